Background: an optimization exercise with open tools, aiming at small area, a short achievable clock period and few clock cycles per item. Do not read the settings as production practice. RTL that was checked went through simulation tests only; none was proved equivalent to the original. The runs stand in the order in which they began. Some may have run side by side, so a run need not build on the results above it, and the first need not be the original design. Some runs may be left out. An edit can pass the tests and still lose a function that they never use. Function not checked in runs 2 to 10 and 13 to 16: the RTL went through the layout flow alone.

File: design/flow/config.mk
export PLATFORM = sky130hd
export DESIGN_NAME = sr_bf16
export DESIGN_NICKNAME = sr_bf16
export VERILOG_FILES = /design/flow/design.v
export SDC_FILE = /design/flow/constraint.sdc
export NUM_CORES = 4
export LEC_CHECK = 0
export CAP_MARGIN = 20
export CORE_MARGIN = 2
export CORE_UTILIZATION = 40
export PLACE_DENSITY = 0.6
export SLEW_MARGIN = 20
File: design/flow/constraint.sdc
create_clock -name core_clock -period 60.0 [get_ports {clk}]
set_input_delay 12.0000 -clock core_clock [delete_from_list [all_inputs] [get_ports {clk}]]
set_output_delay 12.0000 -clock core_clock [all_outputs]
set_load 0.01 [all_outputs]
File: design/flow/design.v
module sr_bf16 (
    input  wire        clk,
    input  wire        rst,
    input  wire        cfg_load,
    input  wire [63:0] cfg_seed,
    input  wire [63:0] cfg_step,
    input  wire [63:0] cfg_idx_base,
    input  wire [63:0] cfg_idx_stride,
    input  wire        in_valid,
    output wire        in_ready,
    input  wire [31:0] in_data,
    output reg         out_valid,
    input  wire        out_ready,
    output reg  [15:0] out_data
);
    reg [63:0] seed, step, stride;
    reg [63:0] idx;           
    function [31:0] rotl;
        input [31:0] x;
        input integer n;
        begin
            rotl = (x << n) | (x >> (32 - n));
        end
    endfunction
    function [31:0] sr_random;
        input [63:0] s;
        input [63:0] t;
        input [63:0] i;
        reg [31:0] a, b, c, d, k0, k1;
        integer r;
        begin
            k0 = s[31:0];
            k1 = s[63:32];
            a  = i[31:0];
            b  = i[63:32];
            c  = t[31:0];
            d  = t[63:32];
            for (r = 0; r < 4; r = r + 1) begin
                a = a + b + k0;  d = rotl(d ^ a, 16);
                c = c + d + k1;  b = rotl(b ^ c, 12);
                a = a + b;       d = rotl(d ^ a, 8);
                c = c + d;       b = rotl(b ^ c, 7);
                k0 = k0 + 32'h9e37_79b9;
                k1 = k1 + 32'hbb67_ae85;
            end
            sr_random = a ^ b ^ c ^ d;
        end
    endfunction
    function [15:0] sr_round;
        input [31:0] x;
        input [15:0] r;
        reg [31:0] sum;
        begin
            if (x[30:23] == 8'hFF) begin
                if (x[22:0] != 23'd0) sr_round = {x[31], 15'h7FC0};    
                else                  sr_round = x[31:16];            
            end else begin
                sum = x + {16'd0, r};
                if (sum[30:23] == 8'hFF) sr_round = {x[31], 15'h7F7F};
                else                     sr_round = sum[31:16];
            end
        end
    endfunction
    wire [31:0] rnd  = sr_random(seed, step, idx);
    wire [15:0] res  = sr_round(in_data, rnd[15:0]);
    assign in_ready = !out_valid || out_ready;
    always @(posedge clk) begin
        if (rst) begin
            out_valid <= 1'b0;
        end else begin
            if (in_valid && in_ready)
                out_valid <= 1'b1;
            else if (out_ready)
                out_valid <= 1'b0;
        end
        if (in_valid && in_ready)
            out_data <= res;
    end
    always @(posedge clk) begin
        if (rst) begin
            seed   <= 64'd0;
            step   <= 64'd0;
            stride <= 64'd0;
            idx    <= 64'd0;
        end else if (cfg_load) begin
            seed   <= cfg_seed;
            step   <= cfg_step;
            stride <= cfg_idx_stride;
            idx    <= cfg_idx_base;
        end else if (in_valid && in_ready) begin
            idx    <= idx + stride;
        end
    end
endmodule
File: design/flow/run.sh
#!/bin/bash
# synth_recipe.tcl (not shown) runs the flow's synth.tcl, then flattens the netlist and writes it again
# the make line also repeats each setting of config.mk as NAME=value (left out here)
make -C /OpenROAD-flow-scripts/flow DESIGN_CONFIG=/design/flow/config.mk WORK_HOME=/design/flow/orfs CLKGATE_MAP_FILE= SYNTH_SCRIPT=/design/flow/synth_recipe.tcl finish
==> out/results.ini, run 1 <==
[synth]
synth_seq_area_share_pct = 10.9
netlist_area_sq_um = 51600
yosysWarningCount = 1
yosysTopAreaCell = ha_1
synth_nets = 7532
synth_cell_types = 111
netlist_instances = 6341
synthArstFlopShare_pct = 0
synth_edf_count = 16
synth.area.top_cells = ha_1 15%, xnor2_1 13%, fa_1 10%
syn_avg_cell_area_sq_um = 8.14
synth_flop_cell = dfxtp_1
synth_top_area_share_pct = 15.4
ys_seq_elements = 273

[cells_and_area]
mostFrequentLayoutCells = 759 x inv_1, 730 x xnor2_1, 635 x ha_1
syn_to_final_growth_pct = 20.5
drive_gt1_share_pct = 11.0
multi_input_area_sq_um = 43300
layout_commonest_cell = inv_1
fillers = 12700
seq_area_sq_um = 5630
nets = 8298
finalInstanceArea_sq_um = 62200

[placed_design]
dp_hpwl_um = 234000
dpl-instance-area_sq_um = 60300
finalWeightedCongestion = 1.11
io_buffers = 310

[clock_network]
cts_tree = done
cts_buffers = 31
clockBufferDepth = 3
clkSinkCount = 273
htree_levels = 1
clockRootBuffer = clkbuf_16
clk_pin_slew_ns = 0.06
ctsHoldBuffers = 0
insertion_delay_ns = 0.64

[critical_path]
cpPeakStageDelay_ns = 0.76
required_ns = 60.47
crit_slowest_cell = dfxtp_1
r2r-start = idx[45]$_SDFFE_PP0P_
worst_setup_path_end_kind = flip-flop
critical_path_class = reg2reg
crit_top_cell = a21oi_1
r2r_cells = 247
r2r_setup_slack_ns = 3.26
startpoint_type = flip-flop
critPathMaxFanout = 7
critPathArrivalTime_ns = 57.21
r2r-end = out_data[5]$_DFFE_PP_

[floorplan]
core_sq_um = 128000
die_w_um = 363
dieArea_sq_um = 132000
rows = 131
die_h_um = 363
start_util_pct = 40.4
io_pins = 311

[global_route]
grt_usage_pct = 38.5
grt_max_degree = 153
grt_pass1_wl_um = 357000
gr-usage-met3_pct = 4.99
grt_antenna_before_repair = 12
grt_util_met1_pct = 43.2
busiest_layer = met2
grt-ovfl-total = 0
grt_pass1_vias = 48800
use_met2_pct = 63.9

[worst_hold_path]
hp-class = reg2reg
hold_path_startpoint = step[20]$_SDFFE_PP0P_
hold_depth = 2
hold_end = step[20]$_SDFFE_PP0P_

[drt]
drtPass1Iterations = 7
wl_per_cell_um = 29.5
drc_errors = 0
drtIter0Drc = 3967
vias = 49600
ant_nets = 0
routed_wl_um = 260000
avgViaCountPerCell = 5.64

[sta]
max_slew_margin_pct = 13.6
finalMaxSlewViolations = 0
clock-skew-final_ns = 0.0330
post-route-min-period_ns = 56.74
hold_viol = 0
hold-worst-slack_ns = 0.491
finalCritPeriodShare_pct = 94.6
fmax_ghz = 0.0176
setup_viol = 0
tightest_slew_ns = 1.29

[flow_run]
cap_violations = 0

[status]
run_status = timing/DRC/antenna clean

-- state kept, by name (all words and copies together), names as in the netlist --
signal and cells:
idx 64, seed 64, step 64, stride 64, out_data 16, out_valid 1
-- worst max path at each step --
stage	from	to	slack, ns
after detailed placement	seed[2]$_SDFFE_PP0P_	out_data[4]$_DFFE_PP_	0.24
after floorplan	seed[3]$_SDFFE_PP0P_	out_data[7]$_DFFE_PP_	9.91
after CTS	seed[2]$_SDFFE_PP0P_	out_data[4]$_DFFE_PP_	0.03
final	idx[45]$_SDFFE_PP0P_	out_data[5]$_DFFE_PP_	3.26
after global routing	seed[2]$_SDFFE_PP0P_	out_data[3]$_DFFE_PP_	-0.13
after global placement	seed[2]$_SDFFE_PP0P_	out_data[9]$_DFFE_PP_	1.22
-- area by class of cell --
| type | count | share of cell area [%] |
|---|---|---|
| multi-input combinational | 5202 | 69.6 |
| timing repair buffer | 839 | 11.6 |
| sequential | 273 | 9.05 |
| inverter | 760 | 4.59 |
| tap | 1662 | 3.34 |
| clock buffer | 37 | 1.40 |
| clock inverter | 21 | 0.437 |
| antenna | 5 | 0.0201 |
-- critical path, delay by kind of cell, from the launching register on --
family	cells	cell delay, ns
XOR/XNOR	35	8.84
flip-flops	1	0.76
multiplexers	1	0.21
adder cells (fa/ha/maj)	28	10.05
AND/OR/NAND/NOR	42	8.36
AO/OA/AOI/OAI	117	25.22
buffers and inverters	24	3.02
-- cell usage after synthesis (36+ instances only) --
| cell | count |
|---|---|
| inv_1 | 759 |
| a211oi_1 | 54 |
| xor2_1 | 364 |
| clkbuf_1 | 73 |
| a31oi_1 | 48 |
| nand2_1 | 283 |
| nand3_1 | 77 |
| ha_1 | 635 |
| o21ai_0 | 271 |
| a21o_1 | 210 |
| nand2b_1 | 59 |
| fa_1 | 263 |
| mux2i_1 | 202 |
| xnor2_1 | 757 |
| o21a_1 | 92 |
| nor3_1 | 83 |
| nor2b_1 | 62 |
| nor2_1 | 554 |
| a21oi_1 | 507 |
| nand4_1 | 36 |
| o21bai_1 | 95 |
| dfxtp_1 | 257 |
-- layer usage --
metal	part of all wire (%)	vias to the layer above	routed length, um
met5	0.013	-	35
met2	46	2000	119000
met4	11	6	28700
met3	5.6	710	14600
li1	-	23300	-
met1	37	23600	97000
-- what timing repair did --
action | CTS | global route
setup buffers | 0 | 12
hold endpoints to repair | 0 | 0
endpoints found under the setup margin | 0 | 15
gates resized for setup | 0 | 96
-- stage by stage --
step | utilization (%) | instances | TNS [ns] | setup slack [ns]
after floorplan | - | 6341 | 0 | 9.91
after global placement | 47.2 | 8723 | 0 | 1.22
after detailed placement | 47.2 | 8723 | 0 | 0.241
after CTS | 48.1 | 8781 | 0 | 0.0276
after global routing | 48.6 | 8795 | -0.836 | -0.133
final | 48.7 | 8799 | 0 | 3.26
-- cells by family (layout without fill, tap and decap cells) --
group | count (synthesis) | count (layout) | synth area share [%]
simple gates | 1360 | 1360 | 12.3
xor+xnor | 1181 | 1181 | 21.4
mux | 203 | 203 | 3.94
flops | 273 | 273 | 10.9
other cells | 0 | 5 | 0
buf+inv | 866 | 1657 | 6.41
compound gates | 1559 | 1559 | 19.4
fa+ha+maj | 899 | 899 | 25.6
Testbench counts, summed over its fixed seeds: cycles 24,008, items 24,000.
Power of run 1 is left out: the tool's default activity adds up to more than one toggle a clock period on the data nets, which glitch-free logic cannot reach.
==> run 2: changes to the inputs <==
==> design/flow/design.v (replaced) <==
module sr_bf16 (
    input  wire        clk,
    input  wire        rst,
    input  wire        cfg_load,
    input  wire [63:0] cfg_seed,
    input  wire [63:0] cfg_step,
    input  wire [63:0] cfg_idx_base,
    input  wire [63:0] cfg_idx_stride,
    input  wire        in_valid,
    output reg         in_ready,
    input  wire [31:0] in_data,
    output reg         out_valid,
    input  wire        out_ready,
    output reg  [15:0] out_data
);
    reg [63:0] seed, step, stride;
    reg [63:0] idx;           
    function [31:0] rotl;
        input [31:0] x;
        input integer n;
        begin
            rotl = (x << n) | (x >> (32 - n));
        end
    endfunction
    function [127:0] sr_step;
        input [127:0] st;
        input [63:0]  s;
        input integer j;
        reg [31:0] a, b, c, d;
        begin
            a = st[127:96]; b = st[95:64]; c = st[63:32]; d = st[31:0];
            case (j % 4)
                0: begin a = a + b + s[31:0]  + (j / 4) * 32'h9e37_79b9; d = rotl(d ^ a, 16); end
                1: begin c = c + d + s[63:32] + (j / 4) * 32'hbb67_ae85; b = rotl(b ^ c, 12); end
                2: begin a = a + b; d = rotl(d ^ a, 8); end
                default: begin c = c + d; b = rotl(b ^ c, 7); end
            endcase
            sr_step = {a, b, c, d};
        end
    endfunction
    function [15:0] sr_round;
        input [31:0] x;
        input [15:0] r;
        reg [31:0] sum;
        begin
            if (x[30:23] == 8'hFF) begin
                if (x[22:0] != 23'd0) sr_round = {x[31], 15'h7FC0};    
                else                  sr_round = x[31:16];            
            end else begin
                sum = x + {16'd0, r};
                if (sum[30:23] == 8'hFF) sr_round = {x[31], 15'h7F7F};
                else                     sr_round = sum[31:16];
            end
        end
    endfunction
    wire accept = in_valid && in_ready;
    integer j;
    reg [127:0] h0;
    always @* begin
        h0 = {idx[31:0], idx[63:32], step[31:0], step[63:32]};
        for (j = 0; j < 3; j = j + 1)
            h0 = sr_step(h0, seed, j);
    end
    reg [127:0] p1_st;
    reg [31:0]  p1_x;
    reg         p1_v;
    always @(posedge clk) begin
        p1_st <= h0;
        p1_x  <= in_data;
        p1_v  <= !rst && accept;
    end
    reg [127:0] h1;
    always @* begin
        h1 = p1_st;
        for (j = 3; j < 7; j = j + 1)
            h1 = sr_step(h1, seed, j);
    end
    reg [127:0] p2_st;
    reg [31:0]  p2_x;
    reg         p2_v;
    always @(posedge clk) begin
        p2_st <= h1;
        p2_x  <= p1_x;
        p2_v  <= !rst && p1_v;
    end
    reg [127:0] h2;
    always @* begin
        h2 = p2_st;
        for (j = 7; j < 10; j = j + 1)
            h2 = sr_step(h2, seed, j);
    end
    reg [127:0] p3_st;
    reg [31:0]  p3_x;
    reg         p3_v;
    always @(posedge clk) begin
        p3_st <= h2;
        p3_x  <= p2_x;
        p3_v  <= !rst && p2_v;
    end
    reg [127:0] h3;
    always @* begin
        h3 = p3_st;
        for (j = 10; j < 13; j = j + 1)
            h3 = sr_step(h3, seed, j);
    end
    reg [127:0] p4_st;
    reg [31:0]  p4_x;
    reg         p4_v;
    always @(posedge clk) begin
        p4_st <= h3;
        p4_x  <= p3_x;
        p4_v  <= !rst && p3_v;
    end
    reg [127:0] h4;
    always @* begin
        h4 = p4_st;
        for (j = 13; j < 16; j = j + 1)
            h4 = sr_step(h4, seed, j);
    end
    wire [31:0] rnd = h4[127:96] ^ h4[95:64] ^ h4[63:32] ^ h4[31:0];
    wire [15:0] res = sr_round(p4_x, rnd[15:0]);
    reg [5:0] t;
    reg [2:0] n;              
    wire       pop  = out_valid && out_ready;
    wire       push = p4_v;
    wire [3:0] held = n + p1_v + p2_v + p3_v + p4_v;
    wire room0 = held <= 4'd6;
    wire room1 = held <= 4'd5;
    wire room2 = held <= 4'd4;
    reg [15:0] q1;
    reg [15:0] q2;
    reg [15:0] q3;
    reg [15:0] q4;
    reg [15:0] q5;
    always @(posedge clk) begin
        if (rst) begin
            t         <= 6'd0;
            n         <= 3'd0;
            out_valid <= 1'b0;
            in_ready  <= 1'b0;
        end else begin
            if (push && !pop) begin
                t         <= {t[4:0], 1'b1};
                n         <= n + 1'b1;
                out_valid <= 1'b1;
            end else if (pop && !push) begin
                t         <= {1'b0, t[5:1]};
                n         <= n - 1'b1;
                out_valid <= t[1];
            end
            if (accept && !pop)      in_ready <= room2;
            else if (pop && !accept) in_ready <= room0;
            else                     in_ready <= room1;
        end
        if (pop) out_data <= (t[0] && !t[1]) ? res : q1;
        else if (!t[0]) out_data <= res;
        if (pop) q1 <= (t[1] && !t[2]) ? res : q2;
        else if (t[0] && !t[1]) q1 <= res;
        if (pop) q2 <= (t[2] && !t[3]) ? res : q3;
        else if (t[1] && !t[2]) q2 <= res;
        if (pop) q3 <= (t[3] && !t[4]) ? res : q4;
        else if (t[2] && !t[3]) q3 <= res;
        if (pop) q4 <= (t[4] && !t[5]) ? res : q5;
        else if (t[3] && !t[4]) q4 <= res;
        if (pop) q5 <= (t[5]) ? res : res;
        else if (t[4] && !t[5]) q5 <= res;
        if (cfg_load) begin
            seed   <= cfg_seed;
            step   <= cfg_step;
            stride <= cfg_idx_stride;
            idx    <= cfg_idx_base;
        end else if (accept) begin
            idx    <= idx + stride;
        end
    end
endmodule
==> out/results.ini, run 2 <==
[critical_path]
startpoint_type = flip-flop  ; unchanged
r2r_cells = 57  ; was 247
r2r_setup_slack_ns = 44.03  ; was 3.26 ns
required_ns = 60.61  ; was 60.47 ns
critical_path_class = reg2reg  ; unchanged
crit_path_end = p2_st[6]$_DFF_P_  ; was out_data[5]$_DFFE_PP_
r2r-start = p1_st[0]$_DFF_P_  ; was idx[45]$_SDFFE_PP0P_
cpPeakStageDelay_ns = 0.82  ; was 0.76 ns
critPathMaxFanout = 5  ; was 7
worstSetupStartpoint = p1_st[0]$_DFF_P_  ; was idx[45]$_SDFFE_PP0P_
critPathArrivalTime_ns = 16.58  ; was 57.21 ns
crit_top_cell = a21o_1  ; was a21oi_1
worst_setup_path_end_kind = flip-flop  ; unchanged
r2r-end = p2_st[6]$_DFF_P_  ; was out_data[5]$_DFFE_PP_
crit_slowest_cell = xnor2_1  ; was dfxtp_1

[cells_and_area]
nets = 8499  ; was 8,298
mostFrequentLayoutCells = 783 x inv_1, 755 x ha_1, 734 x dfxtp_1  ; was 759 x inv_1, 730 x xnor2_1, 635 x ha_1
seq_area_sq_um = 22900  ; was 5630 sq um
fillers = 15600  ; was 12,700
layout_commonest_cell = inv_1  ; unchanged
utilization_pct = 46.4  ; was 48.7%
syn_to_final_growth_pct = 14.8  ; was 20.5%
drive_gt1_share_pct = 4.01  ; was 11.0%
multi_input_area_sq_um = 40800  ; was 43,300 sq um

[sta]
hold-worst-slack_ns = 0.318  ; was 0.491 ns
finalCritPeriodShare_pct = 26.6  ; was 94.6%
rsz0062_at_grt = false
clock-skew-final_ns = 0.0512  ; was 0.0330 ns
hold_viol = 0  ; unchanged
tightest_slew_ns = 1.32  ; was 1.29 ns
setup_viol = 0  ; unchanged
setup_ws_ns = 44.03  ; was 3.26 ns
max_slew_margin_pct = 11.5  ; was 13.6%
setup_tns_ns = 0  ; unchanged
fmax_ghz = 0.0626  ; was 0.0176 GHz
finalMaxSlewViolations = 0  ; unchanged
post-route-min-period_ns = 15.97  ; was 56.74 ns

[synth]
synth_nets = 8115  ; was 7,532
synth_seq_area_share_pct = 34.2  ; was 10.9%
synth.area.top_cells = dfxtp_1 22%, ha_1 14%, edfxtp_1 12%  ; was ha_1 15%, xnor2_1 13%, fa_1 10%
synth_cell_types = 82  ; was 111
ys_seq_elements = 1006  ; was 273
yosys-top-cells-count = 783 x inv_1, 755 x ha_1, 734 x dfxtp_1  ; was 759 x inv_1, 757 x xnor2_1, 635 x ha_1
synthArstFlopShare_pct = 0  ; unchanged
netlist_area_sq_um = 66800  ; was 51,600 sq um
synth_top_area_share_pct = 22.0  ; was 15.4%
yosysMostFrequentCell = inv_1  ; unchanged
netlist_instances = 6802  ; was 6,341
yosysTopAreaCell = dfxtp_1  ; was ha_1
synth_flop_cell = dfxtp_1  ; unchanged
yosysWarningCount = 1  ; unchanged
syn_avg_cell_area_sq_um = 9.82  ; was 8.14 sq um
synth_edf_count = 272  ; was 16

[drt]
ant_nets = 0  ; unchanged
vias = 51700  ; was 49,600
drc_errors = 0  ; unchanged
wl_per_cell_um = 27.7  ; was 29.5 um
routed_wl_um = 263000  ; was 260,000 um
drtPass1Iterations = 6  ; was 7
avgViaCountPerCell = 5.45  ; was 5.64
drtIter0Drc = 4334  ; was 3,967

[clock_network]
cts_tree = done  ; unchanged
post_cts_resized = 0  ; unchanged
clockBufferDepth = 3  ; unchanged
cts_setup_buffers = 0  ; unchanged
cts_buffers = 116  ; was 31
clk_pin_slew_ns = 0.07  ; was 0.06 ns
htree_levels = 3  ; was 1
ctsHoldBuffers = 0  ; unchanged
clkSinkCount = 1006  ; was 273
insertion_delay_ns = 0.77  ; was 0.64 ns
clockRootBuffer = clkbuf_16  ; unchanged

[floorplan]
dieArea_sq_um = 170000  ; was 132,000 sq um
start_util_pct = 40.4  ; about the same
rows = 149  ; was 131
die_w_um = 413  ; was 363 um
io_pins = 311  ; unchanged
core_sq_um = 165000  ; was 128,000 sq um
die_h_um = 413  ; was 363 um

[worst_hold_path]
hp-class = reg2reg  ; unchanged

[global_route]
grt_pass1_wl_um = 368000  ; was 357,000 um
grt-ovfl-total = 0  ; unchanged
grt_max_degree = 109  ; was 153
grt_antenna_before_repair = 8  ; was 12
grt_usage_pct = 30.6  ; was 38.5%
grt_pass1_vias = 52100  ; was 48,800

[status]
run_status = timing/DRC/antenna clean  ; unchanged

[flow_run]
cap_violations = 0  ; unchanged

[placed_design]
io_buffers = 310  ; unchanged
dp_hpwl_um = 228000  ; was 234,000 um
post-place-ws_ns = 44.22  ; was 0.241 ns
finalWeightedCongestion = 1.05  ; was 1.11

[run 2: critical path, delay by kind of cell (launching register included)]
family / cells / cell delay (ns)
AO/OA/AOI/OAI: 28 / 8.12
XOR/XNOR: 6 / 2.01
adder cells (fa/ha/maj): 10 / 3.43
buffers and inverters: 4 / 0.38
flip-flops: 1 / 0.33
AND/OR/NAND/NOR: 9 / 1.55
[run 2: how the worst min path moves through the flow]
stage,to,slack [ns],startpoint,depth (start not counted)
finish,p4_x[30]$_DFF_P_,0.32,p3_x[30]$_DFF_P_,0
floorplan,p2_x[0]$_DFF_P_,0.31,p1_x[0]$_DFF_P_,0
detailed placement,p3_x[19]$_DFF_P_,0.31,p2_x[19]$_DFF_P_,0
global route,p4_x[30]$_DFF_P_,0.33,p3_x[30]$_DFF_P_,0
global placement,p3_x[19]$_DFF_P_,0.31,p2_x[19]$_DFF_P_,0
CTS,p4_x[30]$_DFF_P_,0.32,p3_x[30]$_DFF_P_,0
[run 2: area by class of cell]
class | instances | area share [%]
Antenna cell | 6 | 0.0196
Clock buffer | 150 | 4.33
Clock inverter | 66 | 0.969
Inverter | 783 | 3.83
Multi-Input combinational cell | 4944 | 53.2
Sequential cell | 1006 | 29.8
Tap cell | 2189 | 3.57
Timing Repair Buffer | 335 | 4.30
[run 2: through the flow]
stage               cells  instance area (sq um)
CTS                  9473                  76700
global route         9475                  76700
detailed placement   9257                  72600
global placement     9257                  72600
finish               9479                  76700
floorplan            6802                  66800
[run 2: logic make-up after synthesis]
family / synth area share (%)
AO/OA/AOI/OAI: 15.3
AND/OR/NAND/NOR: 8.87
XOR/XNOR: 14.5
adder cells (fa/ha/maj): 22.1
flip-flops: 34.2
buffers and inverters: 4.79
multiplexers: 0.262
[run 2: per-layer routing]
layer  vias to the layer above  track usage [%]  share of wire, %
met4                         4             24.5               9.6
met1                     24800             35.2                39
met2                      1981             50.9                46
met3                       640             4.27               5.1
li1                      24200                -                 -
met5                         -                0             0.013
Power of run 2 is left out for the same reason.
==> run 3: changes to the inputs <==
--- a/design/flow/design.v
+++ b/design/flow/design.v
@@ -59,5 +59,5 @@
     always @* begin
         h0 = {idx[31:0], idx[63:32], step[31:0], step[63:32]};
-        for (j = 0; j < 3; j = j + 1)
+        for (j = 0; j < 4; j = j + 1)
             h0 = sr_step(h0, seed, j);
     end
@@ -73,5 +73,5 @@
     always @* begin
         h1 = p1_st;
-        for (j = 3; j < 7; j = j + 1)
+        for (j = 4; j < 8; j = j + 1)
             h1 = sr_step(h1, seed, j);
     end
@@ -87,5 +87,5 @@
     always @* begin
         h2 = p2_st;
-        for (j = 7; j < 10; j = j + 1)
+        for (j = 8; j < 12; j = j + 1)
             h2 = sr_step(h2, seed, j);
     end
@@ -101,39 +101,24 @@
     always @* begin
         h3 = p3_st;
-        for (j = 10; j < 13; j = j + 1)
+        for (j = 12; j < 16; j = j + 1)
             h3 = sr_step(h3, seed, j);
     end
-    reg [127:0] p4_st;
-    reg [31:0]  p4_x;
-    reg         p4_v;
-    always @(posedge clk) begin
-        p4_st <= h3;
-        p4_x  <= p3_x;
-        p4_v  <= !rst && p3_v;
-    end
-    reg [127:0] h4;
-    always @* begin
-        h4 = p4_st;
-        for (j = 13; j < 16; j = j + 1)
-            h4 = sr_step(h4, seed, j);
-    end
-    wire [31:0] rnd = h4[127:96] ^ h4[95:64] ^ h4[63:32] ^ h4[31:0];
-    wire [15:0] res = sr_round(p4_x, rnd[15:0]);
-    reg [5:0] t;
+    wire [31:0] rnd = h3[127:96] ^ h3[95:64] ^ h3[63:32] ^ h3[31:0];
+    wire [15:0] res = sr_round(p3_x, rnd[15:0]);
+    reg [4:0] t;
     reg [2:0] n;              
     wire       pop  = out_valid && out_ready;
-    wire       push = p4_v;
-    wire [3:0] held = n + p1_v + p2_v + p3_v + p4_v;
-    wire room0 = held <= 4'd6;
-    wire room1 = held <= 4'd5;
-    wire room2 = held <= 4'd4;
+    wire       push = p3_v;
+    wire [3:0] held = n + p1_v + p2_v + p3_v;
+    wire room0 = held <= 4'd5;
+    wire room1 = held <= 4'd4;
+    wire room2 = held <= 4'd3;
     reg [15:0] q1;
     reg [15:0] q2;
     reg [15:0] q3;
     reg [15:0] q4;
-    reg [15:0] q5;
     always @(posedge clk) begin
         if (rst) begin
-            t         <= 6'd0;
+            t         <= 5'd0;
             n         <= 3'd0;
             out_valid <= 1'b0;
@@ -141,9 +126,9 @@
         end else begin
             if (push && !pop) begin
-                t         <= {t[4:0], 1'b1};
+                t         <= {t[3:0], 1'b1};
                 n         <= n + 1'b1;
                 out_valid <= 1'b1;
             end else if (pop && !push) begin
-                t         <= {1'b0, t[5:1]};
+                t         <= {1'b0, t[4:1]};
                 n         <= n - 1'b1;
                 out_valid <= t[1];
@@ -161,8 +146,6 @@
         if (pop) q3 <= (t[3] && !t[4]) ? res : q4;
         else if (t[2] && !t[3]) q3 <= res;
-        if (pop) q4 <= (t[4] && !t[5]) ? res : q5;
+        if (pop) q4 <= (t[4]) ? res : res;
         else if (t[3] && !t[4]) q4 <= res;
-        if (pop) q5 <= (t[5]) ? res : res;
-        else if (t[4] && !t[5]) q5 <= res;
         if (cfg_load) begin
             seed   <= cfg_seed;
==> out/results.ini, run 3 <==
[status]
run_status = timing/DRC/antenna clean  ; unchanged

[clock_network]
post_cts_resized = 0  ; unchanged
clk_pin_slew_ns = 0.06  ; was 0.07 ns
cts_buffers = 98  ; was 116
ctsHoldBuffers = 0  ; unchanged
clockRootBuffer = clkbuf_16  ; unchanged
cts_tree = done  ; unchanged
insertion_delay_ns = 0.76  ; was 0.77 ns
clockBufferDepth = 3  ; unchanged
cts_setup_buffers = 0  ; unchanged
clkSinkCount = 828  ; was 1,006
htree_levels = 3  ; unchanged

[cells_and_area]
multi_input_area_sq_um = 40200  ; was 40,800 sq um
reg_top3 = p1_st: 128 flops, p2_st: 128 flops, p3_st: 128 flops
layout_commonest_cell = inv_1  ; unchanged
seq_area_sq_um = 19300  ; was 22,900 sq um
drive_gt1_share_pct = 4.54  ; was 4.01%
syn_to_final_growth_pct = 14.9  ; was 14.8%
fillers = 14800  ; was 15,600
mostFrequentLayoutCells = 774 x inv_1, 755 x ha_1, 697 x xnor2_1  ; was 783 x inv_1, 755 x ha_1, 734 x dfxtp_1
nets = 8167  ; was 8,499

[drt]
avgViaCountPerCell = 5.41  ; was 5.45
wl_per_cell_um = 28.8  ; was 27.7 um
drtIter0Drc = 3440  ; was 4,334
routed_wl_um = 260000  ; was 263,000 um
vias = 48800  ; was 51,700
drc_errors = 0  ; unchanged
ant_nets = 0  ; unchanged
drtPass1Iterations = 6  ; unchanged

[placed_design]
dp_hpwl_um = 226000  ; was 228,000 um
finalWeightedCongestion = 1.04  ; was 1.05
io_buffers = 310  ; unchanged

[synth]
synth_cell_types = 95  ; was 82
yosysWarningCount = 1  ; unchanged
netlist_area_sq_um = 62600  ; was 66,800 sq um
synth_top_area_share_pct = 17.8  ; was 22.0%
synth_edf_count = 272  ; unchanged
syn_avg_cell_area_sq_um = 9.69  ; was 9.82 sq um
netlist_instances = 6461  ; was 6,802
synth_flop_cell = dfxtp_1  ; unchanged
synth.area.top_cells = dfxtp_1 18%, ha_1 15%, edfxtp_1 13%  ; was dfxtp_1 22%, ha_1 14%, edfxtp_1 12%
synth_nets = 7773  ; was 8,115
synth_seq_area_share_pct = 30.8  ; was 34.2%
yosysMostFrequentCell = inv_1  ; unchanged
synthArstFlopShare_pct = 0  ; unchanged
yosysTopAreaCell = dfxtp_1  ; unchanged
yosys-top-cells-count = 774 x inv_1, 755 x ha_1, 702 x xnor2_1  ; was 783 x inv_1, 755 x ha_1, 734 x dfxtp_1
ys_seq_elements = 828  ; was 1,006

[critical_path]
crit_slowest_cell = xor2_1  ; was xnor2_1
critPathArrivalTime_ns = 19.67  ; was 16.58 ns
r2r_cells = 66  ; was 57
cpPeakStageDelay_ns = 0.73  ; was 0.82 ns
crit_top_cell = a21o_1  ; unchanged
critical_path_class = reg2reg  ; unchanged
startpoint_type = flip-flop  ; unchanged
worst_setup_path_end_kind = flip-flop  ; unchanged
critPathMaxFanout = 17  ; was 5
required_ns = 60.60  ; was 60.61 ns

[floorplan]
die_w_um = 400  ; was 413 um
rows = 145  ; was 149
core_sq_um = 156000  ; was 165,000 sq um
io_pins = 311  ; unchanged
start_util_pct = 40.2  ; was 40.4%
die_h_um = 400  ; was 413 um
dieArea_sq_um = 160000  ; was 170,000 sq um

[sta]
setup_tns_ns = 0  ; unchanged
finalCritPeriodShare_pct = 31.8  ; was 26.6%
max_slew_margin_pct = 12.5  ; was 11.5%
tightest_slew_ns = 1.31  ; was 1.32 ns
finalMaxSlewViolations = 0  ; unchanged
post-route-min-period_ns = 19.07  ; was 15.97 ns
setup_viol = 0  ; unchanged
clock-skew-final_ns = 0.0366  ; was 0.0512 ns
rsz0062_at_grt = false  ; unchanged
fmax_ghz = 0.0524  ; was 0.0626 GHz
hold_viol = 0  ; unchanged

[global_route]
grt_max_degree = 177  ; was 109
grt_antenna_before_repair = 20  ; was 8
grt-ovfl-total = 0  ; unchanged
grt_pass1_vias = 49500  ; was 52,100
grt_usage_pct = 32.2  ; was 30.6%
grt_pass1_wl_um = 359000  ; was 368,000 um

[worst_hold_path]
hold_depth = 0  ; unchanged
hp-class = reg2reg  ; unchanged

[flow_run]
cap_violations = 0  ; unchanged

[run 3: cell count changes after synthesis, moves of 12 or more]
cell and change:
dfxtp_1 -178, xor2_1 -71, o21ai_0 -66, a21oi_1 -45
xnor2_1 +43, nand2_1 -31, nor2_1 -30, o211ai_1 +29
a221oi_1 -27, a21o_1 -13, and3_1 +13, nand3_1 +13
o22ai_1 -12
[run 3: layout make-up]
cell class	instances	share of cell area [%]
multi-input cells	4794	56.0
flip-flops and latches	828	26.8
repair buffers	359	4.86
inverters	774	4.04
clock buffers	126	3.83
well taps	2058	3.58
clock inverters	57	0.872
diodes	10	0.0348
[run 3: per-layer routing]
layer	part of all wire [%]	GRT usage, %
met1	37	34.5
met2	47	54.1
met3	4.5	4.81
met4	11	30.6
met5	0.010	0
[run 3: kinds of logic after synthesis]
logic type               Yosys count  share of synthesized area (%)
XOR/XNOR                        1053                           15.3
AO/OA/AOI/OAI                   1473                           15.5
AND/OR/NAND/NOR                 1229                           9.48
multiplexers                      20                          0.338
flip-flops                       828                           30.8
adder cells (fa/ha/maj)         1019                           23.5
buffers and inverters            839                           5.04
[run 3: worst paths after layout]
check                                  startpoint                    end  slack, ns
worst min register to register   p1_x[19]$_DFF_P_       p2_x[19]$_DFF_P_       0.33
worst min-delay path             p1_x[19]$_DFF_P_       p2_x[19]$_DFF_P_       0.33
worst max register to register  seed[0]$_DFFE_PP_  out_data[4]$_DFFE_PP_      40.93
worst max-delay path            seed[0]$_DFFE_PP_  out_data[4]$_DFFE_PP_      40.93
[run 3: critical path: cells and delay by family (launching register included)]
kind / cells / cell delay [ns]
AOI/OAI and AO/OA: 37 / 10.22
adders and majority gates: 10 / 3.57
xor gates and xnor gates: 7 / 2.13
and+or+nand+nor: 9 / 2.11
DFF: 1 / 0.51
buffers and inverters: 3 / 0.36
[run 3: stage by stage]
| step | utilization [%] | hold WS, ns | std cells | instance area, sq um | setup slack, ns |
|---|---|---|---|---|---|
| after global placement | 43.9 | 0.312 | 8812 | 68400 | 41.27 |
| after global routing | 46.1 | 0.333 | 9003 | 71900 | 39.78 |
| after CTS | 46.1 | 0.326 | 8995 | 71800 | 41.03 |
| after floorplan | - | 0.310 | 6461 | 62600 | 44.82 |
| final | 46.1 | 0.326 | 9006 | 71900 | 40.93 |
| after detailed placement | 43.9 | 0.312 | 8812 | 68400 | 41.11 |
Power of run 3 is left out for the same reason.
==> run 4: changes to the inputs <==
--- a/design/flow/design.v
+++ b/design/flow/design.v
@@ -23,7 +23,43 @@
         end
     endfunction
+    function [31:0] add2;
+        input [31:0] x, y;
+        reg [31:0] p, g, pp, gg, p2, g2;
+        integer i, l;
+        begin
+            p = x ^ y; g = x & y; pp = p; gg = g;
+            for (l = 0; l < 5; l = l + 1) begin
+                g2 = gg; p2 = pp;
+                for (i = 0; i < 32; i = i + 1)
+                    if ((i >> l) % 2 == 1) begin
+                        gg[i] = g2[i] | (p2[i] & g2[((i >> l) << l) - 1]);
+                        pp[i] = p2[i] & p2[((i >> l) << l) - 1];
+                    end
+            end
+            add2 = p ^ {gg[30:0], 1'b0};
+        end
+    endfunction
+    function [31:0] add3;
+        input [31:0] x, y, z;
+        reg [31:0] s, c;
+        begin
+            s = x ^ y ^ z;
+            c = (x & y) | (x & z) | (y & z);
+            add3 = add2(s, {c[30:0], 1'b0});
+        end
+    endfunction
+    wire [31:0] k0 [0:3];
+    wire [31:0] k1 [0:3];
+    assign k0[0] = seed[31:0];
+    assign k1[0] = seed[63:32];
+    assign k0[1] = seed[31:0]  + 32'h9e37_79b9;
+    assign k1[1] = seed[63:32] + 32'hbb67_ae85;
+    assign k0[2] = seed[31:0]  + 32'h3c6e_f372;
+    assign k1[2] = seed[63:32] + 32'h76cf_5d0a;
+    assign k0[3] = seed[31:0]  + 32'hdaa6_6d2b;
+    assign k1[3] = seed[63:32] + 32'h3237_0b8f;
     function [127:0] sr_step;
         input [127:0] st;
-        input [63:0]  s;
+        input [31:0]  ka, kc;
         input integer j;
         reg [31:0] a, b, c, d;
@@ -31,8 +67,8 @@
             a = st[127:96]; b = st[95:64]; c = st[63:32]; d = st[31:0];
             case (j % 4)
-                0: begin a = a + b + s[31:0]  + (j / 4) * 32'h9e37_79b9; d = rotl(d ^ a, 16); end
-                1: begin c = c + d + s[63:32] + (j / 4) * 32'hbb67_ae85; b = rotl(b ^ c, 12); end
-                2: begin a = a + b; d = rotl(d ^ a, 8); end
-                default: begin c = c + d; b = rotl(b ^ c, 7); end
+                0: begin a = add3(a, b, ka); d = rotl(d ^ a, 16); end
+                1: begin c = add3(c, d, kc); b = rotl(b ^ c, 12); end
+                2: begin a = add2(a, b);     d = rotl(d ^ a, 8);  end
+                default: begin c = add2(c, d); b = rotl(b ^ c, 7); end
             endcase
             sr_step = {a, b, c, d};
@@ -59,6 +95,6 @@
     always @* begin
         h0 = {idx[31:0], idx[63:32], step[31:0], step[63:32]};
-        for (j = 0; j < 4; j = j + 1)
-            h0 = sr_step(h0, seed, j);
+        for (j = 0; j < 3; j = j + 1)
+            h0 = sr_step(h0, k0[j / 4], k1[j / 4], j);
     end
     reg [127:0] p1_st;
@@ -73,6 +109,6 @@
     always @* begin
         h1 = p1_st;
-        for (j = 4; j < 8; j = j + 1)
-            h1 = sr_step(h1, seed, j);
+        for (j = 3; j < 6; j = j + 1)
+            h1 = sr_step(h1, k0[j / 4], k1[j / 4], j);
     end
     reg [127:0] p2_st;
@@ -87,6 +123,6 @@
     always @* begin
         h2 = p2_st;
-        for (j = 8; j < 12; j = j + 1)
-            h2 = sr_step(h2, seed, j);
+        for (j = 6; j < 10; j = j + 1)
+            h2 = sr_step(h2, k0[j / 4], k1[j / 4], j);
     end
     reg [127:0] p3_st;
@@ -101,35 +137,52 @@
     always @* begin
         h3 = p3_st;
-        for (j = 12; j < 16; j = j + 1)
-            h3 = sr_step(h3, seed, j);
-    end
-    wire [31:0] rnd = h3[127:96] ^ h3[95:64] ^ h3[63:32] ^ h3[31:0];
-    wire [15:0] res = sr_round(p3_x, rnd[15:0]);
-    reg [4:0] t;
-    reg [2:0] n;              
+        for (j = 10; j < 13; j = j + 1)
+            h3 = sr_step(h3, k0[j / 4], k1[j / 4], j);
+    end
+    reg [127:0] p4_st;
+    reg [31:0]  p4_x;
+    reg         p4_v;
+    always @(posedge clk) begin
+        p4_st <= h3;
+        p4_x  <= p3_x;
+        p4_v  <= !rst && p3_v;
+    end
+    reg [127:0] h4;
+    always @* begin
+        h4 = p4_st;
+        for (j = 13; j < 16; j = j + 1)
+            h4 = sr_step(h4, k0[j / 4], k1[j / 4], j);
+    end
+    wire [31:0] rnd = h4[127:96] ^ h4[95:64] ^ h4[63:32] ^ h4[31:0];
+    wire [15:0] res = sr_round(p4_x, rnd[15:0]);
+    reg [5:0] t;
     wire       pop  = out_valid && out_ready;
-    wire       push = p3_v;
-    wire [3:0] held = n + p1_v + p2_v + p3_v;
-    wire room0 = held <= 4'd5;
-    wire room1 = held <= 4'd4;
-    wire room2 = held <= 4'd3;
+    wire       push = p4_v;
+    integer u;
+    reg [3:0] held;
+    always @* begin
+        held = p1_v + p2_v + p3_v + p4_v;
+        for (u = 0; u < 6; u = u + 1)
+            held = held + t[u];
+    end
+    wire room0 = held <= 4'd6;
+    wire room1 = held <= 4'd5;
+    wire room2 = held <= 4'd4;
     reg [15:0] q1;
     reg [15:0] q2;
     reg [15:0] q3;
     reg [15:0] q4;
+    reg [15:0] q5;
     always @(posedge clk) begin
         if (rst) begin
-            t         <= 5'd0;
-            n         <= 3'd0;
+            t         <= 6'd0;
             out_valid <= 1'b0;
             in_ready  <= 1'b0;
         end else begin
             if (push && !pop) begin
-                t         <= {t[3:0], 1'b1};
-                n         <= n + 1'b1;
+                t         <= {t[4:0], 1'b1};
                 out_valid <= 1'b1;
             end else if (pop && !push) begin
-                t         <= {1'b0, t[4:1]};
-                n         <= n - 1'b1;
+                t         <= {1'b0, t[5:1]};
                 out_valid <= t[1];
             end
@@ -146,6 +199,8 @@
         if (pop) q3 <= (t[3] && !t[4]) ? res : q4;
         else if (t[2] && !t[3]) q3 <= res;
-        if (pop) q4 <= (t[4]) ? res : res;
+        if (pop) q4 <= (t[4] && !t[5]) ? res : q5;
         else if (t[3] && !t[4]) q4 <= res;
+        if (pop) q5 <= (t[5]) ? res : res;
+        else if (t[4] && !t[5]) q5 <= res;
         if (cfg_load) begin
             seed   <= cfg_seed;
==> out/results.ini, run 4 <==
[status]
run_status = timing/DRC/antenna clean  ; unchanged

[drt]
routed_wl_um = 240000  ; was 260,000 um
wl_per_cell_um = 27.3  ; was 28.8 um
ant_nets = 0  ; unchanged
drc_errors = 0  ; unchanged
drtIter0Drc = 3726  ; was 3,440
drtPass1Iterations = 5  ; was 6
vias = 46500  ; was 48,800
avgViaCountPerCell = 5.28  ; was 5.41

[clock_network]
clk_pin_slew_ns = 0.06  ; about the same
ctsHoldBuffers = 0  ; unchanged
clockRootBuffer = clkbuf_16  ; unchanged
htree_levels = 3  ; unchanged
clockBufferDepth = 3  ; unchanged
cts_setup_buffers = 0  ; unchanged
post_cts_resized = 0  ; unchanged
insertion_delay_ns = 0.75  ; was 0.76 ns
clkSinkCount = 1003  ; was 828
cts_tree = done  ; unchanged
cts_buffers = 113  ; was 98

[worst_hold_path]
hold_depth = 0  ; unchanged
hold_path_startpoint = p3_x[22]$_DFF_P_  ; was p1_x[19]$_DFF_P_
hp-class = reg2reg  ; unchanged
hold_end = p4_x[22]$_DFF_P_  ; was p2_x[19]$_DFF_P_

[synth]
yosysWarningCount = 1  ; unchanged
netlist_area_sq_um = 63200  ; was 62,600 sq um
synth_nets = 7473  ; was 7,773
synthArstFlopShare_pct = 0  ; unchanged
synth_edf_count = 272  ; unchanged
synth_flop_cell = dfxtp_1  ; unchanged
ys_seq_elements = 1003  ; was 828
syn_avg_cell_area_sq_um = 10.1  ; was 9.69 sq um
yosysTopAreaCell = dfxtp_1  ; unchanged
yosysMostFrequentCell = inv_1  ; unchanged
synth_top_area_share_pct = 23.1  ; was 17.8%
netlist_instances = 6284  ; was 6,461
yosys-top-cells-count = 735 x inv_1, 731 x dfxtp_1, 685 x xnor2_1  ; was 774 x inv_1, 755 x ha_1, 702 x xnor2_1
synth_cell_types = 84  ; was 95
synth_seq_area_share_pct = 36.1  ; was 30.8%
synth.area.top_cells = dfxtp_1 23%, edfxtp_1 13%, ha_1 11%  ; was dfxtp_1 18%, ha_1 15%, edfxtp_1 13%

[sta]
rsz0062_at_grt = false  ; unchanged
clock-skew-final_ns = 0.0351  ; was 0.0366 ns
post-route-min-period_ns = 16.74  ; was 19.07 ns
setup_tns_ns = 0  ; unchanged
fmax_ghz = 0.0597  ; was 0.0524 GHz
tightest_slew_ns = 1.23  ; was 1.31 ns
finalMaxSlewViolations = 0  ; unchanged
setup_viol = 0  ; unchanged
max_slew_margin_pct = 17.4  ; was 12.5%
hold_viol = 0  ; unchanged
finalCritPeriodShare_pct = 27.9  ; was 31.8%

[critical_path]
r2r_setup_slack_ns = 43.26  ; was 40.93 ns
r2r_cells = 65  ; was 66
required_ns = 60.65  ; was 60.60 ns
crit_slowest_cell = nor3_2  ; was xor2_1
worst_setup_path_end_kind = flip-flop  ; unchanged
critPathMaxFanout = 13  ; was 17
path_buf_inv = 2  ; was 3
cpPeakStageDelay_ns = 0.78  ; was 0.73 ns
critPathTopFamily = compound AO/OA/AOI/OAI gates  ; unchanged
r2r-end = q3[2]$_DFF_P_  ; was out_data[4]$_DFFE_PP_
critPathArrivalTime_ns = 17.39  ; was 19.67 ns
r2r-start = seed[34]$_DFFE_PP_  ; was seed[0]$_DFFE_PP_
crit_top_cell = a21oi_1  ; was a21o_1
startpoint_type = flip-flop  ; unchanged
critical_path_class = reg2reg  ; unchanged

[floorplan]
core_sq_um = 157000  ; was 156,000 sq um
dieArea_sq_um = 161000  ; was 160,000 sq um
die_h_um = 402  ; was 400 um
rows = 145  ; unchanged
io_pins = 311  ; unchanged
die_w_um = 402  ; was 400 um
start_util_pct = 40.4  ; was 40.2%

[global_route]
grt_antenna_before_repair = 6  ; was 20
grt_usage_pct = 29.5  ; was 32.2%
grt_pass1_vias = 47200  ; was 49,500
grt_pass1_wl_um = 337000  ; was 359,000 um
grt_max_degree = 99  ; was 177
grt-ovfl-total = 0  ; unchanged

[placed_design]
dp_hpwl_um = 208000  ; was 226,000 um
finalWeightedCongestion = 1.01  ; was 1.04
io_buffers = 310  ; unchanged

[cells_and_area]
fillers = 14800  ; about the same
drive_gt1_share_pct = 4.41  ; was 4.54%
syn_to_final_growth_pct = 14.9  ; about the same
nets = 7835  ; was 8,167
layout_commonest_cell = inv_1  ; unchanged
mostFrequentLayoutCells = 735 x inv_1, 731 x dfxtp_1, 682 x xnor2_1  ; was 774 x inv_1, 755 x ha_1, 697 x xnor2_1

[flow_run]
cap_violations = 0  ; unchanged

[run 4: changes by cell type after synthesis, sizes merged, moves of 38 or more]
cell / change
ha: -185
fa: +62
nor2: +48
a21oi: -52
o21ai: -48
xor2: +130
dfxtp: +175
inv: -38
[run 4: per-stage QoR]
step	worst slack (ns)	std cells	cell area, sq um	util, %	hold WS [ns]
finish	43.26	8807	72600	46.4	0.316
global route	41.90	8804	72600	46.4	0.315
CTS	43.37	8800	72600	46.4	0.313
detailed placement	43.43	8589	68800	44.0	0.312
global placement	43.19	8588	68800	43.9	0.312
floorplan	45.69	6284	63200	-	0.310
[run 4: worst max path at each step]
stage / startpoint / to / slack [ns] / depth (start not counted)
after floorplan: cfg_load / idx[0]$_DFFE_PP_ / 45.69 / 3
after global placement: seed[32]$_DFFE_PP_ / out_data[1]$_DFFE_PP_ / 43.19 / 65
after detailed placement: seed[33]$_DFFE_PP_ / q3[2]$_DFF_P_ / 43.43 / 65
after CTS: seed[34]$_DFFE_PP_ / q3[2]$_DFF_P_ / 43.37 / 65
after global routing: seed[32]$_DFFE_PP_ / out_data[1]$_DFFE_PP_ / 41.90 / 66
final: seed[34]$_DFFE_PP_ / q3[2]$_DFF_P_ / 43.26 / 65
[run 4: metal layers]
layer,up-vias,GRT usage (%),wire length [um]
met1,22400,35.1,95600
met2,1687,48.8,111000
met5,-,0,13
li1,21900,-,-
met4,2,22.3,22200
met3,552,3.57,11500
[run 4: cell type report]
cell class	instances	area, sq um	area share [%]
Multi-Input combinational cell	4441	37300	51.4
Clock inverter	52	549	0.756
Timing Repair Buffer	344	3360	4.63
Inverter	743	2790	3.84
Clock buffer	159	3230	4.44
Tap cell	2058	2570	3.55
Sequential cell	1003	22800	31.4
Antenna cell	7	17.5	0.0241
[run 4: kinds of logic (layout without fill, tap and decap cells)]
group	Yosys count	in the layout	synth area share (%)
simple gates	1201	1201	8.86
compound gates	1176	1176	12.0
mux	15	15	0.255
fa+ha+maj	896	896	21.6
flops	1003	1003	36.1
xor+xnor	1153	1153	16.2
buf+inv	840	1298	4.99
other cells	0	7	0
[run 4: worst reg2reg max path: cells and delay by family, from the launching register on]
family          cells  cell delay (ns)
buf+inv             2             0.24
compound gates     32             8.54
flops               1             0.50
fa+ha+maj           6             2.04
simple gates       17             3.76
mux                 1             0.34
xor+xnor            7             1.24
Power of run 4 is left out for the same reason.
==> run 5: changes to the inputs <==
--- a/design/flow/config.mk
+++ b/design/flow/config.mk
@@ -8,5 +8,5 @@
 export CAP_MARGIN = 20
 export CORE_MARGIN = 2
-export CORE_UTILIZATION = 40
-export PLACE_DENSITY = 0.6
+export CORE_UTILIZATION = 60
+export PLACE_DENSITY = 0.75
 export SLEW_MARGIN = 20
==> out/results.ini, run 5 <==
[placed_design]
finalWeightedCongestion = 1.08  ; was 1.01
dp_hpwl_um = 196000  ; was 208,000 um
io_buffers = 310  ; unchanged

[sta]
setup_viol = 0  ; unchanged
post-route-min-period_ns = 17.58  ; was 16.74 ns
finalMaxSlewViolations = 0  ; unchanged
hold_viol = 0  ; unchanged
clock-skew-final_ns = 0.0468  ; was 0.0351 ns
rsz0062_at_grt = false  ; unchanged
finalCritPeriodShare_pct = 29.3  ; was 27.9%
tightest_slew_ns = 1.25  ; was 1.23 ns
setup_tns_ns = 0  ; unchanged
max_slew_margin_pct = 16.3  ; was 17.4%
fmax_ghz = 0.0569  ; was 0.0597 GHz

[synth]
yosysMostFrequentCell = inv_1  ; unchanged
syn_avg_cell_area_sq_um = 10.1  ; unchanged
ys_seq_elements = 1003  ; unchanged
synth_seq_area_share_pct = 36.1  ; unchanged
yosys-top-cells-count = 735 x inv_1, 731 x dfxtp_1, 685 x xnor2_1  ; unchanged
yosysTopAreaCell = dfxtp_1  ; unchanged
synth_cell_types = 84  ; unchanged
netlist_instances = 6284  ; unchanged
synth_edf_count = 272  ; unchanged
synth_flop_cell = dfxtp_1  ; unchanged
synth_nets = 7473  ; unchanged
synth_top_area_share_pct = 23.1  ; unchanged
netlist_area_sq_um = 63200  ; unchanged
synthArstFlopShare_pct = 0  ; unchanged
yosysWarningCount = 1  ; unchanged
synth.area.top_cells = dfxtp_1 23%, edfxtp_1 13%, ha_1 11%  ; unchanged

[floorplan]
core_sq_um = 105000  ; was 157,000 sq um
rows = 119  ; was 145
die_w_um = 329  ; was 402 um
io_pins = 311  ; unchanged
dieArea_sq_um = 108000  ; was 161,000 sq um
start_util_pct = 60.2  ; was 40.4%
die_h_um = 329  ; was 402 um

[drt]
avgViaCountPerCell = 5.91  ; was 5.28
vias = 48000  ; was 46,500
drtPass1Iterations = 6  ; was 5
ant_nets = 0  ; unchanged
routed_wl_um = 231000  ; was 240,000 um
drc_errors = 0  ; unchanged
drtIter0Drc = 4538  ; was 3,726
wl_per_cell_um = 28.4  ; was 27.3 um

[cells_and_area]
layout_commonest_cell = inv_1  ; unchanged
syn_to_final_growth_pct = 13.3  ; was 14.9%
mostFrequentLayoutCells = 735 x inv_1, 731 x dfxtp_1, 683 x xnor2_1  ; was 735 x inv_1, 731 x dfxtp_1, 682 x xnor2_1
fillers = 8135  ; was 14,800
drive_gt1_share_pct = 4.33  ; was 4.41%
nets = 7823  ; was 7,835

[global_route]
grt_antenna_before_repair = 13  ; was 6
grt_pass1_vias = 48800  ; was 47,200
grt_usage_pct = 42.6  ; was 29.5%
grt-ovfl-total = 0  ; unchanged
grt_max_degree = 125  ; was 99
grt_pass1_wl_um = 326000  ; was 337,000 um

[clock_network]
ctsHoldBuffers = 0  ; unchanged
insertion_delay_ns = 0.75  ; about the same
clockRootBuffer = clkbuf_16  ; unchanged
clkSinkCount = 1003  ; unchanged
post_cts_resized = 0  ; unchanged
cts_tree = done  ; unchanged
clockBufferDepth = 3  ; unchanged
htree_levels = 3  ; unchanged
clk_pin_slew_ns = 0.07  ; was 0.06 ns
cts_setup_buffers = 0  ; unchanged
cts_buffers = 106  ; was 113

[critical_path]
startpoint_type = flip-flop  ; unchanged
critPathArrivalTime_ns = 18.10  ; was 17.39 ns
crit_top_cell = a21oi_1  ; unchanged
critPathMaxFanout = 13  ; unchanged
worst_setup_path_end_kind = flip-flop  ; unchanged
required_ns = 60.52  ; was 60.65 ns
critical_path_class = reg2reg  ; unchanged
cpPeakStageDelay_ns = 0.89  ; was 0.78 ns
crit_slowest_cell = nor4_1  ; was nor3_2

[worst_hold_path]
hp-class = reg2reg  ; unchanged

[status]
run_status = timing/DRC/antenna clean  ; unchanged

[flow_run]
cap_violations = 0  ; unchanged

## run 5: kinds of logic (layout without fill, tap and decap cells)
| logic type | Yosys count | count (layout) | synth area share [%] |
|---|---|---|---|
| xor+xnor | 1153 | 1153 | 16.2 |
| simple gates | 1201 | 1201 | 8.86 |
| buf+inv | 840 | 1281 | 4.99 |
| compound gates | 1176 | 1176 | 12.0 |
| flops | 1003 | 1003 | 36.1 |
| fa+ha+maj | 896 | 896 | 21.6 |
| other cells | 0 | 11 | 0 |
| mux | 15 | 15 | 0.255 |
## run 5: critical path, delay by kind of cell (launching register included)
| family | cells | cell delay, ns |
|---|---|---|
| compound gates | 31 | 8.51 |
| simple gates | 18 | 4.26 |
| fa+ha+maj | 6 | 2.12 |
| xor+xnor | 7 | 1.30 |
| flops | 1 | 0.59 |
| mux | 1 | 0.34 |
| buf+inv | 2 | 0.25 |
## run 5: final cells by class
type                    instances  area, sq um  area share [%]
diodes                         11         27.5          0.0384
clock buffers                 146         3110            4.34
clock inverters                53          531           0.741
inverters                     743         2790            3.89
multi-input cells            4441        37300            52.1
flip-flops and latches       1003        22800            31.8
well taps                    1391         1740            2.43
repair buffers                339         3350            4.68
## run 5: worst paths after layout
| path | start | to | slack, ns | cells after the start |
|---|---|---|---|---|
| min | p3_x[13]$_DFF_P_ | p4_x[13]$_DFF_P_ | 0.32 | 0 |
| max | seed[32]$_DFFE_PP_ | out_data[1]$_DFFE_PP_ | 42.42 | 65 |
| min reg2reg | p3_x[13]$_DFF_P_ | p4_x[13]$_DFF_P_ | 0.32 | 0 |
| max reg2reg | seed[32]$_DFFE_PP_ | out_data[1]$_DFFE_PP_ | 42.42 | 65 |
## run 5: per-stage QoR
step / utilization (%) / instances / instance area [sq um] / setup WS, ns / hold slack [ns]
floorplan: - / 6284 / 63200 / 45.69 / 0.310
detailed placement: 64.7 / 7915 / 67900 / 42.95 / 0.312
global route: 68.2 / 8126 / 71600 / 41.48 / 0.326
global placement: 64.7 / 7915 / 67900 / 43.25 / 0.310
finish: 68.2 / 8127 / 71600 / 42.42 / 0.319
CTS: 68.2 / 8114 / 71600 / 42.74 / 0.320
## run 5: routing by layer
metal	track usage [%]	vias up	share of wire [%]
li1	-	21800	-
met1	46.8	22900	35
met3	7.08	850	7.6
met5	0	-	0.0056
met2	68.8	2462	46
met4	43.0	2	12
Power of run 5 is left out for the same reason.
==> run 6: changes to the inputs <==
==> design/flow/config.mk (replaced) <==
export PLATFORM = sky130hd
export DESIGN_NAME = sr_bf16
export DESIGN_NICKNAME = sr_bf16
export VERILOG_FILES = /design/flow/design.v
export SDC_FILE = /design/flow/constraint.sdc
export NUM_CORES = 4
export LEC_CHECK = 0
export CAP_MARGIN = 50
export CORE_MARGIN = 2
export CORE_UTILIZATION = 40
export PLACE_DENSITY = 0.6
export SLEW_MARGIN = 70
==> out/results.ini, run 6 <==
[status]
run_status = timing/DRC/antenna clean  ; unchanged

[synth]
synth_compound_gate_area_share_pct = 12.0  ; unchanged
synth_fa_ha_area_share_pct = 21.6  ; unchanged
synth_seq_area_share_pct = 36.1  ; unchanged
synth_top_area_share_pct = 23.1  ; unchanged
synth.area.top_cells = dfxtp_1 23%, edfxtp_1 13%, ha_1 11%  ; unchanged
yosysTopAreaCell = dfxtp_1  ; unchanged
synth_edf_count = 272  ; unchanged
yosys-top-cells-count = 735 x inv_1, 731 x dfxtp_1, 685 x xnor2_1  ; unchanged
synth_simple_gate_area_share_pct = 8.86  ; unchanged
synth_flop_cell = dfxtp_1  ; unchanged
synth_comb_area_leader = adder cells  ; unchanged
netlist_area_sq_um = 63200  ; unchanged
synthMuxAreaShare_pct = 0.255  ; unchanged
synthArstFlopShare_pct = 0  ; unchanged
ys_seq_elements = 1003  ; unchanged
netlist_instances = 6284  ; unchanged
synth_cell_types = 84  ; unchanged
syn_avg_cell_area_sq_um = 10.1  ; unchanged
synth_nets = 7473  ; unchanged
synthXorXnorAreaFrac_pct = 16.2  ; unchanged
yosysMostFrequentCell = inv_1  ; unchanged
yosysWarningCount = 1  ; unchanged

[placed_design]
dpl-instance-area_sq_um = 73700  ; was 67,900 sq um
io_buffers = 310  ; unchanged
finalWeightedCongestion = 1.01  ; was 1.08
post-place-ws_ns = 43.91  ; was 42.95 ns
dp_cells = 8742  ; was 7,915
dp_hpwl_um = 211000  ; was 196,000 um

[critical_path]
worst_setup_path_end_kind = flip-flop  ; unchanged
r2r-start = seed[33]$_DFFE_PP_  ; was seed[32]$_DFFE_PP_
critPathArrivalTime_ns = 16.64  ; was 18.10 ns
critical_path_class = reg2reg  ; unchanged
required_ns = 60.57  ; was 60.52 ns
r2r_setup_slack_ns = 43.93  ; was 42.42 ns
r2r_cells = 72  ; was 65
startpoint_type = flip-flop  ; unchanged
cpPeakStageDelay_ns = 0.60  ; was 0.89 ns
critPathTopFamily = compound AO/OA/AOI/OAI gates  ; unchanged
path_buf_inv = 8  ; was 2
crit_slowest_cell = or4_4  ; was nor4_1
critPathMaxFanout = 8  ; was 13
crit_cells = 72  ; was 65
r2r-end = out_data[3]$_DFFE_PP_  ; was out_data[1]$_DFFE_PP_
crit_top_cell = a21oi_1  ; unchanged

[clock_network]
cts_buffers = 113  ; was 106
cts_tree = done  ; unchanged
post_cts_resized = 0  ; unchanged
htree_levels = 3  ; unchanged
clk_pin_slew_ns = 0.07  ; about the same
clockRootBuffer = clkbuf_16  ; unchanged
insertion_delay_ns = 0.76  ; was 0.75 ns
ctsHoldBuffers = 0  ; unchanged
clockBufferDepth = 3  ; unchanged
clkSinkCount = 1003  ; unchanged
cts_setup_buffers = 0  ; unchanged

[global_route]
grt_pass1_vias = 48800  ; about the same
grt_max_degree = 61  ; was 125
grt_usage_pct = 29.8  ; was 42.6%
grt_pass1_wl_um = 342000  ; was 326,000 um
grt-ovfl-total = 0  ; unchanged
grt_antenna_before_repair = 5  ; was 13

[sta]
setup_tns_ns = 0  ; unchanged
rsz0062_at_grt = false  ; unchanged
hold_viol = 0  ; unchanged
finalCritPeriodShare_pct = 26.8  ; was 29.3%
clock-skew-final_ns = 0.0364  ; was 0.0468 ns
setup_viol = 0  ; unchanged
finalMaxSlewViolations = 0  ; unchanged
fmax_ghz = 0.0622  ; was 0.0569 GHz
setup_ws_ns = 43.93  ; was 42.42 ns
post-route-min-period_ns = 16.07  ; was 17.58 ns
tightest_slew_ns = 0.513  ; was 1.25 ns
max_slew_margin_pct = 65.7  ; was 16.3%

[cells_and_area]
finalInstanceArea_sq_um = 78300  ; was 71,600 sq um
drive_gt1_share_pct = 14.2  ; was 4.33%
syn_to_final_growth_pct = 23.8  ; was 13.3%
nets = 7996  ; was 7,823
mostFrequentLayoutCells = 729 x inv_1, 714 x dfxtp_1, 570 x ha_1  ; was 735 x inv_1, 731 x dfxtp_1, 683 x xnor2_1
layout_commonest_cell = inv_1  ; unchanged
layout.cells.non_filler = 8966  ; was 8,127

[drt]
routed_wl_um = 242000  ; was 231,000 um
drtPass1Iterations = 7  ; was 6
avgViaCountPerCell = 5.28  ; was 5.91
drc_errors = 0  ; unchanged
vias = 47400  ; was 48,000
wl_per_cell_um = 27.0  ; was 28.4 um
ant_nets = 0  ; unchanged
drtIter0Drc = 3788  ; was 4,538

[worst_hold_path]
hold_end = p2_x[24]$_DFF_P_  ; was p4_x[13]$_DFF_P_
hp-class = reg2reg  ; unchanged
hold_path_startpoint = p1_x[24]$_DFF_P_  ; was p3_x[13]$_DFF_P_
hold_depth = 0  ; unchanged

[floorplan]
die_h_um = 402  ; was 329 um
io_pins = 311  ; unchanged
dieArea_sq_um = 161000  ; was 108,000 sq um
core_sq_um = 157000  ; was 105,000 sq um
rows = 145  ; was 119
die_w_um = 402  ; was 329 um
start_util_pct = 40.4  ; was 60.2%

[flow_run]
cap_violations = 0  ; unchanged

[run 6: cell counts after synthesis]
Identical to the previous run, type by type.
[run 6: kinds of logic after synthesis]
kind of cell | count (synthesis)
and+or+nand+nor | 1201
AOI/OAI and AO/OA | 1176
xor gates and xnor gates | 1153
DFF | 1003
adders and majority gates | 896
buffers and inverters | 840
muxes | 15
[run 6: layer usage]
metal / up-vias / GRT usage (%) / wire [um]
met2: 1696 / 49.4 / 113000
li1: 22100 / - / -
met3: 585 / 3.66 / 11200
met1: 23000 / 35.1 / 95300
met5: - / 0 / 0
met4: 0 / 23.1 / 22900
[run 6: worst max path at each step]
stage,slack [ns],endpoint,from
after floorplan,45.69,idx[0]$_DFFE_PP_,cfg_load
after global placement,43.19,out_data[1]$_DFFE_PP_,seed[32]$_DFFE_PP_
after detailed placement,43.91,q2[0]$_DFF_P_,seed[33]$_DFFE_PP_
after CTS,43.89,q2[0]$_DFF_P_,seed[33]$_DFFE_PP_
after global routing,42.78,q2[2]$_DFF_P_,seed[33]$_DFFE_PP_
final,43.93,out_data[3]$_DFFE_PP_,seed[33]$_DFFE_PP_
[run 6: cell type report]
| cell class | instances | area (sq um) |
|---|---|---|
| tap | 2058 | 2570 |
| clock buffer | 147 | 3140 |
| multi-input combinational | 4441 | 41600 |
| sequential | 1003 | 22800 |
| fill | 14300 | 78300 |
| clock inverter | 66 | 908 |
| antenna | 3 | 7.51 |
| timing repair buffer | 505 | 4440 |
| inverter | 743 | 2800 |
[run 6: worst register-to-register path: cells and delay by family, from the launching register on]
family | cells | cell delay (ns)
AO/OA/AOI/OAI | 34 | 7.45
XOR/XNOR | 7 | 1.32
adder cells (fa/ha/maj) | 6 | 1.99
buffers and inverters | 8 | 1.88
flip-flops | 1 | 0.53
AND/OR/NAND/NOR | 17 | 2.77
[run 6: through the flow]
stage	util [%]	hold slack (ns)
after floorplan	-	0.310
after global placement	43.9	0.312
after detailed placement	47.1	0.312
after CTS	49.6	0.326
after global routing	50.0	0.332
final	50.0	0.323
Power of run 6 is left out for the same reason.
==> run 7: changes to the inputs <==
--- a/design/flow/config.mk
+++ b/design/flow/config.mk
@@ -6,7 +6,7 @@
 export NUM_CORES = 4
 export LEC_CHECK = 0
-export CAP_MARGIN = 50
+export CAP_MARGIN = 70
 export CORE_MARGIN = 2
 export CORE_UTILIZATION = 40
 export PLACE_DENSITY = 0.6
-export SLEW_MARGIN = 70
+export SLEW_MARGIN = 85
==> out/results.ini, run 7 <==
[sta]
setup_ws_ns = 19.70  ; was 43.93 ns
setup_tns_ns = 0  ; unchanged
post-route-min-period_ns = 40.30  ; was 16.07 ns
finalCritPeriodShare_pct = 67.2  ; was 26.8%
max_slew_margin_pct = 72.5  ; was 65.7%
hold_viol = 0  ; unchanged
setup_viol = 0  ; unchanged
clock-skew-final_ns = 0.0411  ; was 0.0364 ns
fmax_ghz = 0.0248  ; was 0.0622 GHz
tightest_slew_ns = 0.412  ; was 0.513 ns
finalMaxSlewViolations = 0  ; unchanged
rsz0062_at_grt = false  ; unchanged

[synth]
synth_edf_count = 272  ; unchanged
netlist_area_sq_um = 63200  ; unchanged
yosysWarningCount = 1  ; unchanged
synthArstFlopShare_pct = 0  ; unchanged
syn_avg_cell_area_sq_um = 10.1  ; unchanged
ys_seq_elements = 1003  ; unchanged
synth_flop_cell = dfxtp_1  ; unchanged
yosys-top-cells-count = 735 x inv_1, 731 x dfxtp_1, 685 x xnor2_1  ; unchanged
yosysMostFrequentCell = inv_1  ; unchanged
yosysTopAreaCell = dfxtp_1  ; unchanged
synth.area.top_cells = dfxtp_1 23%, edfxtp_1 13%, ha_1 11%  ; unchanged
synth_top_area_share_pct = 23.1  ; unchanged
netlist_instances = 6284  ; unchanged
synth_nets = 7473  ; unchanged
synth_cell_types = 84  ; unchanged
synth_seq_area_share_pct = 36.1  ; unchanged

[floorplan]
dieArea_sq_um = 161000  ; unchanged
core_sq_um = 157000  ; unchanged
die_h_um = 402  ; unchanged
start_util_pct = 40.4  ; unchanged
io_pins = 311  ; unchanged
die_w_um = 402  ; unchanged
rows = 145  ; unchanged

[global_route]
grt-ovfl-total = 0  ; unchanged
grt_pass1_vias = 57600  ; was 48,800
grt_usage_pct = 32.1  ; was 29.8%
grt_antenna_before_repair = 10  ; was 5
grt_max_degree = 28  ; was 61
grt_pass1_wl_um = 375000  ; was 342,000 um

[placed_design]
dp_hpwl_um = 226000  ; was 211,000 um
post-place-ws_ns = 30.68  ; was 43.91 ns
io_buffers = 310  ; unchanged
finalWeightedCongestion = 1.01  ; unchanged

[clock_network]
clockRootBuffer = clkbuf_16  ; unchanged
htree_levels = 3  ; unchanged
clk_pin_slew_ns = 0.07  ; about the same
cts_setup_buffers = 0  ; unchanged
insertion_delay_ns = 0.78  ; was 0.76 ns
clkSinkCount = 1003  ; unchanged
cts_tree = done  ; unchanged
post_cts_resized = 0  ; unchanged
cts_buffers = 114  ; was 113
ctsHoldBuffers = 0  ; unchanged
clockBufferDepth = 3  ; unchanged

[critical_path]
worst_setup_path_end_kind = flip-flop  ; unchanged
startpoint_type = flip-flop  ; unchanged
crit_top_cell = clkdlybuf4s50_1  ; was a21oi_1
crit_slowest_cell = clkdlybuf4s50_1  ; was or4_4
critical_path_class = reg2reg  ; unchanged
critPathArrivalTime_ns = 41.00  ; was 16.64 ns
required_ns = 60.70  ; was 60.57 ns
cpPeakStageDelay_ns = 0.58  ; was 0.60 ns
critPathMaxFanout = 4  ; was 8

[cells_and_area]
drive_gt1_share_pct = 37.9  ; was 14.2%
syn_to_final_growth_pct = 59.4  ; was 23.8%
layout_commonest_cell = inv_1  ; unchanged
mostFrequentLayoutCells = 691 x inv_1, 621 x buf_1, 619 x clkdlybuf4s50_1  ; was 729 x inv_1, 714 x dfxtp_1, 570 x ha_1
multi_input_area_sq_um = 54500  ; was 41,600 sq um
utilization_pct = 64.4  ; was 50.0%
seq_area_sq_um = 23100  ; was 22,800 sq um
fillers = 11400  ; was 14,300
nets = 9546  ; was 7,996

[drt]
avgViaCountPerCell = 5.32  ; was 5.28
drtPass1Iterations = 6  ; was 7
vias = 56000  ; was 47,400
drc_errors = 0  ; unchanged
wl_per_cell_um = 26.1  ; was 27.0 um
ant_nets = 0  ; unchanged
drtIter0Drc = 4342  ; was 3,788
routed_wl_um = 275000  ; was 242,000 um

[flow_run]
cap_violations = 0  ; unchanged

[worst_hold_path]
hp-class = reg2reg  ; unchanged

[status]
run_status = timing/DRC/antenna clean  ; unchanged

run 7: path summary, 6_finish.rpt:
path	from	end	slack [ns]	cells after the start
min	p3_x[30]$_DFF_P_	p4_x[30]$_DFF_P_	0.32	0
max reg2reg	p2_st[64]$_DFF_P_	p3_st[75]$_DFF_P_	19.70	123
max	p2_st[64]$_DFF_P_	p3_st[75]$_DFF_P_	19.70	123
min reg2reg	p3_x[30]$_DFF_P_	p4_x[30]$_DFF_P_	0.32	0
run 7: area by class of cell:
cell class                      count  area share (%)
Multi-Input combinational cell   4441            54.0
Antenna cell                        3         0.00745
Clock buffer                      138            3.05
Inverter                          743            2.85
Clock inverter                     79           0.800
Sequential cell                  1003            22.9
Timing Repair Buffer             2054            13.8
Tap cell                         2058            2.56
run 7: metal layers:
| layer | global-route usage [%] | vias to the layer above | part of all wire (%) |
|---|---|---|---|
| met4 | 26.5 | 8 | 11 |
| met1 | 36.3 | 27300 | 36 |
| met3 | 5.43 | 1075 | 6.9 |
| li1 | - | 25100 | - |
| met2 | 53.1 | 2493 | 46 |
| met5 | 0 | - | 0.019 |
run 7: logic make-up after synthesis:
kind of cell,synth area share (%)
buffers and inverters,4.99
muxes,0.255
and+or+nand+nor,8.86
DFF,36.1
xor gates and xnor gates,16.2
AOI/OAI and AO/OA,12.0
adders and majority gates,21.6
run 7: critical path: cells and delay by family (launching register included):
kind                       cells  cell delay, ns
AOI/OAI and AO/OA             34            6.68
xor gates and xnor gates       7            1.08
adders and majority gates      7            2.53
buffers and inverters         67           28.22
DFF                            1            0.35
and+or+nand+nor                8            1.31
run 7: per-stage QoR:
step	area [sq um]	std cells	hold slack, ns
global route	101000	10500	0.329
floorplan	63200	6284	0.310
finish	101000	10500	0.321
detailed placement	91400	10100	0.312
CTS	95300	10300	0.322
global placement	68800	8588	0.312
Power of run 7 is left out for the same reason.
==> run 8: changes to the inputs <==
--- a/design/flow/design.v
+++ b/design/flow/design.v
@@ -90,6 +90,12 @@
         end
     endfunction
-    wire accept = in_valid && in_ready;
     integer j;
+    reg  [2:0] rq_n;          
+    reg  [3:0] gen_n;
+    reg          x_v;          
+    always @* begin
+        gen_n = rq_n + p1_v + p2_v + p3_v + p4_v + p5_v;
+    end
+    wire issue = gen_n - x_v < 4'd7;
     reg [127:0] h0;
     always @* begin
@@ -99,10 +105,8 @@
     end
     reg [127:0] p1_st;
-    reg [31:0]  p1_x;
     reg         p1_v;
     always @(posedge clk) begin
         p1_st <= h0;
-        p1_x  <= in_data;
-        p1_v  <= !rst && accept;
+        p1_v  <= !rst && !cfg_load && issue;
     end
     reg [127:0] h1;
@@ -113,94 +117,68 @@
     end
     reg [127:0] p2_st;
-    reg [31:0]  p2_x;
     reg         p2_v;
     always @(posedge clk) begin
         p2_st <= h1;
-        p2_x  <= p1_x;
-        p2_v  <= !rst && p1_v;
+        p2_v  <= !rst && !cfg_load && p1_v;
     end
     reg [127:0] h2;
     always @* begin
         h2 = p2_st;
-        for (j = 6; j < 10; j = j + 1)
+        for (j = 6; j < 9; j = j + 1)
             h2 = sr_step(h2, k0[j / 4], k1[j / 4], j);
     end
     reg [127:0] p3_st;
-    reg [31:0]  p3_x;
     reg         p3_v;
     always @(posedge clk) begin
         p3_st <= h2;
-        p3_x  <= p2_x;
-        p3_v  <= !rst && p2_v;
+        p3_v  <= !rst && !cfg_load && p2_v;
     end
     reg [127:0] h3;
     always @* begin
         h3 = p3_st;
-        for (j = 10; j < 13; j = j + 1)
+        for (j = 9; j < 12; j = j + 1)
             h3 = sr_step(h3, k0[j / 4], k1[j / 4], j);
     end
     reg [127:0] p4_st;
-    reg [31:0]  p4_x;
     reg         p4_v;
     always @(posedge clk) begin
         p4_st <= h3;
-        p4_x  <= p3_x;
-        p4_v  <= !rst && p3_v;
+        p4_v  <= !rst && !cfg_load && p3_v;
     end
     reg [127:0] h4;
     always @* begin
         h4 = p4_st;
-        for (j = 13; j < 16; j = j + 1)
+        for (j = 12; j < 14; j = j + 1)
             h4 = sr_step(h4, k0[j / 4], k1[j / 4], j);
     end
-    wire [31:0] rnd = h4[127:96] ^ h4[95:64] ^ h4[63:32] ^ h4[31:0];
-    wire [15:0] res = sr_round(p4_x, rnd[15:0]);
-    reg [5:0] t;
-    wire       pop  = out_valid && out_ready;
-    wire       push = p4_v;
-    integer u;
-    reg [3:0] held;
-    always @* begin
-        held = p1_v + p2_v + p3_v + p4_v;
-        for (u = 0; u < 6; u = u + 1)
-            held = held + t[u];
-    end
-    wire room0 = held <= 4'd6;
-    wire room1 = held <= 4'd5;
-    wire room2 = held <= 4'd4;
-    reg [15:0] q1;
-    reg [15:0] q2;
-    reg [15:0] q3;
-    reg [15:0] q4;
-    reg [15:0] q5;
-    always @(posedge clk) begin
-        if (rst) begin
-            t         <= 6'd0;
-            out_valid <= 1'b0;
-            in_ready  <= 1'b0;
+    reg [127:0] p5_st;
+    reg         p5_v;
+    always @(posedge clk) begin
+        p5_st <= h4;
+        p5_v  <= !rst && !cfg_load && p4_v;
+    end
+    reg [127:0] h5;
+    always @* begin
+        h5 = p5_st;
+        for (j = 14; j < 16; j = j + 1)
+            h5 = sr_step(h5, k0[j / 4], k1[j / 4], j);
+    end
+    wire [31:0] rnd  = h5[127:96] ^ h5[95:64] ^ h5[63:32] ^ h5[31:0];
+    wire        push = p5_v;
+    reg [15:0] rq [0:6];
+    reg [2:0]  rq_wr, rq_rd;
+    wire [15:0] r_head = rq[rq_rd];
+    always @(posedge clk) begin
+        if (push)
+            rq[rq_wr] <= rnd[15:0];
+        if (rst || cfg_load) begin
+            rq_n  <= 3'd0;
+            rq_wr <= 3'd0;
+            rq_rd <= 3'd0;
         end else begin
-            if (push && !pop) begin
-                t         <= {t[4:0], 1'b1};
-                out_valid <= 1'b1;
-            end else if (pop && !push) begin
-                t         <= {1'b0, t[5:1]};
-                out_valid <= t[1];
-            end
-            if (accept && !pop)      in_ready <= room2;
-            else if (pop && !accept) in_ready <= room0;
-            else                     in_ready <= room1;
-        end
-        if (pop) out_data <= (t[0] && !t[1]) ? res : q1;
-        else if (!t[0]) out_data <= res;
-        if (pop) q1 <= (t[1] && !t[2]) ? res : q2;
-        else if (t[0] && !t[1]) q1 <= res;
-        if (pop) q2 <= (t[2] && !t[3]) ? res : q3;
-        else if (t[1] && !t[2]) q2 <= res;
-        if (pop) q3 <= (t[3] && !t[4]) ? res : q4;
-        else if (t[2] && !t[3]) q3 <= res;
-        if (pop) q4 <= (t[4] && !t[5]) ? res : q5;
-        else if (t[3] && !t[4]) q4 <= res;
-        if (pop) q5 <= (t[5]) ? res : res;
-        else if (t[4] && !t[5]) q5 <= res;
+            rq_n  <= rq_n + push - x_v;
+            if (push) rq_wr <= (rq_wr == 3'd6) ? 3'd0 : rq_wr + 1'b1;
+            if (x_v)  rq_rd <= (rq_rd == 3'd6) ? 3'd0 : rq_rd + 1'b1;
+        end
         if (cfg_load) begin
             seed   <= cfg_seed;
@@ -208,7 +186,48 @@
             stride <= cfg_idx_stride;
             idx    <= cfg_idx_base;
-        end else if (accept) begin
+        end else if (issue) begin
             idx    <= idx + stride;
         end
     end
+    wire accept = in_valid && in_ready;
+    reg  [31:0] x_q;
+    always @(posedge clk) begin
+        x_q <= in_data;
+        x_v <= !rst && accept;
+    end
+    wire [15:0] res = sr_round(x_q, r_head);
+    reg  [2:0]  t;
+    reg  [15:0] q1, q2;
+    wire        pop = out_valid && out_ready;
+    wire [3:0] r_av = rq_n + push - x_v;
+    wire r_ok1 = r_av >= 3'd1;       
+    wire r_ok2 = r_av >= 3'd2;       
+    wire [1:0] o_n = t[0] + t[1] + t[2] + x_v;
+    wire o_ok0 = o_n <= 2'd1;         
+    wire o_ok1 = o_n <= 2'd2;         
+    wire o_ok2 = 1'b1;                
+    always @(posedge clk) begin
+        if (rst) begin
+            t         <= 3'd0;
+            out_valid <= 1'b0;
+            in_ready  <= 1'b0;
+        end else begin
+            if (x_v && !pop) begin
+                t         <= {t[1:0], 1'b1};
+                out_valid <= 1'b1;
+            end else if (pop && !x_v) begin
+                t         <= {1'b0, t[2:1]};
+                out_valid <= t[1];
+            end
+            if (cfg_load)    in_ready <= 1'b0;
+            else if (accept) in_ready <= r_ok2 && (pop ? o_ok1 : o_ok0);
+            else             in_ready <= r_ok1 && (pop ? o_ok2 : o_ok1);
+        end
+        if (pop) out_data <= (t[0] && !t[1]) ? res : q1;
+        else if (!t[0]) out_data <= res;
+        if (pop) q1 <= (t[1] && !t[2]) ? res : q2;
+        else if (t[0] && !t[1]) q1 <= res;
+        if (!pop && t[1] && !t[2]) q2 <= res;
+        else if (pop) q2 <= res;
+    end
 endmodule
--- a/design/flow/config.mk
+++ b/design/flow/config.mk
@@ -6,7 +6,7 @@
 export NUM_CORES = 4
 export LEC_CHECK = 0
-export CAP_MARGIN = 70
+export CAP_MARGIN = 20
 export CORE_MARGIN = 2
 export CORE_UTILIZATION = 40
 export PLACE_DENSITY = 0.6
-export SLEW_MARGIN = 85
+export SLEW_MARGIN = 20
==> out/results.ini, run 8 <==
[status]
run_status = timing/DRC/antenna clean  ; unchanged

[sta]
post-route-min-period_ns = 13.89  ; was 40.30 ns
hold_viol = 0  ; unchanged
tightest_slew_ns = 1.31  ; was 0.412 ns
clock-skew-final_ns = 0.0606  ; was 0.0411 ns
finalCritPeriodShare_pct = 23.1  ; was 67.2%
finalMaxSlewViolations = 0  ; unchanged
fmax_ghz = 0.0720  ; was 0.0248 GHz
setup_tns_ns = 0  ; unchanged
max_slew_margin_pct = 12.6  ; was 72.5%
rsz0062_at_grt = false  ; unchanged
setup_viol = 0  ; unchanged

[critical_path]
crit_slowest_cell = clkdlybuf4s50_1  ; unchanged
r2r_setup_slack_ns = 46.94  ; was 19.70 ns
r2r-start = seed[34]$_DFFE_PP_  ; was p2_st[64]$_DFF_P_
critPathArrivalTime_ns = 1.89  ; was 41.00 ns
worst_setup_path_end_kind = primary output  ; was flip-flop
r2r-end = p4_st[70]$_DFF_P_  ; was p3_st[75]$_DFF_P_
critical_path_class = reg2out  ; was reg2reg
critPathMaxFanout = 6  ; was 4
cpPeakStageDelay_ns = 0.60  ; was 0.58 ns
startpoint_type = flip-flop  ; unchanged
critPathTopFamily = buffers and inverters  ; unchanged
path_cells = clkdlybuf4s50_1
required_ns = 48.00  ; was 60.70 ns
r2r_cells = 43  ; was 123
path_buf_inv = 1  ; was 67

[cells_and_area]
layout.cells.non_filler = 9034  ; was 10,500
layout_commonest_cell = inv_1  ; unchanged
drive_gt1_share_pct = 5.20  ; was 37.9%
nets = 7919  ; was 9,546
mostFrequentLayoutCells = 744 x inv_1, 709 x dfxtp_1, 679 x xnor2_1  ; was 691 x inv_1, 621 x buf_1, 619 x clkdlybuf4s50_1
syn_to_final_growth_pct = 14.8  ; was 59.4%
utilization_pct = 46.1  ; was 64.4%

[synth]
synth.area.top_cells = dfxtp_1 21%, edfxtp_1 18%, ha_1 11%  ; was dfxtp_1 23%, edfxtp_1 13%, ha_1 11%
synth_nets = 7560  ; was 7,473
yosys-top-cells-count = 744 x inv_1, 710 x dfxtp_1, 683 x xnor2_1  ; was 735 x inv_1, 731 x dfxtp_1, 685 x xnor2_1
syn_avg_cell_area_sq_um = 10.6  ; was 10.1 sq um
yosysWarningCount = 1  ; unchanged
yosysMostFrequentCell = inv_1  ; unchanged
yosysTopAreaCell = dfxtp_1  ; unchanged
synth_seq_area_share_pct = 39.0  ; was 36.1%
netlist_instances = 6360  ; was 6,284
netlist_area_sq_um = 67200  ; was 63,200 sq um
synth_cell_types = 104  ; was 84
synth_edf_count = 400  ; was 272
synth_top_area_share_pct = 21.2  ; was 23.1%
synthArstFlopShare_pct = 0  ; unchanged
ys_seq_elements = 1110  ; was 1,003
synth_flop_cell = dfxtp_1  ; unchanged

[drt]
vias = 47100  ; was 56,000
drc_errors = 0  ; unchanged
drtIter0Drc = 3591  ; was 4,342
wl_per_cell_um = 26.4  ; was 26.1 um
ant_nets = 0  ; unchanged
routed_wl_um = 238000  ; was 275,000 um
avgViaCountPerCell = 5.21  ; was 5.32
drtPass1Iterations = 8  ; was 6

[clock_network]
cts_buffers = 121  ; was 114
clk_pin_slew_ns = 0.06  ; was 0.07 ns
cts_setup_buffers = 0  ; unchanged
ctsHoldBuffers = 0  ; unchanged
cts_tree = done  ; unchanged
insertion_delay_ns = 0.81  ; was 0.78 ns
clkSinkCount = 1110  ; was 1,003
post_cts_resized = 0  ; unchanged
clockBufferDepth = 3  ; unchanged
clockRootBuffer = clkbuf_16  ; unchanged
htree_levels = 3  ; unchanged

[global_route]
grt_usage_pct = 27.7  ; was 32.1%
grt-ovfl-total = 0  ; unchanged
grt_antenna_before_repair = 6  ; was 10
grt_pass1_wl_um = 334000  ; was 375,000 um
grt_pass1_vias = 48300  ; was 57,600
grt_max_degree = 93  ; was 28

[placed_design]
dp_hpwl_um = 205000  ; was 226,000 um
dp_cells = 8799  ; was 10,100
finalWeightedCongestion = 1.05  ; was 1.01
io_buffers = 310  ; unchanged

[worst_hold_path]
hold_depth = 2  ; was 0
hp-class = reg2reg  ; unchanged
hold_path_startpoint = p1_v$_DFF_P_  ; was p3_x[30]$_DFF_P_
hold_end = p2_v$_DFF_P_  ; was p4_x[30]$_DFF_P_

[floorplan]
die_h_um = 414  ; was 402 um
io_pins = 311  ; unchanged
core_sq_um = 167000  ; was 157,000 sq um
dieArea_sq_um = 171000  ; was 161,000 sq um
die_w_um = 414  ; was 402 um
rows = 150  ; was 145
start_util_pct = 40.2  ; was 40.4%

[flow_run]
cap_violations = 0  ; unchanged

==> run 8: changes by cell type after synthesis, sizes merged, moves of 13 or more <==
| cell | previous run | this run |
|---|---|---|
| edfxtp | 272 | 400 |
| nor2 | 403 | 311 |
| nand2 | 292 | 317 |
| dfxtp | 731 | 710 |
| buf | 6 | 23 |
| mux4 | 0 | 16 |
| o21bai | 27 | 42 |
| nand2b | 62 | 48 |
| a2111oi | 19 | 6 |
| o31ai | 33 | 20 |
==> run 8: through the flow <==
step	hold WS, ns	area (sq um)	setup WS [ns]
final	0.443	77100	46.11
after detailed placement	0.437	72900	45.41
after CTS	0.444	77000	46.07
after global placement	0.442	72900	45.45
after floorplan	0.420	67200	46.15
after global routing	0.466	77100	46.02
==> run 8: per-layer routing <==
layer	track usage (%)	wire length, um	part of all wire [%]	up-vias
li1	-	-	-	22200
met1	32.0	92400	39	22800
met2	46.6	112000	47	1595
met3	3.87	11900	5.0	521
met4	20.9	21900	9.2	2
met5	0	13	0.0055	-
==> run 8: how the worst max path moves through the flow <==
stage,to,depth (start not counted),slack (ns),from
after global routing,out_data[0]$_DFFE_PP_,6,46.02,out_ready
after global placement,out_data[3]$_DFFE_PP_,6,45.45,out_ready
after detailed placement,out_data[4]$_DFFE_PP_,6,45.41,out_ready
after CTS,out_valid,1,46.07,t[0]$_SDFFE_PP0P_
final,out_valid,1,46.11,t[0]$_SDFFE_PP0P_
after floorplan,idx[0]$_DFFE_PP_,3,46.15,cfg_load
==> run 8: worst min-delay path: cells and delay by family (launching register included) <==
kind / cells / cell delay (ns)
buffers and inverters: 1 / 0.06
DFF: 1 / 0.30
and+or+nand+nor: 1 / 0.04
==> run 8: kinds of logic after synthesis <==
group                    after synthesis  synth area share, %
AO/OA/AOI/OAI                       1169                 11.4
XOR/XNOR                            1162                 15.3
flip-flops                          1110                 39.0
AND/OR/NAND/NOR                     1099                 7.72
adder cells (fa/ha/maj)              908                 20.5
buffers and inverters                857                 4.82
multiplexers                          55                 1.16
==> run 8: final cells by class <==
cell class / instances / area, sq um
inverter: 751 / 2820
antenna: 4 / 10.0
clock inverter: 63 / 679
timing repair buffer: 342 / 3360
multi-input combinational: 4393 / 37800
sequential: 1110 / 26200
fill: 15600 / 90000
tap: 2204 / 2760
clock buffer: 167 / 3460
Power of run 8 is left out for the same reason.
==> run 9: changes to the inputs <==
--- a/design/flow/config.mk
+++ b/design/flow/config.mk
@@ -6,7 +6,7 @@
 export NUM_CORES = 4
 export LEC_CHECK = 0
-export CAP_MARGIN = 20
+export CAP_MARGIN = 40
 export CORE_MARGIN = 2
 export CORE_UTILIZATION = 40
 export PLACE_DENSITY = 0.6
-export SLEW_MARGIN = 20
+export SLEW_MARGIN = 60
==> out/results.ini, run 9 <==
[placed_design]
post-place-ws_ns = 45.42  ; was 45.41 ns
io_buffers = 310  ; unchanged
finalWeightedCongestion = 1.05  ; unchanged
dpl-instance-area_sq_um = 74700  ; was 72,900 sq um
dp_hpwl_um = 206000  ; was 205,000 um

[clock_network]
htree_levels = 4  ; was 3
ctsHoldBuffers = 0  ; unchanged
insertion_delay_ns = 0.81  ; about the same
post_cts_resized = 0  ; unchanged
clkSinkCount = 1110  ; unchanged
cts_buffers = 130  ; was 121
clockBufferDepth = 3  ; unchanged
cts_tree = done  ; unchanged
clk_pin_slew_ns = 0.06  ; about the same
clockRootBuffer = clkbuf_16  ; unchanged
cts_setup_buffers = 0  ; unchanged

[synth]
synth_top_area_share_pct = 21.2  ; unchanged
netlist_instances = 6360  ; unchanged
synth_nets = 7560  ; unchanged
yosysTopAreaCell = dfxtp_1  ; unchanged
netlist_area_sq_um = 67200  ; unchanged
synth_seq_area_share_pct = 39.0  ; unchanged
synth_flop_cell = dfxtp_1  ; unchanged
yosys-top-cells-count = 744 x inv_1, 710 x dfxtp_1, 683 x xnor2_1  ; unchanged
synth.area.top_cells = dfxtp_1 21%, edfxtp_1 18%, ha_1 11%  ; unchanged
yosysMostFrequentCell = inv_1  ; unchanged
synthArstFlopShare_pct = 0  ; unchanged
synth_edf_count = 400  ; unchanged
syn_avg_cell_area_sq_um = 10.6  ; unchanged
yosysWarningCount = 1  ; unchanged
synth_cell_types = 104  ; unchanged
ys_seq_elements = 1110  ; unchanged

[flow_run]
cap_violations = 0  ; unchanged

[sta]
finalCritPeriodShare_pct = 23.3  ; was 23.1%
tightest_slew_ns = 0.673  ; was 1.31 ns
post-route-min-period_ns = 13.98  ; was 13.89 ns
fmax_ghz = 0.0715  ; was 0.0720 GHz
setup_ws_ns = 46.02  ; was 46.11 ns
setup_tns_ns = 0  ; unchanged
max_slew_margin_pct = 55.0  ; was 12.6%
hold_viol = 0  ; unchanged
setup_viol = 0  ; unchanged
finalMaxSlewViolations = 0  ; unchanged
clock-skew-final_ns = 0.0449  ; was 0.0606 ns
rsz0062_at_grt = false  ; unchanged

[global_route]
grt_pass1_wl_um = 337000  ; was 334,000 um
grt_usage_pct = 28.0  ; was 27.7%
grt_antenna_before_repair = 10  ; was 6
grt_max_degree = 93  ; unchanged
grt_pass1_vias = 49100  ; was 48,300
grt-ovfl-total = 0  ; unchanged

[drt]
routed_wl_um = 239000  ; was 238,000 um
vias = 47500  ; was 47,100
drtPass1Iterations = 8  ; unchanged
drc_errors = 0  ; unchanged
drtIter0Drc = 3647  ; was 3,591
wl_per_cell_um = 26.3  ; was 26.4 um
avgViaCountPerCell = 5.23  ; was 5.21
ant_nets = 0  ; unchanged

[cells_and_area]
finalInstanceArea_sq_um = 79400  ; was 77,100 sq um
mostFrequentLayoutCells = 742 x inv_1, 707 x dfxtp_1, 583 x xnor2_1  ; was 744 x inv_1, 709 x dfxtp_1, 679 x xnor2_1
layout_commonest_cell = inv_1  ; unchanged
drive_gt1_share_pct = 8.97  ; was 5.20%
syn_to_final_growth_pct = 18.2  ; was 14.8%
nets = 7964  ; was 7,919

[critical_path]
crit_slowest_cell = nor2_1  ; was clkdlybuf4s50_1
path_buf_inv = 2  ; was 1
path_cells = clkdlybuf4s50_1 -> and2_1 -> clkinv_1 -> nor2_1 -> nor2_2 -> a22o_1  ; was clkdlybuf4s50_1
startpoint_type = input port  ; was flip-flop
required_ns = 60.54  ; was 48.00 ns
worst_setup_path_end_kind = flip-flop  ; was primary output
critical_path_class = in2reg  ; was reg2out
critPathTopFamily = simple AND/OR/NAND/NOR gates  ; was buffers and inverters
critPathArrivalTime_ns = 14.52  ; was 1.89 ns
critPathMaxFanout = 16  ; was 6
cpPeakStageDelay_ns = 0.59  ; was 0.60 ns

[status]
run_status = timing/DRC/antenna clean  ; unchanged

[floorplan]
start_util_pct = 40.2  ; unchanged
rows = 150  ; unchanged
dieArea_sq_um = 171000  ; unchanged
die_h_um = 414  ; unchanged
die_w_um = 414  ; unchanged
io_pins = 311  ; unchanged
core_sq_um = 167000  ; unchanged

[worst_hold_path]
hp-class = reg2reg  ; unchanged

==> run 9: cell counts after synthesis <==
No cell type changed its count.
==> run 9: cell type report <==
class,instances,area [sq um]
clock buffer,174,3740
fill,15300,87600
tap,2204,2760
timing repair buffer,378,3720
inverter,751,2820
sequential,1110,26200
antenna,7,17.5
multi-input combinational,4393,39500
clock inverter,63,648
==> run 9: cells by family (layout without fill, tap and decap cells) <==
group | count (synthesis) | in the layout | synth area share [%]
muxes | 55 | 55 | 1.16
other | 0 | 7 | 0
buffers and inverters | 857 | 1366 | 4.82
adders and majority gates | 908 | 908 | 20.5
AOI/OAI and AO/OA | 1169 | 1169 | 11.4
and+or+nand+nor | 1099 | 1099 | 7.72
DFF | 1110 | 1110 | 39.0
xor gates and xnor gates | 1162 | 1162 | 15.3
==> run 9: path summary, 6_finish.rpt <==
path / from / slack [ns] / cells after the start / endpoint
hold reg to reg: p1_v$_DFF_P_ / 0.45 / 2 / p2_v$_DFF_P_
hold / removal: p1_v$_DFF_P_ / 0.45 / 2 / p2_v$_DFF_P_
setup reg to reg: seed[35]$_DFFE_PP_ / 47.58 / 48 / p4_st[70]$_DFF_P_
setup / recovery: out_ready / 46.02 / 6 / out_data[4]$_DFFE_PP_
==> run 9: through the flow <==
step	util, %	std cells	hold slack (ns)
floorplan	-	6360	0.420
CTS	47.4	9063	0.449
global placement	43.6	8798	0.442
global route	47.5	9073	0.473
detailed placement	44.8	8826	0.442
finish	47.5	9080	0.446
==> run 9: per-layer routing <==
metal	wire length (um)	GRT usage, %	vias to the layer above
li1	-	-	22300
met1	92800	32.2	23000
met2	111000	46.4	1647
met3	11300	3.74	574
met4	23500	22.8	4
met5	26	0	-
==> run 9: worst min-delay path: stages, from the launching register on <==
cell and delay, ns:
dfxtp_1 0.30, inv_1 0.06, nor2_1 0.04
Power of run 9 is left out for the same reason.
==> run 10: changes to the inputs <==
--- a/design/flow/design.v
+++ b/design/flow/design.v
@@ -97,5 +97,5 @@
         gen_n = rq_n + p1_v + p2_v + p3_v + p4_v + p5_v;
     end
-    wire issue = gen_n - x_v < 4'd7;
+    wire issue = gen_n - x_v < 4'd6;
     reg [127:0] h0;
     always @* begin
@@ -166,5 +166,5 @@
     wire [31:0] rnd  = h5[127:96] ^ h5[95:64] ^ h5[63:32] ^ h5[31:0];
     wire        push = p5_v;
-    reg [15:0] rq [0:6];
+    reg [15:0] rq [0:5];
     reg [2:0]  rq_wr, rq_rd;
     wire [15:0] r_head = rq[rq_rd];
@@ -178,6 +178,6 @@
         end else begin
             rq_n  <= rq_n + push - x_v;
-            if (push) rq_wr <= (rq_wr == 3'd6) ? 3'd0 : rq_wr + 1'b1;
-            if (x_v)  rq_rd <= (rq_rd == 3'd6) ? 3'd0 : rq_rd + 1'b1;
+            if (push) rq_wr <= (rq_wr == 3'd5) ? 3'd0 : rq_wr + 1'b1;
+            if (x_v)  rq_rd <= (rq_rd == 3'd5) ? 3'd0 : rq_rd + 1'b1;
         end
         if (cfg_load) begin
@@ -190,5 +190,6 @@
         end
     end
-    wire accept = in_valid && in_ready;
+    reg         rdy;           
+    wire        accept = in_valid && rdy;
     reg  [31:0] x_q;
     always @(posedge clk) begin
@@ -199,12 +200,21 @@
     reg  [2:0]  t;
     reg  [15:0] q1, q2;
-    wire        pop = out_valid && out_ready;
-    wire [3:0] r_av = rq_n + push - x_v;
-    wire r_ok1 = r_av >= 3'd1;       
-    wire r_ok2 = r_av >= 3'd2;       
-    wire [1:0] o_n = t[0] + t[1] + t[2] + x_v;
-    wire o_ok0 = o_n <= 2'd1;         
-    wire o_ok1 = o_n <= 2'd2;         
-    wire o_ok2 = 1'b1;                
+    wire        pop = t[0] && out_ready;
+    wire [3:0] r_av = rq_n + push + p4_v - x_v;
+    wire r_ok0 = r_av >= 4'd1;      
+    wire r_ok1 = r_av >= 4'd2;      
+    wire [2:0] o_n = t[0] + t[1] + t[2] + x_v;
+    wire o_ok00 = o_n <= 3'd2;          
+    wire o_ok01 = o_n <= 3'd1;          
+    wire o_ok11 = o_n <= 3'd2;          
+    wire rdy_0 = r_ok0 && o_ok00;
+    wire rdy_1 = r_ok1 && o_ok01;
+    wire rdy_p0 = r_ok0;                
+    wire rdy_p1 = r_ok1 && o_ok11;
+    wire [15:0] head_h = t[0] ? out_data : res;
+    wire [15:0] head_p = t[1] ? q1 : res;
+    wire [15:0] q1_h   = (t[0] && !t[1]) ? res : q1;
+    wire [15:0] q1_p   = (t[1] && !t[2]) ? res : q2;
+    wire [15:0] q2_h   = (t[1] && !t[2]) ? res : q2;
     always @(posedge clk) begin
         if (rst) begin
@@ -212,22 +222,22 @@
             out_valid <= 1'b0;
             in_ready  <= 1'b0;
+            rdy       <= 1'b0;
         end else begin
-            if (x_v && !pop) begin
-                t         <= {t[1:0], 1'b1};
-                out_valid <= 1'b1;
-            end else if (pop && !x_v) begin
-                t         <= {1'b0, t[2:1]};
-                out_valid <= t[1];
+            if (x_v && !pop)
+                t <= {t[1:0], 1'b1};
+            else if (pop && !x_v)
+                t <= {1'b0, t[2:1]};
+            out_valid <= x_v || t[1] || (out_valid && !out_ready);
+            if (cfg_load) begin
+                in_ready <= 1'b0;
+                rdy      <= 1'b0;
+            end else begin
+                in_ready <= pop ? (accept ? rdy_p1 : rdy_p0) : (accept ? rdy_1 : rdy_0);
+                rdy      <= accept ? (pop ? rdy_p1 : rdy_1) : (pop ? rdy_p0 : rdy_0);
             end
-            if (cfg_load)    in_ready <= 1'b0;
-            else if (accept) in_ready <= r_ok2 && (pop ? o_ok1 : o_ok0);
-            else             in_ready <= r_ok1 && (pop ? o_ok2 : o_ok1);
-        end
-        if (pop) out_data <= (t[0] && !t[1]) ? res : q1;
-        else if (!t[0]) out_data <= res;
-        if (pop) q1 <= (t[1] && !t[2]) ? res : q2;
-        else if (t[0] && !t[1]) q1 <= res;
-        if (!pop && t[1] && !t[2]) q2 <= res;
-        else if (pop) q2 <= res;
+        end
+        out_data <= pop ? head_p : head_h;
+        q1       <= pop ? q1_p : q1_h;
+        q2       <= pop ? res : q2_h;
     end
 endmodule
--- a/design/flow/config.mk
+++ b/design/flow/config.mk
@@ -6,7 +6,7 @@
 export NUM_CORES = 4
 export LEC_CHECK = 0
-export CAP_MARGIN = 40
+export CAP_MARGIN = 20
 export CORE_MARGIN = 2
 export CORE_UTILIZATION = 40
 export PLACE_DENSITY = 0.6
-export SLEW_MARGIN = 60
+export SLEW_MARGIN = 20
==> out/results.ini, run 10 <==
[status]
run_status = timing/DRC/antenna clean  ; unchanged

[floorplan]
die_h_um = 412  ; was 414 um
die_w_um = 412  ; was 414 um
io_pins = 311  ; unchanged
start_util_pct = 40.3  ; was 40.2%
dieArea_sq_um = 170000  ; was 171,000 sq um
rows = 149  ; was 150
core_sq_um = 165000  ; was 167,000 sq um

[clock_network]
clockRootBuffer = clkbuf_16  ; unchanged
cts_setup_buffers = 0  ; unchanged
cts_tree = done  ; unchanged
insertion_delay_ns = 0.79  ; was 0.81 ns
post_cts_resized = 0  ; unchanged
htree_levels = 3  ; was 4
cts_buffers = 120  ; was 130
clockBufferDepth = 3  ; unchanged
clk_pin_slew_ns = 0.06  ; about the same
ctsHoldBuffers = 0  ; unchanged
clkSinkCount = 1096  ; was 1,110

[sta]
max_slew_margin_pct = 26.1  ; was 55.0%
hold-worst-slack_ns = 0.442  ; was 0.446 ns
finalCritPeriodShare_pct = 22.8  ; was 23.3%
clock-skew-final_ns = 0.0405  ; was 0.0449 ns
finalMaxSlewViolations = 0  ; unchanged
tightest_slew_ns = 1.10  ; was 0.673 ns
setup_tns_ns = 0  ; unchanged
setup_viol = 0  ; unchanged
hold_viol = 0  ; unchanged
post-route-min-period_ns = 13.65  ; was 13.98 ns
rsz0062_at_grt = false  ; unchanged
fmax_ghz = 0.0732  ; was 0.0715 GHz

[synth]
synth_seq_area_share_pct = 38.8  ; was 39.0%
synth.area.top_cells = dfxtp_1 21%, edfxtp_1 17%, ha_1 11%  ; was dfxtp_1 21%, edfxtp_1 18%, ha_1 11%
synth_compound_gate_area_share_pct = 11.5  ; was 11.4%
yosysWarningCount = 1  ; unchanged
netlist_instances = 6300  ; was 6,360
yosysTopAreaCell = dfxtp_1  ; unchanged
synth_edf_count = 384  ; was 400
syn_avg_cell_area_sq_um = 10.6  ; about the same
ys_seq_elements = 1096  ; was 1,110
netlist_area_sq_um = 66500  ; was 67,200 sq um
synthMuxAreaShare_pct = 0.880  ; was 1.16%
synthArstFlopShare_pct = 0  ; unchanged
synth_top_area_share_pct = 21.4  ; was 21.2%
yosysMostFrequentCell = inv_1  ; unchanged
yosys-top-cells-count = 724 x inv_1, 712 x dfxtp_1, 697 x xnor2_1  ; was 744 x inv_1, 710 x dfxtp_1, 683 x xnor2_1
synthXorXnorAreaFrac_pct = 15.5  ; was 15.3%
synth_nets = 7505  ; was 7,560
synth_comb_area_leader = adder cells  ; unchanged
synth_cell_types = 93  ; was 104
synth_simple_gate_area_share_pct = 7.75  ; was 7.72%
synth_flop_cell = dfxtp_1  ; unchanged
synth_fa_ha_area_share_pct = 20.8  ; was 20.5%

[global_route]
grt-ovfl-total = 0  ; unchanged
grt_antenna_before_repair = 4  ; was 10
grt_max_degree = 89  ; was 93
grt_pass1_wl_um = 328000  ; was 337,000 um
use_met2_pct = 44.9  ; was 46.4%
grt_pass1_vias = 47600  ; was 49,100
grt_util_met1_pct = 32.5  ; was 32.2%
grt_usage_pct = 27.2  ; was 28.0%
busiest_layer = met2  ; unchanged
gr-usage-met3_pct = 3.57  ; was 3.74%

[critical_path]
worst_setup_path_end_kind = primary output  ; was flip-flop
critPathTopFamily = buffers and inverters  ; was simple AND/OR/NAND/NOR gates
critPathMaxFanout = 1  ; was 16
critical_path_class = reg2out  ; was in2reg
required_ns = 48.00  ; was 60.54 ns
crit_slowest_cell = clkdlybuf4s50_1  ; was nor2_1
cpPeakStageDelay_ns = 0.55  ; was 0.59 ns
path_cells = clkdlybuf4s50_1  ; was clkdlybuf4s50_1 -> and2_1 -> clkinv_1 -> nor2_1 -> nor2_2 -> a22o_1
path_buf_inv = 1  ; was 2
startpoint_type = flip-flop  ; was input port
critPathArrivalTime_ns = 1.65  ; was 14.52 ns

[cells_and_area]
drive_gt1_share_pct = 5.00  ; was 8.97%
fillers = 15300  ; about the same
layout.cells.non_filler = 8968  ; was 9,080
mostFrequentLayoutCells = 724 x inv_1, 711 x dfxtp_1, 694 x xnor2_1  ; was 742 x inv_1, 707 x dfxtp_1, 583 x xnor2_1
syn_to_final_growth_pct = 15.0  ; was 18.2%
nets = 7879  ; was 7,964
layout_commonest_cell = inv_1  ; unchanged

[placed_design]
dp_cells = 8741  ; was 8,826
io_buffers = 310  ; unchanged
finalWeightedCongestion = 1.00  ; was 1.05
dp_hpwl_um = 200000  ; was 206,000 um

[drt]
drtPass1Iterations = 5  ; was 8
drc_errors = 0  ; unchanged
vias = 46900  ; was 47,500
ant_nets = 0  ; unchanged
drtIter0Drc = 3489  ; was 3,647
wl_per_cell_um = 25.9  ; was 26.3 um
avgViaCountPerCell = 5.23  ; about the same
routed_wl_um = 232000  ; was 239,000 um

[worst_hold_path]
hp-class = reg2reg  ; unchanged

[flow_run]
cap_violations = 0  ; unchanged

## run 10: worst paths after layout
check                                           start           endpoint  slack (ns)  cells past startpoint
worst max-delay path            out_data[1]$_DFFE_PP_        out_data[1]       46.35                      1
worst min register to register          q2[0]$_DFF_P_      q2[0]$_DFF_P_        0.44                      2
worst max register to register     seed[40]$_DFFE_PP_  p4_st[69]$_DFF_P_       47.39                     46
worst min-delay path                    q2[0]$_DFF_P_      q2[0]$_DFF_P_        0.44                      2
## run 10: area by class of cell
cell class	instances	area, sq um	area share (%)
Inverter	730	2740	3.58
Clock inverter	57	693	0.906
Clock buffer	167	3560	4.66
Tap cell	2189	2740	3.58
Timing Repair Buffer	341	3340	4.37
Multi-Input combinational cell	4385	37600	49.2
Antenna cell	3	7.51	0.00981
Sequential cell	1096	25800	33.7
## run 10: logic make-up (layout without fill, tap and decap cells)
| family | after synthesis | count (layout) |
|---|---|---|
| muxes | 38 | 38 |
| adders and majority gates | 912 | 912 |
| and+or+nand+nor | 1081 | 1081 |
| other | 0 | 3 |
| AOI/OAI and AO/OA | 1186 | 1186 |
| xor gates and xnor gates | 1168 | 1168 |
| DFF | 1096 | 1096 |
| buffers and inverters | 819 | 1295 |
## run 10: layer usage
metal	wire length [um]	share of wire [%]
met1	91900	40
met2	108000	47
met3	11800	5.1
met4	20000	8.6
met5	0	0
## run 10: per-stage QoR
stage,instance area (sq um),setup WS [ns],util (%)
final,76500,46.35,46.4
after global routing,76500,46.29,46.4
after CTS,76500,46.29,46.3
after detailed placement,72200,45.59,43.8
after global placement,72200,45.65,43.8
after floorplan,66500,46.18,-
Power of run 10 is left out for the same reason.
==> run 11: changes to the inputs <==
--- a/design/flow/design.v
+++ b/design/flow/design.v
@@ -95,11 +95,18 @@
     reg          x_v;          
     always @* begin
-        gen_n = rq_n + p1_v + p2_v + p3_v + p4_v + p5_v;
+        gen_n = rq_n + pa_v + p1_v + p2_v + p3_v + p4_v;
     end
     wire issue = gen_n - x_v < 4'd6;
+    reg [31:0] pa, pb;
+    reg        pa_v;
+    always @(posedge clk) begin
+        pa   <= add3(idx[31:0], idx[63:32], k0[0]);
+        pb   <= idx[63:32];
+        pa_v <= !rst && !cfg_load && issue;
+    end
     reg [127:0] h0;
     always @* begin
-        h0 = {idx[31:0], idx[63:32], step[31:0], step[63:32]};
-        for (j = 0; j < 3; j = j + 1)
+        h0 = {pa, pb, step[31:0], rotl(step[63:32] ^ pa, 16)};
+        for (j = 1; j < 4; j = j + 1)
             h0 = sr_step(h0, k0[j / 4], k1[j / 4], j);
     end
@@ -108,10 +115,10 @@
     always @(posedge clk) begin
         p1_st <= h0;
-        p1_v  <= !rst && !cfg_load && issue;
+        p1_v  <= !rst && !cfg_load && pa_v;
     end
     reg [127:0] h1;
     always @* begin
         h1 = p1_st;
-        for (j = 3; j < 6; j = j + 1)
+        for (j = 4; j < 7; j = j + 1)
             h1 = sr_step(h1, k0[j / 4], k1[j / 4], j);
     end
@@ -125,5 +132,5 @@
     always @* begin
         h2 = p2_st;
-        for (j = 6; j < 9; j = j + 1)
+        for (j = 7; j < 10; j = j + 1)
             h2 = sr_step(h2, k0[j / 4], k1[j / 4], j);
     end
@@ -137,5 +144,5 @@
     always @* begin
         h3 = p3_st;
-        for (j = 9; j < 12; j = j + 1)
+        for (j = 10; j < 13; j = j + 1)
             h3 = sr_step(h3, k0[j / 4], k1[j / 4], j);
     end
@@ -149,21 +156,9 @@
     always @* begin
         h4 = p4_st;
-        for (j = 12; j < 14; j = j + 1)
+        for (j = 13; j < 16; j = j + 1)
             h4 = sr_step(h4, k0[j / 4], k1[j / 4], j);
     end
-    reg [127:0] p5_st;
-    reg         p5_v;
-    always @(posedge clk) begin
-        p5_st <= h4;
-        p5_v  <= !rst && !cfg_load && p4_v;
-    end
-    reg [127:0] h5;
-    always @* begin
-        h5 = p5_st;
-        for (j = 14; j < 16; j = j + 1)
-            h5 = sr_step(h5, k0[j / 4], k1[j / 4], j);
-    end
-    wire [31:0] rnd  = h5[127:96] ^ h5[95:64] ^ h5[63:32] ^ h5[31:0];
-    wire        push = p5_v;
+    wire [31:0] rnd  = h4[127:96] ^ h4[95:64] ^ h4[63:32] ^ h4[31:0];
+    wire        push = p4_v;
     reg [15:0] rq [0:5];
     reg [2:0]  rq_wr, rq_rd;
@@ -201,5 +196,5 @@
     reg  [15:0] q1, q2;
     wire        pop = t[0] && out_ready;
-    wire [3:0] r_av = rq_n + push + p4_v - x_v;
+    wire [3:0] r_av = rq_n + push + p3_v - x_v;
     wire r_ok0 = r_av >= 4'd1;      
     wire r_ok1 = r_av >= 4'd2;      
==> out/results.ini, run 11 <==
[critical_path]
path_buf_inv = 1  ; unchanged
critPathTopFamily = buffers and inverters  ; unchanged
startpoint_type = flip-flop  ; unchanged
path_cells = clkdlybuf4s50_1  ; unchanged
critPathMaxFanout = 1  ; unchanged
critPathArrivalTime_ns = 1.75  ; was 1.65 ns
crit_slowest_cell = clkdlybuf4s50_1  ; unchanged
cpPeakStageDelay_ns = 0.60  ; was 0.55 ns
worst_setup_path_end_kind = primary output  ; unchanged
critical_path_class = reg2out  ; unchanged
required_ns = 48.00  ; about the same

[cells_and_area]
drive_gt1_share_pct = 4.83  ; was 5.00%
mostFrequentLayoutCells = 743 x inv_1, 669 x xnor2_1, 647 x dfxtp_1  ; was 724 x inv_1, 711 x dfxtp_1, 694 x xnor2_1
seq_area_sq_um = 24500  ; was 25,800 sq um
multi_input_area_sq_um = 37800  ; was 37,600 sq um
layout_commonest_cell = inv_1  ; unchanged
nets = 7851  ; was 7,879
fillers = 15300  ; about the same
syn_to_final_growth_pct = 15.5  ; was 15.0%

[synth]
yosys-top-cells-count = 743 x inv_1, 672 x xnor2_1, 648 x dfxtp_1  ; was 724 x inv_1, 712 x dfxtp_1, 697 x xnor2_1
ys_seq_elements = 1032  ; was 1,096
synth_cell_types = 90  ; was 93
synth_nets = 7488  ; was 7,505
synth_seq_area_share_pct = 37.4  ; was 38.8%
yosysWarningCount = 1  ; unchanged
netlist_area_sq_um = 65400  ; was 66,500 sq um
synth_edf_count = 384  ; unchanged
synthArstFlopShare_pct = 0  ; unchanged
yosysMostFrequentCell = inv_1  ; unchanged
synth_flop_cell = dfxtp_1  ; unchanged
synth_top_area_share_pct = 19.8  ; was 21.4%
synth.area.top_cells = dfxtp_1 20%, edfxtp_1 18%, ha_1 11%  ; was dfxtp_1 21%, edfxtp_1 17%, ha_1 11%
netlist_instances = 6283  ; was 6,300
yosysTopAreaCell = dfxtp_1  ; unchanged
syn_avg_cell_area_sq_um = 10.4  ; was 10.6 sq um

[drt]
ant_nets = 0  ; unchanged
wl_per_cell_um = 27.0  ; was 25.9 um
drtPass1Iterations = 6  ; was 5
drc_errors = 0  ; unchanged
avgViaCountPerCell = 5.20  ; was 5.23
drtIter0Drc = 3366  ; was 3,489
routed_wl_um = 241000  ; was 232,000 um
vias = 46400  ; was 46,900

[placed_design]
dp_hpwl_um = 209000  ; was 200,000 um
finalWeightedCongestion = 1.01  ; was 1.00
io_buffers = 310  ; unchanged

[clock_network]
ctsHoldBuffers = 0  ; unchanged
insertion_delay_ns = 0.79  ; about the same
post_cts_resized = 0  ; unchanged
clockRootBuffer = clkbuf_16  ; unchanged
clk_pin_slew_ns = 0.06  ; about the same
htree_levels = 3  ; unchanged
cts_buffers = 116  ; was 120
cts_setup_buffers = 0  ; unchanged
clkSinkCount = 1032  ; was 1,096
clockBufferDepth = 3  ; unchanged
cts_tree = done  ; unchanged

[flow_run]
cap_violations = 0  ; unchanged

[sta]
post-route-min-period_ns = 13.75  ; was 13.65 ns
setup_tns_ns = 0  ; unchanged
hold_viol = 0  ; unchanged
finalCritPeriodShare_pct = 22.9  ; was 22.8%
clock-skew-final_ns = 0.0775  ; was 0.0405 ns
finalMaxSlewViolations = 0  ; unchanged
setup_viol = 0  ; unchanged
tightest_slew_ns = 1.17  ; was 1.10 ns
fmax_ghz = 0.0727  ; was 0.0732 GHz
rsz0062_at_grt = false  ; unchanged
max_slew_margin_pct = 21.6  ; was 26.1%

[floorplan]
die_w_um = 409  ; was 412 um
start_util_pct = 40.3  ; about the same
core_sq_um = 163000  ; was 165,000 sq um
rows = 148  ; was 149
die_h_um = 409  ; was 412 um
io_pins = 311  ; unchanged
dieArea_sq_um = 167000  ; was 170,000 sq um

[global_route]
grt_usage_pct = 28.5  ; was 27.2%
grt_pass1_wl_um = 338000  ; was 328,000 um
grt_antenna_before_repair = 2  ; was 4
grt_pass1_vias = 47100  ; was 47,600
grt_max_degree = 87  ; was 89
grt-ovfl-total = 0  ; unchanged

[status]
run_status = timing/DRC/antenna clean  ; unchanged

[worst_hold_path]
hp-class = reg2reg  ; unchanged

[run 11: changes by cell type in the layout (fill, tap and decap cells not counted), moves of 10 or more]
cell	change
o21ai_1	+11
o21ai_0	-18
nor2b_1	+16
a31oi_1	+10
inv_1	+19
and3_1	-14
xnor2_1	-25
a21o_1	+13
xor2_1	+12
nand2_1	+10
dfxtp_1	-64
nor3_1	+15
[run 11: cell type report]
type / instances / share of cell area, %
Antenna cell: 1 / 0.00331
Inverter: 751 / 3.73
Sequential cell: 1032 / 32.4
Tap cell: 2175 / 3.60
Clock buffer: 150 / 4.35
Timing Repair Buffer: 349 / 4.51
Clock inverter: 69 / 1.34
Multi-Input combinational cell: 4396 / 50.0
[run 11: layer usage]
layer,track usage (%),vias up,wire (um)
met2,48.9,1522,116000
met4,19.5,0,19300
met5,0,-,0
met1,33.6,22300,94900
met3,3.17,485,10600
li1,-,22100,-
[run 11: cell families (layout without fill, tap and decap cells)]
family | count (synthesis) | after routing | synth area share, %
AOI/OAI and AO/OA | 1185 | 1185 | 11.8
xor gates and xnor gates | 1162 | 1162 | 15.8
adders and majority gates | 912 | 912 | 21.2
buffers and inverters | 855 | 1319 | 4.91
DFF | 1032 | 1032 | 37.4
muxes | 43 | 43 | 0.979
other | 0 | 1 | 0
and+or+nand+nor | 1094 | 1094 | 7.92
[run 11: path summary, 6_finish.rpt]
check / from / endpoint / slack [ns] / cells past startpoint
worst min-delay path: q2[15]$_DFF_P_ / q2[15]$_DFF_P_ / 0.46 / 2
worst max-delay path: out_data[1]$_DFFE_PP_ / out_data[1] / 46.25 / 1
worst min register to register: q2[15]$_DFF_P_ / q2[15]$_DFF_P_ / 0.46 / 2
worst max register to register: seed[2]$_DFFE_PP_ / p2_st[6]$_DFF_P_ / 47.02 / 40
[run 11: stage by stage]
| step | area (sq um) | util [%] | cells | setup slack, ns | hold slack [ns] |
|---|---|---|---|---|---|
| floorplan | 65400 | - | 6283 | 46.23 | 0.374 |
| global placement | 71200 | 43.8 | 8701 | 45.55 | 0.432 |
| detailed placement | 71200 | 43.8 | 8701 | 45.50 | 0.446 |
| CTS | 75500 | 46.5 | 8920 | 46.17 | 0.461 |
| global route | 75600 | 46.5 | 8922 | 46.13 | 0.485 |
| finish | 75600 | 46.5 | 8923 | 46.25 | 0.456 |
Testbench counts for the RTL of run 11, summed over its fixed seeds: cycles 24,056, items 24,000.
Power of run 11 is left out for the same reason.
==> run 12: changes to the inputs <==
--- a/design/flow/config.mk
+++ b/design/flow/config.mk
@@ -9,4 +9,5 @@
 export CORE_MARGIN = 2
 export CORE_UTILIZATION = 40
+export CTS_BUF_LIST = sky130_fd_sc_hd__clkbuf_8
 export PLACE_DENSITY = 0.6
 export SLEW_MARGIN = 20
==> out/results.ini, run 12 <==
[sta]
finalMaxSlewViolations = 0  ; unchanged
fmax_ghz = 0.0717  ; was 0.0727 GHz
post-route-min-period_ns = 13.95  ; was 13.75 ns
hold_viol = 0  ; unchanged
rsz0062_at_grt = false  ; unchanged
hold-worst-slack_ns = 0.455  ; was 0.456 ns
clock-skew-final_ns = 0.0713  ; was 0.0775 ns
max_slew_margin_pct = 21.4  ; was 21.6%
tightest_slew_ns = 1.18  ; was 1.17 ns
setup_viol = 0  ; unchanged
setup_tns_ns = 0  ; unchanged
finalCritPeriodShare_pct = 23.2  ; was 22.9%

[cells_and_area]
nets = 7920  ; was 7,851
fillers = 15400  ; was 15,300
utilization_pct = 46.4  ; was 46.5%
layout_commonest_cell = inv_1  ; unchanged
mostFrequentLayoutCells = 788 x inv_1, 669 x xnor2_1, 647 x dfxtp_1  ; was 743 x inv_1, 669 x xnor2_1, 647 x dfxtp_1
drive_gt1_share_pct = 6.04  ; was 4.83%
syn_to_final_growth_pct = 15.3  ; was 15.5%
layout.cells.non_filler = 9047  ; was 8,923

[critical_path]
r2r_setup_slack_ns = 47.00  ; was 47.02 ns
crit_slowest_cell = clkdlybuf4s50_1  ; unchanged
path_buf_inv = 1  ; unchanged
startpoint_type = flip-flop  ; unchanged
critPathTopFamily = buffers and inverters  ; unchanged
worst_setup_path_end_kind = primary output  ; unchanged
critPathMaxFanout = 1  ; unchanged
path_cells = clkdlybuf4s50_1  ; unchanged
required_ns = 48.00  ; about the same
critPathArrivalTime_ns = 1.95  ; was 1.75 ns
cpPeakStageDelay_ns = 0.60  ; about the same
critical_path_class = reg2out  ; unchanged

[clock_network]
cts_tree = done  ; unchanged
cts_setup_buffers = 0  ; unchanged
clockBufferDepth = 3  ; unchanged
clockRootBuffer = clkbuf_8  ; was clkbuf_16
ctsHoldBuffers = 0  ; unchanged
htree_levels = 4  ; was 3
insertion_delay_ns = 0.98  ; was 0.79 ns
cts_buffers = 185  ; was 116
clk_pin_slew_ns = 0.06  ; about the same
clkSinkCount = 1032  ; unchanged
post_cts_resized = 0  ; unchanged

[synth]
synth_flop_cell = dfxtp_1  ; unchanged
yosysMostFrequentCell = inv_1  ; unchanged
synth_edf_count = 384  ; unchanged
ys_seq_elements = 1032  ; unchanged
netlist_instances = 6283  ; unchanged
yosysTopAreaCell = dfxtp_1  ; unchanged
synthArstFlopShare_pct = 0  ; unchanged
syn_avg_cell_area_sq_um = 10.4  ; unchanged
synth_cell_types = 90  ; unchanged
synth.area.top_cells = dfxtp_1 20%, edfxtp_1 18%, ha_1 11%  ; unchanged
synth_top_area_share_pct = 19.8  ; unchanged
yosysWarningCount = 1  ; unchanged
netlist_area_sq_um = 65400  ; unchanged
synth_seq_area_share_pct = 37.4  ; unchanged
synth_nets = 7488  ; unchanged
yosys-top-cells-count = 743 x inv_1, 672 x xnor2_1, 648 x dfxtp_1  ; unchanged

[drt]
ant_nets = 0  ; unchanged
drtPass1Iterations = 5  ; was 6
vias = 46600  ; was 46,400
avgViaCountPerCell = 5.15  ; was 5.20
drc_errors = 0  ; unchanged
drtIter0Drc = 3325  ; was 3,366
wl_per_cell_um = 26.7  ; was 27.0 um
routed_wl_um = 242000  ; was 241,000 um

[worst_hold_path]
hp-class = reg2reg  ; unchanged

[global_route]
grt_usage_pct = 28.7  ; was 28.5%
use_met2_pct = 48.8  ; was 48.9%
grt_max_degree = 87  ; unchanged
grt_antenna_before_repair = 2  ; unchanged
gr-usage-met3_pct = 3.81  ; was 3.17%
busiest_layer = met2  ; unchanged
grt_pass1_wl_um = 339000  ; was 338,000 um
grt-ovfl-total = 0  ; unchanged
grt_pass1_vias = 47800  ; was 47,100
grt_util_met1_pct = 33.4  ; was 33.6%

[flow_run]
cap_violations = 0  ; unchanged

[floorplan]
dieArea_sq_um = 167000  ; unchanged
start_util_pct = 40.3  ; unchanged
io_pins = 311  ; unchanged
rows = 148  ; unchanged
die_h_um = 409  ; unchanged
core_sq_um = 163000  ; unchanged
die_w_um = 409  ; unchanged

[placed_design]
finalWeightedCongestion = 1.01  ; unchanged
dp_cells = 8701  ; unchanged
dp_hpwl_um = 209000  ; unchanged
io_buffers = 310  ; unchanged

[status]
run_status = timing/DRC/antenna clean  ; unchanged

==> run 12: cell counts after synthesis <==
Identical to the previous run, type by type.
==> run 12: metrics by stage <==
stage	setup slack [ns]	cell area, sq um
final	46.05	75400
after global routing	45.99	75400
after CTS	45.95	75400
after detailed placement	45.50	71200
after global placement	45.55	71200
after floorplan	46.23	65400
==> run 12: layout make-up <==
type                            count  area (sq um)  area share, %
Clock inverter                    120          1110           1.47
Antenna cell                        1          2.50        0.00332
Multi-Input combinational cell   4396         37800           50.1
Timing Repair Buffer              349          3410           4.52
Inverter                          751          2820           3.74
Clock buffer                      223          3070           4.07
Sequential cell                  1032         24500           32.5
Tap cell                         2175          2720           3.61
==> run 12: worst register-to-register path, delay by kind of cell (launching register included) <==
kind                     cells  cell delay, ns
AO/OA/AOI/OAI               22            6.36
AND/OR/NAND/NOR              6            0.87
flip-flops                   1            0.60
XOR/XNOR                     6            2.40
adder cells (fa/ha/maj)      6            2.58
buffers and inverters        1            0.04
==> run 12: cell families (layout without fill, tap and decap cells) <==
group / Yosys count / count (layout) / share of synthesized area [%]
other: 0 / 1 / 0
buffers and inverters: 855 / 1443 / 4.91
DFF: 1032 / 1032 / 37.4
muxes: 43 / 43 / 0.979
xor gates and xnor gates: 1162 / 1162 / 15.8
and+or+nand+nor: 1094 / 1094 / 7.92
AOI/OAI and AO/OA: 1185 / 1185 / 11.8
adders and majority gates: 912 / 912 / 21.2
==> run 12: layer usage <==
metal / part of all wire (%) / routed length [um] / vias up
li1: - / - / 22200
met1: 39 / 95200 / 22400
met2: 48 / 116000 / 1473
met3: 4.4 / 10700 / 533
met4: 8.0 / 19500 / 0
met5: 0 / 0 / -
==> run 12: path summary, 6_finish.rpt <==
kind                           end                   from  cells past startpoint
hold / removal      q2[15]$_DFF_P_         q2[15]$_DFF_P_                      2
setup reg to reg  p2_st[6]$_DFF_P_      seed[2]$_DFFE_PP_                     41
setup / recovery       out_data[1]  out_data[1]$_DFFE_PP_                      1
hold reg to reg     q2[15]$_DFF_P_         q2[15]$_DFF_P_                      2
Power of run 12 is left out for the same reason.
==> run 13: changes to the inputs <==
--- a/design/flow/design.v
+++ b/design/flow/design.v
@@ -40,4 +40,21 @@
         end
     endfunction
+    function [63:0] add64;
+        input [63:0] x, y;
+        reg [63:0] p, g, pp, gg, p2, g2;
+        integer i, l;
+        begin
+            p = x ^ y; g = x & y; pp = p; gg = g;
+            for (l = 0; l < 6; l = l + 1) begin
+                g2 = gg; p2 = pp;
+                for (i = 0; i < 64; i = i + 1)
+                    if ((i >> l) % 2 == 1) begin
+                        gg[i] = g2[i] | (p2[i] & g2[((i >> l) << l) - 1]);
+                        pp[i] = p2[i] & p2[((i >> l) << l) - 1];
+                    end
+            end
+            add64 = p ^ {gg[62:0], 1'b0};
+        end
+    endfunction
     function [31:0] add3;
         input [31:0] x, y, z;
@@ -53,10 +70,10 @@
     assign k0[0] = seed[31:0];
     assign k1[0] = seed[63:32];
-    assign k0[1] = seed[31:0]  + 32'h9e37_79b9;
-    assign k1[1] = seed[63:32] + 32'hbb67_ae85;
-    assign k0[2] = seed[31:0]  + 32'h3c6e_f372;
-    assign k1[2] = seed[63:32] + 32'h76cf_5d0a;
-    assign k0[3] = seed[31:0]  + 32'hdaa6_6d2b;
-    assign k1[3] = seed[63:32] + 32'h3237_0b8f;
+    assign k0[1] = add2(seed[31:0], 32'h9e3779b9);
+    assign k1[1] = add2(seed[63:32], 32'hbb67ae85);
+    assign k0[2] = add2(seed[31:0], 32'h3c6ef372);
+    assign k1[2] = add2(seed[63:32], 32'h76cf5d0a);
+    assign k0[3] = add2(seed[31:0], 32'hdaa66d2b);
+    assign k1[3] = add2(seed[63:32], 32'h32370b8f);
     function [127:0] sr_step;
         input [127:0] st;
@@ -78,14 +95,13 @@
         input [31:0] x;
         input [15:0] r;
-        reg [31:0] sum;
-        begin
-            if (x[30:23] == 8'hFF) begin
-                if (x[22:0] != 23'd0) sr_round = {x[31], 15'h7FC0};    
-                else                  sr_round = x[31:16];            
-            end else begin
-                sum = x + {16'd0, r};
-                if (sum[30:23] == 8'hFF) sr_round = {x[31], 15'h7F7F};
-                else                     sr_round = sum[31:16];
-            end
+        reg [16:0] lo;
+        begin
+            lo = {1'b0, x[15:0]} + {1'b0, r};
+            if (x[30:23] == 8'hFF && x[22:0] != 23'd0)
+                sr_round = {x[31], 15'h7FC0};                          
+            else if (lo[16] && x[30:16] != 15'h7F7F)
+                sr_round = x[31:16] + 16'd1;
+            else
+                sr_round = x[31:16];
         end
     endfunction
@@ -182,5 +198,5 @@
             idx    <= cfg_idx_base;
         end else if (issue) begin
-            idx    <= idx + stride;
+            idx    <= add64(idx, stride);
         end
     end
==> design/flow/flow/run.sh (new file) <==
#!/bin/bash
# The standard layout (standard.sh: ORFS from the standard synthesis to
# finish, unchanged), except that buffer_ports gives the ports
# sky130_fd_sc_hd__buf_2 buffers instead of the cell it picks by default.
# make's output goes to flow.log; each ORFS step logs under orfs/logs/.
set -euo pipefail
export BUFFER_PORTS_ARGS="-buffer_cell sky130_fd_sc_hd__buf_2"
bash standard.sh finish > flow.log 2>&1
==> design/flow/standard.sh (new file) <==
#!/bin/bash
# synth_recipe.tcl (not shown) runs the flow's synth.tcl, then flattens the netlist and writes it again
# the make line also repeats each setting of config.mk as NAME=value (left out here)
make -C /OpenROAD-flow-scripts/flow DESIGN_CONFIG=/design/flow/config.mk WORK_HOME=/design/flow/orfs CLKGATE_MAP_FILE= SYNTH_SCRIPT=/design/flow/synth_recipe.tcl "${@:-finish}"
--- a/design/flow/config.mk
+++ b/design/flow/config.mk
@@ -9,5 +9,4 @@
 export CORE_MARGIN = 2
 export CORE_UTILIZATION = 40
-export CTS_BUF_LIST = sky130_fd_sc_hd__clkbuf_8
 export PLACE_DENSITY = 0.6
 export SLEW_MARGIN = 20
removed: design/flow/run.sh
==> out/results.ini, run 13 <==
[status]
run_status = timing/DRC/antenna clean  ; unchanged

[cells_and_area]
mostFrequentLayoutCells = 652 x inv_1, 647 x dfxtp_1, 623 x xnor2_1  ; was 788 x inv_1, 669 x xnor2_1, 647 x dfxtp_1
layout.cells.non_filler = 8487  ; was 9,047
finalInstanceArea_sq_um = 72200  ; was 75,400 sq um
layout_commonest_cell = inv_1  ; unchanged
multi_input_area_sq_um = 36800  ; was 37,800 sq um
nets = 7539  ; was 7,920
syn_to_final_growth_pct = 12.9  ; was 15.3%
fillers = 14800  ; was 15,400
seq_area_sq_um = 24500  ; unchanged
drive_gt1_share_pct = 10.1  ; was 6.04%

[placed_design]
dp_hpwl_um = 197000  ; was 209,000 um
finalWeightedCongestion = 1.01  ; about the same
dp_cells = 8266  ; was 8,701
dpl-instance-area_sq_um = 68200  ; was 71,200 sq um
io_buffers = 310  ; unchanged

[synth]
synthArstFlopShare_pct = 0  ; unchanged
yosysMostFrequentCell = inv_1  ; unchanged
yosys-top-cells-count = 652 x inv_1, 648 x dfxtp_1, 625 x xnor2_1  ; was 743 x inv_1, 672 x xnor2_1, 648 x dfxtp_1
yosysWarningCount = 1  ; unchanged
synth_edf_count = 384  ; unchanged
synth_cell_types = 104  ; was 90
synth_top_area_share_pct = 20.3  ; was 19.8%
synthXorXnorAreaFrac_pct = 15.6  ; was 15.8%
syn_avg_cell_area_sq_um = 10.8  ; was 10.4 sq um
synth_fa_ha_area_share_pct = 22.2  ; was 21.2%
netlist_area_sq_um = 63900  ; was 65,400 sq um
ys_seq_elements = 1032  ; unchanged
synth_compound_gate_area_share_pct = 11.1  ; was 11.8%
synth_seq_area_share_pct = 38.3  ; was 37.4%
yosysTopAreaCell = dfxtp_1  ; unchanged
synth_nets = 7144  ; was 7,488
synthMuxAreaShare_pct = 1.01  ; was 0.979%
netlist_instances = 5916  ; was 6,283
synth_simple_gate_area_share_pct = 7.47  ; was 7.92%
synth_comb_area_leader = adder cells  ; unchanged
synth_flop_cell = dfxtp_1  ; unchanged
synth.area.top_cells = dfxtp_1 20%, edfxtp_1 18%, ha_1 12%  ; was dfxtp_1 20%, edfxtp_1 18%, ha_1 11%

[worst_hold_path]
hp-class = reg2reg  ; unchanged
hold_depth = 0  ; was 2

[clock_network]
ctsHoldBuffers = 0  ; unchanged
clkSinkCount = 1032  ; unchanged
htree_levels = 3  ; was 4
clockBufferDepth = 3  ; unchanged
insertion_delay_ns = 0.77  ; was 0.98 ns
clk_pin_slew_ns = 0.06  ; about the same
clockRootBuffer = clkbuf_16  ; was clkbuf_8
cts_setup_buffers = 0  ; unchanged
cts_tree = done  ; unchanged
cts_buffers = 115  ; was 185
post_cts_resized = 0  ; unchanged

[drt]
drc_errors = 0  ; unchanged
routed_wl_um = 228000  ; was 242,000 um
wl_met3_um = 10000  ; was 10,700 um
vias = 44400  ; was 46,600
avgViaCountPerCell = 5.23  ; was 5.15
drtPass1Iterations = 5  ; unchanged
wl_per_cell_um = 26.8  ; was 26.7 um
routed.top_layer = met4  ; unchanged
ant_nets = 0  ; unchanged
wl_met2_um = 107000  ; was 116,000 um
drtIter0Drc = 3304  ; was 3,325
wl_met1_um = 90500  ; was 95,200 um

[critical_path]
critPathArrivalTime_ns = 14.13  ; was 1.95 ns
worst_setup_path_end_kind = flip-flop  ; was primary output
crit_cells = 4  ; was 1
critPathMaxFanout = 167  ; was 1
path_buf_inv = 3  ; was 1
crit_slowest_cell = buf_12  ; was clkdlybuf4s50_1
r2r_cells = 43  ; was 41
critPathTopFamily = buffers and inverters  ; unchanged
path_cells = buf_8 -> buf_4 -> buf_12 -> mux2_2  ; was clkdlybuf4s50_1
startpoint_type = input port  ; was flip-flop
critical_path_class = in2reg  ; was reg2out
cpPeakStageDelay_ns = 0.55  ; was 0.60 ns
required_ns = 60.49  ; was 48.00 ns

[flow_run]
cap_violations = 0  ; unchanged

[sta]
setup_tns_ns = 0  ; unchanged
fmax_ghz = 0.0733  ; was 0.0717 GHz
hold-worst-slack_ns = 0.429  ; was 0.455 ns
hold_viol = 0  ; unchanged
rsz0062_at_grt = false  ; unchanged
clock-skew-final_ns = 0.0714  ; was 0.0713 ns
post-route-min-period_ns = 13.64  ; was 13.95 ns
finalCritPeriodShare_pct = 22.7  ; was 23.2%
tightest_slew_ns = 1.32  ; was 1.18 ns
max_slew_margin_pct = 11.3  ; was 21.4%
finalMaxSlewViolations = 0  ; unchanged
setup_viol = 0  ; unchanged

[floorplan]
io_pins = 311  ; unchanged
rows = 146  ; was 148
die_h_um = 404  ; was 409 um
start_util_pct = 40.3  ; about the same
die_w_um = 404  ; was 409 um
core_sq_um = 159000  ; was 163,000 sq um
dieArea_sq_um = 163000  ; was 167,000 sq um

[global_route]
grt_usage_pct = 27.8  ; was 28.7%
grt_antenna_before_repair = 11  ; was 2
grt_pass1_vias = 45400  ; was 47,800
grt_pass1_wl_um = 320000  ; was 339,000 um
grt-ovfl-total = 0  ; unchanged
grt_max_degree = 168  ; was 87

-- run 13: cell families (layout without fill, tap and decap cells) --
| kind of cell | count (synthesis) | in the layout |
|---|---|---|
| simple gates | 997 | 997 |
| buf+inv | 722 | 1219 |
| xor+xnor | 1121 | 1121 |
| compound gates | 1065 | 1065 |
| fa+ha+maj | 935 | 935 |
| mux | 44 | 44 |
| flops | 1032 | 1032 |
| other cells | 0 | 2 |
-- run 13: routing by layer --
metal  GRT usage [%]  vias to the layer above
met3            3.15                      508
met1            33.2                    21500
li1                -                    20900
met5               0                        -
met4            20.9                        0
met2            46.2                     1419
-- run 13: final timing paths --
path	end	start	slack, ns
setup / recovery	idx[2]$_DFFE_PP_	cfg_load	46.36
hold / removal	pb[0]$_DFF_P_	idx[32]$_DFFE_PP_	0.43
setup reg to reg	p2_st[7]$_DFF_P_	seed[1]$_DFFE_PP_	47.12
hold reg to reg	pb[0]$_DFF_P_	idx[32]$_DFFE_PP_	0.43
-- run 13: layout make-up --
cell class                 count  area share (%)
tap                         2072            3.59
antenna                        2         0.00694
inverter                     654            3.40
multi-input combinational   4162            51.0
clock buffer                 153            4.42
sequential                  1032            34.0
clock inverter                66            1.09
timing repair buffer         346            2.56
-- run 13: worst register-to-register path: cells and delay by family, from the launching register on --
family	cells	cell delay [ns]
flip-flops	1	0.50
AO/OA/AOI/OAI	23	6.68
adder cells (fa/ha/maj)	6	2.22
XOR/XNOR	7	2.23
AND/OR/NAND/NOR	4	0.80
buffers and inverters	3	0.35
-- run 13: metrics by stage --
step | setup WS [ns] | utilization, %
CTS | 46.45 | 45.5
global placement | 45.68 | 43.0
floorplan | 46.18 | -
detailed placement | 45.65 | 43.0
global route | 46.26 | 45.5
finish | 46.36 | 45.5
Power of run 13 is left out for the same reason.
==> run 14: changes to the inputs <==
==> design/flow/run.sh (new file) <==
#!/bin/bash
# synth_recipe.tcl (not shown) runs the flow's synth.tcl, then flattens the netlist and writes it again
# the make line also repeats each setting of config.mk as NAME=value (left out here)
make -C /OpenROAD-flow-scripts/flow DESIGN_CONFIG=/design/flow/config.mk WORK_HOME=/design/flow/orfs CLKGATE_MAP_FILE= SYNTH_SCRIPT=/design/flow/synth_recipe.tcl finish
removed: design/flow/flow/run.sh
removed: design/flow/standard.sh
==> out/results.ini, run 14 <==
[synth]
syn_avg_cell_area_sq_um = 10.8  ; unchanged
synth_compound_gate_area_share_pct = 11.1  ; unchanged
synth_edf_count = 384  ; unchanged
yosysTopAreaCell = dfxtp_1  ; unchanged
synth_simple_gate_area_share_pct = 7.47  ; unchanged
netlist_instances = 5916  ; unchanged
ys_seq_elements = 1032  ; unchanged
yosysWarningCount = 1  ; unchanged
synth_nets = 7144  ; unchanged
synth_top_area_share_pct = 20.3  ; unchanged
yosysMostFrequentCell = inv_1  ; unchanged
synth_comb_area_leader = adder cells  ; unchanged
synthXorXnorAreaFrac_pct = 15.6  ; unchanged
yosys-top-cells-count = 652 x inv_1, 648 x dfxtp_1, 625 x xnor2_1  ; unchanged
netlist_area_sq_um = 63900  ; unchanged
synth_seq_area_share_pct = 38.3  ; unchanged
synthArstFlopShare_pct = 0  ; unchanged
synth_cell_types = 104  ; unchanged
synth_flop_cell = dfxtp_1  ; unchanged
synth.area.top_cells = dfxtp_1 20%, edfxtp_1 18%, ha_1 12%  ; unchanged
synth_fa_ha_area_share_pct = 22.2  ; unchanged
synthMuxAreaShare_pct = 1.01  ; unchanged

[floorplan]
core_sq_um = 159000  ; unchanged
rows = 146  ; unchanged
start_util_pct = 40.3  ; unchanged
die_w_um = 404  ; unchanged
io_pins = 311  ; unchanged
die_h_um = 404  ; unchanged
dieArea_sq_um = 163000  ; unchanged

[clock_network]
clockBufferDepth = 3  ; unchanged
clkSinkCount = 1032  ; unchanged
insertion_delay_ns = 0.77  ; about the same
clk_pin_slew_ns = 0.06  ; about the same
htree_levels = 3  ; unchanged
cts_tree = done  ; unchanged
ctsHoldBuffers = 0  ; unchanged
post_cts_resized = 0  ; unchanged
clockRootBuffer = clkbuf_16  ; unchanged
cts_setup_buffers = 0  ; unchanged
cts_buffers = 116  ; was 115

[global_route]
grt_usage_pct = 27.6  ; was 27.8%
grt_max_degree = 89  ; was 168
grt_pass1_vias = 45100  ; was 45,400
grt_antenna_before_repair = 5  ; was 11
grt_pass1_wl_um = 318000  ; was 320,000 um
grt-ovfl-total = 0  ; unchanged

[critical_path]
startpoint_type = flip-flop  ; was input port
critPathMaxFanout = 1  ; was 167
r2r_setup_slack_ns = 46.75  ; was 47.12 ns
path_buf_inv = 1  ; was 3
r2r-end = p2_st[7]$_DFF_P_  ; unchanged
cpPeakStageDelay_ns = 0.56  ; was 0.55 ns
worstSetupStartpoint = out_data[1]$_DFFE_PP_  ; was cfg_load
crit_slowest_cell = clkdlybuf4s50_1  ; was buf_12
worst_setup_path_end_kind = primary output  ; was flip-flop
critical_path_class = reg2out  ; was in2reg
critPathTopFamily = buffers and inverters  ; unchanged
r2r-start = seed[1]$_DFFE_PP_  ; unchanged
r2r_cells = 45  ; was 43
critPathArrivalTime_ns = 1.72  ; was 14.13 ns
path_cells = clkdlybuf4s50_1  ; was buf_8 -> buf_4 -> buf_12 -> mux2_2
required_ns = 48.00  ; was 60.49 ns

[flow_run]
cap_violations = 0  ; unchanged

[sta]
finalMaxSlewViolations = 0  ; unchanged
finalCritPeriodShare_pct = 22.9  ; was 22.7%
post-route-min-period_ns = 13.72  ; was 13.64 ns
setup_tns_ns = 0  ; unchanged
tightest_slew_ns = 1.26  ; was 1.32 ns
fmax_ghz = 0.0729  ; was 0.0733 GHz
rsz0062_at_grt = false  ; unchanged
setup_viol = 0  ; unchanged
hold_viol = 0  ; unchanged
max_slew_margin_pct = 15.4  ; was 11.3%
clock-skew-final_ns = 0.0492  ; was 0.0714 ns

[drt]
drtPass1Iterations = 6  ; was 5
routed_wl_um = 227000  ; was 228,000 um
drc_errors = 0  ; unchanged
vias = 44500  ; was 44,400
wl_per_cell_um = 26.7  ; was 26.8 um
ant_nets = 0  ; unchanged
drtIter0Drc = 3323  ; was 3,304
avgViaCountPerCell = 5.24  ; was 5.23

[worst_hold_path]
hold_end = pb[0]$_DFF_P_  ; unchanged
hp-class = reg2reg  ; unchanged
hold_path_startpoint = idx[32]$_DFFE_PP_  ; unchanged
hold_depth = 0  ; unchanged

[cells_and_area]
fillers = 14700  ; was 14,800
syn_to_final_growth_pct = 15.4  ; was 12.9%
seq_area_sq_um = 24500  ; unchanged
mostFrequentLayoutCells = 652 x inv_1, 647 x dfxtp_1, 623 x xnor2_1  ; unchanged
multi_input_area_sq_um = 36800  ; unchanged
nets = 7540  ; was 7,539
utilization_pct = 46.5  ; was 45.5%
drive_gt1_share_pct = 5.30  ; was 10.1%
layout_commonest_cell = inv_1  ; unchanged

[placed_design]
finalWeightedCongestion = 1.01  ; about the same
io_buffers = 310  ; unchanged
dp_hpwl_um = 196000  ; was 197,000 um

[status]
run_status = timing/DRC/antenna clean  ; unchanged

==> run 14: cell counts after synthesis <==
No cell type changed its count.
==> run 14: worst max-delay path by stage <==
| stage | depth (start not counted) | end | slack [ns] |
|---|---|---|---|
| after detailed placement | 4 | idx[61]$_DFFE_PP_ | 45.62 |
| after global placement | 4 | idx[62]$_DFFE_PP_ | 45.64 |
| after global routing | 45 | p2_st[7]$_DFF_P_ | 46.01 |
| after floorplan | 3 | idx[0]$_DFFE_PP_ | 46.18 |
| final | 1 | out_data[1] | 46.28 |
| after CTS | 1 | out_data[1] | 46.20 |
==> run 14: cell type report <==
| class | instances | share of cell area, % |
|---|---|---|
| Timing Repair Buffer | 346 | 4.58 |
| Clock inverter | 57 | 0.855 |
| Sequential cell | 1032 | 33.2 |
| Inverter | 654 | 3.33 |
| Multi-Input combinational cell | 4162 | 49.9 |
| Antenna cell | 3 | 0.0102 |
| Tap cell | 2072 | 3.51 |
| Clock buffer | 162 | 4.62 |
==> run 14: logic make-up (layout without fill, tap and decap cells) <==
logic type,Yosys count,in the layout
XOR/XNOR,1121,1121
AO/OA/AOI/OAI,1065,1065
flip-flops,1032,1032
AND/OR/NAND/NOR,997,997
adder cells (fa/ha/maj),935,935
buffers and inverters,722,1219
multiplexers,44,44
other,0,3
==> run 14: worst register-to-register path: cells and delay by family (launching register included) <==
| kind | cells | cell delay, ns |
|---|---|---|
| AO/OA/AOI/OAI | 25 | 6.86 |
| adder cells (fa/ha/maj) | 6 | 2.42 |
| XOR/XNOR | 6 | 1.95 |
| AND/OR/NAND/NOR | 7 | 1.40 |
| flip-flops | 1 | 0.48 |
| buffers and inverters | 1 | 0.05 |
==> run 14: per-stage QoR <==
step	cells	cell area (sq um)	setup WS (ns)	hold WS [ns]
after CTS	8485	73700	46.20	0.424
after floorplan	5916	63900	46.18	0.374
after global placement	8266	69700	45.64	0.409
final	8488	73800	46.28	0.426
after global routing	8485	73800	46.01	0.436
after detailed placement	8266	69700	45.62	0.400
==> run 14: routing by layer <==
| layer | vias to the layer above | global-route usage [%] | part of all wire (%) |
|---|---|---|---|
| li1 | 21000 | - | - |
| met1 | 21600 | 33.1 | 40 |
| met2 | 1411 | 46.3 | 47 |
| met3 | 488 | 3.32 | 4.4 |
| met4 | 2 | 18.8 | 8.2 |
| met5 | - | 0 | 0.0071 |
Power of run 14 is left out for the same reason.
==> run 15: changes to the inputs <==
==> design/flow/flow/run.sh (new file) <==
#!/bin/bash
# The standard layout (standard.sh: ORFS from the standard synthesis to
# finish, unchanged), except that
# - buffer_ports gives the ports sky130_fd_sc_hd__buf_2 buffers instead of
#   the cell it picks by default;
# - the global placement and resizing steps cap the fanout of nets at 16
#   (flow/fanout.tcl), so high-fanout nets are buffered as trees.
# make's output goes to flow.log; each ORFS step logs under orfs/logs/.
set -euo pipefail
export BUFFER_PORTS_ARGS="-buffer_cell sky130_fd_sc_hd__buf_2"
export PRE_GLOBAL_PLACE_TCL="$PWD/flow/fanout.tcl"
export PRE_RESIZE_TCL="$PWD/flow/fanout.tcl"
bash standard.sh finish > flow.log 2>&1
==> design/flow/flow/fanout.tcl (new file) <==
# Placement-step hook: cap the fanout of every net, so that repair_design
# splits the key-record load strobe and the other wide nets into trees of
# buffers instead of long chains.
set_max_fanout 16 [current_design]
==> design/flow/standard.sh (new file) <==
#!/bin/bash
# synth_recipe.tcl (not shown) runs the flow's synth.tcl, then flattens the netlist and writes it again
# the make line also repeats each setting of config.mk as NAME=value (left out here)
make -C /OpenROAD-flow-scripts/flow DESIGN_CONFIG=/design/flow/config.mk WORK_HOME=/design/flow/orfs CLKGATE_MAP_FILE= SYNTH_SCRIPT=/design/flow/synth_recipe.tcl "${@:-finish}"
removed: design/flow/run.sh
==> out/results.ini, run 15 <==
[cells_and_area]
drive_gt1_share_pct = 10.1  ; was 5.30%
layout_commonest_cell = inv_1  ; unchanged
fillers = 14900  ; was 14,700
syn_to_final_growth_pct = 12.8  ; was 15.4%
mostFrequentLayoutCells = 652 x inv_1, 648 x dfxtp_1, 624 x xnor2_1  ; was 652 x inv_1, 647 x dfxtp_1, 623 x xnor2_1
nets = 7569  ; was 7,540

[clock_network]
insertion_delay_ns = 0.78  ; was 0.77 ns
clkSinkCount = 1032  ; unchanged
clockBufferDepth = 3  ; unchanged
cts_tree = done  ; unchanged
clk_pin_slew_ns = 0.06  ; about the same
cts_buffers = 114  ; was 116
cts_setup_buffers = 0  ; unchanged
clockRootBuffer = clkbuf_16  ; unchanged
post_cts_resized = 0  ; unchanged
ctsHoldBuffers = 0  ; unchanged
htree_levels = 3  ; unchanged

[placed_design]
post-place-ws_ns = 45.71  ; was 45.62 ns
io_buffers = 310  ; unchanged
dp_hpwl_um = 196000  ; about the same
finalWeightedCongestion = 1.02  ; was 1.01

[floorplan]
die_h_um = 404  ; unchanged
core_sq_um = 159000  ; unchanged
rows = 146  ; unchanged
io_pins = 311  ; unchanged
die_w_um = 404  ; unchanged
dieArea_sq_um = 163000  ; unchanged
start_util_pct = 40.3  ; unchanged

[synth]
synth.area.top_cells = dfxtp_1 20%, edfxtp_1 18%, ha_1 12%  ; unchanged
yosysWarningCount = 1  ; unchanged
synthArstFlopShare_pct = 0  ; unchanged
netlist_instances = 5916  ; unchanged
syn_avg_cell_area_sq_um = 10.8  ; unchanged
synth_top_area_share_pct = 20.3  ; unchanged
synth_flop_cell = dfxtp_1  ; unchanged
synth_seq_area_share_pct = 38.3  ; unchanged
synth_cell_types = 104  ; unchanged
ys_seq_elements = 1032  ; unchanged
yosys-top-cells-count = 652 x inv_1, 648 x dfxtp_1, 625 x xnor2_1  ; unchanged
yosysMostFrequentCell = inv_1  ; unchanged
netlist_area_sq_um = 63900  ; unchanged
synth_nets = 7144  ; unchanged
yosysTopAreaCell = dfxtp_1  ; unchanged
synth_edf_count = 384  ; unchanged

[critical_path]
r2r-start = seed[1]$_DFFE_PP_  ; unchanged
critical_path_class = in2reg  ; was reg2out
crit_path_end = idx[61]$_DFFE_PP_  ; was out_data[1]
startpoint_type = input port  ; was flip-flop
worst_setup_path_end_kind = flip-flop  ; was primary output
required_ns = 60.45  ; was 48.00 ns
critPathArrivalTime_ns = 13.93  ; was 1.72 ns
r2r-end = p2_st[7]$_DFF_P_  ; unchanged
critPathMaxFanout = 15  ; was 1
r2r_cells = 42  ; was 45
r2r_setup_slack_ns = 46.92  ; was 46.75 ns
worstSetupStartpoint = cfg_load  ; was out_data[1]$_DFFE_PP_

[drt]
drc_errors = 0  ; unchanged
drtPass1Iterations = 6  ; unchanged
vias = 44400  ; was 44,500
avgViaCountPerCell = 5.21  ; was 5.24
ant_nets = 0  ; unchanged
wl_per_cell_um = 26.5  ; was 26.7 um
routed_wl_um = 225000  ; was 227,000 um
drtIter0Drc = 3427  ; was 3,323

[sta]
hold-worst-slack_ns = 0.417  ; was 0.426 ns
max_slew_margin_pct = 17.8  ; was 15.4%
tightest_slew_ns = 1.22  ; was 1.26 ns
setup_viol = 0  ; unchanged
clock-skew-final_ns = 0.0588  ; was 0.0492 ns
setup_ws_ns = 46.51  ; was 46.28 ns
rsz0062_at_grt = false  ; unchanged
post-route-min-period_ns = 13.49  ; was 13.72 ns
hold_viol = 0  ; unchanged
setup_tns_ns = 0  ; unchanged
finalMaxSlewViolations = 0  ; unchanged
fmax_ghz = 0.0742  ; was 0.0729 GHz
finalCritPeriodShare_pct = 22.5  ; was 22.9%

[worst_hold_path]
hold_depth = 0  ; unchanged
hp-class = reg2reg  ; unchanged

[global_route]
grt_pass1_wl_um = 317000  ; was 318,000 um
grt_max_degree = 19  ; was 89
grt_usage_pct = 27.5  ; was 27.6%
grt_pass1_vias = 45200  ; was 45,100
grt-ovfl-total = 0  ; unchanged
grt_antenna_before_repair = 7  ; was 5

[flow_run]
cap_violations = 0  ; unchanged

[status]
run_status = timing/DRC/antenna clean  ; unchanged

run 15: changes by cell type in the layout (fill, tap and decap cells not counted), sizes merged:
cell,before,now
clkinv,31,39
inv,666,659
diode,3,2
clkdlybuf4s50,309,0
buf,37,377
clkinvlp,5,6
clkbuf,162,163
bufinv,9,3
run 15: final cells by class:
type / count / area [sq um] / share of cell area (%)
Timing Repair Buffer: 377 / 2050 / 2.85
Inverter: 654 / 2450 / 3.40
Tap cell: 2072 / 2590 / 3.60
Multi-Input combinational cell: 4162 / 36700 / 51.0
Sequential cell: 1032 / 24500 / 34.0
Antenna cell: 2 / 5.00 / 0.00694
Clock buffer: 163 / 3200 / 4.44
Clock inverter: 53 / 547 / 0.758
run 15: kinds of logic (layout without fill, tap and decap cells):
logic type | count (synthesis) | after routing | synth area share [%]
muxes | 44 | 44 | 1.01
and+or+nand+nor | 997 | 997 | 7.47
AOI/OAI and AO/OA | 1065 | 1065 | 11.1
adders and majority gates | 935 | 935 | 22.2
buffers and inverters | 722 | 1247 | 4.27
DFF | 1032 | 1032 | 38.3
other | 0 | 2 | 0
xor gates and xnor gates | 1121 | 1121 | 15.6
run 15: per-stage QoR:
step,util (%),instances,cell area [sq um]
global placement,43.1,8297,68300
floorplan,-,5916,63900
global route,45.5,8513,72100
finish,45.5,8515,72100
detailed placement,43.1,8297,68300
CTS,45.5,8513,72100
run 15: worst max-delay path: stages:
cell	delay, ns
buf_2	0.36
or2_2	0.42
buf_4	0.30
buf_4	0.28
buf_4	0.26
buf_4	0.27
run 15: how the worst min path moves through the flow:
stage	start	to	slack [ns]
2_1_floorplan	idx[32]$_DFFE_PP_	pb[0]$_DFF_P_	0.37
3_3_place_gp	idx[32]$_DFFE_PP_	pb[0]$_DFF_P_	0.40
3_5_place_dp	idx[32]$_DFFE_PP_	pb[0]$_DFF_P_	0.41
4_1_cts	idx[32]$_DFFE_PP_	pb[0]$_DFF_P_	0.42
5_1_grt	idx[32]$_DFFE_PP_	pb[0]$_DFF_P_	0.45
6_report	idx[32]$_DFFE_PP_	pb[0]$_DFF_P_	0.42
run 15: metal layers:
layer / GRT usage (%) / wire, um
met3: 3.43 / 10700
met4: 19.9 / 19300
met1: 32.7 / 88900
met5: 0 / 0
met2: 46.1 / 106000
Power of run 15 is left out for the same reason.
==> run 16: changes to the inputs <==
--- a/design/flow/design.v
+++ b/design/flow/design.v
@@ -92,4 +92,15 @@
         end
     endfunction
+    function [127:0] sr_step_nk;
+        input [127:0] st;
+        input integer j;
+        reg [31:0] a, b, c, d;
+        begin
+            a = st[127:96]; b = st[95:64]; c = st[63:32]; d = st[31:0];
+            if (j % 4 == 0) begin a = add2(a, b); d = rotl(d ^ a, 16); end
+            else            begin c = add2(c, d); b = rotl(b ^ c, 12); end
+            sr_step_nk = {a, b, c, d};
+        end
+    endfunction
     function [15:0] sr_round;
         input [31:0] x;
@@ -111,19 +122,13 @@
     reg          x_v;          
     always @* begin
-        gen_n = rq_n + pa_v + p1_v + p2_v + p3_v + p4_v;
-    end
-    wire issue = gen_n - x_v < 4'd6;
-    reg [31:0] pa, pb;
-    reg        pa_v;
-    always @(posedge clk) begin
-        pa   <= add3(idx[31:0], idx[63:32], k0[0]);
-        pb   <= idx[63:32];
-        pa_v <= !rst && !cfg_load && issue;
-    end
+        gen_n = rq_n + p1_v + p2_v + p3_v;
+    end
+    wire issue = gen_n - x_v < 4'd4;
     reg [127:0] h0;
     always @* begin
-        h0 = {pa, pb, step[31:0], rotl(step[63:32] ^ pa, 16)};
-        for (j = 1; j < 4; j = j + 1)
+        h0 = {idx[31:0], idx[63:32], step[31:0], step[63:32]};
+        for (j = 0; j < 4; j = j + 1)
             h0 = sr_step(h0, k0[j / 4], k1[j / 4], j);
+        h0[127:96] = add2(h0[127:96], k0[1]);
     end
     reg [127:0] p1_st;
@@ -131,11 +136,13 @@
     always @(posedge clk) begin
         p1_st <= h0;
-        p1_v  <= !rst && !cfg_load && pa_v;
+        p1_v  <= !rst && !cfg_load && issue;
     end
     reg [127:0] h1;
     always @* begin
         h1 = p1_st;
-        for (j = 4; j < 7; j = j + 1)
+        h1 = sr_step_nk(h1, 4);    
+        for (j = 5; j < 8; j = j + 1)
             h1 = sr_step(h1, k0[j / 4], k1[j / 4], j);
+        h1[127:96] = add2(h1[127:96], k0[2]);
     end
     reg [127:0] p2_st;
@@ -148,6 +155,8 @@
     always @* begin
         h2 = p2_st;
-        for (j = 7; j < 10; j = j + 1)
+        h2 = sr_step_nk(h2, 8);    
+        for (j = 9; j < 12; j = j + 1)
             h2 = sr_step(h2, k0[j / 4], k1[j / 4], j);
+        h2[127:96] = add2(h2[127:96], k0[3]);
     end
     reg [127:0] p3_st;
@@ -160,23 +169,12 @@
     always @* begin
         h3 = p3_st;
-        for (j = 10; j < 13; j = j + 1)
+        h3 = sr_step_nk(h3, 12);    
+        for (j = 13; j < 16; j = j + 1)
             h3 = sr_step(h3, k0[j / 4], k1[j / 4], j);
     end
-    reg [127:0] p4_st;
-    reg         p4_v;
-    always @(posedge clk) begin
-        p4_st <= h3;
-        p4_v  <= !rst && !cfg_load && p3_v;
-    end
-    reg [127:0] h4;
-    always @* begin
-        h4 = p4_st;
-        for (j = 13; j < 16; j = j + 1)
-            h4 = sr_step(h4, k0[j / 4], k1[j / 4], j);
-    end
-    wire [31:0] rnd  = h4[127:96] ^ h4[95:64] ^ h4[63:32] ^ h4[31:0];
-    wire        push = p4_v;
-    reg [15:0] rq [0:5];
-    reg [2:0]  rq_wr, rq_rd;
+    wire [31:0] rnd  = h3[127:96] ^ h3[95:64] ^ h3[63:32] ^ h3[31:0];
+    wire        push = p3_v;
+    reg [15:0] rq [0:3];
+    reg [1:0]  rq_wr, rq_rd;
     wire [15:0] r_head = rq[rq_rd];
     always @(posedge clk) begin
@@ -185,10 +183,10 @@
         if (rst || cfg_load) begin
             rq_n  <= 3'd0;
-            rq_wr <= 3'd0;
-            rq_rd <= 3'd0;
+            rq_wr <= 2'd0;
+            rq_rd <= 2'd0;
         end else begin
             rq_n  <= rq_n + push - x_v;
-            if (push) rq_wr <= (rq_wr == 3'd5) ? 3'd0 : rq_wr + 1'b1;
-            if (x_v)  rq_rd <= (rq_rd == 3'd5) ? 3'd0 : rq_rd + 1'b1;
+            if (push) rq_wr <= (rq_wr == 2'd3) ? 2'd0 : rq_wr + 1'b1;
+            if (x_v)  rq_rd <= (rq_rd == 2'd3) ? 2'd0 : rq_rd + 1'b1;
         end
         if (cfg_load) begin
@@ -212,5 +210,5 @@
     reg  [15:0] q1, q2;
     wire        pop = t[0] && out_ready;
-    wire [3:0] r_av = rq_n + push + p3_v - x_v;
+    wire [3:0] r_av = rq_n + push + p2_v - x_v;
     wire r_ok0 = r_av >= 4'd1;      
     wire r_ok1 = r_av >= 4'd2;      
==> out/results.ini, run 16 <==
[status]
run_status = timing/DRC/antenna clean  ; unchanged

[global_route]
grt_antenna_before_repair = 12  ; was 7
grt-ovfl-total = 0  ; unchanged
grt_pass1_vias = 44400  ; was 45,200
grt_max_degree = 17  ; was 19
grt_pass1_wl_um = 313000  ; was 317,000 um
grt_usage_pct = 29.2  ; was 27.5%

[synth]
synth_cell_types = 105  ; was 104
synth_edf_count = 352  ; was 384
yosysTopAreaCell = edfxtp_1  ; was dfxtp_1
synth.area.top_cells = edfxtp_1 18%, dfxtp_1 15%, ha_1 15%  ; was dfxtp_1 20%, edfxtp_1 18%, ha_1 12%
synth_top_area_share_pct = 17.9  ; was 20.3%
synth_nets = 6948  ; was 7,144
yosysWarningCount = 1  ; unchanged
synth_flop_cell = dfxtp_1  ; unchanged
synth_seq_area_share_pct = 33.2  ; was 38.3%
ys_seq_elements = 803  ; was 1,032
yosys-top-cells-count = 697 x ha_1, 625 x xnor2_1, 525 x xor2_1  ; was 652 x inv_1, 648 x dfxtp_1, 625 x xnor2_1
netlist_area_sq_um = 59100  ; was 63,900 sq um
syn_avg_cell_area_sq_um = 10.4  ; was 10.8 sq um
yosysMostFrequentCell = ha_1  ; was inv_1
netlist_instances = 5703  ; was 5,916
synthArstFlopShare_pct = 0  ; unchanged

[clock_network]
clkSinkCount = 803  ; was 1,032
cts_buffers = 92  ; was 114
insertion_delay_ns = 0.72  ; was 0.78 ns
clockRootBuffer = clkbuf_16  ; unchanged
ctsHoldBuffers = 0  ; unchanged
cts_tree = done  ; unchanged
htree_levels = 3  ; unchanged
clockBufferDepth = 3  ; unchanged
cts_setup_buffers = 0  ; unchanged
clk_pin_slew_ns = 0.06  ; about the same
post_cts_resized = 0  ; unchanged

[cells_and_area]
drive_gt1_share_pct = 10.0  ; was 10.1%
syn_to_final_growth_pct = 12.4  ; was 12.8%
reg_top3 = p1_st: 128 flops, p2_st: 128 flops, p3_st: 128 flops
mostFrequentLayoutCells = 697 x ha_1, 621 x xnor2_1, 524 x xor2_1  ; was 652 x inv_1, 648 x dfxtp_1, 624 x xnor2_1
nets = 7336  ; was 7,569
layout.cells.non_filler = 8105  ; was 8,515
finalInstanceArea_sq_um = 66400  ; was 72,100 sq um
layout_commonest_cell = ha_1  ; was inv_1

[sta]
finalMaxSlewViolations = 0  ; unchanged
clock-skew-final_ns = 0.0456  ; was 0.0588 ns
setup_viol = 0  ; unchanged
post-route-min-period_ns = 15.77  ; was 13.49 ns
setup_tns_ns = 0  ; unchanged
fmax_ghz = 0.0634  ; was 0.0742 GHz
finalCritPeriodShare_pct = 26.3  ; was 22.5%
rsz0062_at_grt = false  ; unchanged
hold_viol = 0  ; unchanged
hold-worst-slack_ns = 0.439  ; was 0.417 ns
max_slew_margin_pct = 14.1  ; was 17.8%
tightest_slew_ns = 1.28  ; was 1.22 ns

[drt]
drc_errors = 0  ; unchanged
drtPass1Iterations = 8  ; was 6
wl_per_cell_um = 27.7  ; was 26.5 um
drtIter0Drc = 3278  ; was 3,427
avgViaCountPerCell = 5.44  ; was 5.21
routed_wl_um = 224000  ; was 225,000 um
vias = 44100  ; was 44,400
ant_nets = 0  ; unchanged

[floorplan]
die_w_um = 388  ; was 404 um
die_h_um = 388  ; was 404 um
dieArea_sq_um = 151000  ; was 163,000 sq um
core_sq_um = 147000  ; was 159,000 sq um
start_util_pct = 40.2  ; was 40.3%
rows = 141  ; was 146
io_pins = 311  ; unchanged

[flow_run]
cap_violations = 0  ; unchanged

[critical_path]
critPathArrivalTime_ns = 16.26  ; was 13.93 ns
crit_top_cell = a21oi_1  ; was buf_4
critPathTopFamily = compound AO/OA/AOI/OAI gates  ; was buffers and inverters
critPathMaxFanout = 5  ; was 15
cpPeakStageDelay_ns = 0.90  ; was 0.42 ns
worst_setup_path_end_kind = flip-flop  ; unchanged
startpoint_type = flip-flop  ; was input port
required_ns = 60.49  ; was 60.45 ns
crit_slowest_cell = xnor2_1  ; was or2_2
path_buf_inv = 0  ; was 5
critical_path_class = reg2reg  ; was in2reg

[placed_design]
dp_hpwl_um = 197000  ; was 196,000 um
dpl-instance-area_sq_um = 63000  ; was 68,300 sq um
io_buffers = 310  ; unchanged
finalWeightedCongestion = 1.07  ; was 1.02
dp_cells = 7927  ; was 8,297

[worst_hold_path]
hp-class = reg2reg  ; unchanged

run 16: final timing paths:
path | startpoint | endpoint | slack [ns] | cells past startpoint
worst max-delay path | p1_st[66]$_DFF_P_ | p2_st[70]$_DFF_P_ | 44.23 | 48
worst min-delay path | q2[15]$_DFF_P_ | q2[15]$_DFF_P_ | 0.44 | 2
worst max register to register | p1_st[66]$_DFF_P_ | p2_st[70]$_DFF_P_ | 44.23 | 48
worst min register to register | q2[15]$_DFF_P_ | q2[15]$_DFF_P_ | 0.44 | 2
run 16: per-layer routing:
metal	global-route usage (%)	wire [um]	vias to the layer above
li1	-	-	20600
met1	33.9	86700	21200
met2	48.1	104000	1731
met3	4.04	12300	573
met4	23.6	21700	8
met5	0	56	-
run 16: area by class of cell:
| type | count | area, sq um |
|---|---|---|
| antenna | 9 | 22.5 |
| tap | 1930 | 2410 |
| inverter | 450 | 1690 |
| multi-input combinational | 4380 | 37400 |
| sequential | 803 | 19600 |
| clock inverter | 54 | 758 |
| timing repair buffer | 364 | 1960 |
| fill | 14000 | 80700 |
| clock buffer | 115 | 2570 |
run 16: kinds of logic after synthesis:
logic type	share of synthesized area, %
fa+ha+maj	23.4
simple gates	9.42
buf+inv	3.65
flops	33.2
compound gates	12.1
mux	0.830
xor+xnor	17.4
run 16: through the flow:
| stage | util (%) | setup WS, ns |
|---|---|---|
| global placement | 42.8 | 44.66 |
| finish | 45.1 | 44.23 |
| floorplan | - | 45.61 |
| global route | 45.1 | 44.12 |
| detailed placement | 42.8 | 44.67 |
| CTS | 45.1 | 44.60 |
run 16: worst reg2reg max path, delay by kind of cell (launching register included):
family,cells,cell delay (ns)
AOI/OAI and AO/OA,28,7.41
xor gates and xnor gates,9,4.58
adders and majority gates,5,1.89
DFF,1,0.69
and+or+nand+nor,6,0.97
Power of run 16 is left out for the same reason.
==> run 17: changes to the inputs <==
--- a/design/flow/design.v
+++ b/design/flow/design.v
@@ -122,11 +122,18 @@
     reg          x_v;          
     always @* begin
-        gen_n = rq_n + p1_v + p2_v + p3_v;
-    end
-    wire issue = gen_n - x_v < 4'd4;
+        gen_n = rq_n + pa_v + p1_v + p2_v + p3_v + p4_v;
+    end
+    wire issue = gen_n - x_v < 4'd6;
+    reg [31:0] pa, pb;
+    reg        pa_v;
+    always @(posedge clk) begin
+        pa   <= add3(idx[31:0], idx[63:32], k0[0]);
+        pb   <= idx[63:32];
+        pa_v <= !rst && !cfg_load && issue;
+    end
     reg [127:0] h0;
     always @* begin
-        h0 = {idx[31:0], idx[63:32], step[31:0], step[63:32]};
-        for (j = 0; j < 4; j = j + 1)
+        h0 = {pa, pb, step[31:0], rotl(step[63:32] ^ pa, 16)};
+        for (j = 1; j < 4; j = j + 1)
             h0 = sr_step(h0, k0[j / 4], k1[j / 4], j);
         h0[127:96] = add2(h0[127:96], k0[1]);
@@ -136,5 +143,5 @@
     always @(posedge clk) begin
         p1_st <= h0;
-        p1_v  <= !rst && !cfg_load && issue;
+        p1_v  <= !rst && !cfg_load && pa_v;
     end
     reg [127:0] h1;
@@ -142,7 +149,6 @@
         h1 = p1_st;
         h1 = sr_step_nk(h1, 4);    
-        for (j = 5; j < 8; j = j + 1)
+        for (j = 5; j < 7; j = j + 1)
             h1 = sr_step(h1, k0[j / 4], k1[j / 4], j);
-        h1[127:96] = add2(h1[127:96], k0[2]);
     end
     reg [127:0] p2_st;
@@ -155,8 +161,6 @@
     always @* begin
         h2 = p2_st;
-        h2 = sr_step_nk(h2, 8);    
-        for (j = 9; j < 12; j = j + 1)
+        for (j = 7; j < 10; j = j + 1)
             h2 = sr_step(h2, k0[j / 4], k1[j / 4], j);
-        h2[127:96] = add2(h2[127:96], k0[3]);
     end
     reg [127:0] p3_st;
@@ -169,12 +173,25 @@
     always @* begin
         h3 = p3_st;
-        h3 = sr_step_nk(h3, 12);    
-        for (j = 13; j < 16; j = j + 1)
+        for (j = 10; j < 13; j = j + 1)
             h3 = sr_step(h3, k0[j / 4], k1[j / 4], j);
-    end
-    wire [31:0] rnd  = h3[127:96] ^ h3[95:64] ^ h3[63:32] ^ h3[31:0];
-    wire        push = p3_v;
-    reg [15:0] rq [0:3];
-    reg [1:0]  rq_wr, rq_rd;
+        h3[63:32] = add2(h3[63:32], k1[3]);
+    end
+    reg [127:0] p4_st;
+    reg         p4_v;
+    always @(posedge clk) begin
+        p4_st <= h3;
+        p4_v  <= !rst && !cfg_load && p3_v;
+    end
+    reg [127:0] h4;
+    always @* begin
+        h4 = p4_st;
+        h4 = sr_step_nk(h4, 13);    
+        for (j = 14; j < 16; j = j + 1)
+            h4 = sr_step(h4, k0[j / 4], k1[j / 4], j);
+    end
+    wire [31:0] rnd  = h4[127:96] ^ h4[95:64] ^ h4[63:32] ^ h4[31:0];
+    wire        push = p4_v;
+    reg [15:0] rq [0:5];
+    reg [2:0]  rq_wr, rq_rd;
     wire [15:0] r_head = rq[rq_rd];
     always @(posedge clk) begin
@@ -183,10 +200,10 @@
         if (rst || cfg_load) begin
             rq_n  <= 3'd0;
-            rq_wr <= 2'd0;
-            rq_rd <= 2'd0;
+            rq_wr <= 3'd0;
+            rq_rd <= 3'd0;
         end else begin
             rq_n  <= rq_n + push - x_v;
-            if (push) rq_wr <= (rq_wr == 2'd3) ? 2'd0 : rq_wr + 1'b1;
-            if (x_v)  rq_rd <= (rq_rd == 2'd3) ? 2'd0 : rq_rd + 1'b1;
+            if (push) rq_wr <= (rq_wr == 3'd5) ? 3'd0 : rq_wr + 1'b1;
+            if (x_v)  rq_rd <= (rq_rd == 3'd5) ? 3'd0 : rq_rd + 1'b1;
         end
         if (cfg_load) begin
@@ -210,5 +227,5 @@
     reg  [15:0] q1, q2;
     wire        pop = t[0] && out_ready;
-    wire [3:0] r_av = rq_n + push + p2_v - x_v;
+    wire [3:0] r_av = rq_n + push + p3_v - x_v;
     wire r_ok0 = r_av >= 4'd1;      
     wire r_ok1 = r_av >= 4'd2;      
==> out/results.ini, run 17 <==
[synth]
synth_edf_count = 384  ; was 352
synth_seq_area_share_pct = 38.3  ; was 33.2%
syn_avg_cell_area_sq_um = 10.8  ; was 10.4 sq um
synth.area.top_cells = dfxtp_1 20%, edfxtp_1 18%, ha_1 13%  ; was edfxtp_1 18%, dfxtp_1 15%, ha_1 15%
ys_seq_elements = 1032  ; was 803
synth_flop_cell = dfxtp_1  ; unchanged
synthArstFlopShare_pct = 0  ; unchanged
yosysMostFrequentCell = ha_1  ; unchanged
synth_nets = 7142  ; was 6,948
netlist_area_sq_um = 63900  ; was 59,100 sq um
netlist_instances = 5907  ; was 5,703
synth_top_area_share_pct = 20.3  ; was 17.9%
yosysWarningCount = 1  ; unchanged
synth_cell_types = 97  ; was 105
yosysTopAreaCell = dfxtp_1  ; was edfxtp_1
yosys-top-cells-count = 664 x ha_1, 648 x dfxtp_1, 582 x xnor2_1  ; was 697 x ha_1, 625 x xnor2_1, 525 x xor2_1

[sta]
max_slew_margin_pct = 24.7  ; was 14.1%
tightest_slew_ns = 1.12  ; was 1.28 ns
finalMaxSlewViolations = 0  ; unchanged
hold_viol = 0  ; unchanged
finalCritPeriodShare_pct = 22.5  ; was 26.3%
post-route-min-period_ns = 13.52  ; was 15.77 ns
rsz0062_at_grt = false  ; unchanged
setup_tns_ns = 0  ; unchanged
fmax_ghz = 0.0740  ; was 0.0634 GHz
setup_ws_ns = 46.48  ; was 44.23 ns
setup_viol = 0  ; unchanged
clock-skew-final_ns = 0.0409  ; was 0.0456 ns

[clock_network]
cts_tree = done  ; unchanged
cts_buffers = 114  ; was 92
cts_setup_buffers = 0  ; unchanged
post_cts_resized = 0  ; unchanged
htree_levels = 3  ; unchanged
ctsHoldBuffers = 0  ; unchanged
clkSinkCount = 1032  ; was 803
insertion_delay_ns = 0.76  ; was 0.72 ns
clockRootBuffer = clkbuf_16  ; unchanged
clk_pin_slew_ns = 0.06  ; about the same
clockBufferDepth = 3  ; unchanged

[floorplan]
die_w_um = 404  ; was 388 um
io_pins = 311  ; unchanged
rows = 146  ; was 141
start_util_pct = 40.3  ; was 40.2%
dieArea_sq_um = 163000  ; was 151,000 sq um
die_h_um = 404  ; was 388 um
core_sq_um = 159000  ; was 147,000 sq um

[cells_and_area]
mostFrequentLayoutCells = 664 x ha_1, 648 x dfxtp_1, 582 x xnor2_1  ; was 697 x ha_1, 621 x xnor2_1, 524 x xor2_1
finalInstanceArea_sq_um = 72300  ; was 66,400 sq um
layout_commonest_cell = ha_1  ; unchanged
layout.cells.non_filler = 8503  ; was 8,105
nets = 7566  ; was 7,336
drive_gt1_share_pct = 10.2  ; was 10.0%
syn_to_final_growth_pct = 13.1  ; was 12.4%

[flow_run]
cap_violations = 0  ; unchanged

[drt]
drtPass1Iterations = 5  ; was 8
avgViaCountPerCell = 5.28  ; was 5.44
drtIter0Drc = 3180  ; was 3,278
wl_per_cell_um = 26.6  ; was 27.7 um
ant_nets = 0  ; unchanged
vias = 44900  ; was 44,100
routed_wl_um = 226000  ; was 224,000 um
drc_errors = 0  ; unchanged

[critical_path]
critical_path_class = in2reg  ; was reg2reg
path_cells = buf_2 -> buf_4 -> buf_4 -> buf_4 -> buf_4 -> buf_4 -> buf_4
worst_setup_path_end_kind = flip-flop  ; unchanged
crit_slowest_cell = buf_2  ; was xnor2_1
cpPeakStageDelay_ns = 0.39  ; was 0.90 ns
crit_top_cell = buf_4  ; was a21oi_1
critPathArrivalTime_ns = 13.96  ; was 16.26 ns
required_ns = 60.44  ; was 60.49 ns
startpoint_type = input port  ; was flip-flop
critPathMaxFanout = 16  ; was 5

[worst_hold_path]
hp-class = reg2reg  ; unchanged

[placed_design]
dpl-instance-area_sq_um = 68300  ; was 63,000 sq um
io_buffers = 310  ; unchanged
post-place-ws_ns = 45.63  ; was 44.67 ns
finalWeightedCongestion = 1.00  ; was 1.07
dp_hpwl_um = 197000  ; about the same
dp_cells = 8287  ; was 7,927

[global_route]
grt-ovfl-total = 0  ; unchanged
grt_pass1_wl_um = 318000  ; was 313,000 um
grt_pass1_vias = 45300  ; was 44,400
grt_usage_pct = 27.4  ; was 29.2%
grt_max_degree = 17  ; unchanged
grt_antenna_before_repair = 7  ; was 12

[status]
run_status = timing/DRC/antenna clean  ; unchanged

run 17: changes by cell type in the layout (fill, tap and decap cells not counted), moves of 18 or more:
| cell | delta |
|---|---|
| dfxtp_1 | +197 |
| clkbuf_16 | +25 |
| xor2_1 | +19 |
| edfxtp_1 | +32 |
| xnor2_1 | -39 |
| fa_1 | +23 |
| o21ai_0 | -18 |
| ha_1 | -33 |
| nor3_1 | -26 |
| a21o_1 | +41 |
| buf_4 | +18 |
| inv_1 | -39 |
run 17: stage by stage:
| step | utilization [%] | hold slack [ns] |
|---|---|---|
| finish | 45.6 | 0.432 |
| global route | 45.6 | 0.445 |
| CTS | 45.6 | 0.425 |
| detailed placement | 43.1 | 0.411 |
| global placement | 43.1 | 0.414 |
| floorplan | - | 0.374 |
run 17: path summary, 6_finish.rpt:
check	slack (ns)	depth (start not counted)	startpoint	end
setup / recovery	46.48	7	cfg_load	step[6]$_DFFE_PP_
hold / removal	0.43	0	idx[32]$_DFFE_PP_	pb[0]$_DFF_P_
setup reg to reg	47.09	38	step[50]$_DFFE_PP_	p1_st[65]$_DFF_P_
hold reg to reg	0.43	0	idx[32]$_DFFE_PP_	pb[0]$_DFF_P_
run 17: layout make-up:
cell class              instances  area, sq um
repair buffers                382         2090
diodes                          2         5.00
clock inverters                57          611
well taps                    2072         2590
flip-flops and latches       1032        24500
clock buffers                 157         3340
multi-input cells            4388        37600
fillers                     14800        86300
inverters                     413         1550
run 17: cells by family (layout without fill, tap and decap cells):
group | count (synthesis) | count (layout) | synth area share (%)
buf+inv | 487 | 1009 | 2.90
fa+ha+maj | 946 | 946 | 21.8
other cells | 0 | 2 | 0
compound gates | 1101 | 1101 | 11.3
xor+xnor | 1139 | 1139 | 15.9
mux | 46 | 46 | 1.05
simple gates | 1156 | 1156 | 8.71
flops | 1032 | 1032 | 38.3
run 17: worst max-delay path: cells and delay by family:
kind | cells | cell delay [ns]
buffers and inverters | 7 | 1.95
run 17: metal layers:
metal | track usage, % | wire length [um] | vias up
met5 | 0 | 0 | -
met4 | 18.4 | 18100 | 0
met3 | 2.98 | 9500 | 483
met2 | 47.2 | 109000 | 1364
met1 | 32.3 | 89600 | 21600
li1 | - | - | 21400
Testbench counts for the RTL of run 17, summed over its fixed seeds: cycles 24,056, items 24,000.
Power of run 17 is left out for the same reason.
==> run 18: changes to the inputs <==
--- a/design/flow/flow/run.sh
+++ b/design/flow/flow/run.sh
@@ -4,5 +4,5 @@
 # - buffer_ports gives the ports sky130_fd_sc_hd__buf_2 buffers instead of
 #   the cell it picks by default;
-# - the global placement and resizing steps cap the fanout of nets at 16
+# - the global placement and resizing steps cap the fanout of nets at 32
 #   (flow/fanout.tcl), so high-fanout nets are buffered as trees.
 # make's output goes to flow.log; each ORFS step logs under orfs/logs/.
==> design/flow/flow/fanout.tcl (replaced) <==
# Placement-step hook: cap the fanout of every net, so that repair_design
# splits the key-record load strobe and the other wide nets into trees of
# buffers instead of long chains.
set_max_fanout 32 [current_design]
==> out/results.ini, run 18 <==
[status]
run_status = timing/DRC/antenna clean  ; unchanged

[global_route]
grt_usage_pct = 27.4  ; about the same
grt-ovfl-total = 0  ; unchanged
use_met2_pct = 46.2  ; was 47.2%
grt_antenna_before_repair = 4  ; was 7
grt_util_met1_pct = 31.9  ; was 32.3%
gr-usage-met3_pct = 3.04  ; was 2.98%
grt_max_degree = 33  ; was 17
grt_pass1_wl_um = 318000  ; about the same
grt_pass1_vias = 45600  ; was 45,300
busiest_layer = met2  ; unchanged

[clock_network]
clkSinkCount = 1032  ; unchanged
cts_buffers = 117  ; was 114
post_cts_resized = 0  ; unchanged
htree_levels = 3  ; unchanged
cts_tree = done  ; unchanged
clockRootBuffer = clkbuf_16  ; unchanged
insertion_delay_ns = 0.79  ; was 0.76 ns
clk_pin_slew_ns = 0.06  ; about the same
clockBufferDepth = 3  ; unchanged
ctsHoldBuffers = 0  ; unchanged
cts_setup_buffers = 0  ; unchanged

[drt]
ant_nets = 0  ; unchanged
routed_wl_um = 225000  ; was 226,000 um
avgViaCountPerCell = 5.33  ; was 5.28
vias = 45300  ; was 44,900
drc_errors = 0  ; unchanged
drtIter0Drc = 3134  ; was 3,180
wl_per_cell_um = 26.6  ; about the same
drtPass1Iterations = 5  ; unchanged

[synth]
synth_cell_types = 97  ; unchanged
synth_seq_area_share_pct = 38.3  ; unchanged
yosysTopAreaCell = dfxtp_1  ; unchanged
synth_top_area_share_pct = 20.3  ; unchanged
syn_avg_cell_area_sq_um = 10.8  ; unchanged
synth_nets = 7142  ; unchanged
synth_edf_count = 384  ; unchanged
yosysMostFrequentCell = ha_1  ; unchanged
yosys-top-cells-count = 664 x ha_1, 648 x dfxtp_1, 582 x xnor2_1  ; unchanged
netlist_area_sq_um = 63900  ; unchanged
synthArstFlopShare_pct = 0  ; unchanged
synth_flop_cell = dfxtp_1  ; unchanged
netlist_instances = 5907  ; unchanged
yosysWarningCount = 1  ; unchanged
synth.area.top_cells = dfxtp_1 20%, edfxtp_1 18%, ha_1 13%  ; unchanged
ys_seq_elements = 1032  ; unchanged

[sta]
tightest_slew_ns = 1.30  ; was 1.12 ns
post-route-min-period_ns = 13.63  ; was 13.52 ns
setup_tns_ns = 0  ; unchanged
max_slew_margin_pct = 12.4  ; was 24.7%
finalCritPeriodShare_pct = 22.7  ; was 22.5%
hold_viol = 0  ; unchanged
rsz0062_at_grt = false  ; unchanged
clock-skew-final_ns = 0.0707  ; was 0.0409 ns
setup_viol = 0  ; unchanged
fmax_ghz = 0.0734  ; was 0.0740 GHz
finalMaxSlewViolations = 0  ; unchanged

[critical_path]
crit_slowest_cell = buf_2  ; unchanged
r2r-start = step[50]$_DFFE_PP_  ; unchanged
crit_path_end = idx[63]$_DFFE_PP_  ; was step[6]$_DFFE_PP_
worstSetupStartpoint = cfg_load  ; unchanged
r2r_cells = 38  ; unchanged
cpPeakStageDelay_ns = 0.52  ; was 0.39 ns
required_ns = 60.60  ; was 60.44 ns
critPathArrivalTime_ns = 14.23  ; was 13.96 ns
critPathMaxFanout = 29  ; was 16
r2r-end = p1_st[65]$_DFF_P_  ; unchanged
crit_top_cell = buf_4  ; unchanged
critical_path_class = in2reg  ; unchanged
r2r_setup_slack_ns = 47.37  ; was 47.09 ns
worst_setup_path_end_kind = flip-flop  ; unchanged
path_cells = buf_2 -> buf_4 -> buf_4 -> buf_4 -> nor4_1 -> a31oi_1 -> o21ai_0 -> nor3b_1  ; was buf_2 -> buf_4 -> buf_4 -> buf_4 -> buf_4 -> buf_4 -> buf_4
startpoint_type = input port  ; unchanged

[floorplan]
dieArea_sq_um = 163000  ; unchanged
core_sq_um = 159000  ; unchanged
die_h_um = 404  ; unchanged
io_pins = 311  ; unchanged
die_w_um = 404  ; unchanged
start_util_pct = 40.3  ; unchanged
rows = 146  ; unchanged

[cells_and_area]
layout_commonest_cell = ha_1  ; unchanged
mostFrequentLayoutCells = 664 x ha_1, 647 x dfxtp_1, 581 x xnor2_1  ; was 664 x ha_1, 648 x dfxtp_1, 582 x xnor2_1
drive_gt1_share_pct = 10.0  ; was 10.2%
syn_to_final_growth_pct = 13.3  ; was 13.1%
nets = 7546  ; was 7,566

[placed_design]
dp_hpwl_um = 195000  ; was 197,000 um
io_buffers = 310  ; unchanged
finalWeightedCongestion = 1.00  ; about the same

[worst_hold_path]
hp-class = reg2reg  ; unchanged

[flow_run]
cap_violations = 0  ; unchanged

run 18: cell count changes in the layout (fill, tap and decap cells not counted), moves of 3 or more:
cell       delta
buf_4        -23
bufinv_16     +6
clkbuf_1      +4
clkbuf_16     -3
clkinv_1      -5
clkinv_16     +3
clkinv_2      -6
inv_6         +6
run 18: critical path: cells and delay by family:
family                 cells  cell delay, ns
AOI/OAI and AO/OA          2            0.24
buffers and inverters      4            1.60
and+or+nand+nor            2            0.35
run 18: routing by layer:
| metal | share of wire (%) | wire length, um |
|---|---|---|
| met1 | 39 | 88500 |
| met2 | 47 | 106000 |
| met3 | 4.1 | 9170 |
| met4 | 9.6 | 21600 |
| met5 | 0 | 0 |
run 18: how the worst min path moves through the flow:
stage,cells past startpoint,endpoint,slack (ns),start
final,2,q2[15]$_DFF_P_,0.44,q2[15]$_DFF_P_
after global routing,2,q2[15]$_DFF_P_,0.47,q2[15]$_DFF_P_
after CTS,2,q2[15]$_DFF_P_,0.44,q2[15]$_DFF_P_
after detailed placement,0,pb[0]$_DFF_P_,0.43,idx[32]$_DFFE_PP_
after global placement,0,pb[0]$_DFF_P_,0.42,idx[32]$_DFFE_PP_
after floorplan,0,pb[0]$_DFF_P_,0.37,idx[32]$_DFFE_PP_
run 18: area by class of cell:
class	count	area, sq um
fill	14800	86200
multi-input combinational	4388	37600
sequential	1032	24500
clock buffer	159	3290
tap	2072	2590
timing repair buffer	359	1920
inverter	413	1550
clock inverter	62	893
antenna	3	7.51
run 18: through the flow:
| step | hold WS, ns | setup slack [ns] | instance area (sq um) | utilization, % | instances |
|---|---|---|---|---|---|
| floorplan | 0.374 | 46.19 | 63900 | - | 5907 |
| global placement | 0.423 | 45.54 | 68200 | 43.0 | 8264 |
| detailed placement | 0.431 | 45.52 | 68200 | 43.0 | 8264 |
| CTS | 0.442 | 46.35 | 72400 | 45.6 | 8485 |
| global route | 0.475 | 46.21 | 72400 | 45.6 | 8485 |
| finish | 0.438 | 46.37 | 72400 | 45.7 | 8488 |
run 18: cells by family after synthesis:
family,Yosys count,synth area share (%)
simple gates,1156,8.71
xor+xnor,1139,15.9
compound gates,1101,11.3
flops,1032,38.3
fa+ha+maj,946,21.8
buf+inv,487,2.90
mux,46,1.05
Power of run 18 is left out for the same reason.
==> run 19: changes to the inputs <==
--- a/design/flow/flow/run.sh
+++ b/design/flow/flow/run.sh
@@ -4,5 +4,5 @@
 # - buffer_ports gives the ports sky130_fd_sc_hd__buf_2 buffers instead of
 #   the cell it picks by default;
-# - the global placement and resizing steps cap the fanout of nets at 32
+# - the global placement and resizing steps cap the fanout of nets at 16
 #   (flow/fanout.tcl), so high-fanout nets are buffered as trees.
 # make's output goes to flow.log; each ORFS step logs under orfs/logs/.
==> design/flow/flow/fanout.tcl (replaced) <==
# Placement-step hook: cap the fanout of every net, so that repair_design
# splits the key-record load strobe and the other wide nets into trees of
# buffers instead of long chains.
set_max_fanout 16 [current_design]
--- a/design/flow/config.mk
+++ b/design/flow/config.mk
@@ -9,4 +9,6 @@
 export CORE_MARGIN = 2
 export CORE_UTILIZATION = 40
+export CTS_CLUSTER_DIAMETER = 100
+export CTS_CLUSTER_SIZE = 30
 export PLACE_DENSITY = 0.6
 export SLEW_MARGIN = 20
==> out/results.ini, run 19 <==
[drt]
ant_nets = 0  ; unchanged
routed_wl_um = 224000  ; was 225,000 um
drc_errors = 0  ; unchanged
wl_met3_um = 9120  ; was 9170 um
drtPass1Iterations = 5  ; unchanged
wl_met2_um = 107000  ; was 106,000 um
avgViaCountPerCell = 5.33  ; about the same
drtIter0Drc = 3163  ; was 3,134
routed.top_layer = met4  ; unchanged
wl_met1_um = 89600  ; was 88,500 um
vias = 44700  ; was 45,300
wl_per_cell_um = 26.7  ; was 26.6 um

[cells_and_area]
syn_to_final_growth_pct = 9.58  ; was 13.3%
seq_area_sq_um = 24500  ; about the same
mostFrequentLayoutCells = 664 x ha_1, 648 x dfxtp_1, 582 x xnor2_1  ; was 664 x ha_1, 647 x dfxtp_1, 581 x xnor2_1
nets = 7501  ; was 7,546
drive_gt1_share_pct = 8.58  ; was 10.0%
fillers = 15000  ; was 14,800
layout_commonest_cell = ha_1  ; unchanged
multi_input_area_sq_um = 37600  ; about the same

[clock_network]
ctsHoldBuffers = 0  ; unchanged
htree_levels = 2  ; was 3
clkSinkCount = 1032  ; unchanged
cts_tree = done  ; unchanged
insertion_delay_ns = 0.71  ; was 0.79 ns
clockRootBuffer = clkbuf_16  ; unchanged
cts_buffers = 49  ; was 117
cts_setup_buffers = 0  ; unchanged
clk_pin_slew_ns = 0.12  ; was 0.06 ns
clockBufferDepth = 3  ; unchanged
post_cts_resized = 0  ; unchanged

[synth]
yosysMostFrequentCell = ha_1  ; unchanged
synth.area.top_cells = dfxtp_1 20%, edfxtp_1 18%, ha_1 13%  ; unchanged
synth_flop_cell = dfxtp_1  ; unchanged
netlist_instances = 5907  ; unchanged
yosysTopAreaCell = dfxtp_1  ; unchanged
synth_nets = 7142  ; unchanged
synth_seq_area_share_pct = 38.3  ; unchanged
synth_cell_types = 97  ; unchanged
ys_seq_elements = 1032  ; unchanged
synth_edf_count = 384  ; unchanged
syn_avg_cell_area_sq_um = 10.8  ; unchanged
synth_top_area_share_pct = 20.3  ; unchanged
synthArstFlopShare_pct = 0  ; unchanged
yosys-top-cells-count = 664 x ha_1, 648 x dfxtp_1, 582 x xnor2_1  ; unchanged
netlist_area_sq_um = 63900  ; unchanged
yosysWarningCount = 1  ; unchanged

[critical_path]
required_ns = 60.39  ; was 60.60 ns
r2r-end = p1_st[66]$_DFF_P_  ; was p1_st[65]$_DFF_P_
critPathArrivalTime_ns = 13.96  ; was 14.23 ns
critical_path_class = in2reg  ; unchanged
r2r_cells = 38  ; unchanged
worst_setup_path_end_kind = flip-flop  ; unchanged
critPathMaxFanout = 16  ; was 29
startpoint_type = input port  ; unchanged
r2r_setup_slack_ns = 47.33  ; was 47.37 ns
r2r-start = step[50]$_DFFE_PP_  ; unchanged

[sta]
post-route-min-period_ns = 13.57  ; was 13.63 ns
finalCritPeriodShare_pct = 22.6  ; was 22.7%
hold_viol = 0  ; unchanged
setup_tns_ns = 0  ; unchanged
max_slew_margin_pct = 24.0  ; was 12.4%
tightest_slew_ns = 1.13  ; was 1.30 ns
fmax_ghz = 0.0737  ; was 0.0734 GHz
clock-skew-final_ns = 0.0603  ; was 0.0707 ns
finalMaxSlewViolations = 0  ; unchanged
rsz0062_at_grt = false  ; unchanged
setup_viol = 0  ; unchanged

[floorplan]
rows = 146  ; unchanged
io_pins = 311  ; unchanged
die_h_um = 404  ; unchanged
dieArea_sq_um = 163000  ; unchanged
core_sq_um = 159000  ; unchanged
die_w_um = 404  ; unchanged
start_util_pct = 40.3  ; unchanged

[worst_hold_path]
hold_end = q2[15]$_DFF_P_  ; unchanged
hold_depth = 2  ; unchanged
hp-class = reg2reg  ; unchanged
hold_path_startpoint = q2[15]$_DFF_P_  ; unchanged

[global_route]
grt_max_degree = 32  ; was 33
grt_antenna_before_repair = 7  ; was 4
grt_usage_pct = 27.1  ; was 27.4%
grt_pass1_wl_um = 315000  ; was 318,000 um
grt_pass1_vias = 44700  ; was 45,600
grt-ovfl-total = 0  ; unchanged

[placed_design]
finalWeightedCongestion = 1.00  ; about the same
io_buffers = 310  ; unchanged
dp_hpwl_um = 197000  ; was 195,000 um

[flow_run]
cap_violations = 0  ; unchanged

[status]
run_status = timing/DRC/antenna clean  ; unchanged

-- run 19: cell families after synthesis --
logic type,synth area share (%)
buf+inv,2.90
simple gates,8.71
mux,1.05
flops,38.3
fa+ha+maj,21.8
compound gates,11.3
xor+xnor,15.9
-- run 19: metrics by stage --
| step | cell area, sq um | util [%] | instances | hold WS, ns | setup WS [ns] |
|---|---|---|---|---|---|
| 3_5_place_dp | 68300 | 43.1 | 8287 | 0.411 | 45.63 |
| 2_1_floorplan | 63900 | - | 5907 | 0.374 | 46.19 |
| 3_3_place_gp | 68300 | 43.1 | 8287 | 0.414 | 45.70 |
| 5_1_grt | 70000 | 44.2 | 8379 | 0.459 | 46.29 |
| 6_report | 70000 | 44.2 | 8382 | 0.449 | 46.43 |
| 4_1_cts | 70000 | 44.2 | 8379 | 0.438 | 46.37 |
-- run 19: routing by layer --
layer | track usage, % | vias up
met4 | 18.5 | 0
met5 | 0 | -
met1 | 32.4 | 21600
met3 | 2.45 | 458
li1 | - | 21300
met2 | 46.4 | 1394
-- run 19: how the worst max path moves through the flow --
stage / from / endpoint / cells past startpoint
after detailed placement: cfg_load / seed[13]$_DFFE_PP_ / 7
after global routing: cfg_load / step[6]$_DFFE_PP_ / 7
after global placement: cfg_load / step[53]$_DFFE_PP_ / 7
after floorplan: cfg_load / idx[0]$_DFFE_PP_ / 3
final: cfg_load / step[6]$_DFFE_PP_ / 7
after CTS: cfg_load / step[6]$_DFFE_PP_ / 7
-- run 19: layout make-up --
type / count / share of cell area [%]
multi-input cells: 4388 / 53.7
flip-flops and latches: 1032 / 35.0
well taps: 2072 / 3.70
repair buffers: 382 / 2.99
inverters: 413 / 2.21
clock buffers: 66 / 1.89
clock inverters: 26 / 0.534
diodes: 3 / 0.0107
-- run 19: worst max-delay path, cell delays in order --
cell and delay (ns):
buf_2 0.40, buf_4 0.34, buf_4 0.25, buf_4 0.24, buf_4 0.23, buf_4 0.23, buf_4 0.25
Power of run 19 is left out for the same reason.
==> run 20: changes to the inputs <==
--- a/design/flow/config.mk
+++ b/design/flow/config.mk
@@ -9,6 +9,6 @@
 export CORE_MARGIN = 2
 export CORE_UTILIZATION = 40
-export CTS_CLUSTER_DIAMETER = 100
-export CTS_CLUSTER_SIZE = 30
+export CTS_CLUSTER_DIAMETER = 80
+export CTS_CLUSTER_SIZE = 24
 export PLACE_DENSITY = 0.6
 export SLEW_MARGIN = 20
==> out/results.ini, run 20 <==
[synth]
synth_comb_area_leader = adder cells  ; unchanged
synth_fa_ha_area_share_pct = 21.8  ; unchanged
synth_nets = 7142  ; unchanged
yosys-top-cells-count = 664 x ha_1, 648 x dfxtp_1, 582 x xnor2_1  ; unchanged
synth_top_area_share_pct = 20.3  ; unchanged
synth_flop_cell = dfxtp_1  ; unchanged
yosysTopAreaCell = dfxtp_1  ; unchanged
synthMuxAreaShare_pct = 1.05  ; unchanged
synthArstFlopShare_pct = 0  ; unchanged
synth.area.top_cells = dfxtp_1 20%, edfxtp_1 18%, ha_1 13%  ; unchanged
synthXorXnorAreaFrac_pct = 15.9  ; unchanged
synth_seq_area_share_pct = 38.3  ; unchanged
synth_compound_gate_area_share_pct = 11.3  ; unchanged
syn_avg_cell_area_sq_um = 10.8  ; unchanged
synth_cell_types = 97  ; unchanged
netlist_area_sq_um = 63900  ; unchanged
netlist_instances = 5907  ; unchanged
yosysMostFrequentCell = ha_1  ; unchanged
synth_edf_count = 384  ; unchanged
yosysWarningCount = 1  ; unchanged
ys_seq_elements = 1032  ; unchanged
synth_simple_gate_area_share_pct = 8.71  ; unchanged

[floorplan]
die_h_um = 404  ; unchanged
die_w_um = 404  ; unchanged
rows = 146  ; unchanged
dieArea_sq_um = 163000  ; unchanged
core_sq_um = 159000  ; unchanged
io_pins = 311  ; unchanged
start_util_pct = 40.3  ; unchanged

[clock_network]
clockRootBuffer = clkbuf_16  ; unchanged
clk_pin_slew_ns = 0.09  ; was 0.12 ns
cts_buffers = 69  ; was 49
insertion_delay_ns = 0.71  ; about the same
clockBufferDepth = 3  ; unchanged
post_cts_resized = 0  ; unchanged
clkSinkCount = 1032  ; unchanged
htree_levels = 3  ; was 2
ctsHoldBuffers = 0  ; unchanged
cts_setup_buffers = 0  ; unchanged
cts_tree = done  ; unchanged

[critical_path]
critPathMaxFanout = 16  ; unchanged
critical_path_class = in2reg  ; unchanged
worst_setup_path_end_kind = flip-flop  ; unchanged
crit_top_cell = buf_4  ; unchanged
cpPeakStageDelay_ns = 0.39  ; was 0.40 ns
required_ns = 60.39  ; about the same
path_cells = buf_2 -> buf_4 -> buf_4 -> buf_4 -> buf_4 -> buf_4 -> buf_4  ; unchanged
r2r_cells = 38  ; unchanged
critPathArrivalTime_ns = 13.96  ; about the same
crit_slowest_cell = buf_2  ; unchanged
startpoint_type = input port  ; unchanged

[sta]
hold_viol = 0  ; unchanged
rsz0062_at_grt = false  ; unchanged
max_slew_margin_pct = 26.7  ; was 24.0%
fmax_ghz = 0.0737  ; about the same
post-route-min-period_ns = 13.57  ; about the same
setup_tns_ns = 0  ; unchanged
tightest_slew_ns = 1.09  ; was 1.13 ns
finalCritPeriodShare_pct = 22.6  ; about the same
finalMaxSlewViolations = 0  ; unchanged
hold-worst-slack_ns = 0.439  ; was 0.449 ns
setup_viol = 0  ; unchanged
clock-skew-final_ns = 0.0447  ; was 0.0603 ns

[status]
run_status = timing/DRC/antenna clean  ; unchanged

[cells_and_area]
utilization_pct = 44.6  ; was 44.2%
layout_commonest_cell = ha_1  ; unchanged
drive_gt1_share_pct = 9.18  ; was 8.58%
layout.cells.non_filler = 8414  ; was 8,382
nets = 7521  ; was 7,501
syn_to_final_growth_pct = 10.7  ; was 9.58%
mostFrequentLayoutCells = 664 x ha_1, 648 x dfxtp_1, 582 x xnor2_1  ; unchanged

[drt]
drtIter0Drc = 3121  ; was 3,163
vias = 44800  ; was 44,700
drtPass1Iterations = 6  ; was 5
drc_errors = 0  ; unchanged
avgViaCountPerCell = 5.33  ; about the same
ant_nets = 0  ; unchanged
routed_wl_um = 225000  ; was 224,000 um
wl_per_cell_um = 26.7  ; about the same

[placed_design]
dp_cells = 8287  ; unchanged
dp_hpwl_um = 197000  ; unchanged
finalWeightedCongestion = 1.00  ; unchanged
io_buffers = 310  ; unchanged

[flow_run]
cap_violations = 0  ; unchanged

[global_route]
grt_pass1_vias = 44900  ; was 44,700
grt_pass1_wl_um = 316000  ; was 315,000 um
grt_max_degree = 26  ; was 32
grt-ovfl-total = 0  ; unchanged
grt_antenna_before_repair = 5  ; was 7
grt_usage_pct = 27.3  ; was 27.1%

[worst_hold_path]
hold_depth = 0  ; was 2
hp-class = reg2reg  ; unchanged

## run 20: cell type report
cell class                 count  area, sq um
clock buffer                  80         1820
multi-input combinational   4388        37600
sequential                  1032        24500
tap                         2072         2590
clock inverter                46          572
fill                       14900        87800
antenna                        1         2.50
inverter                     413         1550
timing repair buffer         382         2090
## run 20: path summary, 6_finish.rpt
kind	end	slack [ns]	start
setup reg to reg	p1_st[65]$_DFF_P_	47.19	step[50]$_DFFE_PP_
hold / removal	pb[0]$_DFF_P_	0.44	idx[32]$_DFFE_PP_
setup / recovery	step[55]$_DFFE_PP_	46.43	cfg_load
hold reg to reg	pb[0]$_DFF_P_	0.44	idx[32]$_DFFE_PP_
## run 20: critical path, delay by kind of cell
kind / cells / cell delay (ns)
buffers and inverters: 7 / 1.95
## run 20: metal layers
layer / vias up / global-route usage, % / part of all wire, %
li1: 21300 / - / -
met1: 21700 / 32.4 / 40
met2: 1386 / 47.0 / 48
met3: 444 / 2.68 / 4.1
met4: 0 / 18.0 / 7.9
met5: - / 0 / 0
## run 20: cell families (layout without fill, tap and decap cells)
| family | after synthesis | after routing |
|---|---|---|
| adder cells (fa/ha/maj) | 946 | 946 |
| flip-flops | 1032 | 1032 |
| multiplexers | 46 | 46 |
| AND/OR/NAND/NOR | 1156 | 1156 |
| XOR/XNOR | 1139 | 1139 |
| other | 0 | 1 |
| AO/OA/AOI/OAI | 1101 | 1101 |
| buffers and inverters | 487 | 921 |
## run 20: through the flow
step                worst slack, ns  area (sq um)
floorplan                     46.19         63900
global placement              45.70         68300
detailed placement            45.63         68300
CTS                           46.38         70700
global route                  46.31         70700
finish                        46.43         70700
Power of run 20 is left out for the same reason.
==> run 21: changes to the inputs <==
--- a/design/flow/config.mk
+++ b/design/flow/config.mk
@@ -9,6 +9,6 @@
 export CORE_MARGIN = 2
 export CORE_UTILIZATION = 40
-export CTS_CLUSTER_DIAMETER = 80
-export CTS_CLUSTER_SIZE = 24
+export CTS_CLUSTER_DIAMETER = 100
+export CTS_CLUSTER_SIZE = 20
 export PLACE_DENSITY = 0.6
 export SLEW_MARGIN = 20
==> out/results.ini, run 21 <==
[status]
run_status = timing/DRC/antenna clean  ; unchanged

[clock_network]
ctsHoldBuffers = 0  ; unchanged
clk_pin_slew_ns = 0.08  ; was 0.09 ns
clkSinkCount = 1032  ; unchanged
cts_setup_buffers = 0  ; unchanged
cts_buffers = 60  ; was 69
insertion_delay_ns = 0.75  ; was 0.71 ns
clockRootBuffer = clkbuf_16  ; unchanged
htree_levels = 2  ; was 3
clockBufferDepth = 3  ; unchanged
post_cts_resized = 0  ; unchanged
cts_tree = done  ; unchanged

[sta]
setup_tns_ns = 0  ; unchanged
clock-skew-final_ns = 0.0356  ; was 0.0447 ns
post-route-min-period_ns = 13.53  ; was 13.57 ns
finalMaxSlewViolations = 0  ; unchanged
hold_viol = 0  ; unchanged
tightest_slew_ns = 1.09  ; about the same
rsz0062_at_grt = false  ; unchanged
setup_viol = 0  ; unchanged
finalCritPeriodShare_pct = 22.5  ; was 22.6%
max_slew_margin_pct = 27.1  ; was 26.7%
fmax_ghz = 0.0739  ; was 0.0737 GHz
setup_ws_ns = 46.47  ; was 46.43 ns

[synth]
yosysMostFrequentCell = ha_1  ; unchanged
netlist_instances = 5907  ; unchanged
yosysTopAreaCell = dfxtp_1  ; unchanged
synth_flop_cell = dfxtp_1  ; unchanged
yosysWarningCount = 1  ; unchanged
synth.area.top_cells = dfxtp_1 20%, edfxtp_1 18%, ha_1 13%  ; unchanged
synth_top_area_share_pct = 20.3  ; unchanged
syn_avg_cell_area_sq_um = 10.8  ; unchanged
synth_edf_count = 384  ; unchanged
synthArstFlopShare_pct = 0  ; unchanged
synth_nets = 7142  ; unchanged
ys_seq_elements = 1032  ; unchanged
netlist_area_sq_um = 63900  ; unchanged
synth_seq_area_share_pct = 38.3  ; unchanged
synth_cell_types = 97  ; unchanged
yosys-top-cells-count = 664 x ha_1, 648 x dfxtp_1, 582 x xnor2_1  ; unchanged

[drt]
ant_nets = 0  ; unchanged
wl_met3_um = 10300  ; was 9270 um
avgViaCountPerCell = 5.33  ; about the same
routed.top_layer = met4  ; unchanged
vias = 44700  ; was 44,800
drtIter0Drc = 3108  ; was 3,121
drtPass1Iterations = 6  ; unchanged
wl_met1_um = 88400  ; was 89,500 um
wl_met2_um = 107000  ; was 108,000 um
wl_per_cell_um = 26.8  ; was 26.7 um
drc_errors = 0  ; unchanged
routed_wl_um = 225000  ; about the same

[floorplan]
rows = 146  ; unchanged
core_sq_um = 159000  ; unchanged
io_pins = 311  ; unchanged
dieArea_sq_um = 163000  ; unchanged
die_w_um = 404  ; unchanged
start_util_pct = 40.3  ; unchanged
die_h_um = 404  ; unchanged

[global_route]
grt_pass1_wl_um = 316000  ; about the same
grt_usage_pct = 27.2  ; was 27.3%
grt_pass1_vias = 44800  ; was 44,900
grt_max_degree = 22  ; was 26
grt_antenna_before_repair = 5  ; unchanged
grt-ovfl-total = 0  ; unchanged

[cells_and_area]
multi_input_area_sq_um = 37600  ; unchanged
layout.cells.non_filler = 8393  ; was 8,414
fillers = 15000  ; was 14,900
seq_area_sq_um = 24500  ; unchanged
nets = 7513  ; was 7,521
drive_gt1_share_pct = 8.56  ; was 9.18%
layout_commonest_cell = ha_1  ; unchanged
mostFrequentLayoutCells = 664 x ha_1, 648 x dfxtp_1, 582 x xnor2_1  ; unchanged
syn_to_final_growth_pct = 9.77  ; was 10.7%

[critical_path]
worst_setup_path_end_kind = flip-flop  ; unchanged
critPathMaxFanout = 16  ; unchanged
startpoint_type = input port  ; unchanged
critical_path_class = in2reg  ; unchanged
critPathArrivalTime_ns = 13.96  ; about the same
required_ns = 60.43  ; was 60.39 ns

[placed_design]
post-place-ws_ns = 45.63  ; unchanged
dp_cells = 8287  ; unchanged
finalWeightedCongestion = 1.00  ; unchanged
io_buffers = 310  ; unchanged
dp_hpwl_um = 197000  ; unchanged

[worst_hold_path]
hp-class = reg2reg  ; unchanged

[flow_run]
cap_violations = 0  ; unchanged

[run 21: cells by family after synthesis]
logic type	synth area share (%)
multiplexers	1.05
AO/OA/AOI/OAI	11.3
XOR/XNOR	15.9
AND/OR/NAND/NOR	8.71
buffers and inverters	2.90
flip-flops	38.3
adder cells (fa/ha/maj)	21.8
[run 21: routing by layer]
metal,vias to the layer above,GRT usage [%]
met5,-,0
li1,21300,-
met3,464,2.60
met2,1460,46.5
met4,0,19.3
met1,21600,32.2
[run 21: stage by stage]
step / instance area (sq um) / utilization (%) / hold WS, ns
2_1_floorplan: 63900 / - / 0.374
3_3_place_gp: 68300 / 43.1 / 0.414
3_5_place_dp: 68300 / 43.1 / 0.411
4_1_cts: 70100 / 44.2 / 0.431
5_1_grt: 70200 / 44.2 / 0.451
6_report: 70200 / 44.2 / 0.440
[run 21: worst max-delay path, cell delays in order]
cell,delay (ns)
buf_2,0.39
buf_4,0.34
buf_4,0.25
buf_4,0.24
buf_4,0.23
buf_4,0.22
buf_4,0.26
[run 21: cell type report]
type / instances / area share (%)
inverter: 413 / 2.21
sequential: 1032 / 34.9
antenna: 2 / 0.00713
clock inverter: 11 / 0.200
timing repair buffer: 383 / 3.00
clock buffer: 92 / 2.38
tap: 2072 / 3.70
multi-input combinational: 4388 / 53.6
[run 21: final timing paths]
check,slack [ns],startpoint,end,cells after the start
worst max-delay path,46.47,cfg_load,seed[17]$_DFFE_PP_,7
worst min-delay path,0.44,idx[32]$_DFFE_PP_,pb[0]$_DFF_P_,0
worst max register to register,47.36,step[50]$_DFFE_PP_,p1_st[65]$_DFF_P_,38
worst min register to register,0.44,idx[32]$_DFFE_PP_,pb[0]$_DFF_P_,0
Power of run 21 is left out for the same reason.
==> run 22: changes to the inputs <==
==> design/flow/flow/run.sh (replaced) <==
#!/bin/bash
# The standard layout (standard.sh: ORFS from the standard synthesis to
# finish, unchanged), except that
# - buffer_ports gives the ports sky130_fd_sc_hd__buf_2 buffers instead of
#   the cell it picks by default;
# - before the resizing step, flow/tree.tcl rebuilds the buffering of each
#   net with 40 or more loads (the key-record load strobe and the enables it
#   drives) as a tree of buffers placed next to their loads, where
#   repair_design had built chains.
# make's output goes to flow.log; each ORFS step logs under orfs/logs/.
set -euo pipefail
export BUFFER_PORTS_ARGS="-buffer_cell sky130_fd_sc_hd__buf_2"
export PRE_RESIZE_TCL="$PWD/flow/tree.tcl"
bash standard.sh finish > flow.log 2>&1
==> design/flow/flow/tree.tcl (new file) <==
# Resizing-step hook: rebuild the buffering of each high-fanout signal net as
# a tree. repair_design buffers a net with hundreds of loads (the key-record
# load strobe, enables) as a long chain of buffers; here each such net gets
# leaf buffers next to the loads they drive, and mid-level buffers above
# them, before repair_design runs.

proc my_out_net {inst} {
  foreach it [$inst getITerms] {
    if {[$it isOutputSignal]} { return [$it getNet] }
  }
  return ""
}

proc my_is_buf {inst} {
  set m [[$inst getMaster] getName]
  return [expr {[string match "sky130_fd_sc_hd__buf_*" $m] || [string match "sky130_fd_sc_hd__clkbuf_*" $m]}]
}

# buffers below net (chains that repair_design built), and the real loads
proc my_below {net} {
  set bufs {}
  set nload 0
  set todo [list $net]
  while {[llength $todo]} {
    set n [lindex $todo 0]; set todo [lrange $todo 1 end]
    foreach it [$n getITerms] {
      if {![$it isInputSignal]} { continue }
      set c [$it getInst]
      if {[my_is_buf $c]} {
        lappend bufs [$c getName]
        lappend todo [my_out_net $c]
      } else {
        incr nload
      }
    }
  }
  return [list $bufs $nload]
}

# groups of about size loads of net, by location; inserts a buffer of cell
# for each group
proc my_split {net size cell tag} {
  set pins {}
  foreach p [get_pins -of_objects [get_nets [$net getName]]] {
    set it [sta::sta_to_db_pin $p]
    if {$it eq "" || ![$it isInputSignal]} { continue }
    set loc [[$it getInst] getLocation]
    lappend pins [list $p [lindex $loc 0] [lindex $loc 1]]
  }
  set n [llength $pins]
  if {$n <= $size} { return 0 }
  set ngroup [expr {int(ceil(double($n) / $size))}]
  set nrow [expr {max(1, int(round(sqrt($ngroup))))}]
  set per_row [expr {int(ceil(double($n) / $nrow))}]
  set pins [lsort -integer -index 2 $pins]
  set groups {}
  for {set r 0} {$r < $nrow} {incr r} {
    set row [lsort -integer -index 1 [lrange $pins [expr {$r * $per_row}] [expr {($r + 1) * $per_row - 1}]]]
    set k [llength $row]
    if {$k == 0} { continue }
    set ng [expr {int(ceil(double($k) / $size))}]
    set per [expr {int(ceil(double($k) / $ng))}]
    for {set i 0} {$i < $k} {incr i $per} { lappend groups [lrange $row $i [expr {$i + $per - 1}]] }
  }
  set dbu [[ord::get_db_block] getDbUnitsPerMicron]
  set i 0
  foreach g $groups {
    set sx 0; set sy 0; set lp {}
    foreach p $g { incr sx [lindex $p 1]; incr sy [lindex $p 2]; lappend lp [lindex $p 0] }
    if {[llength $lp] < 2} { continue }
    set cx [expr {double($sx) / [llength $g] / $dbu}]
    set cy [expr {double($sy) / [llength $g] / $dbu}]
    insert_buffer -buffer_cell $cell -net [$net getName] -load_pins $lp -location [list $cx $cy] -buffer_name "${tag}_$i"
    incr i
  }
  return $i
}

proc my_tree_all {min_loads leaf_size} {
  set block [ord::get_db_block]
  set k 0
  foreach net [$block getNets] {
    if {[$net getSigType] ne "SIGNAL"} { continue }
    set drv ""
    foreach it [$net getITerms] { if {[$it isOutputSignal]} { set drv [$it getInst] } }
    # start at nets not driven by a buffer, or driven by a port's input buffer
    if {$drv ne ""} {
      if {[my_is_buf $drv]} {
        set in_net ""
        foreach it [$drv getITerms] { if {[$it isInputSignal]} { set in_net [$it getNet] } }
        if {$in_net eq "" || [llength [$in_net getBTerms]] == 0} { continue }
      }
    } else { continue }
    lassign [my_below $net] bufs nload
    if {$nload < $min_loads} { continue }
    if {[llength $bufs]} { remove_buffers {*}$bufs }
    set nleaf [my_split $net $leaf_size sky130_fd_sc_hd__buf_4 "my_tree_${k}_l"]
    set nmid [my_split $net 6 sky130_fd_sc_hd__buf_8 "my_tree_${k}_m"]
    puts "my_tree: [$net getName]: $nload loads, removed [llength $bufs] buffers, $nleaf leaf and $nmid mid buffers"
    incr k
  }
}

my_tree_all 40 16
removed: design/flow/flow/fanout.tcl
==> out/results.ini, run 22 <==
[sta]
clock-skew-final_ns = 0.0583  ; was 0.0356 ns
tightest_slew_ns = 1.19  ; was 1.09 ns
setup_tns_ns = 0  ; unchanged
fmax_ghz = 0.0751  ; was 0.0739 GHz
finalMaxSlewViolations = 0  ; unchanged
rsz0062_at_grt = false  ; unchanged
hold_viol = 0  ; unchanged
max_slew_margin_pct = 20.3  ; was 27.1%
post-route-min-period_ns = 13.32  ; was 13.53 ns
finalCritPeriodShare_pct = 22.2  ; was 22.5%
setup_viol = 0  ; unchanged

[global_route]
grt_antenna_before_repair = 7  ; was 5
grt_usage_pct = 27.4  ; was 27.2%
grt-ovfl-total = 0  ; unchanged
grt_pass1_vias = 45100  ; was 44,800
grt_max_degree = 33  ; was 22
grt_pass1_wl_um = 316000  ; about the same

[critical_path]
startpoint_type = input port  ; unchanged
worst_setup_path_end_kind = flip-flop  ; unchanged
critPathArrivalTime_ns = 13.79  ; was 13.96 ns
required_ns = 60.47  ; was 60.43 ns
critical_path_class = in2reg  ; unchanged
r2r_cells = 38  ; unchanged
critPathMaxFanout = 15  ; was 16

[drt]
avgViaCountPerCell = 5.35  ; was 5.33
drtPass1Iterations = 6  ; unchanged
vias = 44900  ; was 44,700
routed_wl_um = 227000  ; was 225,000 um
drtIter0Drc = 3140  ; was 3,108
ant_nets = 0  ; unchanged
drc_errors = 0  ; unchanged
wl_per_cell_um = 27.0  ; was 26.8 um

[synth]
synth_seq_area_share_pct = 38.3  ; unchanged
synth_flop_cell = dfxtp_1  ; unchanged
syn_avg_cell_area_sq_um = 10.8  ; unchanged
synth_edf_count = 384  ; unchanged
netlist_instances = 5907  ; unchanged
yosysWarningCount = 1  ; unchanged
yosysMostFrequentCell = ha_1  ; unchanged
ys_seq_elements = 1032  ; unchanged
yosys-top-cells-count = 664 x ha_1, 648 x dfxtp_1, 582 x xnor2_1  ; unchanged
yosysTopAreaCell = dfxtp_1  ; unchanged
synthArstFlopShare_pct = 0  ; unchanged
synth_top_area_share_pct = 20.3  ; unchanged
netlist_area_sq_um = 63900  ; unchanged
synth.area.top_cells = dfxtp_1 20%, edfxtp_1 18%, ha_1 13%  ; unchanged
synth_nets = 7142  ; unchanged
synth_cell_types = 97  ; unchanged

[clock_network]
clockBufferDepth = 3  ; unchanged
post_cts_resized = 0  ; unchanged
clkSinkCount = 1032  ; unchanged
clk_pin_slew_ns = 0.09  ; was 0.08 ns
insertion_delay_ns = 0.76  ; was 0.75 ns
htree_levels = 2  ; unchanged
clockRootBuffer = clkbuf_16  ; unchanged
ctsHoldBuffers = 0  ; unchanged
cts_tree = done  ; unchanged
cts_buffers = 61  ; was 60
cts_setup_buffers = 0  ; unchanged

[cells_and_area]
mostFrequentLayoutCells = 664 x ha_1, 647 x dfxtp_1, 580 x xnor2_1  ; was 664 x ha_1, 648 x dfxtp_1, 582 x xnor2_1
syn_to_final_growth_pct = 9.93  ; was 9.77%
nets = 7509  ; was 7,513
drive_gt1_share_pct = 8.63  ; was 8.56%
layout_commonest_cell = ha_1  ; unchanged
layout.cells.non_filler = 8391  ; was 8,393

[floorplan]
start_util_pct = 40.3  ; unchanged
dieArea_sq_um = 163000  ; unchanged
die_h_um = 404  ; unchanged
io_pins = 311  ; unchanged
die_w_um = 404  ; unchanged
rows = 146  ; unchanged
core_sq_um = 159000  ; unchanged

[worst_hold_path]
hold_depth = 0  ; unchanged
hp-class = reg2reg  ; unchanged

[placed_design]
dp_cells = 8281  ; was 8,287
dp_hpwl_um = 198000  ; was 197,000 um
io_buffers = 310  ; unchanged
finalWeightedCongestion = 1.01  ; was 1.00

[flow_run]
cap_violations = 0  ; unchanged

[status]
run_status = timing/DRC/antenna clean  ; unchanged

[run 22: cell count changes in the layout (fill, tap and decap cells not counted), sizes merged]
cell	change
diode	+2
buf	-6
clkinvlp	+1
inv	+2
clkbuf	+1
clkinv	-3
bufinv	+1
[run 22: critical path, stage by stage]
cell,delay [ns]
buf_8,0.16
buf_8,0.20
buf_4,0.36
inv_1,0.46
nand2_1,0.19
nor3_1,0.06
a221oi_1,0.25
nand3_1,0.11
[run 22: final cells by class]
| type | instances | area (sq um) |
|---|---|---|
| repair buffers | 378 | 2110 |
| clock buffers | 92 | 1720 |
| flip-flops and latches | 1032 | 24500 |
| diodes | 4 | 10.0 |
| well taps | 2072 | 2590 |
| clock inverters | 12 | 144 |
| inverters | 413 | 1550 |
| multi-input cells | 4388 | 37600 |
| fillers | 15000 | 88300 |
[run 22: worst paths after layout]
kind                      start           endpoint  slack (ns)
max                    cfg_load  idx[39]$_DFFE_PP_       46.68
min           idx[32]$_DFFE_PP_      pb[0]$_DFF_P_        0.43
max reg2reg  seed[34]$_DFFE_PP_  p1_st[65]$_DFF_P_       47.29
min reg2reg   idx[32]$_DFFE_PP_      pb[0]$_DFF_P_        0.43
[run 22: cells by family (layout without fill, tap and decap cells)]
group,Yosys count,count (layout),share of synthesized area [%]
AOI/OAI and AO/OA,1101,1101,11.3
xor gates and xnor gates,1139,1139,15.9
adders and majority gates,946,946,21.8
buffers and inverters,487,895,2.90
DFF,1032,1032,38.3
muxes,46,46,1.05
other,0,4,0
and+or+nand+nor,1156,1156,8.71
[run 22: metrics by stage]
step	utilization, %	setup slack, ns	hold slack [ns]	cell area [sq um]
floorplan	-	46.19	0.374	63900
global placement	43.0	44.85	0.406	68100
detailed placement	43.1	45.95	0.415	68400
CTS	44.3	46.65	0.435	70200
global route	44.3	46.64	0.450	70200
finish	44.3	46.68	0.434	70300
[run 22: routing by layer]
| metal | global-route usage, % | vias up | share of wire (%) |
|---|---|---|---|
| li1 | - | 21300 | - |
| met1 | 32.0 | 21700 | 39 |
| met2 | 46.7 | 1404 | 48 |
| met3 | 2.85 | 470 | 4.4 |
| met4 | 20.1 | 0 | 8.8 |
| met5 | 0 | - | 0 |
Power of run 22 is left out for the same reason.
==> run 23: changes to the inputs <==
--- a/design/flow/config.mk
+++ b/design/flow/config.mk
@@ -8,7 +8,7 @@
 export CAP_MARGIN = 20
 export CORE_MARGIN = 2
-export CORE_UTILIZATION = 40
+export CORE_UTILIZATION = 55
 export CTS_CLUSTER_DIAMETER = 100
 export CTS_CLUSTER_SIZE = 20
-export PLACE_DENSITY = 0.6
+export PLACE_DENSITY = 0.7
 export SLEW_MARGIN = 20
==> out/results.ini, run 23 <==
[floorplan]
rows = 125  ; was 146
io_pins = 311  ; unchanged
start_util_pct = 55.2  ; was 40.3%
die_w_um = 345  ; was 404 um
die_h_um = 345  ; was 404 um
core_sq_um = 116000  ; was 159,000 sq um
dieArea_sq_um = 119000  ; was 163,000 sq um

[synth]
yosysMostFrequentCell = ha_1  ; unchanged
netlist_area_sq_um = 63900  ; unchanged
synth.area.top_cells = dfxtp_1 20%, edfxtp_1 18%, ha_1 13%  ; unchanged
synth_edf_count = 384  ; unchanged
synth_top_area_share_pct = 20.3  ; unchanged
synth_seq_area_share_pct = 38.3  ; unchanged
yosysWarningCount = 1  ; unchanged
synth_flop_cell = dfxtp_1  ; unchanged
yosysTopAreaCell = dfxtp_1  ; unchanged
synth_nets = 7142  ; unchanged
netlist_instances = 5907  ; unchanged
synthArstFlopShare_pct = 0  ; unchanged
yosys-top-cells-count = 664 x ha_1, 648 x dfxtp_1, 582 x xnor2_1  ; unchanged
synth_cell_types = 97  ; unchanged
syn_avg_cell_area_sq_um = 10.8  ; unchanged
ys_seq_elements = 1032  ; unchanged

[placed_design]
finalWeightedCongestion = 1.05  ; was 1.01
io_buffers = 310  ; unchanged
dp_hpwl_um = 188000  ; was 198,000 um

[global_route]
grt_max_degree = 33  ; unchanged
use_met2_pct = 59.2  ; was 46.7%
grt-ovfl-total = 0  ; unchanged
grt_util_met1_pct = 43.8  ; was 32.0%
gr-usage-met3_pct = 4.30  ; was 2.85%
grt_usage_pct = 36.5  ; was 27.4%
busiest_layer = met2  ; unchanged
grt_antenna_before_repair = 4  ; was 7
grt_pass1_wl_um = 306000  ; was 316,000 um
grt_pass1_vias = 45400  ; was 45,100

[sta]
setup_viol = 0  ; unchanged
clock-skew-final_ns = 0.0502  ; was 0.0583 ns
setup_tns_ns = 0  ; unchanged
post-route-min-period_ns = 13.27  ; was 13.32 ns
max_slew_margin_pct = 14.1  ; was 20.3%
rsz0062_at_grt = false  ; unchanged
finalMaxSlewViolations = 0  ; unchanged
fmax_ghz = 0.0754  ; was 0.0751 GHz
finalCritPeriodShare_pct = 22.1  ; was 22.2%
hold_viol = 0  ; unchanged
tightest_slew_ns = 1.28  ; was 1.19 ns

[cells_and_area]
syn_to_final_growth_pct = 8.76  ; was 9.93%
fillers = 9771  ; was 15,000
utilization_pct = 60.1  ; was 44.3%
mostFrequentLayoutCells = 664 x ha_1, 647 x dfxtp_1, 581 x xnor2_1  ; was 664 x ha_1, 647 x dfxtp_1, 580 x xnor2_1
layout_commonest_cell = ha_1  ; unchanged
seq_area_sq_um = 24500  ; unchanged
nets = 7499  ; was 7,509
multi_input_area_sq_um = 37600  ; unchanged
drive_gt1_share_pct = 8.42  ; was 8.63%

[drt]
vias = 45600  ; was 44,900
wl_per_cell_um = 27.8  ; was 27.0 um
drc_errors = 0  ; unchanged
drtPass1Iterations = 6  ; unchanged
drtIter0Drc = 3962  ; was 3,140
ant_nets = 0  ; unchanged
avgViaCountPerCell = 5.81  ; was 5.35
routed_wl_um = 218000  ; was 227,000 um

[status]
run_status = timing/DRC/antenna clean  ; unchanged

[critical_path]
cpPeakStageDelay_ns = 0.39  ; was 0.46 ns
required_ns = 48.00  ; was 60.47 ns
critical_path_class = reg2out  ; was in2reg
worst_setup_path_end_kind = primary output  ; was flip-flop
critPathTopFamily = flip-flops  ; was buffers and inverters
path_cells = buf_2  ; was buf_8 -> buf_8 -> buf_4 -> inv_1 -> nand2_1 -> nor3_1 -> a221oi_1 -> nand3_1
crit_slowest_cell = edfxtp_1  ; was inv_1
critPathMaxFanout = 1  ; was 15
path_buf_inv = 1  ; was 4
critPathArrivalTime_ns = 1.27  ; was 13.79 ns
r2r_setup_slack_ns = 47.49  ; was 47.29 ns
startpoint_type = flip-flop  ; was input port

[flow_run]
cap_violations = 0  ; unchanged

[clock_network]
clockBufferDepth = 3  ; unchanged
clkSinkCount = 1032  ; unchanged
cts_buffers = 60  ; was 61
insertion_delay_ns = 0.75  ; was 0.76 ns
clk_pin_slew_ns = 0.09  ; about the same
cts_setup_buffers = 0  ; unchanged
post_cts_resized = 0  ; unchanged
clockRootBuffer = clkbuf_16  ; unchanged
htree_levels = 2  ; unchanged
ctsHoldBuffers = 0  ; unchanged
cts_tree = done  ; unchanged

[worst_hold_path]
hp-class = reg2reg  ; unchanged

run 23: area by class of cell:
cell class	instances	area share, %
Sequential cell	1032	35.3
Clock inverter	13	0.331
Clock buffer	92	2.33
Antenna cell	10	0.0360
Tap cell	1524	2.74
Inverter	413	2.23
Multi-Input combinational cell	4388	54.1
Timing Repair Buffer	369	2.93
run 23: per-layer routing:
metal	part of all wire, %	vias up
li1	-	21300
met3	5.8	570
met2	46	1762
met5	0.0060	-
met1	39	22000
met4	10	2
run 23: worst paths after layout:
check,end,startpoint,depth (start not counted)
worst max-delay path,out_data[14],out_data[14]$_DFFE_PP_,1
worst min-delay path,pb[0]$_DFF_P_,idx[32]$_DFFE_PP_,0
worst min register to register,pb[0]$_DFF_P_,idx[32]$_DFFE_PP_,0
worst max register to register,p1_st[64]$_DFF_P_,step[50]$_DFFE_PP_,37
run 23: cell families (layout without fill, tap and decap cells):
family / count (synthesis) / after routing / synth area share, %
buf+inv: 487 / 887 / 2.90
compound gates: 1101 / 1101 / 11.3
fa+ha+maj: 946 / 946 / 21.8
mux: 46 / 46 / 1.05
other cells: 0 / 10 / 0
xor+xnor: 1139 / 1139 / 15.9
flops: 1032 / 1032 / 38.3
simple gates: 1156 / 1156 / 8.71
run 23: through the flow:
stage	setup slack (ns)	std cells	hold WS (ns)	cell area (sq um)
finish	46.73	7841	0.429	69500
global route	46.67	7832	0.444	69500
CTS	46.68	7830	0.426	69500
detailed placement	46.35	7725	0.404	67600
global placement	45.84	7702	0.412	67400
floorplan	46.19	5907	0.374	63900
Power of run 23 is left out for the same reason.
==> run 24: changes to the inputs <==
--- a/design/flow/config.mk
+++ b/design/flow/config.mk
@@ -8,7 +8,7 @@
 export CAP_MARGIN = 20
 export CORE_MARGIN = 2
-export CORE_UTILIZATION = 55
+export CORE_UTILIZATION = 40
 export CTS_CLUSTER_DIAMETER = 100
 export CTS_CLUSTER_SIZE = 20
-export PLACE_DENSITY = 0.7
+export PLACE_DENSITY = 0.75
 export SLEW_MARGIN = 20
==> out/results.ini, run 24 <==
[worst_hold_path]
hold_path_startpoint = idx[32]$_DFFE_PP_  ; unchanged
hp-class = reg2reg  ; unchanged
hold_depth = 0  ; unchanged
hold_end = pb[0]$_DFF_P_  ; unchanged

[placed_design]
dp_cells = 8279  ; was 7,725
dpl-instance-area_sq_um = 68300  ; was 67,600 sq um
finalWeightedCongestion = 1.03  ; was 1.05
dp_hpwl_um = 196000  ; was 188,000 um
io_buffers = 310  ; unchanged

[global_route]
grt_usage_pct = 27.2  ; was 36.5%
grt_pass1_vias = 45700  ; was 45,400
grt_pass1_wl_um = 317000  ; was 306,000 um
grt_antenna_before_repair = 3  ; was 4
grt-ovfl-total = 0  ; unchanged
grt_max_degree = 33  ; unchanged

[sta]
max_slew_margin_pct = 15.6  ; was 14.1%
setup_tns_ns = 0  ; unchanged
finalCritPeriodShare_pct = 22.2  ; was 22.1%
post-route-min-period_ns = 13.30  ; was 13.27 ns
clock-skew-final_ns = 0.0392  ; was 0.0502 ns
hold_viol = 0  ; unchanged
tightest_slew_ns = 1.26  ; was 1.28 ns
hold-worst-slack_ns = 0.418  ; was 0.429 ns
fmax_ghz = 0.0752  ; was 0.0754 GHz
setup_viol = 0  ; unchanged
finalMaxSlewViolations = 0  ; unchanged
rsz0062_at_grt = false  ; unchanged

[synth]
yosysTopAreaCell = dfxtp_1  ; unchanged
synthArstFlopShare_pct = 0  ; unchanged
synthMuxAreaShare_pct = 1.05  ; unchanged
synth_flop_cell = dfxtp_1  ; unchanged
ys_seq_elements = 1032  ; unchanged
synth_seq_area_share_pct = 38.3  ; unchanged
synth_top_area_share_pct = 20.3  ; unchanged
synth.area.top_cells = dfxtp_1 20%, edfxtp_1 18%, ha_1 13%  ; unchanged
synth_comb_area_leader = adder cells  ; unchanged
synthXorXnorAreaFrac_pct = 15.9  ; unchanged
netlist_instances = 5907  ; unchanged
yosys-top-cells-count = 664 x ha_1, 648 x dfxtp_1, 582 x xnor2_1  ; unchanged
synth_edf_count = 384  ; unchanged
yosysWarningCount = 1  ; unchanged
netlist_area_sq_um = 63900  ; unchanged
syn_avg_cell_area_sq_um = 10.8  ; unchanged
synth_fa_ha_area_share_pct = 21.8  ; unchanged
synth_nets = 7142  ; unchanged
synth_cell_types = 97  ; unchanged
yosysMostFrequentCell = ha_1  ; unchanged
synth_compound_gate_area_share_pct = 11.3  ; unchanged
synth_simple_gate_area_share_pct = 8.71  ; unchanged

[clock_network]
cts_setup_buffers = 0  ; unchanged
insertion_delay_ns = 0.74  ; was 0.75 ns
htree_levels = 2  ; unchanged
cts_tree = done  ; unchanged
clockBufferDepth = 3  ; unchanged
cts_buffers = 59  ; was 60
clkSinkCount = 1032  ; unchanged
post_cts_resized = 0  ; unchanged
ctsHoldBuffers = 0  ; unchanged
clk_pin_slew_ns = 0.08  ; was 0.09 ns
clockRootBuffer = clkbuf_16  ; unchanged

[floorplan]
rows = 146  ; was 125
die_h_um = 404  ; was 345 um
dieArea_sq_um = 163000  ; was 119,000 sq um
core_sq_um = 159000  ; was 116,000 sq um
io_pins = 311  ; unchanged
start_util_pct = 40.3  ; was 55.2%
die_w_um = 404  ; was 345 um

[cells_and_area]
layout_commonest_cell = ha_1  ; unchanged
drive_gt1_share_pct = 8.55  ; was 8.42%
finalInstanceArea_sq_um = 70200  ; was 69,500 sq um
syn_to_final_growth_pct = 9.81  ; was 8.76%
nets = 7504  ; was 7,499
layout.cells.non_filler = 8379  ; was 7,841
mostFrequentLayoutCells = 664 x ha_1, 647 x dfxtp_1, 578 x xnor2_1  ; was 664 x ha_1, 647 x dfxtp_1, 581 x xnor2_1

[drt]
avgViaCountPerCell = 5.41  ; was 5.81
vias = 45300  ; was 45,600
ant_nets = 0  ; unchanged
drtPass1Iterations = 5  ; was 6
drtIter0Drc = 3547  ; was 3,962
routed_wl_um = 226000  ; was 218,000 um
wl_per_cell_um = 26.9  ; was 27.8 um
drc_errors = 0  ; unchanged

[critical_path]
r2r_cells = 39  ; was 37
critPathTopFamily = flip-flops  ; unchanged
crit_slowest_cell = edfxtp_1  ; unchanged
r2r-end = p3_st[73]$_DFF_P_  ; was p1_st[64]$_DFF_P_
required_ns = 48.00  ; about the same
cpPeakStageDelay_ns = 0.41  ; was 0.39 ns
critPathMaxFanout = 1  ; unchanged
startpoint_type = flip-flop  ; unchanged
r2r-start = p2_st[0]$_DFF_P_  ; was step[50]$_DFFE_PP_
critical_path_class = reg2out  ; unchanged
r2r_setup_slack_ns = 47.46  ; was 47.49 ns
worst_setup_path_end_kind = primary output  ; unchanged
path_cells = buf_2  ; unchanged
critPathArrivalTime_ns = 1.30  ; was 1.27 ns
path_buf_inv = 1  ; unchanged

[flow_run]
cap_violations = 0  ; unchanged

[status]
run_status = timing/DRC/antenna clean  ; unchanged

## run 24: cell types whose count changed in the layout (fill, tap and decap cells not counted), moves of 2 or more
cell,previous run,this run
xnor2_2,2,5
xor2_2,1,3
xnor2_1,581,578
inv_16,2,0
clkbuf_8,0,2
buf_4,54,60
xor2_1,542,540
diode_2,10,2
clkbuf_1,32,27
bufinv_16,3,1
## run 24: cells by family (layout without fill, tap and decap cells)
logic type | Yosys count | in the layout
compound gates | 1101 | 1101
xor+xnor | 1139 | 1139
fa+ha+maj | 946 | 946
buf+inv | 487 | 885
flops | 1032 | 1032
mux | 46 | 46
other cells | 0 | 2
simple gates | 1156 | 1156
## run 24: per-stage QoR
stage               setup slack, ns  util [%]
finish                        46.70      44.3
global route                  46.64      44.3
CTS                           46.65      44.2
detailed placement            46.23      43.1
global placement              45.98      43.0
floorplan                     46.19         -
## run 24: per-layer routing
metal	wire (um)	vias to the layer above	part of all wire [%]	global-route usage, %
met2	107000	1708	47	46.2
met5	16	-	0.0071	0
met1	86100	21800	38	31.5
met3	11800	520	5.2	3.21
li1	-	21200	-	-
met4	20700	2	9.2	20.3
## run 24: worst max path at each step
stage                           start           endpoint  slack [ns]  cells past startpoint
2_1_floorplan                cfg_load   idx[0]$_DFFE_PP_       46.19                      3
3_3_place_gp                 cfg_load  idx[39]$_DFFE_PP_       45.98                      5
3_5_place_dp                 cfg_load  idx[39]$_DFFE_PP_       46.23                      8
4_1_cts        out_data[14]$_DFFE_PP_       out_data[14]       46.65                      1
5_1_grt         out_data[2]$_DFFE_PP_        out_data[2]       46.64                      1
6_report       out_data[14]$_DFFE_PP_       out_data[14]       46.70                      1
## run 24: layout make-up
class / count / area [sq um]
clock inverters: 8 / 150
multi-input cells: 4388 / 37700
clock buffers: 89 / 1630
fillers: 15000 / 88400
inverters: 413 / 1550
diodes: 2 / 5.00
well taps: 2072 / 2590
flip-flops and latches: 1032 / 24500
repair buffers: 375 / 2080
Power of run 24 is left out for the same reason.
==> run 25: changes to the inputs <==
--- a/design/flow/config.mk
+++ b/design/flow/config.mk
@@ -8,5 +8,5 @@
 export CAP_MARGIN = 20
 export CORE_MARGIN = 2
-export CORE_UTILIZATION = 40
+export CORE_UTILIZATION = 60
 export CTS_CLUSTER_DIAMETER = 100
 export CTS_CLUSTER_SIZE = 20
==> out/results.ini, run 25 <==
[status]
run_status = timing/DRC/antenna clean  ; unchanged

[synth]
netlist_instances = 5907  ; unchanged
synth_compound_gate_area_share_pct = 11.3  ; unchanged
synth_fa_ha_area_share_pct = 21.8  ; unchanged
synth.area.top_cells = dfxtp_1 20%, edfxtp_1 18%, ha_1 13%  ; unchanged
yosysWarningCount = 1  ; unchanged
synth_flop_cell = dfxtp_1  ; unchanged
ys_seq_elements = 1032  ; unchanged
synth_edf_count = 384  ; unchanged
synth_comb_area_leader = adder cells  ; unchanged
syn_avg_cell_area_sq_um = 10.8  ; unchanged
synth_cell_types = 97  ; unchanged
synthXorXnorAreaFrac_pct = 15.9  ; unchanged
netlist_area_sq_um = 63900  ; unchanged
synth_top_area_share_pct = 20.3  ; unchanged
synthArstFlopShare_pct = 0  ; unchanged
synth_simple_gate_area_share_pct = 8.71  ; unchanged
synth_nets = 7142  ; unchanged
yosys-top-cells-count = 664 x ha_1, 648 x dfxtp_1, 582 x xnor2_1  ; unchanged
yosysTopAreaCell = dfxtp_1  ; unchanged
synth_seq_area_share_pct = 38.3  ; unchanged
synthMuxAreaShare_pct = 1.05  ; unchanged
yosysMostFrequentCell = ha_1  ; unchanged

[critical_path]
startpoint_type = flip-flop  ; unchanged
path_buf_inv = 1  ; unchanged
cpPeakStageDelay_ns = 0.41  ; about the same
critical_path_class = reg2out  ; unchanged
path_cells = buf_2  ; unchanged
required_ns = 48.00  ; about the same
critPathTopFamily = flip-flops  ; unchanged
critPathArrivalTime_ns = 1.27  ; was 1.30 ns
crit_slowest_cell = edfxtp_1  ; unchanged
worst_setup_path_end_kind = primary output  ; unchanged
critPathMaxFanout = 1  ; unchanged

[drt]
drtIter0Drc = 4172  ; was 3,547
vias = 45900  ; was 45,300
avgViaCountPerCell = 5.97  ; was 5.41
ant_nets = 0  ; unchanged
drtPass1Iterations = 17  ; was 5
wl_per_cell_um = 28.6  ; was 26.9 um
drc_errors = 0  ; unchanged
routed_wl_um = 220000  ; was 226,000 um

[sta]
clock-skew-final_ns = 0.0285  ; was 0.0392 ns
setup_viol = 0  ; unchanged
hold_viol = 0  ; unchanged
fmax_ghz = 0.0754  ; was 0.0752 GHz
post-route-min-period_ns = 13.27  ; was 13.30 ns
max_slew_margin_pct = 19.0  ; was 15.6%
tightest_slew_ns = 1.21  ; was 1.26 ns
hold-worst-slack_ns = 0.430  ; was 0.418 ns
finalCritPeriodShare_pct = 22.1  ; was 22.2%
rsz0062_at_grt = false  ; unchanged
finalMaxSlewViolations = 0  ; unchanged
setup_tns_ns = 0  ; unchanged

[clock_network]
post_cts_resized = 0  ; unchanged
clockRootBuffer = clkbuf_16  ; unchanged
clockBufferDepth = 3  ; unchanged
htree_levels = 2  ; unchanged
cts_tree = done  ; unchanged
cts_buffers = 59  ; unchanged
clkSinkCount = 1032  ; unchanged
clk_pin_slew_ns = 0.09  ; was 0.08 ns
insertion_delay_ns = 0.73  ; was 0.74 ns
ctsHoldBuffers = 0  ; unchanged
cts_setup_buffers = 0  ; unchanged

[global_route]
grt-ovfl-total = 0  ; unchanged
grt_pass1_wl_um = 308000  ; was 317,000 um
grt_usage_pct = 40.1  ; was 27.2%
grt_pass1_vias = 45600  ; was 45,700
grt_antenna_before_repair = 4  ; was 3
grt_max_degree = 33  ; unchanged

[floorplan]
core_sq_um = 105000  ; was 159,000 sq um
dieArea_sq_um = 109000  ; was 163,000 sq um
die_h_um = 330  ; was 404 um
rows = 119  ; was 146
start_util_pct = 60.6  ; was 40.3%
io_pins = 311  ; unchanged
die_w_um = 330  ; was 404 um

[cells_and_area]
multi_input_area_sq_um = 37600  ; was 37,700 sq um
mostFrequentLayoutCells = 664 x ha_1, 647 x dfxtp_1, 581 x xnor2_1  ; was 664 x ha_1, 647 x dfxtp_1, 578 x xnor2_1
finalInstanceArea_sq_um = 69200  ; was 70,200 sq um
seq_area_sq_um = 24500  ; unchanged
layout_commonest_cell = ha_1  ; unchanged
drive_gt1_share_pct = 8.32  ; was 8.55%
syn_to_final_growth_pct = 8.20  ; was 9.81%
nets = 7494  ; was 7,504
fillers = 8407  ; was 15,000

[worst_hold_path]
hp-class = reg2reg  ; unchanged

[placed_design]
dp_hpwl_um = 190000  ; was 196,000 um
io_buffers = 310  ; unchanged
finalWeightedCongestion = 1.08  ; was 1.03
dpl-instance-area_sq_um = 67400  ; was 68,300 sq um

[flow_run]
cap_violations = 0  ; unchanged

==> run 25: logic make-up after synthesis <==
logic type      Yosys count
simple gates           1156
xor+xnor               1139
compound gates         1101
flops                  1032
fa+ha+maj               946
buf+inv                 487
mux                      46
==> run 25: cell type report <==
cell class	instances	area share, %
multi-input combinational	4388	54.4
sequential	1032	35.4
timing repair buffer	365	2.90
tap	1391	2.52
clock buffer	92	2.34
inverter	413	2.24
clock inverter	9	0.147
antenna	1	0.00362
==> run 25: layer usage <==
metal  vias up  part of all wire [%]  wire [um]  global-route usage (%)
met5         -                     0          0                       0
met4         0                   9.8      21500                    32.3
met3       599                   6.4      14100                    5.77
met2      1951                    46     101000                    65.9
met1     22100                    38      82500                    47.1
li1      21300                     -          -                       -
==> run 25: worst paths after layout <==
| kind | end | from | slack, ns | cells after the start |
|---|---|---|---|---|
| setup / recovery | out_data[6] | out_data[6]$_DFFE_PP_ | 46.73 | 1 |
| hold / removal | pb[0]$_DFF_P_ | idx[32]$_DFFE_PP_ | 0.43 | 0 |
| setup reg to reg | p2_st[2]$_DFF_P_ | p1_st[64]$_DFF_P_ | 47.65 | 37 |
| hold reg to reg | pb[0]$_DFF_P_ | idx[32]$_DFFE_PP_ | 0.43 | 0 |
==> run 25: stage by stage <==
stage	utilization (%)	std cells	worst slack, ns
after detailed placement	63.9	7589	46.30
after floorplan	-	5907	46.19
final	65.6	7691	46.73
after global routing	65.6	7690	46.69
after CTS	65.6	7690	46.68
after global placement	63.8	7566	45.28
==> run 25: worst register-to-register path, delay by kind of cell (launching register included) <==
| family | cells | cell delay, ns |
|---|---|---|
| DFF | 1 | 0.47 |
| AOI/OAI and AO/OA | 18 | 5.58 |
| adders and majority gates | 6 | 2.18 |
| buffers and inverters | 2 | 0.10 |
| and+or+nand+nor | 6 | 1.30 |
| xor gates and xnor gates | 5 | 2.57 |
Power of run 25 is left out for the same reason.
==> run 26: changes to the inputs <==
--- a/design/flow/design.v
+++ b/design/flow/design.v
@@ -175,5 +175,4 @@
         for (j = 10; j < 13; j = j + 1)
             h3 = sr_step(h3, k0[j / 4], k1[j / 4], j);
-        h3[63:32] = add2(h3[63:32], k1[3]);
     end
     reg [127:0] p4_st;
@@ -186,6 +185,5 @@
     always @* begin
         h4 = p4_st;
-        h4 = sr_step_nk(h4, 13);    
-        for (j = 14; j < 16; j = j + 1)
+        for (j = 13; j < 16; j = j + 1)
             h4 = sr_step(h4, k0[j / 4], k1[j / 4], j);
     end
--- a/design/flow/config.mk
+++ b/design/flow/config.mk
@@ -8,7 +8,7 @@
 export CAP_MARGIN = 20
 export CORE_MARGIN = 2
-export CORE_UTILIZATION = 60
+export CORE_UTILIZATION = 55
 export CTS_CLUSTER_DIAMETER = 100
 export CTS_CLUSTER_SIZE = 20
-export PLACE_DENSITY = 0.75
+export PLACE_DENSITY = 0.7
 export SLEW_MARGIN = 20
==> out/results.ini, run 26 <==
[synth]
synthArstFlopShare_pct = 0  ; unchanged
yosysMostFrequentCell = dfxtp_1  ; was ha_1
yosys-top-cells-count = 648 x dfxtp_1, 633 x ha_1, 567 x xnor2_1  ; was 664 x ha_1, 648 x dfxtp_1, 582 x xnor2_1
syn_avg_cell_area_sq_um = 10.9  ; was 10.8 sq um
synth_flop_cell = dfxtp_1  ; unchanged
synth_top_area_share_pct = 20.5  ; was 20.3%
synth_nets = 7059  ; was 7,142
synth_edf_count = 384  ; unchanged
synth_cell_types = 94  ; was 97
synth.area.top_cells = dfxtp_1 20%, edfxtp_1 18%, ha_1 13%  ; unchanged
ys_seq_elements = 1032  ; unchanged
yosysWarningCount = 1  ; unchanged
netlist_area_sq_um = 63300  ; was 63,900 sq um
netlist_instances = 5826  ; was 5,907
synth_seq_area_share_pct = 38.7  ; was 38.3%
yosysTopAreaCell = dfxtp_1  ; unchanged

[sta]
finalMaxSlewViolations = 0  ; unchanged
rsz0062_at_grt = false  ; unchanged
tightest_slew_ns = 1.22  ; was 1.21 ns
clock-skew-final_ns = 0.0581  ; was 0.0285 ns
hold_viol = 0  ; unchanged
post-route-min-period_ns = 13.37  ; was 13.27 ns
finalCritPeriodShare_pct = 22.3  ; was 22.1%
fmax_ghz = 0.0748  ; was 0.0754 GHz
setup_viol = 0  ; unchanged
setup_tns_ns = 0  ; unchanged
max_slew_margin_pct = 18.4  ; was 19.0%

[critical_path]
critPathMaxFanout = 1  ; unchanged
startpoint_type = flip-flop  ; unchanged
crit_slowest_cell = edfxtp_1  ; unchanged
critPathTopFamily = flip-flops  ; unchanged
path_buf_inv = 1  ; unchanged
worst_setup_path_end_kind = primary output  ; unchanged
path_cells = buf_2  ; unchanged
critical_path_class = reg2out  ; unchanged
critPathArrivalTime_ns = 1.37  ; was 1.27 ns
required_ns = 48.00  ; about the same
cpPeakStageDelay_ns = 0.46  ; was 0.41 ns

[placed_design]
dp_hpwl_um = 191000  ; was 190,000 um
io_buffers = 310  ; unchanged
finalWeightedCongestion = 1.03  ; was 1.08

[drt]
drc_errors = 0  ; unchanged
routed_wl_um = 220000  ; about the same
vias = 44500  ; was 45,900
drtPass1Iterations = 6  ; was 17
wl_per_cell_um = 28.3  ; was 28.6 um
ant_nets = 0  ; unchanged
avgViaCountPerCell = 5.74  ; was 5.97
drtIter0Drc = 3723  ; was 4,172

[flow_run]
cap_violations = 0  ; unchanged

[clock_network]
clockBufferDepth = 3  ; unchanged
insertion_delay_ns = 0.74  ; was 0.73 ns
clk_pin_slew_ns = 0.09  ; about the same
post_cts_resized = 0  ; unchanged
cts_tree = done  ; unchanged
cts_buffers = 59  ; unchanged
clkSinkCount = 1032  ; unchanged
clockRootBuffer = clkbuf_16  ; unchanged
ctsHoldBuffers = 0  ; unchanged
htree_levels = 2  ; unchanged
cts_setup_buffers = 0  ; unchanged

[floorplan]
core_sq_um = 114000  ; was 105,000 sq um
start_util_pct = 55.4  ; was 60.6%
die_h_um = 343  ; was 330 um
io_pins = 311  ; unchanged
die_w_um = 343  ; was 330 um
rows = 124  ; was 119
dieArea_sq_um = 118000  ; was 109,000 sq um

[cells_and_area]
drive_gt1_share_pct = 8.44  ; was 8.32%
layout_commonest_cell = dfxtp_1  ; was ha_1
nets = 7428  ; was 7,494
mostFrequentLayoutCells = 647 x dfxtp_1, 633 x ha_1, 567 x xnor2_1  ; was 664 x ha_1, 647 x dfxtp_1, 581 x xnor2_1
syn_to_final_growth_pct = 8.71  ; was 8.20%

[global_route]
grt_pass1_wl_um = 307000  ; was 308,000 um
grt_usage_pct = 37.2  ; was 40.1%
grt_pass1_vias = 44300  ; was 45,600
grt-ovfl-total = 0  ; unchanged
grt_antenna_before_repair = 9  ; was 4
grt_max_degree = 33  ; unchanged

[worst_hold_path]
hp-class = reg2reg  ; unchanged

[status]
run_status = timing/DRC/antenna clean  ; unchanged

-- run 26: cell types whose count changed in the layout (fill, tap and decap cells not counted), sizes merged, moves of 16 or more --
cell | previous run | this run
ha | 664 | 633
fa | 278 | 307
a21o | 205 | 147
nand3 | 80 | 58
o21a | 88 | 111
inv | 417 | 489
xnor2 | 583 | 567
and3 | 40 | 23
a21oi | 299 | 272
nor2 | 351 | 375
nand2 | 272 | 242
o31ai | 29 | 47
-- run 26: routing by layer --
metal / vias to the layer above / global-route usage, % / routed length (um)
met2: 1630 / 61.2 / 102000
met3: 511 / 4.70 / 12200
met1: 21600 / 44.6 / 84900
met4: 6 / 28.5 / 20500
met5: - / 0 / 33
li1: 20800 / - / -
-- run 26: worst paths after layout --
kind                                            start                 end  slack, ns  cells past startpoint
worst max-delay path            out_data[6]$_DFFE_PP_         out_data[6]      46.63                      1
worst min-delay path                idx[32]$_DFFE_PP_       pb[0]$_DFF_P_       0.43                      0
worst min register to register      idx[32]$_DFFE_PP_       pb[0]$_DFF_P_       0.43                      0
worst max register to register     seed[32]$_DFFE_PP_  rq[1][1]$_DFFE_PP_      47.25                     45
-- run 26: cell type report --
class	instances	area, sq um
Clock inverter	11	150
Timing Repair Buffer	378	2100
Fill cell	9697	45400
Antenna cell	5	12.5
Tap cell	1512	1890
Clock buffer	89	1610
Inverter	487	1830
Multi-Input combinational cell	4237	36700
Sequential cell	1032	24500
-- run 26: per-stage QoR --
stage | hold WS, ns | cells | instance area (sq um) | util (%) | worst slack, ns
2_1_floorplan | 0.374 | 5826 | 63300 | - | 46.19
3_3_place_gp | 0.409 | 7620 | 66800 | 58.5 | 46.08
3_5_place_dp | 0.408 | 7645 | 67000 | 58.7 | 46.44
4_1_cts | 0.428 | 7745 | 68800 | 60.2 | 46.61
5_1_grt | 0.442 | 7746 | 68800 | 60.3 | 46.38
6_report | 0.428 | 7751 | 68800 | 60.3 | 46.63
-- run 26: cell families (layout without fill, tap and decap cells) --
family / count (synthesis) / after routing / synth area share (%)
xor gates and xnor gates: 1109 / 1109 / 15.6
and+or+nand+nor: 1102 / 1102 / 8.21
AOI/OAI and AO/OA: 1037 / 1037 / 10.8
DFF: 1032 / 1032 / 38.7
adders and majority gates: 940 / 940 / 22.2
buffers and inverters: 557 / 965 / 3.33
muxes: 49 / 49 / 1.12
other: 0 / 5 / 0
Testbench counts for the RTL of run 26, summed over its fixed seeds: cycles 24,056, items 24,000.
Power of run 26 is left out for the same reason.
==> run 27: changes to the inputs <==
--- a/design/flow/config.mk
+++ b/design/flow/config.mk
@@ -8,7 +8,7 @@
 export CAP_MARGIN = 20
 export CORE_MARGIN = 2
-export CORE_UTILIZATION = 55
+export CORE_UTILIZATION = 60
 export CTS_CLUSTER_DIAMETER = 100
 export CTS_CLUSTER_SIZE = 20
-export PLACE_DENSITY = 0.7
+export PLACE_DENSITY = 0.75
 export SLEW_MARGIN = 20
==> out/results.ini, run 27 <==
[cells_and_area]
syn_to_final_growth_pct = 8.29  ; was 8.71%
layout_commonest_cell = dfxtp_1  ; unchanged
mostFrequentLayoutCells = 647 x dfxtp_1, 633 x ha_1, 567 x xnor2_1  ; unchanged
drive_gt1_share_pct = 8.23  ; was 8.44%
finalInstanceArea_sq_um = 68500  ; was 68,800 sq um
nets = 7417  ; was 7,428

[placed_design]
finalWeightedCongestion = 1.08  ; was 1.03
dpl-instance-area_sq_um = 66800  ; was 67,000 sq um
io_buffers = 310  ; unchanged
dp_hpwl_um = 182000  ; was 191,000 um

[sta]
max_slew_margin_pct = 16.6  ; was 18.4%
finalCritPeriodShare_pct = 22.3  ; about the same
setup_tns_ns = 0  ; unchanged
post-route-min-period_ns = 13.39  ; was 13.37 ns
finalMaxSlewViolations = 0  ; unchanged
setup_viol = 0  ; unchanged
tightest_slew_ns = 1.25  ; was 1.22 ns
rsz0062_at_grt = false  ; unchanged
hold_viol = 0  ; unchanged
clock-skew-final_ns = 0.0473  ; was 0.0581 ns
fmax_ghz = 0.0747  ; was 0.0748 GHz

[floorplan]
io_pins = 311  ; unchanged
start_util_pct = 60.3  ; was 55.4%
rows = 119  ; was 124
dieArea_sq_um = 108000  ; was 118,000 sq um
die_w_um = 329  ; was 343 um
die_h_um = 329  ; was 343 um
core_sq_um = 105000  ; was 114,000 sq um

[drt]
vias = 44600  ; was 44,500
avgViaCountPerCell = 5.86  ; was 5.74
ant_nets = 0  ; unchanged
drtPass1Iterations = 5  ; was 6
wl_per_cell_um = 27.7  ; was 28.3 um
drc_errors = 0  ; unchanged
drtIter0Drc = 4029  ; was 3,723
routed_wl_um = 211000  ; was 220,000 um

[global_route]
grt_antenna_before_repair = 9  ; unchanged
grt_max_degree = 33  ; unchanged
grt-ovfl-total = 0  ; unchanged
grt_pass1_vias = 44100  ; was 44,300
grt_usage_pct = 39.1  ; was 37.2%
grt_pass1_wl_um = 297000  ; was 307,000 um

[clock_network]
ctsHoldBuffers = 0  ; unchanged
cts_tree = done  ; unchanged
insertion_delay_ns = 0.73  ; was 0.74 ns
post_cts_resized = 0  ; unchanged
clockRootBuffer = clkbuf_16  ; unchanged
clkSinkCount = 1032  ; unchanged
cts_buffers = 59  ; unchanged
clockBufferDepth = 3  ; unchanged
cts_setup_buffers = 0  ; unchanged
clk_pin_slew_ns = 0.09  ; about the same
htree_levels = 2  ; unchanged

[status]
run_status = timing/DRC/antenna clean  ; unchanged

[synth]
yosysTopAreaCell = dfxtp_1  ; unchanged
syn_avg_cell_area_sq_um = 10.9  ; unchanged
ys_seq_elements = 1032  ; unchanged
yosysMostFrequentCell = dfxtp_1  ; unchanged
yosysWarningCount = 1  ; unchanged
synth_top_area_share_pct = 20.5  ; unchanged
yosys-top-cells-count = 648 x dfxtp_1, 633 x ha_1, 567 x xnor2_1  ; unchanged
synth_flop_cell = dfxtp_1  ; unchanged
synth_cell_types = 94  ; unchanged
netlist_instances = 5826  ; unchanged
synth_edf_count = 384  ; unchanged
netlist_area_sq_um = 63300  ; unchanged
synth_nets = 7059  ; unchanged
synth.area.top_cells = dfxtp_1 20%, edfxtp_1 18%, ha_1 13%  ; unchanged
synthArstFlopShare_pct = 0  ; unchanged
synth_seq_area_share_pct = 38.7  ; unchanged

[critical_path]
crit_slowest_cell = xnor2_1  ; was edfxtp_1
worst_setup_path_end_kind = flip-flop  ; was primary output
cpPeakStageDelay_ns = 0.81  ; was 0.46 ns
critPathArrivalTime_ns = 13.78  ; was 1.37 ns
critical_path_class = reg2reg  ; was reg2out
critPathMaxFanout = 6  ; was 1
crit_top_cell = a21oi_1
required_ns = 60.39  ; was 48.00 ns
startpoint_type = flip-flop  ; unchanged

[worst_hold_path]
hp-class = reg2reg  ; unchanged

[flow_run]
cap_violations = 0  ; unchanged

==> run 27: cell counts after synthesis <==
Identical to the previous run, type by type.
==> run 27: final cells by class <==
type	instances	area (sq um)
Fill cell	8359	36400
Clock inverter	8	118
Tap cell	1391	1740
Multi-Input combinational cell	4237	36700
Inverter	487	1830
Clock buffer	93	1600
Sequential cell	1032	24500
Antenna cell	4	10.0
Timing Repair Buffer	367	2020
==> run 27: routing by layer <==
layer	vias up	GRT usage (%)	wire, um
met2	1889	63.3	96500
met4	2	32.7	21700
met5	-	0	13
li1	20800	-	-
met1	21400	46.2	79400
met3	575	5.42	13800
==> run 27: worst max-delay path: cells and delay by family, from the launching register on <==
family                   cells  cell delay, ns
AND/OR/NAND/NOR             15            4.44
AO/OA/AOI/OAI               18            4.05
XOR/XNOR                     5            1.95
adder cells (fa/ha/maj)      5            1.69
flip-flops                   1            0.60
buffers and inverters        2            0.33
==> run 27: logic make-up (layout without fill, tap and decap cells) <==
kind of cell	after synthesis	after routing	synth area share, %
adder cells (fa/ha/maj)	940	940	22.2
AO/OA/AOI/OAI	1037	1037	10.8
buffers and inverters	557	955	3.33
XOR/XNOR	1109	1109	15.6
multiplexers	49	49	1.12
flip-flops	1032	1032	38.7
AND/OR/NAND/NOR	1102	1102	8.21
other	0	4	0
==> run 27: final timing paths <==
check / from / end / slack, ns / depth (start not counted)
max reg2reg: seed[32]$_DFFE_PP_ / rq[4][1]$_DFFE_PP_ / 46.61 / 45
min: idx[32]$_DFFE_PP_ / pb[0]$_DFF_P_ / 0.44 / 0
min reg2reg: idx[32]$_DFFE_PP_ / pb[0]$_DFF_P_ / 0.44 / 0
max: seed[32]$_DFFE_PP_ / rq[4][1]$_DFFE_PP_ / 46.61 / 45
==> run 27: metrics by stage <==
step	std cells	hold slack [ns]	worst slack, ns	util [%]
global placement	7490	0.405	45.30	63.4
detailed placement	7514	0.428	46.34	63.6
finish	7619	0.441	46.61	65.3
CTS	7615	0.444	46.69	65.3
global route	7616	0.452	45.98	65.3
floorplan	5826	0.374	46.19	-
Power of run 27 is left out for the same reason.

-- static timing again, ports no longer ideal --
How much do the figures lean on ideal ports? The routed layouts below were timed once more, with nothing changed but the port constraints.
Step 1: set_driving_cell puts a clkbuf_16 on clk and a buf_2 on each other input, an assumption about the parent block.
Step 2 adds t to the input delays and takes it off the output delays; t is the mean of the earliest and latest rising clock arrival at the registers after step 1. Input paths then give back, and output paths get back, about the clock's delay inside the block.
Three values: ideal, step 1, step 2; two values: the first two.
run	shift t [ns]	setup slack, ns	worst hold slack (ns)	worst slew at a driven data input, ns	cell pins on the clock port's net
run 1	0.706	3.261 / 3.261 / 3.261	0.491 / 0.491 / 0.491	0.11	1
run 2	0.836	44.030 / 44.030 / 44.030	0.318 / 0.318 / 0.318	0.09	1
run 3	0.825	40.932 / 40.932 / 40.932	0.326 / 0.326 / 0.326	0.09	1
run 4	0.828	43.258 / 43.258 / 43.258	0.316 / 0.316 / 0.316	0.09	1
run 5	0.814	42.417 / 42.417 / 42.417	0.319 / 0.319 / 0.319	0.12	1
run 6	0.837	43.930 / 43.930 / 43.930	0.323 / 0.323 / 0.323	0.09	1
run 7	0.853	19.701 / 19.701 / 19.701	0.321 / 0.321 / 0.321	0.09	1
run 8	0.865	46.113 / 46.027 / 45.363	0.443 / 0.443 / 0.443	0.10	1
run 9	0.866	46.022 / 46.022 / 45.210	0.446 / 0.446 / 0.446	0.09	1
run 10	0.853	46.347 / 46.260 / 45.680	0.442 / 0.442 / 0.442	0.06	1
run 11	0.834	46.247 / 46.162 / 45.581	0.456 / 0.456 / 0.456	0.07	1
run 12	1.020	46.054 / 45.982 / 45.560	0.455 / 0.455 / 0.455	0.07	1
run 13	0.821	46.358 / 46.390 / 45.569	0.429 / 0.429 / 0.429	0.16	1
run 14	0.827	46.282 / 46.198 / 45.581	0.426 / 0.426 / 0.426	0.16	1
run 15	0.834	46.515 / 46.533 / 45.699	0.417 / 0.417 / 0.417	0.10	1
run 16	0.786	44.229 / 44.229 / 44.229	0.439 / 0.439 / 0.439	0.06	1
run 17	0.818	46.479 / 46.538 / 45.720	0.432 / 0.432 / 0.432	0.07	1
run 18	0.832	46.375 / 46.429 / 45.597	0.438 / 0.438 / 0.438	0.07	1
run 19	0.772	46.428 / 46.492 / 45.720	0.449 / 0.449 / 0.449	0.07	1
run 20	0.770	46.430 / 46.488 / 45.719	0.439 / 0.439 / 0.439	0.06	1
run 21	0.811	46.474 / 46.531 / 45.720	0.440 / 0.440 / 0.440	0.07	1
run 22	0.813	46.679 / 46.619 / 45.838	0.434 / 0.434 / 0.434	0.11	1
run 23	0.800	46.731 / 46.656 / 46.333	0.429 / 0.429 / 0.429	0.08	1
run 24	0.788	46.698 / 46.630 / 46.194	0.418 / 0.418 / 0.418	0.09	1
run 25	0.786	46.733 / 46.654 / 46.241	0.430 / 0.430 / 0.430	0.16	1
run 26	0.799	46.634 / 46.550 / 46.406	0.428 / 0.428 / 0.428	0.14	1
run 27	0.788	46.614 / 46.614 / 46.316	0.441 / 0.441 / 0.441	0.15	1
After both steps setup and hold are still met in every run listed. The setup slack of run 22, which loses most, moves by -0.060 ns with the drivers and by -0.841 ns with both steps.
